From an optimization exercise on the open Yosys and OpenROAD flow, aimed at small area and a short achievable clock period; shortcuts taken in it are not production practice. RTL that was checked went through simulation tests only; none was proved equivalent to the original. Order is by start time. A run may have started before the one above it ended, and the first run may already hold edits. The series may have gaps, and a smaller design here may also do less where the tests do not look. Only the layout flow was run in runs 2 and 3; the RTL was not checked for function there.

==> flow/design.v <==
module gust_engine (
    input  wire        clk,
    input  wire        rst,
    input  wire        reg_we,
    input  wire        reg_re,
    input  wire [6:0]  reg_addr,
    input  wire [31:0] reg_wdata,
    output reg  [31:0] reg_rdata,
    input  wire [31:0] pin_in,
    output reg  [31:0] out_val,
    output reg  [31:0] out_en,
    input  wire [31:0] stime,
    input  wire        brz_pulse,
    input  wire [7:0]  brz_chan,
    output reg         sig_valid,
    output reg  [7:0]  sig_chan,
    output reg         ev_fault,
    output reg         ev_line_err,
    output wire        tx_req,
    output wire        rx_req
);
    function [15:0] crc16_bit;
        input [15:0] c;
        input        b;
        begin
            crc16_bit = {c[14:0], 1'b0} ^ ((c[15] ^ b) ? 16'h1021 : 16'h0000);
        end
    endfunction
    function [7:0] bitrev8;
        input [7:0] v;
        integer i;
        begin
            for (i = 0; i < 8; i = i + 1)
                bitrev8[i] = v[7 - i];
        end
    endfunction
    function [31:0] lowmask;
        input [5:0] n;
        begin
            lowmask = (n >= 6'd32) ? 32'hFFFF_FFFF : ((32'd1 << n) - 32'd1);
        end
    endfunction
    reg [31:0] prog [0:63];
    reg [15:0] div_int;
    reg [7:0]  div_frac;
    reg [5:0]  wrap_top, wrap_bot, start_pc;
    reg [4:0]  in_pos, out_pos;
    reg [5:0]  win_count;
    reg [7:0]  win_base;
    reg [1:0]  link_a, link_b;
    reg [4:0]  len_a_f, len_b_f, side_pos;
    reg [3:0]  rx_wm, tx_wm;
    reg [15:0] src_base;
    reg [31:0] side_reg [0:3];
    reg        line_err_f, rx_drop_f, rx_under_f, tx_over_f, illegal_f;
    reg [31:0] errcnt;
    reg        en, halted;
    reg [16:0] cnt;
    reg [7:0]  kstep;
    reg        div_restart_p, restart_p;
    reg [5:0]  pc;
    reg        stalled;
    reg [31:0] ir;
    reg [4:0]  dcnt;
    reg        tgt_v;
    reg [5:0]  tgt;
    reg [31:0] sa, sb, x, y;
    reg [5:0]  ca, cb;
    reg [15:0] line_crc;
    reg [31:0] stamp;
    reg        stamp_v;
    reg [15:0] loops;
    reg        brz_seen;
    reg [31:0] sync1, sync2;
    reg [31:0] txm [0:7];
    reg [31:0] rxm [0:7];
    reg [2:0]  tx_rd, tx_wr, rx_rd, rx_wr;
    reg [3:0]  tx_cnt, rx_cnt;
    wire [5:0] len_a = (len_a_f == 5'd0) ? 6'd32 : {1'b0, len_a_f};
    wire [5:0] len_b = (len_b_f == 5'd0) ? 6'd32 : {1'b0, len_b_f};
    wire tx_empty = (tx_cnt == 4'd0);
    wire rx_full  = (rx_cnt == 4'd8);
    wire [3:0] tx_wm_e = (tx_wm == 4'd0) ? 4'd1 : tx_wm;
    wire [3:0] rx_wm_e = (rx_wm == 4'd0) ? 4'd1 : rx_wm;
    assign tx_req = (4'd8 - tx_cnt) >= tx_wm_e;
    assign rx_req = rx_cnt >= rx_wm_e;
    wire [31:0] pins = sync2 & lowmask(win_count);
    wire wr_prog  = reg_we && (reg_addr[6] == 1'b0);
    wire wr_ctrl  = reg_we && (reg_addr == 7'h40);
    wire wr_div   = reg_we && (reg_addr == 7'h41);
    wire wr_pc    = reg_we && (reg_addr == 7'h42);
    wire wr_win   = reg_we && (reg_addr == 7'h43);
    wire wr_cfg   = reg_we && (reg_addr == 7'h44);
    wire wr_src   = reg_we && (reg_addr == 7'h45);
    wire wr_stat  = reg_we && (reg_addr == 7'h46);
    wire wr_err   = reg_we && (reg_addr == 7'h47);
    wire wr_outv  = reg_we && (reg_addr == 7'h4A);
    wire wr_oute  = reg_we && (reg_addr == 7'h4B);
    wire wr_txf   = reg_we && (reg_addr[6:2] == 5'b10011);
    wire wr_side  = reg_we && (reg_addr[6:2] == 5'b10101);
    wire wr_go    = reg_we && (reg_addr == 7'h59);
    wire rd_rxf   = reg_re && (reg_addr[6:2] == 5'b10100);
    wire do_step = en && (cnt == 17'd0);
    reg [31:0] w;
    reg        issue;
    reg        illegal;
    reg        done;
    reg        br_taken;
    reg [5:0]  br_tgt;
    reg [7:0]  kk;
    reg [16:0] interval;
    reg [5:0]  n_pc;
    reg        n_stalled;
    reg [31:0] n_ir;
    reg [4:0]  n_dcnt;
    reg        n_tgt_v;
    reg [5:0]  n_tgt;
    reg [31:0] n_sa, n_sb, n_x, n_y;
    reg [5:0]  n_ca, n_cb;
    reg [15:0] n_line_crc;
    reg [31:0] n_stamp;
    reg        n_stamp_v;
    reg [15:0] n_loops;
    reg        n_brz_seen;
    reg [31:0] n_out_val, n_out_en;
    reg        s_halt, s_illegal, s_rx_drop, s_line_err, s_fault, s_sig, s_errinc;
    reg [7:0]  s_sig_chan;
    reg [16:0] n_cnt;
    reg [7:0]  n_kstep;
    reg        s_restart_done;
    reg        tx_pop;
    reg [2:0]  rx_push_n;
    reg [31:0] rx_pw0, rx_pw1, rx_pw2, rx_pw3;
    reg        r_sel;
    reg [31:0] rv;
    reg [5:0]  rc, rlen;
    reg [1:0]  rlink;
    reg [5:0]  n;
    reg [31:0] d, s;
    reg [63:0] wide;
    reg [31:0] omask, odata;
    reg        push;
    reg [5:0]  csum;
    reg [15:0] crc;
    reg [63:0] value;
    reg [15:0] source;
    reg [31:0] stamp_use;
    reg [111:0] rec;
    reg [31:0] cval;
    reg        hit_now;
    reg [31:0] side_ent_w;
    reg [7:0]  side_ent;
    reg [31:0] side_mask, side_val;
    integer    i, j;
    always @(*) begin
        n_pc = pc; n_stalled = stalled; n_ir = ir; n_dcnt = dcnt;
        n_tgt_v = tgt_v; n_tgt = tgt;
        n_sa = sa; n_sb = sb; n_x = x; n_y = y; n_ca = ca; n_cb = cb;
        n_line_crc = line_crc; n_stamp = stamp; n_stamp_v = stamp_v;
        n_loops = loops; n_brz_seen = brz_seen;
        n_out_val = out_val; n_out_en = out_en;
        s_halt = 1'b0; s_illegal = 1'b0; s_rx_drop = 1'b0; s_line_err = 1'b0;
        s_fault = 1'b0; s_sig = 1'b0; s_sig_chan = 8'd0; s_errinc = 1'b0;
        s_restart_done = 1'b0;
        n_cnt = cnt; n_kstep = kstep;
        tx_pop = 1'b0; rx_push_n = 3'd0;
        rx_pw0 = 32'd0; rx_pw1 = 32'd0; rx_pw2 = 32'd0; rx_pw3 = 32'd0;
        w = 32'd0; issue = 1'b0; illegal = 1'b0; done = 1'b0;
        br_taken = 1'b0; br_tgt = 6'd0;
        kk = 8'd0; interval = 17'd0;
        r_sel = 1'b0; rv = 32'd0; rc = 6'd0; rlen = 6'd32; rlink = 2'd0;
        n = 6'd0; d = 32'd0; s = 32'd0; wide = 64'd0; omask = 32'd0; odata = 32'd0;
        push = 1'b0; csum = 6'd0; crc = 16'd0; value = 64'd0; source = 16'd0;
        stamp_use = 32'd0; rec = 112'd0; cval = 32'd0; hit_now = 1'b0;
        side_ent_w = 32'd0; side_ent = 8'd0; side_mask = 32'd0; side_val = 32'd0;
        if (en && !do_step && stalled && dcnt == 5'd0 &&
            ir[31:28] == 4'h3 && ir[18:17] == 2'd1) begin
            if (brz_pulse && brz_chan == ir[15:8])
                n_brz_seen = 1'b1;
        end
        if (en && !do_step)
            n_cnt = cnt - 17'd1;
        if (do_step) begin
            kk = div_restart_p ? 8'd0 : kstep;
            interval = ((div_int == 16'd0) ? 17'h10000 : {1'b0, div_int})
                     + ((bitrev8(kk) < div_frac) ? 17'd1 : 17'd0);
            n_cnt = interval - 17'd1;
            n_kstep = kk + 8'd1;
            if (restart_p) begin
                s_restart_done = 1'b1;
            end else if (dcnt != 5'd0) begin
                n_dcnt = dcnt - 5'd1;
                if (dcnt == 5'd1) begin
                    if (tgt_v)
                        n_pc = tgt;
                    else if (pc == wrap_top) begin
                        n_pc = wrap_bot;
                        n_loops = loops + 16'd1;
                    end else
                        n_pc = pc + 6'd1;
                    n_tgt_v = 1'b0;
                end
            end else begin
                issue = !stalled;
                w = stalled ? ir : prog[pc];
                case (w[31:28])
                    4'h1: illegal = (w[15:13] > 3'd4) || (w[15:13] == 3'd1 && !w[18]);
                    4'h2: illegal = 1'b0;
                    4'h3: illegal = (w[18:17] == 2'd3);
                    4'h4: illegal = (w[18:15] > 4'd12) || (w[14:13] == 2'd3);
                    4'h5, 4'h6, 4'h7, 4'h8, 4'h9: illegal = 1'b0;
                    default: illegal = 1'b1;
                endcase
                if (illegal) begin
                    s_halt = 1'b1;
                    s_illegal = 1'b1;
                    s_fault = 1'b1;
                    n_stalled = 1'b0;
                end else begin
                    if (issue) begin
                        side_ent_w = side_reg[w[22:21]];
                        side_ent = side_ent_w[w[20:19]*8 +: 8];
                        for (i = 0; i < 4; i = i + 1) begin
                            if (side_ent[4+i] && ({1'b0, side_pos} + i) < 6'd32) begin
                                side_mask[side_pos + i] = 1'b1;
                                side_val[side_pos + i] = side_ent[i];
                            end
                        end
                    end
                    case (w[31:28])
                        4'h1: begin
                            r_sel = w[16];
                            rv    = r_sel ? sb : sa;
                            rc    = r_sel ? cb : ca;
                            rlen  = r_sel ? len_b : len_a;
                            rlink = r_sel ? link_b : link_a;
                            n     = (w[4:0] == 5'd0) ? 6'd32 : {1'b0, w[4:0]};
                            if (w[18]) begin
                                done = 1'b1;
                                if (rlink == 2'd1 && rc == 6'd0) begin
                                    if (tx_empty)
                                        done = 1'b0;
                                    else begin
                                        tx_pop = 1'b1;
                                        rv = txm[tx_rd];
                                        rc = rlen;
                                    end
                                end
                                if (done) begin
                                    if (w[17]) begin
                                        wide = ({32'd0, rv & lowmask(rc)} << n) >> rc;
                                        d = wide[31:0] & lowmask(n);
                                    end else begin
                                        d = rv & lowmask(n);
                                        rv = (n == 6'd32) ? 32'd0 : (rv >> n);
                                    end
                                    rc = (rc > n) ? (rc - n) : 6'd0;
                                    if (r_sel) begin n_sb = rv; n_cb = rc; end
                                    else       begin n_sa = rv; n_ca = rc; end
                                    omask = lowmask(n) << out_pos;
                                    odata = d << out_pos;
                                    case (w[15:13])
                                        3'd0: n_out_val = (out_val & ~omask) | (odata & omask);
                                        3'd1: n_out_en  = (out_en  & ~omask) | (odata & omask);
                                        3'd2: n_x = d;
                                        3'd3: n_y = d;
                                        default: ;
                                    endcase
                                end
                            end else begin
                                csum = ((rc + n) > 6'd32) ? 6'd32 : (rc + n);
                                push = (rlink == 2'd2) && (csum >= rlen);
                                done = !(push && rx_full);
                                if (done) begin
                                    case (w[15:13])
                                        3'd0: s = (pins >> in_pos) & lowmask(n);
                                        3'd2: s = x & lowmask(n);
                                        3'd3: s = y & lowmask(n);
                                        default: s = 32'd0;
                                    endcase
                                    if (w[15:13] == 3'd0) begin
                                        crc = line_crc;
                                        for (j = 0; j < 32; j = j + 1) begin
                                            if (j < n) begin
                                                if (w[17])
                                                    crc = crc16_bit(crc, s[n - 1 - j]);
                                                else
                                                    crc = crc16_bit(crc, s[j]);
                                            end
                                        end
                                        n_line_crc = crc;
                                    end
                                    if (w[17])
                                        rv = (n == 6'd32) ? s : ((rv << n) | s);
                                    else if (rc < 6'd32)
                                        rv = (rv & ~(lowmask(n) << rc))
                                           | ((s << rc) & (lowmask(n) << rc));
                                    rc = csum;
                                    if (push) begin
                                        rx_push_n = 3'd1;
                                        rx_pw0 = rv;
                                        rv = 32'd0;
                                        rc = 6'd0;
                                    end
                                    if (r_sel) begin n_sb = rv; n_cb = rc; end
                                    else       begin n_sa = rv; n_ca = rc; end
                                end
                            end
                        end
                        4'h2: begin
                            done = 1'b1;
                            for (i = 0; i < 8; i = i + 1) begin
                                if (i <= w[10:8] && ({1'b0, w[17:13]} + i) < 6'd32) begin
                                    if (w[18]) n_out_en[w[17:13] + i]  = w[i];
                                    else       n_out_val[w[17:13] + i] = w[i];
                                end
                            end
                        end
                        4'h3: begin
                            case (w[18:17])
                                2'd0: done = (pins[w[12:8]] == w[16]);
                                2'd1: begin
                                    hit_now = brz_pulse && (brz_chan == w[15:8]);
                                    if (issue) begin
                                        done = 1'b0;
                                        n_brz_seen = hit_now;
                                    end else begin
                                        done = brz_seen;
                                        n_brz_seen = brz_seen | hit_now;
                                    end
                                end
                                default: begin
                                    cval = w[8] ? y : x;
                                    if (cval == 32'd0)
                                        done = 1'b1;
                                    else begin
                                        done = 1'b0;
                                        if (w[8]) n_y = y - 32'd1;
                                        else      n_x = x - 32'd1;
                                    end
                                end
                            endcase
                        end
                        4'h4: begin
                            done = 1'b1;
                            case (w[18:15])
                                4'd0:  br_taken = 1'b1;
                                4'd1:  br_taken = (x == 32'd0);
                                4'd2:  br_taken = (x != 32'd0);
                                4'd3:  br_taken = (y == 32'd0);
                                4'd4:  br_taken = (y != 32'd0);
                                4'd5:  br_taken = (x == y);
                                4'd6:  br_taken = (x != y);
                                4'd7:  br_taken = pins[w[12:8]];
                                4'd8:  br_taken = !pins[w[12:8]];
                                4'd9:  br_taken = tx_empty;
                                4'd10: br_taken = rx_full;
                                4'd11: br_taken = (ca == 6'd0);
                                default: br_taken = (cb >= len_b);
                            endcase
                            br_tgt = w[5:0];
                            if (w[14:13] == 2'd1) n_x = x - 32'd1;
                            if (w[14:13] == 2'd2) n_y = y - 32'd1;
                        end
                        4'h5: begin
                            done = 1'b1;
                            case (w[17:16])
                                2'd0: cval = {16'd0, w[15:0]};
                                2'd1: cval = (w[18] ? y : x) - 32'd1;
                                2'd2: cval = {w[15:0], (w[18] ? y[15:0] : x[15:0])};
                                default: cval = w[18] ? x : y;
                            endcase
                            if (w[18]) n_y = cval;
                            else       n_x = cval;
                        end
                        4'h6: begin
                            done = 1'b1;
                            r_sel = w[14];
                            rv    = r_sel ? sb : sa;
                            rc    = r_sel ? cb : ca;
                            rlen  = r_sel ? len_b : len_a;
                            if (!w[15] && w[16] &&
                                (w[18] ? (rc != 6'd0) : (rc < rlen))) begin
                            end else if (w[18]) begin
                                if (tx_empty) begin
                                    done = !w[17];
                                end else begin
                                    tx_pop = 1'b1;
                                    case (w[15:14])
                                        2'd0: begin n_sa = txm[tx_rd]; n_ca = len_a; end
                                        2'd1: begin n_sb = txm[tx_rd]; n_cb = len_b; end
                                        2'd2: n_x = txm[tx_rd];
                                        default: n_y = txm[tx_rd];
                                    endcase
                                end
                            end else begin
                                if (rx_full && w[17]) begin
                                    done = 1'b0;
                                end else begin
                                    if (rx_full)
                                        s_rx_drop = 1'b1;
                                    else begin
                                        rx_push_n = 3'd1;
                                        case (w[15:14])
                                            2'd0: rx_pw0 = sa;
                                            2'd1: rx_pw0 = sb;
                                            2'd2: rx_pw0 = x;
                                            default: rx_pw0 = y;
                                        endcase
                                    end
                                    if (w[15:14] == 2'd0) begin n_sa = 32'd0; n_ca = 6'd0; end
                                    if (w[15:14] == 2'd1) begin n_sb = 32'd0; n_cb = 6'd0; end
                                end
                            end
                        end
                        4'h7: begin
                            done = 1'b1;
                            s_sig = 1'b1;
                            s_sig_chan = w[7:0];
                        end
                        4'h8: begin
                            if (w[18]) begin
                                done = !rx_full;
                                if (done) begin
                                    rx_push_n = 3'd1;
                                    rx_pw0 = stime;
                                end
                            end else begin
                                done = 1'b1;
                                n_stamp = stime;
                                n_stamp_v = 1'b1;
                            end
                        end
                        default: begin
                            if (w[16] && line_crc != 16'h0000) begin
                                done = 1'b1;
                                s_errinc = 1'b1;
                                s_line_err = 1'b1;
                            end else begin
                                done = (rx_cnt <= 4'd4);
                                if (done) begin
                                    case (w[18:17])
                                        2'd0: value = {32'd0, sb};
                                        2'd1: begin
                                            if (cb == 6'd0)
                                                value = 64'd0;
                                            else if (sb[cb - 6'd1])
                                                value = {32'hFFFF_FFFF, sb | ~lowmask(cb)};
                                            else
                                                value = {32'd0, sb & lowmask(cb)};
                                        end
                                        2'd2: value = {x, sb};
                                        default: value = {32'd0, x};
                                    endcase
                                    stamp_use = stamp_v ? stamp : stime;
                                    source = src_base + {8'd0, w[7:0]};
                                    for (i = 0; i < 8; i = i + 1)
                                        rec[111 - 8*i -: 8] = value[8*i +: 8];
                                    for (i = 0; i < 4; i = i + 1)
                                        rec[47 - 8*i -: 8] = stamp_use[8*i +: 8];
                                    rec[15:8] = source[7:0];
                                    rec[7:0]  = source[15:8];
                                    crc = 16'hFFFF;
                                    for (j = 111; j >= 0; j = j - 1)
                                        crc = crc16_bit(crc, rec[j]);
                                    rx_push_n = 3'd4;
                                    rx_pw0 = value[31:0];
                                    rx_pw1 = value[63:32];
                                    rx_pw2 = stamp_use;
                                    rx_pw3 = {crc, source};
                                end
                            end
                            if (done) begin
                                n_sb = 32'd0;
                                n_cb = 6'd0;
                                n_line_crc = 16'hFFFF;
                                n_stamp_v = 1'b0;
                            end
                        end
                    endcase
                    n_out_val = (n_out_val & ~side_mask) | (side_val & side_mask);
                    if (done) begin
                        n_stalled = 1'b0;
                        if (w[27:23] == 5'd0) begin
                            if (br_taken)
                                n_pc = br_tgt;
                            else if (pc == wrap_top) begin
                                n_pc = wrap_bot;
                                n_loops = loops + 16'd1;
                            end else
                                n_pc = pc + 6'd1;
                        end else begin
                            n_dcnt = w[27:23];
                            n_tgt_v = br_taken;
                            n_tgt = br_tgt;
                        end
                    end else begin
                        n_stalled = 1'b1;
                        n_ir = w;
                    end
                end
            end
        end
    end
    always @(*) begin
        case (reg_addr)
            7'h40: reg_rdata = {31'd0, en};
            7'h41: reg_rdata = {8'd0, div_int, div_frac};
            7'h42: reg_rdata = {10'd0, wrap_top, 2'd0, wrap_bot, 2'd0, start_pc};
            7'h43: reg_rdata = {3'd0, in_pos, 3'd0, out_pos, 2'd0, win_count, win_base};
            7'h44: reg_rdata = {link_b, link_a, len_b_f, len_a_f, side_pos, rx_wm, tx_wm, 5'd0};
            7'h45: reg_rdata = {16'd0, src_base};
            7'h46: reg_rdata = {2'd0, pc, 1'b0,
                                halted ? 3'd4 : !en ? 3'd0 : (dcnt != 5'd0) ? 3'd3 :
                                stalled ? 3'd2 : 3'd1,
                                rx_cnt, tx_cnt, 6'd0,
                                line_err_f, rx_drop_f, rx_under_f, tx_over_f, illegal_f, 1'b0};
            7'h47: reg_rdata = errcnt;
            7'h48: reg_rdata = x;
            7'h49: reg_rdata = y;
            7'h4A: reg_rdata = out_val;
            7'h4B: reg_rdata = out_en;
            7'h50, 7'h51, 7'h52, 7'h53: reg_rdata = (rx_cnt == 4'd0) ? 32'd0 : rxm[rx_rd];
            7'h54, 7'h55, 7'h56, 7'h57: reg_rdata = side_reg[reg_addr[1:0]];
            7'h58: reg_rdata = {16'd0, loops};
            default: reg_rdata = 32'd0;
        endcase
    end
    wire start_go   = wr_go && reg_wdata[0];
    wire stop_go    = wr_go && reg_wdata[1] && !reg_wdata[0];
    wire ctrl_start = wr_ctrl && reg_wdata[0] && !en;
    wire any_start  = start_go || ctrl_start;
    wire restart_now = (wr_ctrl && reg_wdata[1] && !en) || (restart_p && !en);
    wire restart_any = restart_now || s_restart_done;
    wire tx_push_req = wr_txf;
    wire tx_push_ok  = tx_push_req && (tx_cnt != 4'd8);
    wire rx_pop_req  = rd_rxf;
    wire rx_pop_ok   = rx_pop_req && (rx_cnt != 4'd0);
    wire fifo_clr    = wr_ctrl && reg_wdata[2];
    integer k;
    always @(posedge clk) begin
        if (rst) begin
            for (k = 0; k < 64; k = k + 1) prog[k] <= 32'd0;
            for (k = 0; k < 4; k = k + 1) side_reg[k] <= 32'd0;
            for (k = 0; k < 8; k = k + 1) begin
                txm[k] <= 32'd0;
                rxm[k] <= 32'd0;
            end
            div_int <= 16'd1; div_frac <= 8'd0;
            wrap_top <= 6'h3F; wrap_bot <= 6'd0; start_pc <= 6'd0;
            in_pos <= 5'd0; out_pos <= 5'd0; win_count <= 6'd0; win_base <= 8'd0;
            link_a <= 2'd0; link_b <= 2'd0; len_a_f <= 5'd0; len_b_f <= 5'd0;
            side_pos <= 5'd0; rx_wm <= 4'd1; tx_wm <= 4'd1;
            src_base <= 16'd0;
            line_err_f <= 1'b0; rx_drop_f <= 1'b0; rx_under_f <= 1'b0;
            tx_over_f <= 1'b0; illegal_f <= 1'b0;
            errcnt <= 32'd0;
            en <= 1'b0; halted <= 1'b0; cnt <= 17'd0; kstep <= 8'd0;
            div_restart_p <= 1'b0; restart_p <= 1'b0;
            pc <= 6'd0; stalled <= 1'b0; ir <= 32'd0; dcnt <= 5'd0;
            tgt_v <= 1'b0; tgt <= 6'd0;
            sa <= 32'd0; sb <= 32'd0; x <= 32'd0; y <= 32'd0; ca <= 6'd0; cb <= 6'd0;
            line_crc <= 16'hFFFF; stamp <= 32'd0; stamp_v <= 1'b0; loops <= 16'd0;
            brz_seen <= 1'b0;
            sync1 <= 32'd0; sync2 <= 32'd0;
            out_val <= 32'd0; out_en <= 32'd0;
            sig_valid <= 1'b0; sig_chan <= 8'd0; ev_fault <= 1'b0; ev_line_err <= 1'b0;
            tx_rd <= 3'd0; tx_wr <= 3'd0; tx_cnt <= 4'd0;
            rx_rd <= 3'd0; rx_wr <= 3'd0; rx_cnt <= 4'd0;
        end else begin
            sync1 <= pin_in;
            sync2 <= sync1;
            pc <= n_pc; stalled <= n_stalled; ir <= n_ir; dcnt <= n_dcnt;
            tgt_v <= n_tgt_v; tgt <= n_tgt;
            sa <= n_sa; sb <= n_sb; x <= n_x; y <= n_y; ca <= n_ca; cb <= n_cb;
            line_crc <= n_line_crc; stamp <= n_stamp; stamp_v <= n_stamp_v;
            loops <= n_loops; brz_seen <= n_brz_seen;
            out_val <= n_out_val; out_en <= n_out_en;
            cnt <= n_cnt; kstep <= n_kstep;
            if (do_step) div_restart_p <= 1'b0;
            sig_valid   <= s_sig;
            sig_chan    <= s_sig_chan;
            ev_fault    <= s_fault;
            ev_line_err <= s_line_err;
            if (s_halt) begin
                en <= 1'b0;
                halted <= 1'b1;
            end
            if (restart_any) begin
                pc <= start_pc;
                sa <= 32'd0; sb <= 32'd0; x <= 32'd0; y <= 32'd0;
                ca <= 6'd0; cb <= 6'd0; loops <= 16'd0;
                line_crc <= 16'hFFFF; stamp_v <= 1'b0;
                stalled <= 1'b0; dcnt <= 5'd0; tgt_v <= 1'b0;
                brz_seen <= 1'b0;
                halted <= 1'b0;
                restart_p <= 1'b0;
            end
            if (wr_ctrl && reg_wdata[1] && en)
                restart_p <= 1'b1;
            if (s_illegal) illegal_f <= 1'b1;
            else if (wr_stat && reg_wdata[1]) illegal_f <= 1'b0;
            if (s_rx_drop) rx_drop_f <= 1'b1;
            else if (wr_stat && reg_wdata[4]) rx_drop_f <= 1'b0;
            if (s_line_err) line_err_f <= 1'b1;
            else if (wr_stat && reg_wdata[5]) line_err_f <= 1'b0;
            if (rx_pop_req && !rx_pop_ok) rx_under_f <= 1'b1;
            else if (wr_stat && reg_wdata[3]) rx_under_f <= 1'b0;
            if (tx_push_req && !tx_push_ok) tx_over_f <= 1'b1;
            else if (wr_stat && reg_wdata[2]) tx_over_f <= 1'b0;
            if (wr_err)
                errcnt <= reg_wdata;
            else if (s_errinc && errcnt != 32'hFFFF_FFFF)
                errcnt <= errcnt + 32'd1;
            if (wr_ctrl) begin
                if (!s_halt) en <= reg_wdata[0];
                if (reg_wdata[3]) div_restart_p <= 1'b1;
            end
            if (any_start && !s_halt) begin
                en <= 1'b1;
                cnt <= 17'd0;
                loops <= 16'd0;
                halted <= 1'b0;
            end
            if (start_go) begin
                kstep <= 8'd0;
                div_restart_p <= 1'b0;
            end
            if (stop_go)
                en <= 1'b0;
            if (wr_prog) prog[reg_addr[5:0]] <= reg_wdata;
            if (wr_div) begin
                div_int <= reg_wdata[23:8];
                div_frac <= reg_wdata[7:0];
            end
            if (wr_pc) begin
                wrap_top <= reg_wdata[21:16];
                wrap_bot <= reg_wdata[13:8];
                start_pc <= reg_wdata[5:0];
            end
            if (!en) begin
                if (wr_win && reg_wdata[13:8] <= 6'd32) begin
                    in_pos <= reg_wdata[28:24];
                    out_pos <= reg_wdata[20:16];
                    win_count <= reg_wdata[13:8];
                    win_base <= reg_wdata[7:0];
                end
                if (wr_cfg && reg_wdata[31:30] != 2'd3 && reg_wdata[29:28] != 2'd3 &&
                    reg_wdata[12:9] <= 4'd8 && reg_wdata[8:5] <= 4'd8) begin
                    link_b <= reg_wdata[31:30];
                    link_a <= reg_wdata[29:28];
                    len_b_f <= reg_wdata[27:23];
                    len_a_f <= reg_wdata[22:18];
                    side_pos <= reg_wdata[17:13];
                    rx_wm <= reg_wdata[12:9];
                    tx_wm <= reg_wdata[8:5];
                end
                if (wr_src) src_base <= reg_wdata[15:0];
                if (wr_outv) out_val <= reg_wdata;
                if (wr_oute) out_en <= reg_wdata;
                if (wr_side) side_reg[reg_addr[1:0]] <= reg_wdata;
            end
            if (fifo_clr) begin
                tx_rd <= 3'd0; tx_wr <= 3'd0; tx_cnt <= 4'd0;
            end else begin
                if (tx_push_ok) begin
                    txm[tx_wr] <= reg_wdata;
                    tx_wr <= tx_wr + 3'd1;
                end
                if (tx_pop)
                    tx_rd <= tx_rd + 3'd1;
                tx_cnt <= tx_cnt + (tx_push_ok ? 4'd1 : 4'd0) - (tx_pop ? 4'd1 : 4'd0);
            end
            if (fifo_clr) begin
                if (rx_push_n != 3'd0) rxm[0] <= rx_pw0;
                if (rx_push_n >  3'd1) begin
                    rxm[1] <= rx_pw1; rxm[2] <= rx_pw2; rxm[3] <= rx_pw3;
                end
                rx_rd <= 3'd0;
                rx_wr <= rx_push_n;
                rx_cnt <= {1'b0, rx_push_n};
            end else begin
                if (rx_push_n != 3'd0) rxm[rx_wr] <= rx_pw0;
                if (rx_push_n >  3'd1) begin
                    rxm[rx_wr + 3'd1] <= rx_pw1;
                    rxm[rx_wr + 3'd2] <= rx_pw2;
                    rxm[rx_wr + 3'd3] <= rx_pw3;
                end
                rx_wr <= rx_wr + rx_push_n;
                if (rx_pop_ok)
                    rx_rd <= rx_rd + 3'd1;
                rx_cnt <= rx_cnt + {1'b0, rx_push_n} - (rx_pop_ok ? 4'd1 : 4'd0);
            end
        end
    end
endmodule
==> flow/run.sh <==
#!/bin/bash
# synth_recipe.tcl (not shown) runs the flow's synth.tcl, then flattens the netlist and writes it again
# the make line also repeats each setting of config.mk as NAME=value (left out here)
make -C /OpenROAD-flow-scripts/flow DESIGN_CONFIG=/design/flow/config.mk WORK_HOME=/design/flow/orfs CLKGATE_MAP_FILE= SYNTH_SCRIPT=/design/flow/synth_recipe.tcl finish
==> flow/config.mk <==
export PLATFORM = sky130hd
export DESIGN_NAME = gust_engine
export DESIGN_NICKNAME = gust_engine
export VERILOG_FILES = /design/flow/design.v
export SDC_FILE = /design/flow/constraint.sdc
export NUM_CORES = 8
export LEC_CHECK = 0
export CAP_MARGIN = 20
export CORE_MARGIN = 2
export CORE_UTILIZATION = 40
export SLEW_MARGIN = 20
==> flow/constraint.sdc <==
create_clock -name core_clock -period 16.0 [get_ports {clk}]
set_input_delay 3.2000 -clock core_clock [delete_from_list [all_inputs] [get_ports {clk}]]
set_output_delay 3.2000 -clock core_clock [all_outputs]
set_load 0.01 [all_outputs]
==> results of run 1 <==
-- critical path: cells and delay by family (launching register included) --
family	cells	cell delay (ns)
fa+ha+maj	1	0.30
xor+xnor	3	1.42
compound gates	24	8.85
simple gates	8	1.96
flops	1	0.84
buf+inv	5	1.81
-- layer usage --
layer / wire, µm / global-route usage [%] / up-vias
li1: - / - / 83200
met1: 460000 / 54.3 / 103000
met2: 541000 / 65.7 / 16300
met3: 155000 / 14.4 / 4195
met4: 121000 / 34.5 / 62
met5: 677 / 0.0524 / -
-- cell type report --
type | instances | area, µm² | area share (%)
inverter | 255 | 981 | 0.404
clock inverter | 185 | 1390 | 0.572
timing repair buffer | 1382 | 11100 | 4.56
antenna | 202 | 505 | 0.208
multi-input combinational | 16800 | 117000 | 48.2
clock buffer | 491 | 9930 | 4.09
tap | 7208 | 9020 | 3.71
sequential | 3291 | 92900 | 38.2
-- cells in the mapped netlist, types with 49 or more instances --
cell,number,area (µm²)
a22o_1,66,578
a221o_1,82,821
dfxtp_1,603,12100
ha_1,140,1750
nand2b_1,146,913
and2_1,2434,15200
inv_1,232,871
a211oi_1,295,2210
mux4_2,788,17700
o22ai_1,330,2060
or3_1,115,719
nand2_1,2072,7780
edfxtp_1,2688,80700
o21a_1,70,526
a21o_1,83,623
a211o_1,60,526
o211ai_1,201,1510
o221ai_1,173,1520
nor2_1,1970,7390
nor3_1,402,2010
o31ai_1,92,691
or2_2,138,863
a31oi_1,229,1430
a21oi_1,1537,7690
nor4_1,117,732
xnor2_1,404,3540
a221oi_1,166,1450
buf_1,251,942
clkbuf_1,1747,6560
xor2_1,202,1770
a222oi_1,147,1470
mux2_2,124,1400
nand3_1,406,2030
nor2b_1,155,970
buf_2,65,325
a22oi_1,408,3060
nand4_1,75,469
and3_1,172,1080
o21ai_0,1396,6990
mux2i_1,746,7470
a32oi_1,49,429
-- cells by family (layout without fill, tap and decap cells) --
group / count (synthesis) / in the layout / synth area share [%]
buffers and inverters: 2355 / 2313 / 4.18
xor gates and xnor gates: 680 / 680 / 3.11
AOI/OAI and AO/OA: 5962 / 5962 / 17.8
adders and majority gates: 144 / 144 / 0.837
other: 1 / 205 / 0.00172
and+or+nand+nor: 8382 / 8382 / 19.2
DFF: 3291 / 3291 / 42.6
muxes: 1664 / 1664 / 12.3
-- through the flow --
step                      util [%]  cell area, µm²
after floorplan                  -          218000
after global placement        42.6          231000
after detailed placement      42.7          231000
after CTS                     44.7          242000
after global routing          44.8          243000
final                         44.9          243000
-- final timing paths --
check | start | endpoint | slack, ns | cells after the start
setup reg to reg | flop | line_crc[12]$_SDFFE_PP1P_ | 0.47 | 41
hold / removal | sync1[15]$_SDFF_PP0_ | sync2[15]$_SDFF_PP0_ | 0.41 | 1
hold reg to reg | sync1[15]$_SDFF_PP0_ | sync2[15]$_SDFF_PP0_ | 0.41 | 1
setup / recovery | flop | line_crc[12]$_SDFFE_PP1P_ | 0.47 | 41
==> metrics.md, run 1 <==
| Metric | Value |
|---|---|
| Final period utilization | `a little over nine tenths` |
| Worst slew margin | `around 8.3%` |
| Commonest non-fill, non-tap cell in the layout | `edfxtp_1` |
| Die area | `550000 µm²` |
| Synth unique cells | `~140` |
| Max reg flops | `2048` |
| Startpoint Class | `flop` |
| DP HPWL | `932000 µm` |
| Clk root buf | `clkbuf_16` |
| Die height | `about 740 µm` |
| Tmin final | `15.53 ns` |
| HP Class | `reg -> reg` |
| Placed insts | `between 20000 and 30000` |
| Vias in the first global route | `190000` |
| Hold-fix buffers, CTS | `0` |
| Placer Congestion | `1.09` |
| Initial antenna violation count | `just under 200` |
| Setup TNS Final | `0 ns` |
| Area growth, synth to finish | `11.6%` |
| Fin worst setup slack | `0.468 ns` |
| Vias per cell | `roughly 7` |
| Maxcap violations | `0` |
| Clock Latency Late Sink | `1.06 ns` |
| Clock Skew | `slightly above 0.09 ns` |
| First-pass GRT wire length | `1700000 µm` |
| Cells after Synth | `22500` |
| Setup violators final | `0` |
| Critical path class | `reg -> reg` |
| Unrepaired setup endpoints after global routing | `no` |
| Global route overflow | `0` |
| Critical-path top delay cell | `o21ai_1` |
| CTS tree | `done` |
| Initial core utilization | `40.2%` |
| Sequential area share after synthesis | `42.6%` |
| Clk sinks | `between 3000 and 4000` |
| Number of CTS-inserted buffers | `368` |
| Arr. time, crit path | `approximately 16 ns` |
| Final hold violation count | `0` |
| Post-synth EDFFs | `2688` |
| Syn Area/Cell | `slightly below 10 µm²` |
| Biggest registers after layout | `prog x2048, rxm x256, txm x256` |
| # nets final | `between 20000 and 25000` |
| Site row count | `270` |
| Finished Layout Cells | `29800` |
| Slew @ Worst Pin | `approximately 1.4 ns` |
| Post-CTS setup buffers | `0` |
| Largest net degree at the start of global routing | `84` |
| Post-route ant nets | `0` |
| Final WL | `around 1300000 µm` |
| Status | `finished clean` |
| Crit path largest cell delay | `approximately 0.94 ns` |
| CP Capture Type | `flop` |
| Pre-CTS WS | `1.10 ns` |
| Number of port buffers | `224` |
| Die Wd | `742 µm` |
| IO Count | `225` |
| Synth warn | `2` |
| Layout cell share with drive strength beyond 1 | `14.4%` |
| Core Footprint | `541000 µm²` |
| Number of DRC markers in iteration 0 | `approximately 37000` |
| Most flops, register | `prog` |
| Maximum clock rate | `0.0644 GHz` |
| Req. time, crit path | `16.89 ns` |
| Post-synthesis async set-or-reset flop share | `0%` |
| Max H-tree Level | `5` |
| All-Layer GR Usage | `about 45%` |
| Vias | `just over 200k` |
| WL per Instance | `42.8 µm` |
| Hold_ws | `just over 0.4 ns` |
| Clock input transition at the sequential cells of the worst setup and hold paths | `0.07 ns` |
| Synth Register Bits | `3291` |
| 1st-pass router iterations | `22` |
| Top FF cell, synth | `edfxtp_1` |
| Most frequent cells in the layout | `2688 x edfxtp_1, 2434 x and2_1, 2062 x nand2_1, 1868 x nor2_1, 1510 x a21oi_1` |
| Max FO, Critical Path | `33` |
| Area of the mapped netlist | `218000 µm²` |
| Final Slew Violations | `0` |
| Post-route DRC | `0` |
| Layout fillers | `51600` |
| Post-CTS sizing | `0` |
| CTS max path bufs | `4` |
Power of run 1 is not shown: the default activity estimate is doubtful for this run.
==> run 2: changes to the inputs <==
==> flow/design.v (replaced) <==
module gust_engine (
    input  wire        clk,
    input  wire        rst,
    input  wire        reg_we,
    input  wire        reg_re,
    input  wire [6:0]  reg_addr,
    input  wire [31:0] reg_wdata,
    output reg  [31:0] reg_rdata,
    input  wire [31:0] pin_in,
    output reg  [31:0] out_val,
    output reg  [31:0] out_en,
    input  wire [31:0] stime,
    input  wire        brz_pulse,
    input  wire [7:0]  brz_chan,
    output reg         sig_valid,
    output reg  [7:0]  sig_chan,
    output reg         ev_fault,
    output reg         ev_line_err,
    output wire        tx_req,
    output wire        rx_req
);
    function [31:0] lowmask;
        input [5:0] n;
        begin
            lowmask = n[5] ? 32'hFFFF_FFFF : ((32'd1 << n[4:0]) - 32'd1);
        end
    endfunction
    function [31:0] rev32;
        input [31:0] v;
        integer i;
        begin
            for (i = 0; i < 32; i = i + 1)
                rev32[i] = v[31 - i];
        end
    endfunction
    function [7:0] bitrev8;
        input [7:0] v;
        integer i;
        begin
            for (i = 0; i < 8; i = i + 1)
                bitrev8[i] = v[7 - i];
        end
    endfunction
    function [15:0] rec_crc;
        input [111:0] r;
        begin
            rec_crc[0] = ^(r & 112'h7d0581572d4f859b040b1c581911) ^ 1'b0;
            rec_crc[1] = ^(r & 112'hfa0b02ae5a9f0b36081638b03222) ^ 1'b1;
            rec_crc[2] = ^(r & 112'hf416055cb53e166c102c71606444) ^ 1'b0;
            rec_crc[3] = ^(r & 112'he82c0ab96a7c2cd82058e2c0c888) ^ 1'b1;
            rec_crc[4] = ^(r & 112'hd0581572d4f859b040b1c5819110) ^ 1'b0;
            rec_crc[5] = ^(r & 112'hddb5abb284bf36fb8568975b3b31) ^ 1'b1;
            rec_crc[6] = ^(r & 112'hbb6b5765097e6df70ad12eb67662) ^ 1'b1;
            rec_crc[7] = ^(r & 112'h76d6aeca12fcdbee15a25d6cecc4) ^ 1'b0;
            rec_crc[8] = ^(r & 112'hedad5d9425f9b7dc2b44bad9d988) ^ 1'b1;
            rec_crc[9] = ^(r & 112'hdb5abb284bf36fb8568975b3b310) ^ 1'b0;
            rec_crc[10] = ^(r & 112'hb6b5765097e6df70ad12eb676620) ^ 1'b0;
            rec_crc[11] = ^(r & 112'h6d6aeca12fcdbee15a25d6cecc40) ^ 1'b1;
            rec_crc[12] = ^(r & 112'ha7d0581572d4f859b040b1c58191) ^ 1'b0;
            rec_crc[13] = ^(r & 112'h4fa0b02ae5a9f0b36081638b0322) ^ 1'b1;
            rec_crc[14] = ^(r & 112'h9f416055cb53e166c102c7160644) ^ 1'b0;
            rec_crc[15] = ^(r & 112'h3e82c0ab96a7c2cd82058e2c0c88) ^ 1'b1;
        end
    endfunction
    function [15:0] red48;
        input [47:0] u;
        begin
            red48[0] = ^(u & 48'h1c5819110001);
            red48[1] = ^(u & 48'h38b032220002);
            red48[2] = ^(u & 48'h716064440004);
            red48[3] = ^(u & 48'he2c0c8880008);
            red48[4] = ^(u & 48'hc58191100010);
            red48[5] = ^(u & 48'h975b3b310020);
            red48[6] = ^(u & 48'h2eb676620040);
            red48[7] = ^(u & 48'h5d6cecc40080);
            red48[8] = ^(u & 48'hbad9d9880100);
            red48[9] = ^(u & 48'h75b3b3100200);
            red48[10] = ^(u & 48'heb6766200400);
            red48[11] = ^(u & 48'hd6cecc400800);
            red48[12] = ^(u & 48'hb1c581911000);
            red48[13] = ^(u & 48'h638b03222000);
            red48[14] = ^(u & 48'hc71606444000);
            red48[15] = ^(u & 48'h8e2c0c888000);
        end
    endfunction
    localparam [15:0] LCRC_INIT = 16'h84cf;    
    reg [2047:0] pmf;
    reg [15:0] div_int;
    reg [7:0]  div_frac;
    reg [5:0]  wrap_top, wrap_bot, start_pc;
    reg [4:0]  in_pos, out_pos;
    reg [5:0]  win_count;
    reg [7:0]  win_base;
    reg [1:0]  link_a, link_b;
    reg [4:0]  len_a_f, len_b_f, side_pos;
    reg [3:0]  rx_wm, tx_wm;
    reg [15:0] src_base;
    reg [127:0] side_f;
    reg        line_err_f, rx_drop_f, rx_under_f, tx_over_f, illegal_f;
    reg [31:0] errcnt;
    reg        en, halted;
    reg [16:0] cnt;
    reg [7:0]  kstep;
    reg        div_restart_p, restart_p;
    reg [5:0]  pc;
    reg        stalled;
    reg [31:0] ir;
    reg [4:0]  dcnt;
    reg        tgt_v;
    reg [5:0]  tgt;
    reg [31:0] sa, sb, x, y;
    reg [5:0]  ca, cb;
    reg [15:0] lcrc;           
    reg [31:0] stamp;
    reg        stamp_v;
    reg [15:0] loops;
    reg        brz_seen;
    reg [31:0] sync1, sync2;
    reg [255:0] txf, rxf;
    reg [2:0]  tx_rd, tx_wr, rx_rd, rx_wr;
    reg [3:0]  tx_cnt, rx_cnt;
    wire [5:0] len_a = {len_a_f == 5'd0, len_a_f};
    wire [5:0] len_b = {len_b_f == 5'd0, len_b_f};
    wire tx_empty = (tx_cnt == 4'd0);
    wire rx_full  = rx_cnt[3];
    wire [3:0] tx_wm_e = (tx_wm == 4'd0) ? 4'd1 : tx_wm;
    wire [3:0] rx_wm_e = (rx_wm == 4'd0) ? 4'd1 : rx_wm;
    assign tx_req = (4'd8 - tx_cnt) >= tx_wm_e;
    assign rx_req = rx_cnt >= rx_wm_e;
    wire [31:0] pins = sync2 & lowmask(win_count);
    wire [31:0] tx_head = txf[tx_rd*32 +: 32];
    wire [31:0] rx_head = rxf[rx_rd*32 +: 32];
    wire hi_sp    = reg_addr[6];
    wire wr_prog  = reg_we && !reg_addr[6];
    wire wr_ctrl  = reg_we && (reg_addr == 7'h40);
    wire wr_div   = reg_we && (reg_addr == 7'h41);
    wire wr_pc    = reg_we && (reg_addr == 7'h42);
    wire wr_win   = reg_we && (reg_addr == 7'h43);
    wire wr_cfg   = reg_we && (reg_addr == 7'h44);
    wire wr_src   = reg_we && (reg_addr == 7'h45);
    wire wr_stat  = reg_we && (reg_addr == 7'h46);
    wire wr_err   = reg_we && (reg_addr == 7'h47);
    wire wr_outv  = reg_we && (reg_addr == 7'h4A);
    wire wr_oute  = reg_we && (reg_addr == 7'h4B);
    wire wr_txf   = reg_we && (reg_addr[6:2] == 5'b10011);
    wire wr_side  = reg_we && (reg_addr[6:2] == 5'b10101);
    wire wr_go    = reg_we && (reg_addr == 7'h59);
    wire rd_rxf   = reg_re && (reg_addr[6:2] == 5'b10100);
    wire do_step = en && (cnt == 17'd0);
    reg [31:0] wf;
    integer    q;
    always @(*) begin
        wf = 32'd0;
        for (q = 0; q < 64; q = q + 1)
            wf = wf | ({32{pc == q[5:0]}} & pmf[q*32 +: 32]);
    end
    wire [31:0] w = stalled ? ir : wf;
    wire issue = !stalled;
    wire [3:0] typ = w[31:28];
    reg        illegal;
    reg        done;
    reg        br_taken;
    reg [7:0]  kk;
    reg [16:0] interval;
    reg [5:0]  n_pc;
    reg        n_stalled;
    reg [31:0] n_ir;
    reg [4:0]  n_dcnt;
    reg        n_tgt_v;
    reg [5:0]  n_tgt;
    reg [31:0] n_sa, n_sb, n_x, n_y;
    reg [5:0]  n_ca, n_cb;
    reg [15:0] n_lcrc;
    reg [31:0] n_stamp;
    reg        n_stamp_v;
    reg [15:0] n_loops;
    reg        n_brz_seen;
    reg [31:0] n_out_val, n_out_en;
    reg        s_halt, s_rx_drop, s_line_err, s_sig;
    reg [16:0] n_cnt;
    reg [7:0]  n_kstep;
    reg        s_restart_done;
    reg        tx_pop;
    reg        rx_push1, rx_push4;
    reg [31:0] rx_pw0;
    reg        r_sel;
    reg [31:0] rv;
    reg [5:0]  rc, rlen;
    reg [1:0]  rlink;
    reg        push;
    reg [31:0] d;
    reg [31:0] cval;
    reg        hit_now;
    reg [7:0]  side_ent;
    reg [31:0] side_mask, side_val;
    reg        pin_bit;
    integer    i;
    reg [63:0]  value;
    reg [15:0]  source;
    reg [31:0]  stamp_use;
    reg [111:0] rec;
    reg [15:0]  crc;
    always @(*) begin
        case (w[18:17])
            2'd0: value = {32'd0, sb};
            2'd1: begin
                if (cb == 6'd0)
                    value = 64'd0;
                else if (sb[cb - 6'd1])
                    value = {32'hFFFF_FFFF, sb | ~lowmask(cb)};
                else
                    value = {32'd0, sb & lowmask(cb)};
            end
            2'd2: value = {x, sb};
            default: value = {32'd0, x};
        endcase
        stamp_use = stamp_v ? stamp : stime;
        source = src_base + {8'd0, w[7:0]};
        for (i = 0; i < 8; i = i + 1)
            rec[111 - 8*i -: 8] = value[8*i +: 8];
        for (i = 0; i < 4; i = i + 1)
            rec[47 - 8*i -: 8] = stamp_use[8*i +: 8];
        rec[15:8] = source[7:0];
        rec[7:0]  = source[15:8];
        crc = rec_crc(rec);
    end
    wire        sh_sel  = w[16];
    wire [31:0] sh_rv   = sh_sel ? sb : sa;
    wire [5:0]  sh_rc   = sh_sel ? cb : ca;
    wire [5:0]  sh_rlen = sh_sel ? len_b : len_a;
    wire [1:0]  sh_link = sh_sel ? link_b : link_a;
    wire [5:0]  n       = {w[4:0] == 5'd0, w[4:0]};
    wire [31:0] lmn     = lowmask(n);
    wire        need_tx = (sh_link == 2'd1) && (sh_rc == 6'd0);
    wire [31:0] rv1     = need_tx ? tx_head : sh_rv;
    wire [5:0]  rc1     = need_tx ? sh_rlen : sh_rc;
    wire [5:0]  csum_w  = sh_rc + n;
    wire [5:0]  csum    = (csum_w > 6'd32) ? 6'd32 : csum_w;
    reg  [31:0] s;
    always @(*) begin
        case (w[15:13])
            3'd0: s = (pins >> in_pos) & lmn;
            3'd2: s = x & lmn;
            3'd3: s = y & lmn;
            default: s = 32'd0;
        endcase
    end
    reg  [31:0] f_hi, f_lo;
    reg  [5:0]  f_amt;
    always @(*) begin
        case (w[18:17])
            2'b11: begin f_hi = rv1;   f_lo = 32'd0; f_amt = 6'd32 + rc1 - n; end
            2'b10: begin f_hi = 32'd0; f_lo = rv1;   f_amt = n;                end
            2'b01: begin f_hi = sh_rv; f_lo = 32'd0; f_amt = 6'd32 - n;        end
            default: begin f_hi = s;   f_lo = 32'd0; f_amt = 6'd32 - sh_rc;    end
        endcase
    end
    wire [63:0] f_all = {f_hi, f_lo} >> f_amt;
    wire [31:0] fsh   = f_all[31:0];
    wire        is_drive = (w[31:28] == 4'h2);
    wire [31:0] o_src = is_drive ? {24'd0, w[7:0]} : ((w[17] ? fsh : rv1) & lmn);
    wire [4:0]  o_pos = is_drive ? w[17:13] : out_pos;
    wire [5:0]  o_len = is_drive ? ({3'd0, w[10:8]} + 6'd1) : n;
    wire [5:0]  o_end = {1'b0, o_pos} + o_len;
    wire [31:0] odata = o_src << o_pos;
    wire [31:0] omask = lowmask(o_end) & ~lowmask({1'b0, o_pos});
    wire [4:0]  m = 5'd0 - w[4:0];
    wire [47:0] u = ({lcrc, (w[17] ? 32'd0 : rev32(s))} >> m) | (w[17] ? {16'd0, s} : 48'd0);
    always @(*) begin
        n_pc = pc; n_stalled = stalled; n_ir = ir; n_dcnt = dcnt;
        n_tgt_v = tgt_v; n_tgt = tgt;
        n_sa = sa; n_sb = sb; n_x = x; n_y = y; n_ca = ca; n_cb = cb;
        n_lcrc = lcrc; n_stamp = stamp; n_stamp_v = stamp_v;
        n_loops = loops; n_brz_seen = brz_seen;
        n_out_val = out_val; n_out_en = out_en;
        s_halt = 1'b0; s_rx_drop = 1'b0; s_line_err = 1'b0; s_sig = 1'b0;
        s_restart_done = 1'b0;
        n_cnt = cnt; n_kstep = kstep;
        tx_pop = 1'b0; rx_push1 = 1'b0; rx_push4 = 1'b0; rx_pw0 = 32'd0;
        illegal = 1'b0; done = 1'b0; br_taken = 1'b0;
        kk = 8'd0; interval = 17'd0;
        r_sel = 1'b0; rv = 32'd0; rc = 6'd0; rlen = 6'd32; rlink = 2'd0;
        d = 32'd0; i = 0;
        push = 1'b0; cval = 32'd0; hit_now = 1'b0;
        side_ent = 8'd0; side_mask = 32'd0; side_val = 32'd0; pin_bit = 1'b0;
        if (en && !do_step && stalled && dcnt == 5'd0 &&
            ir[31:28] == 4'h3 && ir[18:17] == 2'd1) begin
            if (brz_pulse && brz_chan == ir[15:8])
                n_brz_seen = 1'b1;
        end
        if (en && !do_step)
            n_cnt = cnt - 17'd1;
        if (do_step) begin
            kk = div_restart_p ? 8'd0 : kstep;
            interval = {div_int == 16'd0, div_int}
                     + ((bitrev8(kk) < div_frac) ? 17'd1 : 17'd0);
            n_cnt = interval - 17'd1;
            n_kstep = kk + 8'd1;
            if (restart_p) begin
                s_restart_done = 1'b1;
            end else if (dcnt != 5'd0) begin
                n_dcnt = dcnt - 5'd1;
                if (dcnt == 5'd1) begin
                    if (tgt_v)
                        n_pc = tgt;
                    else if (pc == wrap_top) begin
                        n_pc = wrap_bot;
                        n_loops = loops + 16'd1;
                    end else
                        n_pc = pc + 6'd1;
                    n_tgt_v = 1'b0;
                end
            end else begin
                case (typ)
                    4'h1: illegal = (w[15:13] > 3'd4) || (w[15:13] == 3'd1 && !w[18]);
                    4'h2: illegal = 1'b0;
                    4'h3: illegal = (w[18:17] == 2'd3);
                    4'h4: illegal = (w[18:15] > 4'd12) || (w[14:13] == 2'd3);
                    4'h5, 4'h6, 4'h7, 4'h8, 4'h9: illegal = 1'b0;
                    default: illegal = 1'b1;
                endcase
                if (illegal) begin
                    s_halt = 1'b1;
                    n_stalled = 1'b0;
                end else begin
                    if (issue) begin
                        side_ent = side_f[{w[22:19], 3'b000} +: 8];
                        for (i = 0; i < 4; i = i + 1) begin
                            if (side_ent[4+i] && ({1'b0, side_pos} + i) < 6'd32) begin
                                side_mask[side_pos + i] = 1'b1;
                                side_val[side_pos + i] = side_ent[i];
                            end
                        end
                    end
                    pin_bit = pins[w[12:8]];
                    case (typ)
                        4'h1: begin
                            r_sel = w[16];
                            rv    = r_sel ? sb : sa;
                            rc    = r_sel ? cb : ca;
                            rlen  = r_sel ? len_b : len_a;
                            rlink = r_sel ? link_b : link_a;
                            if (w[18]) begin
                                done = !(need_tx && tx_empty);
                                if (done) begin
                                    tx_pop = need_tx;
                                    d = (w[17] ? fsh : rv1) & lmn;
                                    rv = w[17] ? rv1 : fsh;
                                    rc = (rc1 > n) ? (rc1 - n) : 6'd0;
                                    if (r_sel) begin n_sb = rv; n_cb = rc; end
                                    else       begin n_sa = rv; n_ca = rc; end
                                    case (w[15:13])
                                        3'd0: n_out_val = (out_val & ~omask) | (odata & omask);
                                        3'd1: n_out_en  = (out_en  & ~omask) | (odata & omask);
                                        3'd2: n_x = d;
                                        3'd3: n_y = d;
                                        default: ;
                                    endcase
                                end
                            end else begin
                                push = (rlink == 2'd2) && (csum >= rlen);
                                done = !(push && rx_full);
                                if (done) begin
                                    if (w[15:13] == 3'd0)
                                        n_lcrc = red48(u);
                                    if (w[17])
                                        rv = fsh | s;
                                    else
                                        rv = (rv & ~(lowmask(csum) & ~lowmask(rc))) | fsh;
                                    rc = csum;
                                    if (push) begin
                                        rx_push1 = 1'b1;
                                        rx_pw0 = rv;
                                        rv = 32'd0;
                                        rc = 6'd0;
                                    end
                                    if (r_sel) begin n_sb = rv; n_cb = rc; end
                                    else       begin n_sa = rv; n_ca = rc; end
                                end
                            end
                        end
                        4'h2: begin
                            done = 1'b1;
                            if (w[18]) n_out_en  = (out_en  & ~omask) | (odata & omask);
                            else       n_out_val = (out_val & ~omask) | (odata & omask);
                        end
                        4'h3: begin
                            case (w[18:17])
                                2'd0: done = (pin_bit == w[16]);
                                2'd1: begin
                                    hit_now = brz_pulse && (brz_chan == w[15:8]);
                                    if (issue) begin
                                        done = 1'b0;
                                        n_brz_seen = hit_now;
                                    end else begin
                                        done = brz_seen;
                                        n_brz_seen = brz_seen | hit_now;
                                    end
                                end
                                default: begin
                                    cval = w[8] ? y : x;
                                    if (cval == 32'd0)
                                        done = 1'b1;
                                    else begin
                                        done = 1'b0;
                                        if (w[8]) n_y = y - 32'd1;
                                        else      n_x = x - 32'd1;
                                    end
                                end
                            endcase
                        end
                        4'h4: begin
                            done = 1'b1;
                            case (w[18:15])
                                4'd0:  br_taken = 1'b1;
                                4'd1:  br_taken = (x == 32'd0);
                                4'd2:  br_taken = (x != 32'd0);
                                4'd3:  br_taken = (y == 32'd0);
                                4'd4:  br_taken = (y != 32'd0);
                                4'd5:  br_taken = (x == y);
                                4'd6:  br_taken = (x != y);
                                4'd7:  br_taken = pin_bit;
                                4'd8:  br_taken = !pin_bit;
                                4'd9:  br_taken = tx_empty;
                                4'd10: br_taken = rx_full;
                                4'd11: br_taken = (ca == 6'd0);
                                default: br_taken = (cb >= len_b);
                            endcase
                            if (w[14:13] == 2'd1) n_x = x - 32'd1;
                            if (w[14:13] == 2'd2) n_y = y - 32'd1;
                        end
                        4'h5: begin
                            done = 1'b1;
                            case (w[17:16])
                                2'd0: cval = {16'd0, w[15:0]};
                                2'd1: cval = (w[18] ? y : x) - 32'd1;
                                2'd2: cval = {w[15:0], (w[18] ? y[15:0] : x[15:0])};
                                default: cval = w[18] ? x : y;
                            endcase
                            if (w[18]) n_y = cval;
                            else       n_x = cval;
                        end
                        4'h6: begin
                            done = 1'b1;
                            r_sel = w[14];
                            rc    = r_sel ? cb : ca;
                            rlen  = r_sel ? len_b : len_a;
                            if (!w[15] && w[16] &&
                                (w[18] ? (rc != 6'd0) : (rc < rlen))) begin
                            end else if (w[18]) begin
                                if (tx_empty) begin
                                    done = !w[17];
                                end else begin
                                    tx_pop = 1'b1;
                                    case (w[15:14])
                                        2'd0: begin n_sa = tx_head; n_ca = len_a; end
                                        2'd1: begin n_sb = tx_head; n_cb = len_b; end
                                        2'd2: n_x = tx_head;
                                        default: n_y = tx_head;
                                    endcase
                                end
                            end else begin
                                if (rx_full && w[17]) begin
                                    done = 1'b0;
                                end else begin
                                    if (rx_full)
                                        s_rx_drop = 1'b1;
                                    else begin
                                        rx_push1 = 1'b1;
                                        case (w[15:14])
                                            2'd0: rx_pw0 = sa;
                                            2'd1: rx_pw0 = sb;
                                            2'd2: rx_pw0 = x;
                                            default: rx_pw0 = y;
                                        endcase
                                    end
                                    if (w[15:14] == 2'd0) begin n_sa = 32'd0; n_ca = 6'd0; end
                                    if (w[15:14] == 2'd1) begin n_sb = 32'd0; n_cb = 6'd0; end
                                end
                            end
                        end
                        4'h7: begin
                            done = 1'b1;
                            s_sig = 1'b1;
                        end
                        4'h8: begin
                            if (w[18]) begin
                                done = !rx_full;
                                if (done) begin
                                    rx_push1 = 1'b1;
                                    rx_pw0 = stime;
                                end
                            end else begin
                                done = 1'b1;
                                n_stamp = stime;
                                n_stamp_v = 1'b1;
                            end
                        end
                        default: begin
                            if (w[16] && lcrc != 16'h0000) begin
                                done = 1'b1;
                                s_line_err = 1'b1;
                            end else begin
                                done = !rx_cnt[3] && !(rx_cnt[2] && rx_cnt[1:0] != 2'd0);
                                if (done) begin
                                    rx_push4 = 1'b1;
                                    rx_pw0 = value[31:0];
                                end
                            end
                            if (done) begin
                                n_sb = 32'd0;
                                n_cb = 6'd0;
                                n_lcrc = LCRC_INIT;
                                n_stamp_v = 1'b0;
                            end
                        end
                    endcase
                    n_out_val = (n_out_val & ~side_mask) | (side_val & side_mask);
                    if (done) begin
                        n_stalled = 1'b0;
                        if (w[27:23] == 5'd0) begin
                            if (br_taken)
                                n_pc = w[5:0];
                            else if (pc == wrap_top) begin
                                n_pc = wrap_bot;
                                n_loops = loops + 16'd1;
                            end else
                                n_pc = pc + 6'd1;
                        end else begin
                            n_dcnt = w[27:23];
                            n_tgt_v = br_taken;
                            n_tgt = w[5:0];
                        end
                    end else begin
                        n_stalled = 1'b1;
                        n_ir = w;
                    end
                end
            end
        end
    end
    always @(*) begin
        case (reg_addr)
            7'h40: reg_rdata = {31'd0, en};
            7'h41: reg_rdata = {8'd0, div_int, div_frac};
            7'h42: reg_rdata = {10'd0, wrap_top, 2'd0, wrap_bot, 2'd0, start_pc};
            7'h43: reg_rdata = {3'd0, in_pos, 3'd0, out_pos, 2'd0, win_count, win_base};
            7'h44: reg_rdata = {link_b, link_a, len_b_f, len_a_f, side_pos, rx_wm, tx_wm, 5'd0};
            7'h45: reg_rdata = {16'd0, src_base};
            7'h46: reg_rdata = {2'd0, pc, 1'b0,
                                halted ? 3'd4 : !en ? 3'd0 : (dcnt != 5'd0) ? 3'd3 :
                                stalled ? 3'd2 : 3'd1,
                                rx_cnt, tx_cnt, 6'd0,
                                line_err_f, rx_drop_f, rx_under_f, tx_over_f, illegal_f, 1'b0};
            7'h47: reg_rdata = errcnt;
            7'h48: reg_rdata = x;
            7'h49: reg_rdata = y;
            7'h4A: reg_rdata = out_val;
            7'h4B: reg_rdata = out_en;
            7'h50, 7'h51, 7'h52, 7'h53: reg_rdata = (rx_cnt == 4'd0) ? 32'd0 : rx_head;
            7'h54, 7'h55, 7'h56, 7'h57: reg_rdata = side_f[reg_addr[1:0]*32 +: 32];
            7'h58: reg_rdata = {16'd0, loops};
            default: reg_rdata = 32'd0;
        endcase
    end
    wire start_go   = wr_go && reg_wdata[0];
    wire stop_go    = wr_go && reg_wdata[1] && !reg_wdata[0];
    wire ctrl_start = wr_ctrl && reg_wdata[0] && !en;
    wire any_start  = start_go || ctrl_start;
    wire restart_now = (wr_ctrl && reg_wdata[1] && !en) || (restart_p && !en);
    wire restart_any = restart_now || s_restart_done;
    wire tx_push_ok  = wr_txf && (tx_cnt != 4'd8);
    wire rx_pop_ok   = rd_rxf && (rx_cnt != 4'd0);
    wire fifo_clr    = wr_ctrl && reg_wdata[2];
    wire [31:0] pm_d = rst ? 32'd0 : reg_wdata;
    wire [2:0] rx_base = fifo_clr ? 3'd0 : rx_wr;
    reg  [127:0] rx_rot;
    reg  [7:0]  rx_we;
    integer k;
    always @(*) begin
        for (k = 0; k < 4; k = k + 1) begin
            case ((k[1:0] - rx_base[1:0]) & 2'd3)
                2'd0: rx_rot[k*32 +: 32] = rx_pw0;
                2'd1: rx_rot[k*32 +: 32] = value[63:32];
                2'd2: rx_rot[k*32 +: 32] = stamp_use;
                default: rx_rot[k*32 +: 32] = {crc, source};
            endcase
        end
        for (k = 0; k < 8; k = k + 1)
            rx_we[k] = (rx_push1 && k[2:0] == rx_base) ||
                       (rx_push4 && ((k[2:0] - rx_base) & 3'd7) < 3'd4);
    end
    always @(posedge clk) begin
        for (k = 0; k < 64; k = k + 1)
            if (rst || (wr_prog && reg_addr[5:0] == k[5:0]))
                pmf[k*32 +: 32] <= pm_d;
        for (k = 0; k < 8; k = k + 1) begin
            if (tx_push_ok && tx_wr == k[2:0])
                txf[k*32 +: 32] <= reg_wdata;
            if (rx_we[k])
                rxf[k*32 +: 32] <= rx_rot[k[1:0]*32 +: 32];
        end
    end
    always @(posedge clk) begin
        if (rst) begin
            side_f <= 128'd0;
            div_int <= 16'd1; div_frac <= 8'd0;
            wrap_top <= 6'h3F; wrap_bot <= 6'd0; start_pc <= 6'd0;
            in_pos <= 5'd0; out_pos <= 5'd0; win_count <= 6'd0; win_base <= 8'd0;
            link_a <= 2'd0; link_b <= 2'd0; len_a_f <= 5'd0; len_b_f <= 5'd0;
            side_pos <= 5'd0; rx_wm <= 4'd1; tx_wm <= 4'd1;
            src_base <= 16'd0;
            line_err_f <= 1'b0; rx_drop_f <= 1'b0; rx_under_f <= 1'b0;
            tx_over_f <= 1'b0; illegal_f <= 1'b0;
            errcnt <= 32'd0;
            en <= 1'b0; halted <= 1'b0; cnt <= 17'd0; kstep <= 8'd0;
            div_restart_p <= 1'b0; restart_p <= 1'b0;
            pc <= 6'd0; stalled <= 1'b0; ir <= 32'd0; dcnt <= 5'd0;
            tgt_v <= 1'b0; tgt <= 6'd0;
            sa <= 32'd0; sb <= 32'd0; x <= 32'd0; y <= 32'd0; ca <= 6'd0; cb <= 6'd0;
            lcrc <= LCRC_INIT; stamp <= 32'd0; stamp_v <= 1'b0; loops <= 16'd0;
            brz_seen <= 1'b0;
            sync1 <= 32'd0; sync2 <= 32'd0;
            out_val <= 32'd0; out_en <= 32'd0;
            sig_valid <= 1'b0; sig_chan <= 8'd0; ev_fault <= 1'b0; ev_line_err <= 1'b0;
            tx_rd <= 3'd0; tx_wr <= 3'd0; tx_cnt <= 4'd0;
            rx_rd <= 3'd0; rx_wr <= 3'd0; rx_cnt <= 4'd0;
        end else begin
            sync1 <= pin_in;
            sync2 <= sync1;
            pc <= n_pc; stalled <= n_stalled; ir <= n_ir; dcnt <= n_dcnt;
            tgt_v <= n_tgt_v; tgt <= n_tgt;
            sa <= n_sa; sb <= n_sb; x <= n_x; y <= n_y; ca <= n_ca; cb <= n_cb;
            lcrc <= n_lcrc; stamp <= n_stamp; stamp_v <= n_stamp_v;
            loops <= n_loops; brz_seen <= n_brz_seen;
            out_val <= n_out_val; out_en <= n_out_en;
            cnt <= n_cnt; kstep <= n_kstep;
            if (do_step) div_restart_p <= 1'b0;
            sig_valid   <= s_sig;
            if (s_sig) sig_chan <= w[7:0];
            ev_fault    <= s_halt;
            ev_line_err <= s_line_err;
            if (s_halt) begin
                en <= 1'b0;
                halted <= 1'b1;
            end
            if (restart_any) begin
                pc <= start_pc;
                sa <= 32'd0; sb <= 32'd0; x <= 32'd0; y <= 32'd0;
                ca <= 6'd0; cb <= 6'd0; loops <= 16'd0;
                lcrc <= LCRC_INIT; stamp_v <= 1'b0;
                stalled <= 1'b0; dcnt <= 5'd0; tgt_v <= 1'b0;
                brz_seen <= 1'b0;
                halted <= 1'b0;
                restart_p <= 1'b0;
            end
            if (wr_ctrl && reg_wdata[1] && en)
                restart_p <= 1'b1;
            if (s_halt) illegal_f <= 1'b1;
            else if (wr_stat && reg_wdata[1]) illegal_f <= 1'b0;
            if (s_rx_drop) rx_drop_f <= 1'b1;
            else if (wr_stat && reg_wdata[4]) rx_drop_f <= 1'b0;
            if (s_line_err) line_err_f <= 1'b1;
            else if (wr_stat && reg_wdata[5]) line_err_f <= 1'b0;
            if (rd_rxf && rx_cnt == 4'd0) rx_under_f <= 1'b1;
            else if (wr_stat && reg_wdata[3]) rx_under_f <= 1'b0;
            if (wr_txf && tx_cnt == 4'd8) tx_over_f <= 1'b1;
            else if (wr_stat && reg_wdata[2]) tx_over_f <= 1'b0;
            if (wr_err)
                errcnt <= reg_wdata;
            else if (s_line_err && errcnt != 32'hFFFF_FFFF)
                errcnt <= errcnt + 32'd1;
            if (wr_ctrl) begin
                if (!s_halt) en <= reg_wdata[0];
                if (reg_wdata[3]) div_restart_p <= 1'b1;
            end
            if (any_start && !s_halt) begin
                en <= 1'b1;
                cnt <= 17'd0;
                loops <= 16'd0;
                halted <= 1'b0;
            end
            if (start_go) begin
                kstep <= 8'd0;
                div_restart_p <= 1'b0;
            end
            if (stop_go)
                en <= 1'b0;
            if (wr_div) begin
                div_int <= reg_wdata[23:8];
                div_frac <= reg_wdata[7:0];
            end
            if (wr_pc) begin
                wrap_top <= reg_wdata[21:16];
                wrap_bot <= reg_wdata[13:8];
                start_pc <= reg_wdata[5:0];
            end
            if (!en) begin
                if (wr_win && reg_wdata[13:8] <= 6'd32) begin
                    in_pos <= reg_wdata[28:24];
                    out_pos <= reg_wdata[20:16];
                    win_count <= reg_wdata[13:8];
                    win_base <= reg_wdata[7:0];
                end
                if (wr_cfg && reg_wdata[31:30] != 2'd3 && reg_wdata[29:28] != 2'd3 &&
                    reg_wdata[12:9] <= 4'd8 && reg_wdata[8:5] <= 4'd8) begin
                    link_b <= reg_wdata[31:30];
                    link_a <= reg_wdata[29:28];
                    len_b_f <= reg_wdata[27:23];
                    len_a_f <= reg_wdata[22:18];
                    side_pos <= reg_wdata[17:13];
                    rx_wm <= reg_wdata[12:9];
                    tx_wm <= reg_wdata[8:5];
                end
                if (wr_src) src_base <= reg_wdata[15:0];
                if (wr_outv) out_val <= reg_wdata;
                if (wr_oute) out_en <= reg_wdata;
                if (wr_side) side_f[reg_addr[1:0]*32 +: 32] <= reg_wdata;
            end
            if (fifo_clr) begin
                tx_rd <= 3'd0; tx_wr <= 3'd0; tx_cnt <= 4'd0;
            end else begin
                if (tx_push_ok)
                    tx_wr <= tx_wr + 3'd1;
                if (tx_pop)
                    tx_rd <= tx_rd + 3'd1;
                tx_cnt <= tx_cnt + (tx_push_ok ? 4'd1 : 4'd0) - (tx_pop ? 4'd1 : 4'd0);
            end
            if (fifo_clr) begin
                rx_rd <= 3'd0;
                rx_wr <= rx_push4 ? 3'd4 : {2'd0, rx_push1};
                rx_cnt <= rx_push4 ? 4'd4 : {3'd0, rx_push1};
            end else begin
                rx_wr <= rx_wr + (rx_push4 ? 3'd4 : {2'd0, rx_push1});
                if (rx_pop_ok)
                    rx_rd <= rx_rd + 3'd1;
                rx_cnt <= rx_cnt + (rx_push4 ? 4'd4 : {3'd0, rx_push1}) - (rx_pop_ok ? 4'd1 : 4'd0);
            end
        end
    end
endmodule
==> flow/config.mk (replaced) <==
export PLATFORM = sky130hd
export DESIGN_NAME = gust_engine
export DESIGN_NICKNAME = gust_engine
export VERILOG_FILES = /design/flow/design.v
export SDC_FILE = /design/flow/constraint.sdc
export NUM_CORES = 8
export LEC_CHECK = 0
export ABC_CLOCK_PERIOD_IN_PS = 4000
export CAP_MARGIN = 40
export CORE_MARGIN = 2
export CORE_UTILIZATION = 50
export SETUP_SLACK_MARGIN = 5
export SLEW_MARGIN = 30
==> run 2 against run 1 <==
Still clean. First-iteration DRC count fell by 4.8%. Fmax rose by 37%. Area after synthesis down 19%. Die area decreased by 35%. Clock-buffer cell count down 47. Global-route usage rose by 10 points. Flip-flop and latch count fell by 12. Highest routed layer unchanged.
==> metrics.md, run 2 <==
| Metric | Value |
|---|---|
| Worst slew margin | `19.2% (+11 points)` |
| CP Capture Type | `flop` |
| Most common cell in the netlist | `edfxtp_1` |
| Number of DRC markers in iteration 0 | `35100 (-4.8%)` |
| Final period utilization | `70.7% (-26 points)` |
| CTS tree | `done` |
| Req. time, crit path | `16.71 ns (-0.18 ns)` |
| HP Class | `reg -> reg` |
| Commonest non-fill, non-tap cell in the layout | `edfxtp_1` |
| Unrepaired setup endpoints after global routing | `yes` |
| Biggest registers after layout | `pmf x2048, rxf x256, txf x256` |
| Cells after Synth | `16900 (-25%)` |
| Number of CTS-inserted buffers | `341 (-7.3%)` |
| Arr. time, crit path | `12.03 ns (-4.39 ns)` |
| DP Area | `190000 µm² (-18%)` |
| Maximum clock rate | `0.0884 GHz (+37%)` |
| Max H-tree Level | `5 (unchanged)` |
| Clock input transition at the sequential cells of the worst setup and hold paths | `0.06 ns (about the same)` |
| Site row count | `218 (-19%)` |
| Post-route ant nets | `0 (unchanged)` |
| Max FO, Critical Path | `33 (unchanged)` |
| Share of the synthesized area in the top cell type | `43.6% (+6.5 points)` |
| Maxcap violations | `0 (unchanged)` |
| # nets final | `17400 (-22%)` |
| Area growth, synth to finish | `14.6%` |
| Clk root buf | `clkbuf_16` |
| Final hold violation count | `0 (unchanged)` |
| Post-synth EDFFs | `2560 (-4.8%)` |
| Post-synthesis async set-or-reset flop share | `0% (unchanged)` |
| Number of port buffers | `224 (unchanged)` |
| Setup violators final | `0 (unchanged)` |
| Clk sinks | `3279 (-0.36%)` |
| Die height | `598 µm (-19%)` |
| DP HPWL | `700000 µm (-25%)` |
| Placer Congestion | `1.15 (+5.5%)` |
| Top FF cell, synth | `edfxtp_1` |
| All-Layer GR Usage | `54.9% (+10 points)` |
| Setup TNS Final | `0 ns (unchanged)` |
| Clock Latency Late Sink | `1.04 ns (-0.02 ns)` |
| R2r startpoint | `pc[1]$_SDFFE_PP0P_` |
| 1st-pass router iterations | `14 (-36%)` |
| Tmin final | `11.31 ns (-4.22 ns)` |
| Min-delay src | `sync1[10]$_SDFF_PP0_` |
| Critical path class | `reg -> reg` |
| Die Wd | `598 µm (-19%)` |
| Reg-to-reg endpoint | `rxf[104]$_DFFE_PP_` |
| IO Count | `225 (unchanged)` |
| Status | `finished clean` |
| Hold Crit Depth | `1 (unchanged)` |
| Post-route DRC | `0 (unchanged)` |
| Slew @ Worst Pin | `1.21 ns (-0.143 ns)` |
| Clock Skew | `0.131 ns (+0.0378 ns)` |
| Cell area after layout | `202000 µm² (-17%)` |
| Vias | `170000 (-18%)` |
| Most frequent cells in the layout | `2560 x edfxtp_1, 1514 x nand2_1, 1443 x nor2_1, 1043 x a21oi_1, 930 x a22oi_1` |
| Initial antenna violation count | `140 (-28%)` |
| First-pass GRT wire length | `1340000 µm (-21%)` |
| FF-to-FF setup slack | `4.69 ns (+4.22 ns)` |
| Layout cell share with drive strength beyond 1 | `13.9% (-0.49 points)` |
| Startpoint Class | `flop` |
| Final WL | `1020000 µm (-20%)` |
| Synth unique cells | `132 (-2.9%)` |
| Syn Area/Cell | `10.4 µm² (+7.8%)` |
| Core Footprint | `352000 µm² (-35%)` |
| WL per Instance | `45.8 µm (+7.0%)` |
| Synth warn | `1 (-1)` |
| Sequential area share after synthesis | `51.7% (+9.1 points)` |
| Vias in the first global route | `153000 (-19%)` |
| Area of the mapped netlist | `176000 µm² (-19%)` |
| Post-synth top area cell | `edfxtp_1` |
| Synth Register Bits | `3279 (-0.36%)` |
| Hold_ws | `0.433 ns (+0.0194 ns)` |
| Area contributors post-synth | `edfxtp_1 44%, dfxtp_1 8.2%, a22oi_1 4.0%` |
| Global route overflow | `0 (unchanged)` |
| Top cells by count, synth | `2560 x edfxtp_1, 1535 x nor2_1, 1525 x nand2_1, 1053 x a21oi_1, 1004 x clkbuf_1` |
| Vias per cell | `7.69 (+11%)` |
| Final Slew Violations | `0 (unchanged)` |
| Layout fillers | `29900 (-42%)` |
| Die area | `358000 µm² (-35%)` |
| Most flops, register | `pmf` |
| CTS max path bufs | `4 (unchanged)` |
| R2R cell count | `25 (-39%)` |
| Largest net degree at the start of global routing | `156 (+86%)` |
| Max reg flops | `2048 (unchanged)` |
| Initial core utilization | `50.1% (+9.9 points)` |
| WHS Endpoint | `sync2[10]$_SDFF_PP0_` |
## run 2: logic make-up (layout without fill, tap and decap cells)
kind of cell	after synthesis	in the layout	share of synthesized area, %
flops	3279	3279	51.7
fa+ha+maj	156	156	1.15
compound gates	4939	4939	19.2
simple gates	5331	5331	14.2
buf+inv	1556	2103	3.60
mux	853	853	6.19
xor+xnor	795	795	3.96
other cells	0	100	0
## run 2: area by class of cell
type / count / area (µm²) / area share (%)
flip-flops and latches: 3279 / 91300 / 45.2
inverters: 193 / 737 / 0.364
multi-input cells: 12100 / 81700 / 40.4
diodes: 100 / 250 / 0.124
repair buffers: 1286 / 11400 / 5.65
clock buffers: 444 / 9110 / 4.50
well taps: 4620 / 5780 / 2.86
clock inverters: 180 / 1960 / 0.970
## run 2: worst max-delay path by stage
stage	cells after the start	startpoint	endpoint	slack, ns
2_1_floorplan	41	pc[0]$_SDFFE_PP0P_	rxf[64]$_DFFE_PP_	6.13
4_1_cts	44	pc[2]$_SDFFE_PP0P_	loops[6]$_SDFFE_PP0P_	4.89
3_5_place_dp	41	pc[1]$_SDFFE_PP0P_	loops[6]$_SDFFE_PP0P_	3.92
5_1_grt	39	pc[2]$_SDFFE_PP0P_	out_val[20]$_SDFF_PP0_	4.97
6_report	25	pc[1]$_SDFFE_PP0P_	rxf[104]$_DFFE_PP_	4.69
3_3_place_gp	43	pc[2]$_SDFFE_PP0P_	loops[6]$_SDFFE_PP0P_	3.52
## run 2: critical path, stage by stage, from the launching register on
cell and delay [ns]:
dfxtp_1 0.47, inv_1 0.15, ha_2 0.19, buf_4 0.27
nand3_2 0.38, nor2_4 0.26, buf_4 0.38, a22oi_1 0.27
and4_1 0.71, nand3_1 0.81, o21ai_4 0.56, buf_4 0.48
buf_4 0.52, mux2i_2 0.67, o22ai_1 0.37, a221oi_1 0.65
o21ai_2 0.35, o211ai_1 0.47, nand2_1 0.21, a22oi_1 0.62
a32oi_1 0.43, a221oi_2 0.62, o21ai_0 0.18, nand2_1 0.46
a211oi_1 0.15, a221o_1 0.32
## run 2: timing repair
action	4_1_cts	5_1_grt
setup endpoints to repair	635	639
resized for setup	43	62
setup buffers	27	28
hold buffers	0	0
pin swaps	11	16
## run 2: metal layers
metal,GRT usage (%),up-vias,share of wire (%),wire length (µm)
met1,64.3,81900,33,330000
met4,52.3,70,12,121000
met2,75.5,17800,40,404000
met5,0.602,-,0.070,706
li1,-,65600,-,-
met3,22.5,5138,16,159000
## run 2: through the flow
step	cells	util (%)	worst slack (ns)
floorplan	16900	-	6.13
detailed placement	21400	53.9	3.92
global placement	21200	53.2	3.52
finish	22200	57.5	4.69
CTS	22000	57.1	4.89
global route	22100	57.4	4.97
Power of run 2 is not shown: the default activity estimate is doubtful for this run.
==> run 3: changes to the inputs <==
--- a/flow/design.v
+++ b/flow/design.v
@@ -103,6 +103,7 @@
     reg [7:0]  kstep;
     reg        div_restart_p, restart_p;
     reg [5:0]  pc;
+    reg [63:0] pc_oh;          
     reg        stalled;
     reg [31:0] ir;
     reg [4:0]  dcnt;
@@ -152,7 +153,7 @@
     always @(*) begin
         wf = 32'd0;
         for (q = 0; q < 64; q = q + 1)
-            wf = wf | ({32{pc == q[5:0]}} & pmf[q*32 +: 32]);
+            wf = wf | ({32{pc_oh[q]}} & pmf[q*32 +: 32]);
     end
     wire [31:0] w = stalled ? ir : wf;
     wire issue = !stalled;
@@ -231,7 +232,14 @@
     wire [1:0]  sh_link = sh_sel ? link_b : link_a;
     wire [5:0]  n       = {w[4:0] == 5'd0, w[4:0]};
     wire [31:0] lmn     = lowmask(n);
-    wire        need_tx = (sh_link == 2'd1) && (sh_rc == 6'd0);
+    wire        nt_a    = (link_a == 2'd1) && (ca == 6'd0);
+    wire        nt_b    = (link_b == 2'd1) && (cb == 6'd0);
+    wire        need_tx = sh_sel ? nt_b : nt_a;
+    wire [5:0]  kd_a    = (ca >= len_a) ? 6'd0 : (len_a - ca);
+    wire [5:0]  kd_b    = (cb >= len_b) ? 6'd0 : (len_b - cb);
+    wire        pa      = (link_a == 2'd2) && (n >= kd_a) && !(ca[5] && n[5]);
+    wire        pb      = (link_b == 2'd2) && (n >= kd_b) && !(cb[5] && n[5]);
+    wire        in_push = sh_sel ? pb : pa;
     wire [31:0] rv1     = need_tx ? tx_head : sh_rv;
     wire [5:0]  rc1     = need_tx ? sh_rlen : sh_rc;
     wire [5:0]  csum_w  = sh_rc + n;
@@ -258,12 +266,27 @@
     wire [63:0] f_all = {f_hi, f_lo} >> f_amt;
     wire [31:0] fsh   = f_all[31:0];
     wire        is_drive = (w[31:28] == 4'h2);
-    wire [31:0] o_src = is_drive ? {24'd0, w[7:0]} : ((w[17] ? fsh : rv1) & lmn);
     wire [4:0]  o_pos = is_drive ? w[17:13] : out_pos;
     wire [5:0]  o_len = is_drive ? ({3'd0, w[10:8]} + 6'd1) : n;
     wire [5:0]  o_end = {1'b0, o_pos} + o_len;
-    wire [31:0] odata = o_src << o_pos;
     wire [31:0] omask = lowmask(o_end) & ~lowmask({1'b0, o_pos});
+    wire [5:0]  ko_a  = 6'd32 + (nt_a ? len_a : ca) - {1'b0, out_pos};
+    wire [5:0]  ko_b  = 6'd32 + (nt_b ? len_b : cb) - {1'b0, out_pos};
+    wire [5:0]  ro_amt = is_drive ? (6'd32 - {1'b0, w[17:13]}) :
+                         w[17]    ? ((sh_sel ? ko_b : ko_a) - n) :
+                                    (6'd32 - {1'b0, out_pos});
+    wire [63:0] ro_src = is_drive ? {24'd0, w[7:0], 32'd0} : {rv1, 32'd0};
+    reg  [63:0] ro_r;
+    always @(*) begin
+        ro_r = ro_src;
+        if (ro_amt[0]) ro_r = {ro_r[0],    ro_r[63:1]};
+        if (ro_amt[1]) ro_r = {ro_r[1:0],  ro_r[63:2]};
+        if (ro_amt[2]) ro_r = {ro_r[3:0],  ro_r[63:4]};
+        if (ro_amt[3]) ro_r = {ro_r[7:0],  ro_r[63:8]};
+        if (ro_amt[4]) ro_r = {ro_r[15:0], ro_r[63:16]};
+        if (ro_amt[5]) ro_r = {ro_r[31:0], ro_r[63:32]};
+    end
+    wire [31:0] odata = ro_r[31:0];
     wire [4:0]  m = 5'd0 - w[4:0];
     wire [47:0] u = ({lcrc, (w[17] ? 32'd0 : rev32(s))} >> m) | (w[17] ? {16'd0, s} : 48'd0);
     always @(*) begin
@@ -358,7 +381,7 @@
                                     endcase
                                 end
                             end else begin
-                                push = (rlink == 2'd2) && (csum >= rlen);
+                                push = in_push;
                                 done = !(push && rx_full);
                                 if (done) begin
                                     if (w[15:13] == 3'd0)
@@ -590,32 +613,70 @@
             rx_we[k] = (rx_push1 && k[2:0] == rx_base) ||
                        (rx_push4 && ((k[2:0] - rx_base) & 3'd7) < 3'd4);
     end
-    always @(posedge clk) begin
-        for (k = 0; k < 64; k = k + 1)
-            if (rst || (wr_prog && reg_addr[5:0] == k[5:0]))
-                pmf[k*32 +: 32] <= pm_d;
+    reg [2047:0] pmf_d;
+    reg [255:0]  txf_d, rxf_d;
+    reg [63:0]   pm_en;
+    reg [7:0]    tx_en;
+    always @(*) begin
+        for (k = 0; k < 64; k = k + 1) begin
+            pm_en[k] = rst || (wr_prog && reg_addr[5:0] == k[5:0]);
+            pmf_d[k*32 +: 32] = (pmf[k*32 +: 32] & {32{!pm_en[k]}}) | (pm_d & {32{pm_en[k]}});
+        end
         for (k = 0; k < 8; k = k + 1) begin
-            if (tx_push_ok && tx_wr == k[2:0])
-                txf[k*32 +: 32] <= reg_wdata;
-            if (rx_we[k])
-                rxf[k*32 +: 32] <= rx_rot[k[1:0]*32 +: 32];
+            tx_en[k] = tx_push_ok && tx_wr == k[2:0];
+            txf_d[k*32 +: 32] = (txf[k*32 +: 32] & {32{!tx_en[k]}}) | (reg_wdata & {32{tx_en[k]}});
+            rxf_d[k*32 +: 32] = (rxf[k*32 +: 32] & {32{!rx_we[k]}}) | (rx_rot[k[1:0]*32 +: 32] & {32{rx_we[k]}});
         end
     end
+    wire [31:0] div_d = rst ? 32'h0000_0100 : reg_wdata;
+    wire [31:0] pcr_d = rst ? 32'h003F_0000 : reg_wdata;
+    wire [31:0] cfg_d = rst ? 32'h0000_0220 : reg_wdata;
+    wire        win_ok = reg_wdata[13:8] <= 6'd32;
+    wire        cfg_ok = reg_wdata[31:30] != 2'd3 && reg_wdata[29:28] != 2'd3 &&
+                         reg_wdata[12:9] <= 4'd8 && reg_wdata[8:5] <= 4'd8;
+    always @(posedge clk) begin
+        if (rst || wr_div) begin
+            div_int <= div_d[23:8];
+            div_frac <= div_d[7:0];
+        end
+        if (rst || wr_pc) begin
+            wrap_top <= pcr_d[21:16];
+            wrap_bot <= pcr_d[13:8];
+            start_pc <= pcr_d[5:0];
+        end
+        if (rst || (!en && wr_win && win_ok)) begin
+            in_pos <= pm_d[28:24];
+            out_pos <= pm_d[20:16];
+            win_count <= pm_d[13:8];
+            win_base <= pm_d[7:0];
+        end
+        if (rst || (!en && wr_cfg && cfg_ok)) begin
+            link_b <= cfg_d[31:30];
+            link_a <= cfg_d[29:28];
+            len_b_f <= cfg_d[27:23];
+            len_a_f <= cfg_d[22:18];
+            side_pos <= cfg_d[17:13];
+            rx_wm <= cfg_d[12:9];
+            tx_wm <= cfg_d[8:5];
+        end
+        if (rst || (!en && wr_src)) src_base <= pm_d[15:0];
+        for (k = 0; k < 4; k = k + 1)
+            if (rst || (!en && wr_side && reg_addr[1:0] == k[1:0]))
+                side_f[k*32 +: 32] <= pm_d;
+    end
+    always @(posedge clk) begin
+        pmf <= pmf_d;
+        txf <= txf_d;
+        rxf <= rxf_d;
+    end
     always @(posedge clk) begin
         if (rst) begin
-            side_f <= 128'd0;
-            div_int <= 16'd1; div_frac <= 8'd0;
-            wrap_top <= 6'h3F; wrap_bot <= 6'd0; start_pc <= 6'd0;
-            in_pos <= 5'd0; out_pos <= 5'd0; win_count <= 6'd0; win_base <= 8'd0;
-            link_a <= 2'd0; link_b <= 2'd0; len_a_f <= 5'd0; len_b_f <= 5'd0;
-            side_pos <= 5'd0; rx_wm <= 4'd1; tx_wm <= 4'd1;
-            src_base <= 16'd0;
             line_err_f <= 1'b0; rx_drop_f <= 1'b0; rx_under_f <= 1'b0;
             tx_over_f <= 1'b0; illegal_f <= 1'b0;
             errcnt <= 32'd0;
             en <= 1'b0; halted <= 1'b0; cnt <= 17'd0; kstep <= 8'd0;
             div_restart_p <= 1'b0; restart_p <= 1'b0;
-            pc <= 6'd0; stalled <= 1'b0; ir <= 32'd0; dcnt <= 5'd0;
+            pc <= 6'd0; pc_oh <= 64'd1; stalled <= 1'b0; ir <= 32'd0; dcnt <= 5'd0;
             tgt_v <= 1'b0; tgt <= 6'd0;
             sa <= 32'd0; sb <= 32'd0; x <= 32'd0; y <= 32'd0; ca <= 6'd0; cb <= 6'd0;
             lcrc <= LCRC_INIT; stamp <= 32'd0; stamp_v <= 1'b0; loops <= 16'd0;
@@ -637,13 +698,14 @@
             cnt <= n_cnt; kstep <= n_kstep;
             if (do_step) div_restart_p <= 1'b0;
             sig_valid   <= s_sig;
-            if (s_sig) sig_chan <= w[7:0];
+            sig_chan    <= s_sig ? w[7:0] : 8'd0;
             ev_fault    <= s_halt;
             ev_line_err <= s_line_err;
             if (s_halt) begin
                 en <= 1'b0;
                 halted <= 1'b1;
             end
+            pc_oh <= 64'd1 << (restart_any ? start_pc : n_pc);
             if (restart_any) begin
                 pc <= start_pc;
                 sa <= 32'd0; sb <= 32'd0; x <= 32'd0; y <= 32'd0;
@@ -686,36 +748,9 @@
             end
             if (stop_go)
                 en <= 1'b0;
-            if (wr_div) begin
-                div_int <= reg_wdata[23:8];
-                div_frac <= reg_wdata[7:0];
-            end
-            if (wr_pc) begin
-                wrap_top <= reg_wdata[21:16];
-                wrap_bot <= reg_wdata[13:8];
-                start_pc <= reg_wdata[5:0];
-            end
             if (!en) begin
-                if (wr_win && reg_wdata[13:8] <= 6'd32) begin
-                    in_pos <= reg_wdata[28:24];
-                    out_pos <= reg_wdata[20:16];
-                    win_count <= reg_wdata[13:8];
-                    win_base <= reg_wdata[7:0];
-                end
-                if (wr_cfg && reg_wdata[31:30] != 2'd3 && reg_wdata[29:28] != 2'd3 &&
-                    reg_wdata[12:9] <= 4'd8 && reg_wdata[8:5] <= 4'd8) begin
-                    link_b <= reg_wdata[31:30];
-                    link_a <= reg_wdata[29:28];
-                    len_b_f <= reg_wdata[27:23];
-                    len_a_f <= reg_wdata[22:18];
-                    side_pos <= reg_wdata[17:13];
-                    rx_wm <= reg_wdata[12:9];
-                    tx_wm <= reg_wdata[8:5];
-                end
-                if (wr_src) src_base <= reg_wdata[15:0];
                 if (wr_outv) out_val <= reg_wdata;
                 if (wr_oute) out_en <= reg_wdata;
-                if (wr_side) side_f[reg_addr[1:0]*32 +: 32] <= reg_wdata;
             end
             if (fifo_clr) begin
                 tx_rd <= 3'd0; tx_wr <= 3'd0; tx_cnt <= 4'd0;
==> flow/flow/run.sh (new file) <==
#!/bin/bash
# Own flow: the standard synthesis unchanged, then the standard layout
# (standard.sh) with a tighter target for ORFS's setup repair. The SDC, clock
# period and constraints are the design's; only the repair margin changes.
set -euo pipefail
MARGIN=8.5
bash standard.sh synth > synth.log 2>&1
bash standard.sh SETUP_SLACK_MARGIN=$MARGIN finish > layout.log 2>&1
==> flow/standard.sh (new file) <==
#!/bin/bash
# synth_recipe.tcl (not shown) runs the flow's synth.tcl, then flattens the netlist and writes it again
# the make line also repeats each setting of config.mk as NAME=value (left out here)
make -C /OpenROAD-flow-scripts/flow DESIGN_CONFIG=/design/flow/config.mk WORK_HOME=/design/flow/orfs CLKGATE_MAP_FILE= SYNTH_SCRIPT=/design/flow/synth_recipe.tcl "${@:-finish}"
==> flow/config.mk (replaced) <==
export PLATFORM = sky130hd
export DESIGN_NAME = gust_engine
export DESIGN_NICKNAME = gust_engine
export VERILOG_FILES = /design/flow/design.v
export SDC_FILE = /design/flow/constraint.sdc
export NUM_CORES = 8
export LEC_CHECK = 0
export CAP_MARGIN = 40
export CORE_MARGIN = 2
export CORE_UTILIZATION = 40
export CTS_BUF_LIST = sky130_fd_sc_hd__clkbuf_8
export CTS_CLUSTER_SIZE = 24
export SLEW_MARGIN = 30
removed: flow/run.sh
==> run 3 against run 2 <==
Still clean. Final cell count up 5.3%. Via count down 1.4%. Flip-flop and latch count up 64. Critical path type is now in -> out. Highest routed layer unchanged.
==> metrics.md, run 3 <==
| Metric | Value |
|---|---|
| Status | `finished clean` |
| Crit path depth | `7 (-72%)` |
| CP Launch Point | `reg_addr[0]` |
| Post-route ant nets | `0 (unchanged)` |
| Initial core utilization | `40.2% (-9.9 points)` |
| Startpoint Class | `input pin` |
| Slew @ Worst Pin | `1.10 ns (-0.107 ns)` |
| Clock Latency Late Sink | `1.28 ns (+0.24 ns)` |
| Die Wd | `671 µm (+12%)` |
| # nets final | `17200 (-1.1%)` |
| Simple logic cell fraction of the synthesized area | `11.8% (-2.4 points)` |
| Final WL | `1040000 µm (+2.8%)` |
| Post-synthesis async set-or-reset flop share | `0% (unchanged)` |
| FF-to-FF setup slack | `8.21 ns (+3.52 ns)` |
| Syn Area/Cell | `11.0 µm² (+5.4%)` |
| R2r startpoint | `pc_oh[15]$_SDFF_PP0_` |
| CTS tree | `done` |
| Req. time, crit path | `12.80 ns (-3.91 ns)` |
| Critical-path top delay cell | `a222oi_1` |
| 1st-pass router iterations | `10 (-4)` |
| Synth unique cells | `133 (+0.76%)` |
| Clk sinks | `3343 (+2.0%)` |
| Synth warn | `1 (unchanged)` |
| Share of the synthesized area in the top cell type | `47.2% (+3.6 points)` |
| Post-synth top area cell | `edfxtp_1` |
| Cells after Synth | `16200 (-4.3%)` |
| Commonest non-fill, non-tap cell in the layout | `edfxtp_1` |
| Vias | `168000 (-1.4%)` |
| Clk root buf | `clkbuf_8` |
| Top cells by count, synth | `2797 x edfxtp_1, 1471 x nand2_1, 1154 x nor2_1, 1046 x a21oi_1, 841 x a22oi_1` |
| WL per Instance | `44.7 µm (-2.3%)` |
| Compound-Gate Fraction of Synth Area | `20.2% (+1.0 points)` |
| Maximum clock rate | `0.112 GHz (+27%)` |
| Crit path buf inv count | `4 (-1)` |
| Area growth, synth to finish | `18.6%` |
| First-pass GRT wire length | `1360000 µm (+1.5%)` |
| Die area | `450000 µm² (+26%)` |
| Max FO, Critical Path | `7 (-79%)` |
| Setup TNS Final | `0 ns (unchanged)` |
| Cell family with most CP delay | `compound AO/OA/AOI/OAI gates` |
| Top FF cell, synth | `edfxtp_1` |
| Cells along the critical path | `buf_16 > buf_12 > buf_4 > mux4_2 > a222oi_1 > o2111ai_2 > buf_2` |
| Multi-input logic area | `81700 µm² (about the same)` |
| Initial antenna violation count | `97 (-31%)` |
| Multiplexer share of the synthesized area | `5.76% (-0.43 points)` |
| Worst slew margin | `26.3% (+7.1 points)` |
| HP Class | `reg -> reg` |
| Most common cell in the netlist | `edfxtp_1` |
| Clock Skew | `0.124 ns (-0.00689 ns)` |
| Vias per cell | `7.20 (-6.3%)` |
| Most frequent cells in the layout | `2797 x edfxtp_1, 1452 x nand2_1, 1096 x nor2_1, 1008 x a21oi_1, 837 x buf_4` |
| CP endpoint | `reg_rdata[30]` |
| Area contributors post-synth | `edfxtp_1 47%, dfxtp_1 6.1%, a22oi_1 3.6%` |
| Final period utilization | `55.7% (-15 points)` |
| Adder-cell share of the synthesized area | `1.42% (+0.27 points)` |
| R2R cell count | `24 (-4.0%)` |
| Largest family of logic cells by synthesized area | `compound AO/OA/AOI/OAI gates` |
| Sequential cell area | `95100 µm² (+4.1%)` |
| Post-synth EDFFs | `2797 (+9.3%)` |
| CTS max path bufs | `4 (unchanged)` |
| IO Count | `225 (unchanged)` |
| Unrepaired setup endpoints after global routing | `yes` |
| Site row count | `244 (+12%)` |
| DP HPWL | `707000 µm (+1.0%)` |
| Final hold violation count | `0 (unchanged)` |
| Layout cell share with drive strength beyond 1 | `18.7% (+4.8 points)` |
| Number of port buffers | `224 (unchanged)` |
| Largest net degree at the start of global routing | `134 (-14%)` |
| All-Layer GR Usage | `44.1% (-11 points)` |
| Post-synthesis xor/xnor area fraction | `4.11% (+0.15 points)` |
| Setup violators final | `0 (unchanged)` |
| Post-route DRC | `0 (unchanged)` |
| Clock input transition at the sequential cells of the worst setup and hold paths | `0.06 ns (about the same)` |
| Placer Congestion | `1.10 (-4.6%)` |
| Critical path class | `in -> out` |
| Tmin final | `8.91 ns (-2.40 ns)` |
| Max H-tree Level | `6 (+1)` |
| Arr. time, crit path | `5.71 ns (-6.32 ns)` |
| Number of DRC markers in iteration 0 | `32800 (-6.3%)` |
| Core Footprint | `442000 µm² (+26%)` |
| Area of the mapped netlist | `178000 µm² (+0.82%)` |
| Die height | `671 µm (+12%)` |
| Maxcap violations | `0 (unchanged)` |
| Synth Register Bits | `3343 (+2.0%)` |
| Global route overflow | `0 (unchanged)` |
| Number of CTS-inserted buffers | `563 (+65%)` |
| Layout fillers | `40600 (+36%)` |
| Hold Crit Depth | `1 (unchanged)` |
| Final Slew Violations | `0 (unchanged)` |
| CP Capture Type | `output port` |
| Final core occ | `47.7% (-9.8 points)` |
| Sequential area share after synthesis | `53.4% (+1.6 points)` |
| Crit path largest cell delay | `0.86 ns (+0.05 ns)` |
| Vias in the first global route | `151000 (-1.4%)` |
[run 3: changes by cell type after synthesis, sizes merged, moves of 73 or more]
| cell | before | now |
|---|---|---|
| a22o | 124 | 243 |
| a221oi | 214 | 302 |
| a22oi | 937 | 842 |
| dfxtp | 719 | 546 |
| clkbuf | 1004 | 791 |
| mux2i | 585 | 492 |
| edfxtp | 2560 | 2797 |
| nand3 | 594 | 381 |
| nor2 | 1542 | 1155 |
| and3 | 349 | 144 |
| a211oi | 295 | 222 |
| buf | 359 | 462 |
| a21o | 50 | 143 |
| o21ai | 869 | 775 |
[run 3: repair_timing]
action                     4_1_cts  5_1_grt
gates cloned                    18       22
pin swaps                      123      112
hold buffers                     0        0
setup endpoints to repair      819      720
setup buffers                  140      128
gates resized for setup        679      397
[run 3: cells by family after synthesis]
family / count (synthesis)
flops: 3343
buf+inv: 1483
simple gates: 4457
mux: 778
compound gates: 5108
xor+xnor: 814
fa+ha+maj: 192
[run 3: layer usage]
| metal | routed length, µm | GRT usage (%) | vias to the layer above |
|---|---|---|---|
| li1 | - | - | 64600 |
| met1 | 359000 | 53.9 | 82900 |
| met2 | 419000 | 62.0 | 16100 |
| met3 | 155000 | 16.0 | 4309 |
| met4 | 110000 | 36.6 | 64 |
| met5 | 811 | 0.266 | - |
[run 3: worst min path at each step]
stage,endpoint,startpoint
after floorplan,sync2[0]$_SDFF_PP0_,sync1[0]$_SDFF_PP0_
after detailed placement,sync2[21]$_SDFF_PP0_,sync1[21]$_SDFF_PP0_
final,sync2[21]$_SDFF_PP0_,sync1[21]$_SDFF_PP0_
after CTS,sync2[0]$_SDFF_PP0_,sync1[0]$_SDFF_PP0_
after global placement,sync2[5]$_SDFF_PP0_,sync1[5]$_SDFF_PP0_
after global routing,sync2[21]$_SDFF_PP0_,sync1[21]$_SDFF_PP0_
[run 3: worst reg2reg max path, cell delays in order (launching register included)]
cell	delay [ns]
dfxtp_4	0.42
buf_6	0.20
buf_6	0.26
a22oi_1	0.26
nand4_1	0.23
or4_1	0.67
o41ai_4	0.29
buf_6	0.24
inv_2	0.18
ha_1	0.30
buf_6	0.25
a22oi_1	0.84
o2bb2ai_1	0.35
nor3b_4	0.28
buf_4	0.21
a311oi_1	0.49
a221oi_4	0.04
buf_4	0.19
buf_4	0.15
nand2_1	0.06
a22oi_1	0.10
o211ai_1	0.91
a21oi_4	0.26
a21oi_1	0.24
a21oi_1	0.07
[run 3: cell type report]
type / instances / share of cell area [%]
Multi-Input combinational cell: 11400 / 38.8
Timing Repair Buffer: 1451 / 7.10
Antenna cell: 69 / 0.0819
Sequential cell: 3343 / 45.1
Inverter: 230 / 0.425
Clock buffer: 606 / 3.96
Tap cell: 5904 / 3.50
Clock inverter: 390 / 1.08
[run 3: through the flow]
step | hold slack, ns | worst slack [ns] | instance area, µm² | std cells
3_5_place_dp | 0.421 | 5.77 | 192000 | 21900
4_1_cts | 0.418 | 7.26 | 207000 | 23100
5_1_grt | 0.430 | 7.22 | 211000 | 23300
6_report | 0.423 | 7.09 | 211000 | 23300
2_1_floorplan | 0.414 | 8.06 | 178000 | 16200
3_3_place_gp | 0.422 | 5.56 | 190000 | 21800
Power of run 3 is not shown: the default activity estimate is doubtful for this run.
==> run 4: changes to the inputs <==
--- a/flow/design.v
+++ b/flow/design.v
@@ -201,6 +201,15 @@
     reg [31:0]  stamp_use;
     reg [111:0] rec;
     reg [15:0]  crc;
+    wire [8:0]  src_lo  = {1'b0, src_base[7:0]} + {1'b0, w[7:0]};
+    wire        src_c   = src_lo[8];
+    wire [7:0]  src_hi1 = src_base[15:8] + 8'd1;
+    wire [15:0] crc_k0  = rec_crc(112'd0);
+    wire [15:0] crc_lo  = rec_crc({96'd0, src_lo[7:0], 8'd0}) ^ crc_k0;
+    wire [15:0] crc_h0  = rec_crc({104'd0, src_base[15:8]}) ^ crc_k0;
+    wire [15:0] crc_h1  = rec_crc({104'd0, src_hi1}) ^ crc_k0;
+    wire [15:0] src_crc = crc_lo ^ (src_c ? crc_h1 : crc_h0);
+    reg  [111:0] rec_ns;
     always @(*) begin
         case (w[18:17])
             2'd0: value = {32'd0, sb};
@@ -216,14 +225,15 @@
             default: value = {32'd0, x};
         endcase
         stamp_use = stamp_v ? stamp : stime;
-        source = src_base + {8'd0, w[7:0]};
+        source = {src_c ? src_hi1 : src_base[15:8], src_lo[7:0]};
         for (i = 0; i < 8; i = i + 1)
             rec[111 - 8*i -: 8] = value[8*i +: 8];
         for (i = 0; i < 4; i = i + 1)
             rec[47 - 8*i -: 8] = stamp_use[8*i +: 8];
         rec[15:8] = source[7:0];
         rec[7:0]  = source[15:8];
-        crc = rec_crc(rec);
+        rec_ns = {rec[111:16], 16'd0};
+        crc = rec_crc(rec_ns) ^ src_crc;
     end
     wire        sh_sel  = w[16];
     wire [31:0] sh_rv   = sh_sel ? sb : sa;
@@ -562,29 +572,44 @@
             end
         end
     end
+    wire [31:0] rd_40 = {31'd0, en};
+    wire [31:0] rd_41 = {8'd0, div_int, div_frac};
+    wire [31:0] rd_42 = {10'd0, wrap_top, 2'd0, wrap_bot, 2'd0, start_pc};
+    wire [31:0] rd_43 = {3'd0, in_pos, 3'd0, out_pos, 2'd0, win_count, win_base};
+    wire [31:0] rd_44 = {link_b, link_a, len_b_f, len_a_f, side_pos, rx_wm, tx_wm, 5'd0};
+    wire [31:0] rd_45 = {16'd0, src_base};
+    wire [31:0] rd_46 = {2'd0, pc, 1'b0,
+                         halted ? 3'd4 : !en ? 3'd0 : (dcnt != 5'd0) ? 3'd3 :
+                         stalled ? 3'd2 : 3'd1,
+                         rx_cnt, tx_cnt, 6'd0,
+                         line_err_f, rx_drop_f, rx_under_f, tx_over_f, illegal_f, 1'b0};
+    wire [31:0] rd_rx = (rx_cnt == 4'd0) ? 32'd0 : rx_head;
+    wire [31:0] rd_58 = {16'd0, loops};
+    wire        rd_g4 = (reg_addr[6:4] == 3'b100);
+    wire        rd_g5 = (reg_addr[6:4] == 3'b101);
+    reg  [15:0] rd_lo;
+    integer     r;
     always @(*) begin
-        case (reg_addr)
-            7'h40: reg_rdata = {31'd0, en};
-            7'h41: reg_rdata = {8'd0, div_int, div_frac};
-            7'h42: reg_rdata = {10'd0, wrap_top, 2'd0, wrap_bot, 2'd0, start_pc};
-            7'h43: reg_rdata = {3'd0, in_pos, 3'd0, out_pos, 2'd0, win_count, win_base};
-            7'h44: reg_rdata = {link_b, link_a, len_b_f, len_a_f, side_pos, rx_wm, tx_wm, 5'd0};
-            7'h45: reg_rdata = {16'd0, src_base};
-            7'h46: reg_rdata = {2'd0, pc, 1'b0,
-                                halted ? 3'd4 : !en ? 3'd0 : (dcnt != 5'd0) ? 3'd3 :
-                                stalled ? 3'd2 : 3'd1,
-                                rx_cnt, tx_cnt, 6'd0,
-                                line_err_f, rx_drop_f, rx_under_f, tx_over_f, illegal_f, 1'b0};
-            7'h47: reg_rdata = errcnt;
-            7'h48: reg_rdata = x;
-            7'h49: reg_rdata = y;
-            7'h4A: reg_rdata = out_val;
-            7'h4B: reg_rdata = out_en;
-            7'h50, 7'h51, 7'h52, 7'h53: reg_rdata = (rx_cnt == 4'd0) ? 32'd0 : rx_head;
-            7'h54, 7'h55, 7'h56, 7'h57: reg_rdata = side_f[reg_addr[1:0]*32 +: 32];
-            7'h58: reg_rdata = {16'd0, loops};
-            default: reg_rdata = 32'd0;
-        endcase
+        for (r = 0; r < 16; r = r + 1)
+            rd_lo[r] = (reg_addr[3:0] == r[3:0]);
+        reg_rdata = ({32{rd_g4 & rd_lo[0]}}  & rd_40)
+                  | ({32{rd_g4 & rd_lo[1]}}  & rd_41)
+                  | ({32{rd_g4 & rd_lo[2]}}  & rd_42)
+                  | ({32{rd_g4 & rd_lo[3]}}  & rd_43)
+                  | ({32{rd_g4 & rd_lo[4]}}  & rd_44)
+                  | ({32{rd_g4 & rd_lo[5]}}  & rd_45)
+                  | ({32{rd_g4 & rd_lo[6]}}  & rd_46)
+                  | ({32{rd_g4 & rd_lo[7]}}  & errcnt)
+                  | ({32{rd_g4 & rd_lo[8]}}  & x)
+                  | ({32{rd_g4 & rd_lo[9]}}  & y)
+                  | ({32{rd_g4 & rd_lo[10]}} & out_val)
+                  | ({32{rd_g4 & rd_lo[11]}} & out_en)
+                  | ({32{rd_g5 & (reg_addr[3:2] == 2'b00)}} & rd_rx)
+                  | ({32{rd_g5 & rd_lo[4]}}  & side_f[31:0])
+                  | ({32{rd_g5 & rd_lo[5]}}  & side_f[63:32])
+                  | ({32{rd_g5 & rd_lo[6]}}  & side_f[95:64])
+                  | ({32{rd_g5 & rd_lo[7]}}  & side_f[127:96])
+                  | ({32{rd_g5 & rd_lo[8]}}  & rd_58);
     end
     wire start_go   = wr_go && reg_wdata[0];
     wire stop_go    = wr_go && reg_wdata[1] && !reg_wdata[0];
--- a/flow/flow/run.sh
+++ b/flow/flow/run.sh
@@ -3,6 +3,6 @@
 # (standard.sh) with a tighter target for ORFS's setup repair. The SDC, clock
 # period and constraints are the design's; only the repair margin changes.
 set -euo pipefail
-MARGIN=8.5
+MARGIN=8
 bash standard.sh synth > synth.log 2>&1
 bash standard.sh SETUP_SLACK_MARGIN=$MARGIN finish > layout.log 2>&1
==> run 4 against run 3 <==
Flip-flop and latch count is the same. Critical path depth rose by 4. Sequential share of layout area increased by 0.88 points. Final cell count decreased by 2.2%. Worst setup slack improved by 0.42 ns. Via count down 2.3%. Register-to-register slack got worse by 0.39 ns. Clock-buffer cell count unchanged. Clock skew increased by 0.0059 ns. Highest routed layer unchanged.
==> metrics.md, run 4 <==
| Metric | Value |
|---|---|
| Clk sinks | `3343 (unchanged)` |
| Maxcap violations | `0 (unchanged)` |
| R2r startpoint | `pc_oh[16]$_SDFF_PP0_` |
| Vias per cell | `7.19 (-0.12%)` |
| Core Footprint | `438000 µm² (-1.0%)` |
| HP Class | `reg -> reg` |
| Setup TNS Final | `0 ns (unchanged)` |
| CP endpoint | `reg_rdata[0]` |
| Number of port buffers | `224 (unchanged)` |
| Unrepaired setup endpoints after global routing | `yes` |
| Fin worst setup slack | `7.51 ns (+0.421 ns)` |
| Share of the synthesized area in the top cell type | `47.8% (+0.59 points)` |
| Post-synth EDFFs | `2797 (unchanged)` |
| DP HPWL | `711000 µm (+0.61%)` |
| WL per Instance | `45.5 µm (+1.6%)` |
| Placer Congestion | `1.09 (-1.3%)` |
| Global route overflow | `0 (unchanged)` |
| Vias in the first global route | `149000 (-1.2%)` |
| Slew @ Worst Pin | `1.07 ns (-0.0384 ns)` |
| Arr. time, crit path | `5.29 ns (-0.42 ns)` |
| Synth unique cells | `133 (unchanged)` |
| Final WL | `1040000 µm (-0.62%)` |
| First-pass GRT wire length | `1360000 µm (-0.34%)` |
| Crit path largest cell delay | `0.44 ns (-0.42 ns)` |
| Clock input transition at the sequential cells of the worst setup and hold paths | `0.05 ns (about the same)` |
| Most frequent cells in the layout | `2797 x edfxtp_1, 1413 x nand2_1, 1049 x nor2_1, 925 x a21oi_1, 872 x a22oi_1` |
| Max H-tree Level | `6 (unchanged)` |
| IO Count | `225 (unchanged)` |
| Final Slew Violations | `0 (unchanged)` |
| Max FO, Critical Path | `8 (+1)` |
| 1st-pass router iterations | `11 (+1)` |
| Number of DRC markers in iteration 0 | `31400 (-4.4%)` |
| Die Wd | `667 µm (-0.61%)` |
| Area growth, synth to finish | `17.7%` |
| Layout cell share with drive strength beyond 1 | `17.8% (-0.90 points)` |
| Die area | `444000 µm² (-1.2%)` |
| Area contributors post-synth | `edfxtp_1 48%, dfxtp_1 6.2%, a22oi_1 3.9%` |
| Post-route ant nets | `0 (unchanged)` |
| Top FF cell, synth | `edfxtp_1` |
| Vias | `164000 (-2.3%)` |
| Number of CTS-inserted buffers | `571 (+1.4%)` |
| Clk root buf | `clkbuf_8` |
| CTS max path bufs | `4 (unchanged)` |
| Area of the mapped netlist | `176000 µm² (-1.2%)` |
| Critical-path top delay cell | `or3b_4` |
| Initial core utilization | `40.1% (-0.081 points)` |
| Clock Latency Late Sink | `1.29 ns (about the same)` |
| Die height | `667 µm (-0.61%)` |
| Sequential area share after synthesis | `54.0% (+0.66 points)` |
| Most common cell in the netlist | `edfxtp_1` |
| CP Launch Point | `reg_addr[4]` |
| Final hold violation count | `0 (unchanged)` |
| Commonest non-fill, non-tap cell in the layout | `edfxtp_1` |
| Tmin final | `8.49 ns (-0.421 ns)` |
| Startpoint Class | `input pin` |
| Initial antenna violation count | `108 (+11%)` |
| # nets final | `16900 (-2.1%)` |
| Synth Register Bits | `3343 (unchanged)` |
| Top cells by count, synth | `2797 x edfxtp_1, 1457 x nand2_1, 1112 x nor2_1, 953 x a21oi_1, 912 x a22oi_1` |
| Post-route DRC | `0 (unchanged)` |
| Worst slew margin | `26.9% (+0.52 points)` |
| Critical path class | `in -> out` |
| Site row count | `243 (-0.41%)` |
| CP Capture Type | `output port` |
| CTS tree | `done` |
| FF-to-FF setup slack | `7.82 ns (-0.39 ns)` |
| Maximum clock rate | `0.118 GHz (+5.0%)` |
| Cells after Synth | `15900 (-1.8%)` |
| Largest net degree at the start of global routing | `117 (-13%)` |
| Status | `finished clean` |
| Post-synth top area cell | `edfxtp_1` |
| Syn Area/Cell | `11.1 µm² (+0.55%)` |
| Cells along the critical path | `buf_12 > or3b_4 > buf_12 > buf_12 > nor2_4 > buf_6 > buf_16 > buf_4 > a22oi_1 > nand4_1 > buf_2` |
| Final period utilization | `53.1% (-2.6 points)` |
| Setup violators final | `0 (unchanged)` |
| R2R cell count | `23 (-4.2%)` |
| All-Layer GR Usage | `44.9% (+0.83 points)` |
| Reg-to-reg endpoint | `y[26]$_SDFFE_PP0P_` |
| Req. time, crit path | `12.80 ns (about the same)` |
| Post-synthesis async set-or-reset flop share | `0% (unchanged)` |
| Clock Skew | `0.130 ns (+0.00588 ns)` |
| Synth warn | `1 (unchanged)` |
| Most common cell on crit path | `buf_12` |
| Pre-CTS WS | `5.38 ns (-0.395 ns)` |
-- run 4: stage by stage --
step                      std cells  cell area (µm²)  hold WS [ns]  utilization (%)
after global placement        21400           188000         0.425             42.9
after CTS                     22700           204000         0.436             46.7
final                         22800           207000         0.431             47.3
after detailed placement      21500           190000         0.429             43.4
after global routing          22800           207000         0.438             47.2
after floorplan               15900           176000         0.414                -
-- run 4: worst max-delay path: cells and delay by family --
family                 cells  cell delay (ns)
AOI/OAI and AO/OA          1             0.08
buffers and inverters      7             1.06
and+or+nand+nor            3             0.94
-- run 4: logic make-up (layout without fill, tap and decap cells) --
group	after synthesis	count (layout)	share of synthesized area (%)
compound gates	4972	4972	19.8
xor+xnor	820	820	4.16
fa+ha+maj	195	195	1.46
buf+inv	1448	2570	3.32
flops	3343	3343	54.0
mux	819	819	5.88
other cells	0	61	0
simple gates	4292	4293	11.3
-- run 4: metal layers --
layer  routed length [µm]  GRT usage (%)
met5                  620         0.0434
met4               106000           35.7
met3               152000           16.6
met2               415000           62.6
met1               365000           55.9
-- run 4: how the worst min path moves through the flow --
stage | startpoint | to | slack, ns | depth (start not counted)
after floorplan | sync1[0]$_SDFF_PP0_ | sync2[0]$_SDFF_PP0_ | 0.41 | 1
after global placement | sync1[13]$_SDFF_PP0_ | sync2[13]$_SDFF_PP0_ | 0.42 | 1
after detailed placement | sync1[7]$_SDFF_PP0_ | sync2[7]$_SDFF_PP0_ | 0.43 | 1
after CTS | sync1[8]$_SDFF_PP0_ | sync2[8]$_SDFF_PP0_ | 0.44 | 1
after global routing | sync1[15]$_SDFF_PP0_ | sync2[15]$_SDFF_PP0_ | 0.44 | 1
final | sync1[15]$_SDFF_PP0_ | sync2[15]$_SDFF_PP0_ | 0.43 | 1
-- run 4: cell type report --
cell class / instances / area, µm²
sequential: 3343 / 95100
clock buffer: 606 / 8340
tap: 5757 / 7200
fill: 40000 / 231000
timing repair buffer: 1336 / 13200
antenna: 61 / 153
multi-input combinational: 11100 / 79400
clock inverter: 407 / 2480
inverter: 221 / 873
-- run 4: timing repair --
action	4_1_cts	5_1_grt
pin swaps	91	79
resized for setup	659	262
setup buffers	109	45
hold buffers	0	0
hold endpoints to repair	0	0
gates cloned	16	4
endpoints found under the setup margin	582	480
Power of run 4 is not shown: the default activity estimate is doubtful for this run.
==> run 5: changes to the inputs <==
--- a/flow/design.v
+++ b/flow/design.v
@@ -588,28 +588,30 @@
     wire        rd_g4 = (reg_addr[6:4] == 3'b100);
     wire        rd_g5 = (reg_addr[6:4] == 3'b101);
     reg  [15:0] rd_lo;
+    reg  [31:0] rd_t4, rd_t5;
     integer     r;
     always @(*) begin
         for (r = 0; r < 16; r = r + 1)
             rd_lo[r] = (reg_addr[3:0] == r[3:0]);
-        reg_rdata = ({32{rd_g4 & rd_lo[0]}}  & rd_40)
-                  | ({32{rd_g4 & rd_lo[1]}}  & rd_41)
-                  | ({32{rd_g4 & rd_lo[2]}}  & rd_42)
-                  | ({32{rd_g4 & rd_lo[3]}}  & rd_43)
-                  | ({32{rd_g4 & rd_lo[4]}}  & rd_44)
-                  | ({32{rd_g4 & rd_lo[5]}}  & rd_45)
-                  | ({32{rd_g4 & rd_lo[6]}}  & rd_46)
-                  | ({32{rd_g4 & rd_lo[7]}}  & errcnt)
-                  | ({32{rd_g4 & rd_lo[8]}}  & x)
-                  | ({32{rd_g4 & rd_lo[9]}}  & y)
-                  | ({32{rd_g4 & rd_lo[10]}} & out_val)
-                  | ({32{rd_g4 & rd_lo[11]}} & out_en)
-                  | ({32{rd_g5 & (reg_addr[3:2] == 2'b00)}} & rd_rx)
-                  | ({32{rd_g5 & rd_lo[4]}}  & side_f[31:0])
-                  | ({32{rd_g5 & rd_lo[5]}}  & side_f[63:32])
-                  | ({32{rd_g5 & rd_lo[6]}}  & side_f[95:64])
-                  | ({32{rd_g5 & rd_lo[7]}}  & side_f[127:96])
-                  | ({32{rd_g5 & rd_lo[8]}}  & rd_58);
+        rd_t4 = ({32{rd_lo[0]}}  & rd_40)
+              | ({32{rd_lo[1]}}  & rd_41)
+              | ({32{rd_lo[2]}}  & rd_42)
+              | ({32{rd_lo[3]}}  & rd_43)
+              | ({32{rd_lo[4]}}  & rd_44)
+              | ({32{rd_lo[5]}}  & rd_45)
+              | ({32{rd_lo[6]}}  & rd_46)
+              | ({32{rd_lo[7]}}  & errcnt)
+              | ({32{rd_lo[8]}}  & x)
+              | ({32{rd_lo[9]}}  & y)
+              | ({32{rd_lo[10]}} & out_val)
+              | ({32{rd_lo[11]}} & out_en);
+        rd_t5 = ({32{reg_addr[3:2] == 2'b00}} & rd_rx)
+              | ({32{rd_lo[4]}}  & side_f[31:0])
+              | ({32{rd_lo[5]}}  & side_f[63:32])
+              | ({32{rd_lo[6]}}  & side_f[95:64])
+              | ({32{rd_lo[7]}}  & side_f[127:96])
+              | ({32{rd_lo[8]}}  & rd_58);
+        reg_rdata = ({32{rd_g4}} & rd_t4) | ({32{rd_g5}} & rd_t5);
     end
     wire start_go   = wr_go && reg_wdata[0];
     wire stop_go    = wr_go && reg_wdata[1] && !reg_wdata[0];
==> run 5 against run 4 <==
Still clean on timing, DRC and antenna. First-iteration DRC count shrank 1.9%. Die area grew 1.3%. Core utilization is essentially flat. Worst hold slack lost 0.063 ns. Area after synthesis grew 1.3%. Critical path depth shrank 1. Register-to-register slack lost 0.09 ns. Final cell count grew 2.0%. Sequential share of layout area shrank 0.56 points. Clock-buffer cell count grew 7. Critical path type unchanged. Critical endpoint is now reg_rdata[12].
==> metrics.md, run 5 <==
| Metric | Value |
|---|---|
| Initial antenna violation count | `97 (-10%)` |
| Multiplexer share of the synthesized area | `5.93% (+0.047 points)` |
| Crit path buf inv count | `5 (-2)` |
| Critical-path top delay cell | `a222oi_1` |
| Post-synthesis xor/xnor area fraction | `4.24% (+0.078 points)` |
| All-Layer GR Usage | `45.8% (+0.82 points)` |
| Number of port buffers | `224 (unchanged)` |
| Compound-Gate Fraction of Synth Area | `19.9% (+0.039 points)` |
| Final period utilization | `52.8% (-0.27 points)` |
| R2R cell count | `27 (+17%)` |
| DP HPWL | `735000 µm (+3.3%)` |
| Top FF cell, synth | `edfxtp_1` |
| Vias per cell | `7.12 (-0.98%)` |
| Most common cell in the netlist | `edfxtp_1` |
| Number of CTS-inserted buffers | `575 (+0.70%)` |
| Unrepaired setup endpoints after global routing | `yes` |
| # nets final | `17200 (+2.0%)` |
| Largest net degree at the start of global routing | `92 (-21%)` |
| Post-synth EDFFs | `2797 (unchanged)` |
| Clk root buf | `clkbuf_8` |
| Min-delay src | `sync1[23]$_SDFF_PP0_` |
| Arr. time, crit path | `5.25 ns (-0.04 ns)` |
| Most frequent cells in the layout | `2797 x edfxtp_1, 1348 x nand2_1, 1117 x nor2_1, 998 x a21oi_1, 867 x a22oi_1` |
| Layout cell share with drive strength beyond 1 | `18.3% (+0.51 points)` |
| Final WL | `1070000 µm (+3.2%)` |
| Hold-fix buffers, CTS | `0 (unchanged)` |
| Pre-CTS WS | `5.33 ns (-0.0449 ns)` |
| Maximum clock rate | `0.118 GHz (+0.51%)` |
| Synth Register Bits | `3343 (unchanged)` |
| Die area | `450000 µm² (+1.3%)` |
| WHS Endpoint | `sync2[23]$_SDFF_PP0_` |
| Die Wd | `671 µm (+0.64%)` |
| 1st-pass router iterations | `10 (-1)` |
| Cells after Synth | `16200 (+1.7%)` |
| Slew @ Worst Pin | `1.18 ns (+0.115 ns)` |
| Top cells by count, synth | `2797 x edfxtp_1, 1422 x nand2_1, 1165 x nor2_1, 1025 x a21oi_1, 885 x a22oi_1` |
| Core Footprint | `442000 µm² (+1.1%)` |
| Setup TNS Final | `0 ns (unchanged)` |
| Status | `finished clean` |
| Largest family of logic cells by synthesized area | `compound AO/OA/AOI/OAI gates` |
| Max H-tree Level | `6 (unchanged)` |
| Synth unique cells | `139 (+4.5%)` |
| Post-synthesis async set-or-reset flop share | `0% (unchanged)` |
| IO Count | `225 (unchanged)` |
| Vias in the first global route | `151000 (+1.6%)` |
| Die height | `671 µm (+0.64%)` |
| Hold Crit Depth | `1 (unchanged)` |
| Req. time, crit path | `12.80 ns (about the same)` |
| Commonest non-fill, non-tap cell in the layout | `edfxtp_1` |
| R2r startpoint | `pc_oh[20]$_SDFF_PP0_` |
| Cell family with most CP delay | `compound AO/OA/AOI/OAI gates` |
| CTS max path bufs | `4 (unchanged)` |
| Max FO, Critical Path | `7 (-1)` |
| CTS tree | `done` |
| Simple logic cell fraction of the synthesized area | `11.7% (+0.42 points)` |
| Crit path largest cell delay | `0.38 ns (-0.06 ns)` |
| Global route overflow | `0 (unchanged)` |
| Adder-cell share of the synthesized area | `1.44% (-0.019 points)` |
| Clock input transition at the sequential cells of the worst setup and hold paths | `0.06 ns (about the same)` |
| Syn Area/Cell | `11.0 µm² (-0.42%)` |
| HP Class | `reg -> reg` |
| Vias | `166000 (+1.0%)` |
| Area contributors post-synth | `edfxtp_1 47%, dfxtp_1 6.1%, a22oi_1 3.7%` |
| Startpoint Class | `input pin` |
| Most common cell on crit path | `buf_12` |
| Post-synth top area cell | `edfxtp_1` |
| First-pass GRT wire length | `1400000 µm (+3.2%)` |
| Placer Congestion | `1.07 (-1.9%)` |
| Area of the mapped netlist | `178000 µm² (+1.3%)` |
| WL per Instance | `46.0 µm (+1.2%)` |
| Fin worst setup slack | `7.55 ns (+0.0433 ns)` |
| Area growth, synth to finish | `17.6% (about the same)` |
| Final hold violation count | `0 (unchanged)` |
| Setup violators final | `0 (unchanged)` |
| Clk sinks | `3343 (unchanged)` |
| Clock Latency Late Sink | `1.40 ns (+0.11 ns)` |
| Maxcap violations | `0 (unchanged)` |
| Cells along the critical path | `buf_12 > nand2b_4 > nor3_4 > buf_12 > buf_16 > buf_12 > a222oi_1 > o211ai_1 > a22o_1 > buf_2` |
| Synth warn | `1 (unchanged)` |
| Post-route DRC | `0 (unchanged)` |
| Clock Skew | `0.191 ns (+0.0617 ns)` |
| Number of DRC markers in iteration 0 | `30800 (-1.9%)` |
| FF-to-FF setup slack | `7.73 ns (-0.09 ns)` |
| CP Capture Type | `output port` |
| Critical path class | `in -> out` |
| Post-route ant nets | `0 (unchanged)` |
| Worst slew margin | `21.2% (-5.7 points)` |
| Initial core utilization | `40.2% (+0.071 points)` |
| Final Slew Violations | `0 (unchanged)` |
| Site row count | `244 (+0.41%)` |
| Tmin final | `8.45 ns (-0.0433 ns)` |
| Share of the synthesized area in the top cell type | `47.2% (-0.61 points)` |
| Sequential area share after synthesis | `53.4% (-0.69 points)` |
## run 5: cell types whose count changed after synthesis, sizes merged, moves of 49 or more
cell / change
a211oi: -89
a21oi: +76
buf: +65
mux2: -49
mux2i: +51
nor2: +56
nor3: +86
o211ai: +69
## run 5: final cells by class
cell class                      instances  area, µm²
Antenna cell                           46        115
Clock buffer                          613       8440
Clock inverter                        398       2190
Fill cell                           40700     233000
Inverter                              220        873
Multi-Input combinational cell      11400      81500
Sequential cell                      3343      95000
Tap cell                             5904       7390
Timing Repair Buffer                 1411      13800
## run 5: repair_timing
item                                    CTS  global route
cloned                                   23             8
resized for setup                       626           262
hold endpoints to repair                  0             0
pin swaps                               124            90
endpoints found under the setup margin  471           412
setup buffers                           117            60
## run 5: metal layers
layer / part of all wire (%) / routed length, µm / global-route usage (%)
met1: 35 / 379000 / 56.8
met3: 14 / 146000 / 14.5
met2: 41 / 434000 / 65.0
met5: 0.022 / 232 / 0
met4: 11 / 113000 / 37.9
## run 5: cells by family (layout without fill, tap and decap cells)
group,count (synthesis),after routing
AOI/OAI and AO/OA,5044,5045
and+or+nand+nor,4452,4460
DFF,3343,3343
buffers and inverters,1467,2642
xor gates and xnor gates,831,831
muxes,830,830
adders and majority gates,195,195
other,0,46
## run 5: worst max-delay path by stage
stage / startpoint / endpoint / slack (ns) / depth (start not counted)
global placement: reg_addr[3] / reg_rdata[8] / 5.39 / 10
detailed placement: reg_addr[3] / reg_rdata[16] / 5.33 / 9
floorplan: reg_addr[3] / reg_rdata[18] / 8.00 / 9
finish: reg_addr[2] / reg_rdata[12] / 7.55 / 10
CTS: reg_addr[3] / reg_rdata[5] / 7.56 / 9
global route: reg_addr[3] / reg_rdata[5] / 7.54 / 11
## run 5: stage by stage
step                area, µm²  util, %  instances  hold slack (ns)
floorplan              178000        -      16200            0.414
global placement       190000     43.0      21800            0.422
detailed placement     192000     43.5      22000            0.422
CTS                    207000     46.7      23100            0.345
global route           209000     47.3      23300            0.384
finish                 209000     47.3      23300            0.368
## run 5: worst register-to-register path: stages, from the launching register on
cell and delay [ns]:
dfxtp_2 0.66, buf_4 0.39, buf_4 0.46, a22oi_1 0.19, nand4_1 0.17, nor2_1 0.05, nand4_1 0.39, o22a_4 0.31
buf_4 0.25, ha_1 0.20, buf_4 0.50, nor2_2 0.20, nor2_1 0.13, nand4_1 0.15, nand2_1 0.10, buf_4 0.34
o21ai_0 0.23, a2111o_1 0.51, o21ai_2 0.31, a31oi_1 0.28, o211ai_1 0.33, nand3_1 0.27, a31oi_2 0.32, a21oi_1 0.14
buf_4 0.23, a211o_1 0.38, o21ai_0 0.22, a21boi_0 0.29
Power of run 5 is not shown: the default activity estimate is doubtful for this run.
==> run 6: changes to the inputs <==
--- a/flow/config.mk
+++ b/flow/config.mk
@@ -7,7 +7,7 @@
 export LEC_CHECK = 0
 export CAP_MARGIN = 40
 export CORE_MARGIN = 2
-export CORE_UTILIZATION = 40
+export CORE_UTILIZATION = 46
 export CTS_BUF_LIST = sky130_fd_sc_hd__clkbuf_8
 export CTS_CLUSTER_SIZE = 24
 export SLEW_MARGIN = 30
==> run 6 against run 5 <==
Now fails the layout checks on antenna rules. Die area fell by 13%. Cell area fell by 0.68%. Area after synthesis did not move. Global-route usage rose by 7.6 points. Flip-flop and latch count did not move. Fmax barely moved. First-iteration DRC count rose by 9.0%. Final cell count fell by 3.1%. Worst setup slack improved by 0.0037 ns. Critical path depth rose by 1. Routed wire length rose by 0.92%. Non-clock buffer count fell by 16.
==> metrics.md, run 6 <==
| Metric | Value |
|---|---|
| GR Util met3 | `22.7% (+8.2 points)` |
| Worst slew margin | `14.1% (-7.1 points)` |
| Top cells by count, synth | `2797 x edfxtp_1, 1422 x nand2_1, 1165 x nor2_1, 1025 x a21oi_1, 885 x a22oi_1` |
| Vias per cell | `7.46 (+4.7%)` |
| Vias | `168000 (+1.5%)` |
| Fin worst setup slack | `7.56 ns (+0.00371 ns)` |
| FF-to-FF setup slack | `7.70 ns (-0.03 ns)` |
| Most frequent cells in the layout | `2797 x edfxtp_1, 1356 x nand2_1, 1119 x nor2_1, 1002 x a21oi_1, 871 x buf_4` |
| Maxcap violations | `0 (unchanged)` |
| Area contributors post-synth | `edfxtp_1 47%, dfxtp_1 6.1%, a22oi_1 3.7%` |
| DP HPWL | `741000 µm (+0.87%)` |
| # nets final | `17200 (-0.20%)` |
| Tmin final | `8.44 ns (-0.00371 ns)` |
| Synth warn | `1 (unchanged)` |
| Min-delay src | `sync1[17]$_SDFF_PP0_` |
| Layout cell share with drive strength beyond 1 | `17.9% (-0.34 points)` |
| Final WL | `1080000 µm (+0.92%)` |
| Number of DRC markers in iteration 0 | `33600 (+9.0%)` |
| Final Slew Violations | `0 (unchanged)` |
| Share of the synthesized area in the top cell type | `47.2% (unchanged)` |
| HP Class | `reg -> reg` |
| Sequential area share after synthesis | `53.4% (unchanged)` |
| Number of CTS-inserted buffers | `561 (-2.4%)` |
| Site row count | `228 (-6.6%)` |
| Synth unique cells | `139 (unchanged)` |
| SO Faults | `antenna rules` |
| Post-synth top area cell | `edfxtp_1` |
| Setup TNS Final | `0 ns (unchanged)` |
| R2r startpoint | `pc_oh[26]$_SDFF_PP0_` |
| Unrepaired setup endpoints after global routing | `yes` |
| Die height | `626 µm (-6.7%)` |
| Post-synth EDFFs | `2797 (unchanged)` |
| Commonest non-fill, non-tap cell in the layout | `edfxtp_1` |
| Clk sinks | `3343 (unchanged)` |
| Area growth, synth to finish | `16.8%` |
| Slew @ Worst Pin | `1.29 ns (+0.106 ns)` |
| Initial core utilization | `46.2% (+5.9 points)` |
| Most common cell in the netlist | `edfxtp_1` |
| Post-synthesis async set-or-reset flop share | `0% (unchanged)` |
| Met1 Use GR | `64.4% (+7.5 points)` |
| Clock input transition at the sequential cells of the worst setup and hold paths | `0.06 ns (about the same)` |
| CTS max path bufs | `4 (unchanged)` |
| Global route overflow | `0 (unchanged)` |
| Core Footprint | `385000 µm² (-13%)` |
| Setup violators final | `0 (unchanged)` |
| Vias in the first global route | `152000 (+0.38%)` |
| Largest net degree at the start of global routing | `89 (-3.3%)` |
| Hold Crit Depth | `1 (unchanged)` |
| Die Wd | `626 µm (-6.7%)` |
| Max H-tree Level | `6 (unchanged)` |
| Die area | `392000 µm² (-13%)` |
| Cell area after layout | `208000 µm² (-0.68%)` |
| Maximum clock rate | `0.118 GHz (about the same)` |
| Clk root buf | `clkbuf_8` |
| Startpoint Class | `input pin` |
| Synth Register Bits | `3343 (unchanged)` |
| Global route hottest layer | `met2` |
| Req. time, crit path | `12.80 ns (about the same)` |
| CP Capture Type | `output port` |
| Number of port buffers | `224 (unchanged)` |
| Arr. time, crit path | `5.24 ns (about the same)` |
| Pre-CTS WS | `5.48 ns (+0.143 ns)` |
| Final period utilization | `52.8% (about the same)` |
| Top FF cell, synth | `edfxtp_1` |
| Placer Congestion | `1.08 (+1.2%)` |
| Post-route DRC | `0 (unchanged)` |
| First-pass GRT wire length | `1410000 µm (+0.54%)` |
| CTS tree | `done` |
| Post-route ant nets | `1 (+1)` |
| Met2 usage | `72.6% (+7.7 points)` |
| R2R cell count | `26 (-3.7%)` |
| WL per Instance | `47.9 µm (+4.1%)` |
| DP Area | `192000 µm² (-0.42%)` |
| WHS Endpoint | `sync2[17]$_SDFF_PP0_` |
| Status | `complete, but fails checks` |
| Clock Latency Late Sink | `1.33 ns (-0.07 ns)` |
| Reg-to-reg endpoint | `pc_oh[55]$_SDFF_PP0_` |
| Hold-fix buffers, CTS | `0 (unchanged)` |
| Max FO, Critical Path | `9 (+2)` |
| IO Count | `225 (unchanged)` |
| Syn Area/Cell | `11.0 µm² (unchanged)` |
| All-Layer GR Usage | `53.4% (+7.6 points)` |
| 1st-pass router iterations | `12 (+2)` |
| Critical path class | `in -> out` |
| Final core occ | `53.9% (+6.6 points)` |
| Area of the mapped netlist | `178000 µm² (unchanged)` |
| Clock Skew | `0.116 ns (-0.0752 ns)` |
| Initial antenna violation count | `116 (+20%)` |
| Final hold violation count | `0 (unchanged)` |
| Cells after Synth | `16200 (unchanged)` |
[run 6: changes by cell type in the layout (fill, tap and decap cells not counted), moves of 13 or more]
cell / previous run / this run
a221oi_2: 40 / 20
buf_6: 126 / 94
clkinv_1: 91 / 106
diode_2: 46 / 79
inv_1: 407 / 379
o21ai_1: 75 / 88
o21ai_2: 35 / 22
[run 6: layout make-up]
type	instances	area, µm²
clock inverters	403	2320
clock buffers	602	8290
fillers	33900	178000
diodes	79	198
flip-flops and latches	3343	95100
well taps	5175	6470
repair buffers	1395	13600
inverters	220	865
multi-input cells	11400	81100
[run 6: worst max-delay path by stage]
stage / start / endpoint / cells past startpoint / slack (ns)
after floorplan: reg_addr[3] / reg_rdata[18] / 9 / 8.00
after global placement: reg_addr[2] / reg_rdata[20] / 10 / 5.54
after detailed placement: reg_addr[3] / reg_rdata[3] / 10 / 5.48
after CTS: reg_addr[3] / reg_rdata[5] / 10 / 7.70
after global routing: reg_addr[3] / reg_rdata[11] / 12 / 7.60
final: reg_addr[1] / reg_rdata[2] / 11 / 7.56
[run 6: timing repair]
action                                  in CTS  in global routing
pin swaps                                  109                 70
endpoints found under the setup margin     484                445
gates resized for setup                    587                203
gates cloned                                18                 11
setup buffers                               86                 64
[run 6: metal layers]
layer / part of all wire (%) / wire length, µm / vias to the layer above
met5: 0.065 / 706 / -
li1: - / - / 64400
met1: 34 / 365000 / 82200
met2: 39 / 423000 / 17000
met3: 16 / 172000 / 4672
met4: 11 / 120000 / 66
[run 6: logic make-up after synthesis]
group	count (synthesis)	share of synthesized area [%]
fa+ha+maj	195	1.44
buf+inv	1467	3.45
mux	830	5.93
simple gates	4452	11.7
xor+xnor	831	4.24
flops	3343	53.4
compound gates	5044	19.9
[run 6: metrics by stage]
step                      cells  hold WS [ns]
after floorplan           16200         0.414
after global placement    21100         0.420
after detailed placement  21300         0.428
after CTS                 22400         0.427
after global routing      22500         0.445
final                     22600         0.420
[run 6: worst max-delay path, cell delays in order]
cell and delay, ns:
buf_12 0.10, nand2b_4 0.15, buf_4 0.11, buf_4 0.10
nor3_4 0.03, buf_4 0.13, clkbuf_16 0.17, a221oi_4 0.31
nand4_1 0.42, a22o_1 0.35, buf_2 0.14
Power of run 6 is not shown: the default activity estimate is doubtful for this run.
==> run 7: changes to the inputs <==
--- a/flow/config.mk
+++ b/flow/config.mk
@@ -7,7 +7,8 @@
 export LEC_CHECK = 0
 export CAP_MARGIN = 40
 export CORE_MARGIN = 2
-export CORE_UTILIZATION = 46
-export CTS_BUF_LIST = sky130_fd_sc_hd__clkbuf_8
-export CTS_CLUSTER_SIZE = 24
+export CORE_UTILIZATION = 40
+export CTS_BUF_LIST = sky130_fd_sc_hd__clkbuf_16
+export CTS_CLUSTER_DIAMETER = 80
+export CTS_CLUSTER_SIZE = 20
 export SLEW_MARGIN = 30
==> run 7 against run 6 <==
Now clean on timing, DRC and antenna. Flip-flop and latch count stayed put. Critical path depth is 1 lower. Global-route usage is 7.8 points lower. Via count is 2.9% lower. Die area is 15% higher. Final cell count increased by 0.42%. Core utilization shrank 7.5 points. Largest cell class unchanged. Highest routed layer unchanged.
==> metrics.md, run 7 <==
| Metric | Value |
|---|---|
| Site row count | `244 (+7.0%)` |
| Number of port buffers | `224 (unchanged)` |
| Top FF cell, synth | `edfxtp_1` |
| Final period utilization | `53.0% (+0.21 points)` |
| Clk sinks | `3343 (unchanged)` |
| WHS Endpoint | `sync2[7]$_SDFF_PP0_` |
| Post-synth EDFFs | `2797 (unchanged)` |
| Global route overflow | `0 (unchanged)` |
| Top cells by count, synth | `2797 x edfxtp_1, 1422 x nand2_1, 1165 x nor2_1, 1025 x a21oi_1, 885 x a22oi_1` |
| Share of the synthesized area in the top cell type | `47.2% (unchanged)` |
| Crit path largest cell delay | `0.39 ns (-0.03 ns)` |
| Sequential area share after synthesis | `53.4% (unchanged)` |
| Vias | `164000 (-2.9%)` |
| CTS tree | `done` |
| Met1 Use GR | `56.9% (-7.4 points)` |
| Initial core utilization | `40.2% (-5.9 points)` |
| Unrepaired setup endpoints after global routing | `yes` |
| Die height | `671 µm (+7.2%)` |
| Hold-fix buffers, CTS | `0 (unchanged)` |
| 1st-pass router iterations | `10 (-2)` |
| Placer Congestion | `1.07 (-1.1%)` |
| Synth Register Bits | `3343 (unchanged)` |
| Area contributors post-synth | `edfxtp_1 47%, dfxtp_1 6.1%, a22oi_1 3.7%` |
| Most frequent cells in the layout | `2797 x edfxtp_1, 1344 x nand2_1, 1117 x nor2_1, 995 x a21oi_1, 867 x a22oi_1` |
| Largest net degree at the start of global routing | `92 (+3.4%)` |
| Critical-path top delay cell | `a222oi_1` |
| Clock input transition at the sequential cells of the worst setup and hold paths | `0.08 ns (+0.02 ns)` |
| Met2 usage | `64.8% (-7.8 points)` |
| Arr. time, crit path | `5.28 ns (+0.04 ns)` |
| Slew @ Worst Pin | `1.10 ns (-0.193 ns)` |
| Final WL | `1060000 µm (-1.6%)` |
| Post-synthesis async set-or-reset flop share | `0% (unchanged)` |
| Number of DRC markers in iteration 0 | `31100 (-7.3%)` |
| Clock Skew | `0.164 ns (+0.0476 ns)` |
| Status | `finished clean` |
| Most common cell on crit path | `buf_12` |
| Layout cell share with drive strength beyond 1 | `16.4% (-1.5 points)` |
| IO Count | `225 (unchanged)` |
| Clk root buf | `clkbuf_16` |
| HP Class | `reg -> reg` |
| Worst slew margin | `27.0% (+13 points)` |
| Hold_ws | `0.436 ns (+0.0159 ns)` |
| Maximum clock rate | `0.118 GHz (-0.39%)` |
| Critical path class | `in -> out` |
| First-pass GRT wire length | `1390000 µm (-1.2%)` |
| Max H-tree Level | `4 (-2)` |
| Hold Crit Depth | `1 (unchanged)` |
| Cell family with most CP delay | `compound AO/OA/AOI/OAI gates` |
| Area of the mapped netlist | `178000 µm² (unchanged)` |
| Cells after Synth | `16200 (unchanged)` |
| Synth warn | `1 (unchanged)` |
| Post-route DRC | `0 (unchanged)` |
| Maxcap violations | `0 (unchanged)` |
| Global route hottest layer | `met2` |
| WL per Instance | `46.9 µm (-2.0%)` |
| R2R cell count | `25 (-3.8%)` |
| Die Wd | `671 µm (+7.2%)` |
| Syn Area/Cell | `11.0 µm² (unchanged)` |
| Post-synth top area cell | `edfxtp_1` |
| Crit path buf inv count | `5 (-1)` |
| CP Launch Point | `reg_addr[2]` |
| GR Util met3 | `14.1% (-8.7 points)` |
| Cells along the critical path | `buf_12 > nand2b_4 > nor3_4 > buf_12 > buf_16 > buf_12 > a222oi_1 > o211ai_1 > a22o_1 > buf_2` |
| Most common cell in the netlist | `edfxtp_1` |
| Core Footprint | `442000 µm² (+15%)` |
| Final hold violation count | `0 (unchanged)` |
| CP Capture Type | `output port` |
| Max FO, Critical Path | `7 (-2)` |
| Startpoint Class | `input pin` |
| CTS max path bufs | `4 (unchanged)` |
| All-Layer GR Usage | `45.5% (-7.8 points)` |
| Number of CTS-inserted buffers | `221 (-61%)` |
| Synth unique cells | `139 (unchanged)` |
| FF-to-FF setup slack | `7.79 ns (+0.09 ns)` |
| # nets final | `16900 (-2.0%)` |
| Min-delay src | `sync1[7]$_SDFF_PP0_` |
| DP HPWL | `735000 µm (-0.86%)` |
| Vias in the first global route | `148000 (-2.7%)` |
| Post-route ant nets | `0 (-1)` |
| Initial antenna violation count | `94 (-19%)` |
| Tmin final | `8.48 ns (+0.0333 ns)` |
| Setup TNS Final | `0 ns (unchanged)` |
| Vias per cell | `7.21 (-3.3%)` |
| Req. time, crit path | `12.80 ns (about the same)` |
| R2r startpoint | `pc_oh[28]$_SDFF_PP0_` |
| Setup violators final | `0 (unchanged)` |
| Final Slew Violations | `0 (unchanged)` |
| Die area | `450000 µm² (+15%)` |
| Commonest non-fill, non-tap cell in the layout | `edfxtp_1` |
| Clock Latency Late Sink | `1.09 ns (-0.24 ns)` |
| Area growth, synth to finish | `15.6%` |
-- run 7: changes by cell type in the layout (fill, tap and decap cells not counted), moves of 24 or more --
cell       before  now
buf_4         871  847
buf_6          94  124
clkbuf_16       9  229
clkbuf_8      603    1
clkinv_1      106    7
clkinv_2       53    4
inv_1         379  288
-- run 7: repair_timing --
| action | 4_1_cts | 5_1_grt |
|---|---|---|
| gates cloned | 23 | 7 |
| gates resized for setup | 642 | 267 |
| setup endpoints to repair | 477 | 436 |
| setup buffers | 119 | 43 |
| pin swaps | 123 | 83 |
-- run 7: how the worst max path moves through the flow --
| stage | slack, ns | end | cells after the start |
|---|---|---|---|
| after floorplan | 8.00 | reg_rdata[18] | 9 |
| after global placement | 5.39 | reg_rdata[8] | 10 |
| after detailed placement | 5.33 | reg_rdata[16] | 9 |
| after CTS | 7.56 | reg_rdata[5] | 9 |
| after global routing | 7.55 | reg_rdata[12] | 10 |
| final | 7.52 | reg_rdata[12] | 10 |
-- run 7: worst reg2reg max path, cell delays in order, from the launching register on --
cell	delay, ns
dfxtp_2	0.84
buf_6	0.55
a22o_1	0.28
a221oi_1	0.05
and3_1	0.19
nand4_1	0.46
o22a_4	0.31
buf_4	0.23
ha_1	0.22
buf_6	0.39
nor2_1	0.22
nor2_1	0.13
nand4_1	0.16
nand2_1	0.13
buf_6	0.26
o21ai_0	0.21
a2111o_1	0.51
o21ai_2	0.33
a31oi_2	0.23
o22ai_1	0.44
o32ai_1	0.23
a211oi_2	0.46
nand2_1	0.24
and3_1	0.39
nand2b_1	0.22
a22oi_1	0.26
-- run 7: kinds of logic (layout without fill, tap and decap cells) --
kind of cell | after synthesis | in the layout | share of synthesized area, %
compound gates | 5044 | 5044 | 19.9
simple gates | 4452 | 4460 | 11.7
flops | 3343 | 3343 | 53.4
buf+inv | 1467 | 2001 | 3.45
xor+xnor | 831 | 831 | 4.24
mux | 830 | 830 | 5.93
fa+ha+maj | 195 | 195 | 1.44
other cells | 0 | 60 | 0
-- run 7: final cells by class --
type,count,area (µm²)
fill,40700,237000
clock buffer,224,5610
antenna,60,150
sequential,3343,95000
multi-input combinational,11400,81500
tap,5904,7390
timing repair buffer,1393,13600
inverter,220,865
clock inverter,164,1380
-- run 7: layer usage --
| metal | wire [µm] | vias up |
|---|---|---|
| met5 | 240 | - |
| met4 | 110000 | 36 |
| met3 | 144000 | 3624 |
| met2 | 432000 | 14500 |
| met1 | 378000 | 81900 |
| li1 | - | 63500 |
-- run 7: metrics by stage --
stage                     std cells  utilization [%]  setup slack (ns)  cell area [µm²]
after floorplan               16200                -              8.00           178000
after global placement        21800             43.0              5.39           190000
after detailed placement      22000             43.5              5.33           192000
after CTS                     22500             45.9              7.56           203000
after global routing          22600             46.4              7.55           205000
final                         22700             46.5              7.52           206000
Power of run 7 is not shown: the default activity estimate is doubtful for this run.
==> run 8: changes to the inputs <==
--- a/flow/design.v
+++ b/flow/design.v
@@ -588,30 +588,28 @@
     wire        rd_g4 = (reg_addr[6:4] == 3'b100);
     wire        rd_g5 = (reg_addr[6:4] == 3'b101);
     reg  [15:0] rd_lo;
-    reg  [31:0] rd_t4, rd_t5;
     integer     r;
     always @(*) begin
         for (r = 0; r < 16; r = r + 1)
             rd_lo[r] = (reg_addr[3:0] == r[3:0]);
-        rd_t4 = ({32{rd_lo[0]}}  & rd_40)
-              | ({32{rd_lo[1]}}  & rd_41)
-              | ({32{rd_lo[2]}}  & rd_42)
-              | ({32{rd_lo[3]}}  & rd_43)
-              | ({32{rd_lo[4]}}  & rd_44)
-              | ({32{rd_lo[5]}}  & rd_45)
-              | ({32{rd_lo[6]}}  & rd_46)
-              | ({32{rd_lo[7]}}  & errcnt)
-              | ({32{rd_lo[8]}}  & x)
-              | ({32{rd_lo[9]}}  & y)
-              | ({32{rd_lo[10]}} & out_val)
-              | ({32{rd_lo[11]}} & out_en);
-        rd_t5 = ({32{reg_addr[3:2] == 2'b00}} & rd_rx)
-              | ({32{rd_lo[4]}}  & side_f[31:0])
-              | ({32{rd_lo[5]}}  & side_f[63:32])
-              | ({32{rd_lo[6]}}  & side_f[95:64])
-              | ({32{rd_lo[7]}}  & side_f[127:96])
-              | ({32{rd_lo[8]}}  & rd_58);
-        reg_rdata = ({32{rd_g4}} & rd_t4) | ({32{rd_g5}} & rd_t5);
+        reg_rdata = ({32{rd_g4 & rd_lo[0]}}  & rd_40)
+                  | ({32{rd_g4 & rd_lo[1]}}  & rd_41)
+                  | ({32{rd_g4 & rd_lo[2]}}  & rd_42)
+                  | ({32{rd_g4 & rd_lo[3]}}  & rd_43)
+                  | ({32{rd_g4 & rd_lo[4]}}  & rd_44)
+                  | ({32{rd_g4 & rd_lo[5]}}  & rd_45)
+                  | ({32{rd_g4 & rd_lo[6]}}  & rd_46)
+                  | ({32{rd_g4 & rd_lo[7]}}  & errcnt)
+                  | ({32{rd_g4 & rd_lo[8]}}  & x)
+                  | ({32{rd_g4 & rd_lo[9]}}  & y)
+                  | ({32{rd_g4 & rd_lo[10]}} & out_val)
+                  | ({32{rd_g4 & rd_lo[11]}} & out_en)
+                  | ({32{rd_g5 & (reg_addr[3:2] == 2'b00)}} & rd_rx)
+                  | ({32{rd_g5 & rd_lo[4]}}  & side_f[31:0])
+                  | ({32{rd_g5 & rd_lo[5]}}  & side_f[63:32])
+                  | ({32{rd_g5 & rd_lo[6]}}  & side_f[95:64])
+                  | ({32{rd_g5 & rd_lo[7]}}  & side_f[127:96])
+                  | ({32{rd_g5 & rd_lo[8]}}  & rd_58);
     end
     wire start_go   = wr_go && reg_wdata[0];
     wire stop_go    = wr_go && reg_wdata[1] && !reg_wdata[0];
==> run 8 against run 7 <==
Flip-flop and latch count did not move. Critical endpoint is now reg_rdata[4]. Clock-buffer cell count is 3 lower. Clock skew fell by 0.092 ns.
==> metrics.md, run 8 <==
| Metric | Value |
|---|---|
| Number of DRC markers in iteration 0 | `31700 (+2.0%)` |
| Layout cell share with drive strength beyond 1 | `15.7% (-0.71 points)` |
| Layout fillers | `40000 (-1.7%)` |
| Post-route ant nets | `0 (unchanged)` |
| Largest net degree at the start of global routing | `117 (+27%)` |
| # nets final | `16500 (-1.9%)` |
| First-pass GRT wire length | `1340000 µm (-3.6%)` |
| Worst slew margin | `20.6% (-6.4 points)` |
| Global route overflow | `0 (unchanged)` |
| Post-synth EDFFs | `2797 (unchanged)` |
| Critical-path top delay cell | `nand4_1` |
| All-Layer GR Usage | `44.5% (-1.0 points)` |
| 1st-pass router iterations | `12 (+2)` |
| Sequential cell area | `95100 µm² (about the same)` |
| Max H-tree Level | `4 (unchanged)` |
| Site row count | `243 (-0.41%)` |
| Sequential area share after synthesis | `54.0% (+0.69 points)` |
| Crit path largest cell delay | `0.42 ns (+0.03 ns)` |
| Final period utilization | `53.0% (about the same)` |
| Commonest non-fill, non-tap cell in the layout | `edfxtp_1` |
| IO Count | `225 (unchanged)` |
| Clk sinks | `3343 (unchanged)` |
| Most common cell in the netlist | `edfxtp_1` |
| Maximum clock rate | `0.118 GHz (about the same)` |
| Clock Latency Late Sink | `1.05 ns (-0.04 ns)` |
| WL per Instance | `46.4 µm (-1.1%)` |
| Req. time, crit path | `12.80 ns (about the same)` |
| CTS max path bufs | `4 (unchanged)` |
| Multi-input logic area | `79600 µm² (-2.4%)` |
| Die Wd | `667 µm (-0.63%)` |
| HP Class | `reg -> reg` |
| Share of the synthesized area in the top cell type | `47.8% (+0.61 points)` |
| Final hold violation count | `0 (unchanged)` |
| Initial core utilization | `40.1% (-0.071 points)` |
| Wire length on met2 | `415000 µm (-3.9%)` |
| DP HPWL | `711000 µm (-3.1%)` |
| Vias in the first global route | `145000 (-1.7%)` |
| Die area | `444000 µm² (-1.3%)` |
| Clock Skew | `0.0717 ns (-0.0921 ns)` |
| Cells after Synth | `15900 (-1.7%)` |
| Startpoint Class | `input pin` |
| Setup TNS Final | `0 ns (unchanged)` |
| Slew @ Worst Pin | `1.18 ns (+0.0890 ns)` |
| Placer Congestion | `1.09 (+1.9%)` |
| Synth Register Bits | `3343 (unchanged)` |
| Hold-fix buffers, CTS | `0 (unchanged)` |
| Tmin final | `8.48 ns (+0.00746 ns)` |
| Critical path class | `in -> out` |
| Clk root buf | `clkbuf_16` |
| Cells along the critical path | `buf_16 > nor2b_4 > buf_6 > nand3_4 > nor2_4 > buf_12 > buf_12 > a22oi_2 > nand4_1 > nor2_2 > o21ai_4 > buf_6` |
| Max FO, Critical Path | `8 (+1)` |
| Syn Area/Cell | `11.1 µm² (+0.42%)` |
| Top cells by count, synth | `2797 x edfxtp_1, 1457 x nand2_1, 1112 x nor2_1, 953 x a21oi_1, 912 x a22oi_1` |
| CP Launch Point | `reg_addr[2]` |
| Clock input transition at the sequential cells of the worst setup and hold paths | `0.08 ns (about the same)` |
| Vias | `162000 (-1.2%)` |
| Final WL | `1030000 µm (-3.2%)` |
| M1 WL | `363000 µm (-4.0%)` |
| CP Capture Type | `output port` |
| Top sig layer | `met5` |
| Core Footprint | `438000 µm² (-1.1%)` |
| Post-synthesis async set-or-reset flop share | `0% (unchanged)` |
| Die height | `667 µm (-0.63%)` |
| Setup violators final | `0 (unchanged)` |
| Maxcap violations | `0 (unchanged)` |
| Arr. time, crit path | `5.28 ns (about the same)` |
| Met3 WL post-DR | `149000 µm (+3.4%)` |
| CTS tree | `done` |
| Status | `finished clean` |
| Post-synth top area cell | `edfxtp_1` |
| Synth warn | `1 (unchanged)` |
| Final Slew Violations | `0 (unchanged)` |
| Vias per cell | `7.28 (+0.95%)` |
| Number of port buffers | `224 (unchanged)` |
| Area contributors post-synth | `edfxtp_1 48%, dfxtp_1 6.2%, a22oi_1 3.9%` |
| Most frequent cells in the layout | `2797 x edfxtp_1, 1413 x nand2_1, 1048 x nor2_1, 924 x a21oi_1, 874 x a22oi_1` |
| Min-delay src | `sync1[14]$_SDFF_PP0_` |
| Synth unique cells | `133 (-4.3%)` |
| Area growth, synth to finish | `15.4% (about the same)` |
| Top FF cell, synth | `edfxtp_1` |
| Unrepaired setup endpoints after global routing | `yes` |
| Number of CTS-inserted buffers | `217 (-1.8%)` |
| Area of the mapped netlist | `176000 µm² (-1.3%)` |
| R2r startpoint | `pc_oh[20]$_SDFF_PP0_` |
| Post-route DRC | `0 (unchanged)` |
| Initial antenna violation count | `116 (+23%)` |
run 8: cell count changes in the layout (fill, tap and decap cells not counted), sizes merged, moves of 27 or more:
cell     previous run  this run
a211oi            187       276
nor3              354       268
a21oi            1032       956
o211ai            190       121
nor2             1176      1115
buf              1174      1119
mux2i             577       526
mux2               89       138
a22o              272       238
nand2            1425      1457
o221a              37         9
a2bb2oi            50        23
run 8: worst paths after layout:
check,cells after the start,slack [ns],end
setup / recovery,12,7.52,reg_rdata[4]
hold / removal,1,0.43,sync2[14]$_SDFF_PP0_
setup reg to reg,24,7.70,flop
hold reg to reg,1,0.43,sync2[14]$_SDFF_PP0_
run 8: worst max-delay path, delay by kind of cell:
family                 cells  cell delay [ns]
and+or+nand+nor            5             1.05
buffers and inverters      5             0.69
AOI/OAI and AO/OA          2             0.33
run 8: timing repair:
item                       in CTS  in global routing
gates cloned                   11                  7
setup endpoints to repair     632                502
resized for setup             622                311
setup buffers                  94                 63
pin swaps                      78                 82
run 8: cell type report:
cell class | instances | share of cell area (%)
tap | 5757 | 3.55
timing repair buffer | 1331 | 6.46
antenna | 62 | 0.0765
multi-input combinational | 11100 | 39.2
inverter | 221 | 0.430
clock buffer | 221 | 2.73
clock inverter | 150 | 0.632
sequential | 3343 | 46.9
run 8: cells by family after synthesis:
group                    after synthesis  synth area share (%)
XOR/XNOR                             820                  4.16
adder cells (fa/ha/maj)              195                  1.46
flip-flops                          3343                  54.0
buffers and inverters               1448                  3.32
AO/OA/AOI/OAI                       4972                  19.8
AND/OR/NAND/NOR                     4292                  11.3
multiplexers                         819                  5.88
run 8: metrics by stage:
step                util, %  std cells  cell area (µm²)  hold slack [ns]  worst slack, ns
global route           46.3      22100           203000            0.430             7.56
finish                 46.3      22200           203000            0.428             7.52
global placement       42.9      21400           188000            0.425             5.32
floorplan                 -      15900           176000            0.414             7.73
CTS                    45.7      22000           200000            0.392             7.59
detailed placement     43.4      21500           190000            0.429             5.38
run 8: routing by layer:
| layer | up-vias | track usage [%] |
|---|---|---|
| li1 | 62400 | - |
| met1 | 80300 | 55.6 |
| met2 | 15100 | 62.4 |
| met3 | 3723 | 16.0 |
| met4 | 72 | 34.6 |
| met5 | - | 0.228 |
Power of run 8 is not shown: the default activity estimate is doubtful for this run.

==> afterwards: timing with drivers on the ports <==
How much do the figures lean on ideal ports? The routed layouts below were timed once more, with nothing changed but the port constraints.
Step 1: set_driving_cell puts a clkbuf_16 on clk and a buf_2 on each other input, an assumption about the parent block.
Step 2, shift: input delay + t, output delay - t, t = (earliest + latest rising clock arrival at the registers) / 2. This alone moves slack from input paths to output paths.
Three values: ideal ports, drivers, drivers and shift; two values: the first two.
| run | t, ns | slack for setup (ns) | worst slew at a driven data input, ns |
|---|---|---|---|
| run 1 | 1.139 | 0.468 / 0.468 / 0.468 | 0.24 |
| run 2 | 1.099 | 4.687 / 4.687 / 4.687 | 0.15 |
| run 3 | 1.342 | 7.088 / 7.000 / 6.812 | 0.21 |
| run 4 | 1.342 | 7.509 / 7.403 / 7.403 | 0.28 |
| run 5 | 1.421 | 7.552 / 7.455 / 6.644 | 0.10 |
| run 6 | 1.411 | 7.556 / 7.492 / 7.489 | 0.09 |
| run 7 | 1.147 | 7.523 / 7.426 / 6.734 | 0.10 |
| run 8 | 1.147 | 7.515 / 7.403 / 7.403 | 0.28 |
The setup slack of run 5, which loses most, moves by -0.097 ns with the drivers and by -0.908 ns with both steps.
